Background: an optimization exercise with open tools, aiming at small area. Do not read the settings as production practice. At most, simulation tests tie the RTL to the original design; equivalence was not proved. Runs are listed by start time; runs that overlapped did not see each other's results, and the first one shown may already differ from the original design. The series may have gaps, and a smaller design here may also do less where the tests do not look. Function not checked in runs 6 to 9: the RTL went through the layout flow alone.

## config.mk

```make
export PLATFORM = sky130hd
export DESIGN_NAME = mi_decim
export DESIGN_NICKNAME = mi_decim
export VERILOG_FILES = /design/flow/design.v
export SDC_FILE = /design/flow/constraint.sdc
export NUM_CORES = 4
export LEC_CHECK = 0
export ABC_CLOCK_PERIOD_IN_PS = 15000
export CAP_MARGIN = 20
export CORE_MARGIN = 2
export CORE_UTILIZATION = 40
export SLEW_MARGIN = 20
```

## constraint.sdc

```tcl
create_clock -name core_clock -period 40.0 [get_ports {clk}]
set_input_delay 8.0000 -clock core_clock [delete_from_list [all_inputs] [get_ports {clk}]]
set_output_delay 8.0000 -clock core_clock [all_outputs]
set_load 0.01 [all_outputs]
```

## design.v

```verilog
module mi_preset #(
    parameter integer SPAN = 46,
    parameter integer OSR  = 16
) (
    input  wire        clk,
    input  wire        rst,
    input  wire        en,
    input  wire        restart,      
    input  wire        tick,         
    input  wire        bit_in,       
    input  wire        bit_old,      
    input  wire [8:0]  nbits,        
    input  wire [8:0]  since_stuck,  
    output reg         valid,
    output reg  [31:0] word
);
    localparam integer FS = 24'h7FFFFF;
    reg [8:0]  ones;                 
    reg [7:0]  phase;
    reg        pend;
    reg        pend_ovr;
    reg        pend_settling;
    reg [4:0]  seq;
    function [23:0] scale(input [8:0] k);
        reg signed [40:0] num;
        reg        [40:0] mag;
        reg        [40:0] q;
        begin
            num = ($signed({32'd0, k}) * 2 - SPAN) * FS;
            mag = num[40] ? -num : num;
            q = (mag * 2 + SPAN) / (2 * SPAN);
            scale = num[40] ? -q[23:0] : q[23:0];
        end
    endfunction
    always @(posedge clk) begin
        if (rst || !en) begin
            ones  <= 9'd0;
            phase <= 8'd0;
            pend  <= 1'b0;
            pend_ovr <= 1'b0;
            pend_settling <= 1'b0;
            seq   <= 5'd0;
            valid <= 1'b0;
            word  <= 32'h0400_0000;   
        end else begin
            valid <= 1'b0;
            if (restart) begin
                ones  <= 9'd0;
                phase <= 8'd0;
                pend  <= 1'b0;
            end else begin
                if (tick) begin
                    ones <= ones + bit_in - bit_old;
                    if (phase == OSR - 1) begin
                        phase <= 8'd0;
                        pend <= 1'b1;
                        pend_settling <= (nbits < SPAN);
                        pend_ovr <= (since_stuck < SPAN);
                    end else begin
                        phase <= phase + 8'd1;
                    end
                end
                if (pend) begin
                    pend  <= 1'b0;
                    valid <= 1'b1;
                    seq   <= seq + 5'd1;
                    word  <= {seq + 5'd1, pend_settling, 1'b0, pend_ovr, scale(ones)};
                end
            end
        end
    end
endmodule
module mi_decim (
    input  wire        clk,
    input  wire        rst,
    input  wire        en,
    input  wire        align,
    input  wire        invert,
    input  wire        mod_tick,
    input  wire        mod_dat,
    input  wire [4:0]  guard_count,
    input  wire        guard_hi_en,
    input  wire        guard_lo_en,
    input  wire [23:0] guard_hi,
    input  wire [23:0] guard_lo,
    input  wire        ovr_clr,
    output wire        swift_valid,
    output wire [31:0] swift_word,
    output wire        control_valid,
    output wire [31:0] control_word,
    output wire        quiet_valid,
    output wire [31:0] quiet_word,
    output wire        record_valid,
    output wire [31:0] record_word,
    output reg         stat_ovr,
    output reg         ovr_sticky,
    output reg         guard_hi_live,
    output reg         guard_lo_live
);
    localparam integer LINE = 448;         
    reg          en_q;
    wire         restart = en && (align || !en_q);
    wire         tick = en && !restart && mod_tick;
    wire         b = mod_dat ^ invert;
    reg  [LINE-1:0] line;                  
    reg  [8:0]   nbits_q;
    reg          have_prev;
    reg          prev_dat;
    reg  [6:0]   run;
    reg  [8:0]   since_q;
    wire [8:0]   nbits = (nbits_q == 9'd511) ? nbits_q : nbits_q + 9'd1;
    wire [6:0]   run_n = (have_prev && mod_dat == prev_dat) ?
                         ((run == 7'd64) ? run : run + 7'd1) : 7'd1;
    wire         stuck = (run_n == 7'd64);
    wire [8:0]   since = stuck ? 9'd0 :
                         ((since_q == 9'd511) ? since_q : since_q + 9'd1);
    always @(posedge clk) begin
        if (rst) begin
            en_q       <= 1'b0;
            ovr_sticky <= 1'b0;
        end else begin
            en_q <= en;
            if (tick && stuck)
                ovr_sticky <= 1'b1;
            else if (ovr_clr)
                ovr_sticky <= 1'b0;
        end
    end
    always @(posedge clk) begin
        if (rst || !en || restart) begin
            line      <= {LINE{1'b0}};
            nbits_q   <= 9'd0;
            have_prev <= 1'b0;
            prev_dat  <= 1'b0;
            run       <= 7'd0;
            since_q   <= 9'd511;
            stat_ovr  <= 1'b0;
        end else if (tick) begin
            line      <= {line[LINE-2:0], b};
            nbits_q   <= nbits;
            have_prev <= 1'b1;
            prev_dat  <= mod_dat;
            run       <= run_n;
            since_q   <= since;
            stat_ovr  <= stuck;
        end
    end
    mi_preset #(.SPAN(46), .OSR(16)) u_swift (
        .clk(clk), .rst(rst), .en(en), .restart(restart), .tick(tick),
        .bit_in(b), .bit_old(line[45]), .nbits(nbits), .since_stuck(since),
        .valid(swift_valid), .word(swift_word));
    mi_preset #(.SPAN(114), .OSR(40)) u_control (
        .clk(clk), .rst(rst), .en(en), .restart(restart), .tick(tick),
        .bit_in(b), .bit_old(line[113]), .nbits(nbits), .since_stuck(since),
        .valid(control_valid), .word(control_word));
    mi_preset #(.SPAN(448), .OSR(160)) u_quiet (
        .clk(clk), .rst(rst), .en(en), .restart(restart), .tick(tick),
        .bit_in(b), .bit_old(line[447]), .nbits(nbits), .since_stuck(since),
        .valid(quiet_valid), .word(quiet_word));
    mi_preset #(.SPAN(62), .OSR(40)) u_record (
        .clk(clk), .rst(rst), .en(en), .restart(restart), .tick(tick),
        .bit_in(b), .bit_old(line[61]), .nbits(nbits), .since_stuck(since),
        .valid(record_valid), .word(record_word));
    wire signed [23:0] g_code = swift_word[23:0];
    wire [4:0]  g_n = (guard_count > 5'd16) ? 5'd16 : guard_count;
    reg  [4:0]  cnt_hi, cnt_lo;
    wire        g_settling = swift_word[26];
    wire        g_above = g_code > $signed(guard_hi);
    wire        g_below = g_code < $signed(guard_lo);
    wire [4:0]  cnt_hi_n = (guard_hi_en && g_above && cnt_hi != 5'd16) ? cnt_hi + 5'd1 :
                           (guard_hi_en && g_above) ? cnt_hi : 5'd0;
    wire [4:0]  cnt_lo_n = (guard_lo_en && g_below && cnt_lo != 5'd16) ? cnt_lo + 5'd1 :
                           (guard_lo_en && g_below) ? cnt_lo : 5'd0;
    always @(posedge clk) begin
        if (rst || !en) begin
            cnt_hi        <= 5'd0;
            cnt_lo        <= 5'd0;
            guard_hi_live <= 1'b0;
            guard_lo_live <= 1'b0;
        end else begin
            if (swift_valid) begin
                if (g_settling || g_n == 5'd0) begin
                    cnt_hi <= 5'd0;
                    cnt_lo <= 5'd0;
                end else begin
                    cnt_hi <= cnt_hi_n;
                    cnt_lo <= cnt_lo_n;
                    if (cnt_hi_n != 5'd0 && cnt_hi_n >= g_n)
                        guard_hi_live <= 1'b1;
                    if (cnt_lo_n != 5'd0 && cnt_lo_n >= g_n)
                        guard_lo_live <= 1'b1;
                end
                if (!g_settling && !g_above && !g_below) begin
                    guard_hi_live <= 1'b0;
                    guard_lo_live <= 1'b0;
                end
            end
        end
    end
endmodule
```

## run.sh

```bash
#!/bin/bash
# synth_recipe.tcl (not shown) runs the flow's synth.tcl, then flattens the netlist and writes it again
# the make line also repeats each setting of config.mk as NAME=value (left out here)
make -C /OpenROAD-flow-scripts/flow DESIGN_CONFIG=/design/flow/config.mk WORK_HOME=/design/flow/orfs CLKGATE_MAP_FILE= SYNTH_SCRIPT=/design/flow/synth_recipe.tcl finish
```

==> results of run 1 <==
what timing repair did:
action / 4_1_cts / 5_1_grt
gates resized for setup: 4 / 108
setup buffers: 1 / 24
endpoints found under the setup margin: 23 / 72
pin swaps: 1 / 10
cloned: 0 / 2
per-layer routing:
layer	track usage, %	routed length [µm]	up-vias
li1	-	-	43800
met1	32.7	136000	44300
met2	39.0	136000	2867
met3	2.69	17200	430
met4	7.03	8150	0
met5	0	0	-
cells by family after synthesis:
group / share of synthesized area (%)
DFF: 15.1
muxes: 2.39
xor gates and xnor gates: 10.4
other: 0.00405
buffers and inverters: 6.11
adders and majority gates: 9.04
AOI/OAI and AO/OA: 32.8
and+or+nand+nor: 24.2
layout make-up:
| cell class | count | area share [%] |
|---|---|---|
| antenna | 5 | 0.0125 |
| clock buffer | 99 | 2.18 |
| clock inverter | 49 | 0.838 |
| inverter | 517 | 1.93 |
| multi-input combinational | 9809 | 73.5 |
| sequential | 698 | 13.9 |
| tap | 3026 | 3.77 |
| timing repair buffer | 433 | 3.79 |
sequential cells by signal, summed over array words and instances, names as in the netlist, 7 cells and up:
name and count:
line 448, nbits_q 9, run 7, since_q 9, u_control.ones 9, u_control.phase 8, u_control.word 26, u_quiet.ones 9
u_quiet.phase 8, u_quiet.word 26, u_record.ones 9, u_record.phase 8, u_record.word 26, u_swift.ones 9, u_swift.phase 8, u_swift.word 26
cell usage in the layout, fill, tap and decap left out, drive strengths merged, types with 140 or more instances in the layout:
cell           instances
nor3                 369
nor2                 962
a21oi                733
o221a                460
or3                  161
o21ai                607
a31oi                167
nand4                166
a211oi               170
buf                  240
and2                 197
dfxtp                698
clkdlybuf4s50        193
nand2               1006
and3                 141
nor4                 171
xnor2                729
nand3                379
ha                   427
a21o                 162
inv                  523
xor2                 312
mux2i                140
metrics by stage:
stage               util (%)  TNS, ps
floorplan                  -        0
global placement        41.9    -2610
detailed placement      41.9    -8340
CTS                     43.2        0
global route            43.6    -41.7
finish                  43.6        0
tightest hold or removal path: stages (launching register included):
cell	delay, ps
dfxtp_1	310
nand2_1	50
o21ai_1	50
worst max-delay path by stage:
stage / endpoint / slack, ps / cells past startpoint
after floorplan: u_control.word[16] / 6820 / 135
final: u_record.word[22] / 2290 / 112
after detailed placement: u_record.word[22] / -740 / 111
after global routing: u_swift.word[18] / -20 / 126
after global placement: u_record.word[22] / -350 / 112
after CTS: u_control.word[18] / 50 / 121
==> results.cfg, run 1 <==
[hold_path]
min_path_cells = 2
hp-class = reg -> reg
holdCritStartpoint = u_record.word[17]
hold_end = u_record.word[17]

[timing]
setup-violations-final = 0
final-max-slew-violation-count = 0
layout_setup_ws_ps = 2290
slew_headroom_pct = 24.4
fmax_mhz = 26.5
worst_pin_slew_ps = 1130
finalHoldViolCount = 0
period_needed_ps = 37710
hold_ws_ps = 446
skew_ps = 51.1
fin_crit_sh_pct = 94.3

[placement]
numPortBuffers = 194
dp_cells = 14500
place_hpwl_um = 230000
dp_slack_ps = -737
placed_area_um2 = 96300
gp_congestion = 0.955

[synth]
ys_ff_latch = 698
ys_seq_area_share_pct = 15.1
synth_top_area_share_pct = 15.1
synth_common_cells = nand2_1, nor2_1, xnor2_1, dfxtp_1, a21oi_1
synth_top_cell_by_area = dfxtp_1
syn_avg_cell_area_um2 = 7.99
synth_edf_count = 0
netlist_area_um2 = 92600
ys.flop_type = dfxtp_1
ys_types = 220
yosysWarnings = 5
yosys-top-cells-area = dfxtp_1, xnor2_1, ha_1
yosysMostFrequentCell = nand2_1
syn_inst = 11600
synthArstFlopShare_pct = 0

[cts]
clk_latency_ps = 710
cts_buffer_depth = 3
cts_hold_buf = 0
clk_pin_slew_ps = 60
cts_sinks = 698
numCtsBuffers = 80
cts_tree = done
cts.htree.levels = 3
root_buffer = clkbuf_16

[cells_and_area]
seqCellArea_um2 = 14000
stdcell_count = 14600
area_delta_synth_final_pct = 8.35
final_nets = 12200
fillers = 22900
design_area_um2 = 100000
drive_gt1_share_pct = 17.7
multi_input_area_um2 = 73800

[routing]
wirelength_um = 297000
detailroute.via_count = 91400
routedWlPerCell_um = 20.3
drtPass1Iterations = 8
ant_nets = 0
drc = 0
drt-initial-drc-count = 7753
vias_per_cell = 6.24

[run_status]
status = no timing/DRC/antenna violations

[setup_path]
critPathSlowestCell = o41a_4
r2r-start = u_record.ones[1]
crit_type = reg -> reg
cpMostUsedCell = nand2_1
endpoint_kind = flop
path_max_fanout = 17
critical_path.top_delay_family = compound AO/OA/AOI/OAI gates
worstSetupStartpoint = u_record.ones[1]
rr_worst_depth = 112
regToRegEndpoint = u_record.word[22]
start_kind = flop
worstPathArrival_ps = 38310
critical_path_buf_inv_count = 4
required_ps = 40590
r2r_setup_slack_ps = 2290
cpPeakStageDelay_ps = 650

[job]
maxCapViolations = 0

[floorplanning]
start_util_pct = 40.2
rows = 176
coreArea_um2 = 230000
die-area_um2 = 235000
die_x_um = 485
die_y_um = 485
io_pins = 199

[global_route]
track_usage_pct = 23.8
antenna_found_initial = 3
gr-total-overflow = 0
grt_max_degree = 243
grt_pass1_wl_um = 470000
grt_pass1_vias = 85600
Power of run 1 is not shown: default switching activity piles up to over one toggle a cycle in this logic, so the estimate is an artifact.
==> inputs of run 2 (changes only) <==
==> design.v (replaced) <==
module mi_preset (
    input  wire        clk,
    input  wire [1:0]  c,         
    input  wire [8:0]  k,         
    input  wire [8:0]  n,         
    input  wire [10:0] n3,        
    output wire [23:0] code       
);
    reg  [9:0]  r_q;
    reg  [17:0] q_q;
    wire        s  = ~k[8] & ~k[7];           
    wire [11:0] e  = {1'b0, n3} - {1'b0, k, 2'b00} - {11'd0, s};
    wire        neg = e[11];
    wire [9:0]  r0 = {k, 1'b0} - {9'd0, neg};
    wire [23:0] dv = {{12{neg}}, e};
    reg  [5:0]  d;
    always @(*) begin
        case (c)
            2'd0: d = dv[23:18];
            2'd1: d = dv[17:12];
            2'd2: d = dv[11:6];
            default: d = dv[5:0];
        endcase
    end
    wire [9:0]  r [0:6];
    wire [5:0]  q;
    assign r[0] = (c == 2'd0) ? r0 : r_q;
    genvar i;
    generate
        for (i = 0; i < 6; i = i + 1) begin : step
            wire [10:0] t = {1'b0, r[i]} - {2'b0, n};
            assign q[5-i] = ~t[10];
            assign r[i+1] = {(q[5-i] ? t[8:0] : r[i][8:0]), d[5-i]};
        end
    endgenerate
    always @(posedge clk) begin
        r_q <= r[6];
        q_q <= {q_q[11:0], q};
    end
    assign code = {~q_q[17], q_q[16:0], q};
endmodule
module mi_decim (
    input  wire        clk,
    input  wire        rst,
    input  wire        en,
    input  wire        align,
    input  wire        invert,
    input  wire        mod_tick,
    input  wire        mod_dat,
    input  wire [4:0]  guard_count,
    input  wire        guard_hi_en,
    input  wire        guard_lo_en,
    input  wire [23:0] guard_hi,
    input  wire [23:0] guard_lo,
    input  wire        ovr_clr,
    output reg         swift_valid,
    output reg  [31:0] swift_word,
    output reg         control_valid,
    output reg  [31:0] control_word,
    output reg         quiet_valid,
    output reg  [31:0] quiet_word,
    output reg         record_valid,
    output reg  [31:0] record_word,
    output reg         stat_ovr,
    output reg         ovr_sticky,
    output reg         guard_hi_live,
    output reg         guard_lo_live
);
    reg          en_q;
    wire         restart = en & (align | ~en_q);
    wire         tick = en & ~restart & mod_tick;
    wire         b = mod_dat ^ invert;
    wire         off = rst | ~en;
    reg  [7:0]   p;           
    reg  [1:0]   blk;         
    reg  [8:0]   ones;        
    wire [8:0]   ones_n = ones + {8'd0, b};
    always @(posedge clk) begin
        if (rst | restart) begin
            p   <= 8'd0;
            blk <= 2'd0;
        end else if (tick) begin
            if (p == 8'd159) begin
                p <= 8'd0;
                if (blk != 2'd3) blk <= blk + 2'd1;
            end else begin
                p <= p + 8'd1;
            end
        end
        if (tick) ones <= ones_n;
    end
    reg  [5:0]   sw0, sw1, sw2;        
    reg  [6:0]   ct0, ct1, ct2;        
    reg  [8:0]   qt0, qt1, qt2;        
    reg  [5:0]   rc0, rc1;             
    wire         p40_5  = (p == 8'd5)  | (p == 8'd45) | (p == 8'd85) | (p == 8'd125);
    wire         p40_17 = (p == 8'd17) | (p == 8'd57) | (p == 8'd97) | (p == 8'd137);
    always @(posedge clk) begin
        if (tick && p[3:0] == 4'd1) begin
            sw2 <= sw1; sw1 <= sw0; sw0 <= ones_n[5:0];
        end
        if (tick && p40_5) begin
            ct2 <= ct1; ct1 <= ct0; ct0 <= ones_n[6:0];
        end
        if (tick && p == 8'd31) begin
            qt2 <= qt1; qt1 <= qt0; qt0 <= ones_n;
        end
        if (tick && p40_17) begin
            rc1 <= rc0; rc0 <= ones_n[5:0];
        end
    end
    reg          prev_dat;
    reg  [5:0]   run;         
    reg  [8:0]   since;       
    wire         same = (run != 6'd0) && (mod_dat == prev_dat);
    wire         stuck = same && (run == 6'd63);
    always @(posedge clk) begin
        if (rst) begin
            en_q       <= 1'b0;
            ovr_sticky <= 1'b0;
        end else begin
            en_q <= en;
            if (tick && stuck)
                ovr_sticky <= 1'b1;
            else if (ovr_clr)
                ovr_sticky <= 1'b0;
        end
        if (off | restart)
            stat_ovr <= 1'b0;
        else if (tick)
            stat_ovr <= stuck;
        if (rst | restart) begin
            run        <= 6'd0;
            since[8:6] <= 3'b111;
        end else if (tick) begin
            prev_dat <= mod_dat;
            if (!same)
                run <= 6'd1;
            else if (run != 6'd63)
                run <= run + 6'd1;
            if (stuck)
                since <= 9'd0;
            else if (since[8:6] != 3'b111)
                since <= since + 9'd1;
        end
    end
    reg          busy;
    reg  [3:0]   cnt;         
    always @(posedge clk) begin
        if (off) begin
            busy <= 1'b0;
        end else if (tick) begin
            busy <= 1'b1;
            cnt  <= 4'd0;
        end else if (busy) begin
            cnt <= cnt + 4'd1;
            if (cnt == 4'd15) busy <= 1'b0;
        end
    end
    wire [1:0]   slot = cnt[3:2];
    reg  [8:0]   snap;
    reg  [8:0]   kmask;
    reg  [8:0]   nsel;
    reg  [10:0]  n3sel;
    always @(*) begin
        case (slot)
            2'd0: begin snap = {3'd0, sw2}; kmask = 9'h03F; nsel = 9'd46;  n3sel = 11'd138;  end
            2'd1: begin snap = {2'd0, ct2}; kmask = 9'h07F; nsel = 9'd114; n3sel = 11'd342;  end
            2'd2: begin snap = {3'd0, rc1}; kmask = 9'h03F; nsel = 9'd62;  n3sel = 11'd186;  end
            default: begin snap = qt2;      kmask = 9'h1FF; nsel = 9'd448; n3sel = 11'd1344; end
        endcase
    end
    wire [8:0]   k = (ones - snap) & kmask;
    wire [23:0]  code;
    mi_preset u_scale (
        .clk(clk), .c(cnt[1:0]), .k(k), .n(nsel), .n3(n3sel), .code(code));
    wire         p40 = (p == 8'd0) | (p == 8'd40) | (p == 8'd80) | (p == 8'd120);
    wire         last = busy && (cnt[1:0] == 2'd3);
    wire         ld_swift   = last && slot == 2'd0 && p[3:0] == 4'd0;
    wire         ld_control = last && slot == 2'd1 && p40;
    wire         ld_record  = last && slot == 2'd2 && p40;
    wire         ld_quiet   = last && slot == 2'd3 && p == 8'd0;
    wire         blk0 = (blk == 2'd0);
    always @(posedge clk) begin
        swift_valid   <= ld_swift;
        control_valid <= ld_control;
        record_valid  <= ld_record;
        quiet_valid   <= ld_quiet;
        if (off) begin
            swift_word[31:24]   <= 8'h04;
            control_word[31:24] <= 8'h04;
            record_word[31:24]  <= 8'h04;
            quiet_word[31:24]   <= 8'h04;
        end else begin
            if (ld_swift)
                swift_word[31:24] <= {swift_word[31:27] + 5'd1, blk0 && p < 8'd46, 1'b0, since < 9'd46};
            if (ld_control)
                control_word[31:24] <= {control_word[31:27] + 5'd1, blk0 && p < 8'd114, 1'b0, since < 9'd114};
            if (ld_record)
                record_word[31:24] <= {record_word[31:27] + 5'd1, blk0 && p < 8'd62, 1'b0, since < 9'd62};
            if (ld_quiet)
                quiet_word[31:24] <= {quiet_word[31:27] + 5'd1, blk != 2'd3, 1'b0, since < 9'd448};
        end
        if (ld_swift)   swift_word[23:0]   <= code;
        if (ld_control) control_word[23:0] <= code;
        if (ld_record)  record_word[23:0]  <= code;
        if (ld_quiet)   quiet_word[23:0]   <= code;
    end
    wire signed [23:0] g_code = swift_word[23:0];
    wire [4:0]  g_n = (guard_count > 5'd16) ? 5'd16 : guard_count;
    reg  [4:0]  cnt_hi, cnt_lo;
    wire        g_settling = swift_word[26];
    wire        g_above = g_code > $signed(guard_hi);
    wire        g_below = g_code < $signed(guard_lo);
    wire [4:0]  cnt_hi_n = (guard_hi_en && g_above && cnt_hi != 5'd16) ? cnt_hi + 5'd1 :
                           (guard_hi_en && g_above) ? cnt_hi : 5'd0;
    wire [4:0]  cnt_lo_n = (guard_lo_en && g_below && cnt_lo != 5'd16) ? cnt_lo + 5'd1 :
                           (guard_lo_en && g_below) ? cnt_lo : 5'd0;
    always @(posedge clk) begin
        if (off) begin
            cnt_hi        <= 5'd0;
            cnt_lo        <= 5'd0;
            guard_hi_live <= 1'b0;
            guard_lo_live <= 1'b0;
        end else begin
            if (swift_valid) begin
                if (g_settling || g_n == 5'd0) begin
                    cnt_hi <= 5'd0;
                    cnt_lo <= 5'd0;
                end else begin
                    cnt_hi <= cnt_hi_n;
                    cnt_lo <= cnt_lo_n;
                    if (cnt_hi_n != 5'd0 && cnt_hi_n >= g_n)
                        guard_hi_live <= 1'b1;
                    if (cnt_lo_n != 5'd0 && cnt_lo_n >= g_n)
                        guard_lo_live <= 1'b1;
                end
                if (!g_settling && !g_above && !g_below) begin
                    guard_hi_live <= 1'b0;
                    guard_lo_live <= 1'b0;
                end
            end
        end
    end
endmodule
==> results.cfg, run 2 <==
[synth]
yosysMostFrequentCell = edfxtp_1
synth_top_area_share_pct = 36.6
synthArstFlopShare_pct = 0
syn_avg_cell_area_um2 = 11.0
syn_inst = 1444
yosys-top-cells-area = edfxtp_1, ha_1, dfxtp_1
ys_ff_latch = 289
synth_edf_count = 194
yosysWarnings = 2
ys_seq_area_share_pct = 48.6
ys_types = 84
synth_top_cell_by_area = edfxtp_1
synth_common_cells = edfxtp_1, ha_1, inv_1, nor2_1, dfxtp_1
netlist_area_um2 = 15900
ys.flop_type = edfxtp_1

[cts]
cts_sinks = 289
cts_setup_buffers = 0
cts.htree.levels = 1
clk_latency_ps = 570
cts_hold_buf = 0
cts_buffer_depth = 3
clk_pin_slew_ps = 60
postCtsResizedCells = 0
root_buffer = clkbuf_16
cts_tree = done
numCtsBuffers = 29

[setup_path]
path_max_fanout = 18
cpMostUsedCell = a21o_1
required_ps = 40440
start_kind = flop
endpoint_kind = flop
worstPathArrival_ps = 22980
worstSetupStartpoint = cnt[2]
cpPeakStageDelay_ps = 780
crit_type = reg -> reg
critPathSlowestCell = a221oi_1
r2r-start = cnt[2]

[cells_and_area]
diodes = 0
multi_input_area_um2 = 7530
mostFrequentLayoutCells = edfxtp_1, clkdlybuf4s50_1, ha_1
drive_gt1_share_pct = 6.95
fillers = 3580
seqCellArea_um2 = 7730
final_nets = 1875
area_delta_synth_final_pct = 21.7

[hold_path]
hp-class = reg -> reg
holdCritStartpoint = u_scale.q_q[8]

[timing]
finalHoldViolCount = 0
setup-violations-final = 0
fin_crit_sh_pct = 56.3
fin_tns_setup_ps = 0
skew_ps = 28.3
rsz0062_at_grt = no
period_needed_ps = 22540
final-max-slew-violation-count = 0
worst_pin_slew_ps = 1010
slew_headroom_pct = 32.5
fmax_mhz = 44.4

[routing]
vias_per_cell = 5.23
detailroute.via_count = 11500
drc = 0
drtPass1Iterations = 5
ant_nets = 0
routedWlPerCell_um = 17.8
drt-initial-drc-count = 679
wirelength_um = 39000

[floorplanning]
start_util_pct = 40.3
die_x_um = 203
io_pins = 199
rows = 73
die_y_um = 203
coreArea_um2 = 39500
die-area_um2 = 41400

[placement]
place_hpwl_um = 29700
gp_congestion = 0.912
numPortBuffers = 194

[global_route]
grt_pass1_vias = 11100
grt_max_degree = 34
grt_pass1_wl_um = 61000
antenna_found_initial = 0
track_usage_pct = 18.5
gr-total-overflow = 0

[job]
maxCapViolations = 0

[run_status]
status = no timing/DRC/antenna violations
[run 2: worst max-delay path: cells and delay by family (launching register included)]
family	cells	cell delay (ps)
AOI/OAI and AO/OA	46	12120
muxes	9	3370
adders and majority gates	10	2840
and+or+nand+nor	15	2740
buffers and inverters	7	890
DFF	1	500
[run 2: cell type report]
| class | count | area share [%] |
|---|---|---|
| Clock buffer | 40 | 4.12 |
| Clock inverter | 14 | 0.652 |
| Inverter | 132 | 2.57 |
| Multi-Input combinational cell | 988 | 38.9 |
| Sequential cell | 289 | 39.9 |
| Tap cell | 525 | 3.39 |
| Timing Repair Buffer | 206 | 10.5 |
[run 2: worst paths after layout]
check / cells past startpoint / slack (ps) / to
min: 0 / 390 / u_scale.q_q[14]
max reg2reg: 87 / 17460 / u_scale.r_q[8]
max: 87 / 17460 / u_scale.r_q[8]
min reg2reg: 0 / 390 / u_scale.q_q[14]
[run 2: logic make-up (layout without fill, tap and decap cells)]
group	after synthesis	after routing	share of synthesized area (%)
AO/OA/AOI/OAI	284	284	12.7
XOR/XNOR	96	96	5.28
adder cells (fa/ha/maj)	166	166	13.4
buffers and inverters	170	392	4.32
flip-flops	289	289	48.6
multiplexers	45	45	3.25
other	1	4	0.0236
AND/OR/NAND/NOR	393	393	12.4
[run 2: metal layers]
| metal | wire (µm) | share of wire [%] | global-route usage [%] | vias to the layer above |
|---|---|---|---|---|
| met3 | 1680 | 4.3 | 2.13 | 78 |
| met4 | 1320 | 3.4 | 6.18 | 0 |
| met1 | 17500 | 45 | 23.8 | 5421 |
| met5 | 0 | 0 | 0 | - |
| li1 | - | - | - | 5665 |
| met2 | 18400 | 47 | 32.3 | 314 |
[run 2: through the flow]
stage / utilization, % / hold slack (ps) / setup slack (ps) / cells / instance area, µm²
2_1_floorplan: - / 365 / 19580 / 1447 / 15900
3_3_place_gp: 46.7 / 381 / 18360 / 2140 / 18400
3_5_place_dp: 46.7 / 391 / 17680 / 2140 / 18400
4_1_cts: 49.1 / 398 / 17560 / 2194 / 19400
5_1_grt: 49.1 / 410 / 15300 / 2194 / 19400
6_report: 49.1 / 392 / 17460 / 2194 / 19400
Power of run 2 is left out for the same reason.
==> inputs of run 3 (changes only) <==
==> design.v (replaced) <==
module mi_add #(
    parameter integer W = 8
) (
    input  wire [W-1:0] a,
    input  wire [W-1:0] b,
    input  wire         ci,
    output wire [W-1:0] s,
    output wire         co
);
    wire [W:0] c;
    assign c[0] = ci;
    genvar i;
    generate
        for (i = 0; i < W; i = i + 1) begin : bit_
            assign s[i]   = a[i] ^ b[i] ^ c[i];
            assign c[i+1] = (a[i] & b[i]) | (c[i] & (a[i] ^ b[i]));
        end
    endgenerate
    assign co = c[W];
endmodule
module mi_inc #(
    parameter integer W = 8
) (
    input  wire [W-1:0] a,
    input  wire         ci,
    output wire [W-1:0] s
);
    wire [W:0] c;
    assign c[0] = ci;
    genvar i;
    generate
        for (i = 0; i < W; i = i + 1) begin : bit_
            assign s[i]   = a[i] ^ c[i];
            assign c[i+1] = a[i] & c[i];
        end
    endgenerate
endmodule
module mi_dec #(
    parameter integer W = 8
) (
    input  wire [W-1:0] a,
    input  wire         bi,
    output wire [W-1:0] s
);
    wire [W:0] c;
    assign c[0] = bi;
    genvar i;
    generate
        for (i = 0; i < W; i = i + 1) begin : bit_
            assign s[i]   = a[i] ^ c[i];
            assign c[i+1] = ~a[i] & c[i];
        end
    endgenerate
endmodule
module mi_preset (
    input  wire        clk,
    input  wire [2:0]  c,         
    input  wire [1:0]  slot,
    input  wire [8:0]  k,         
    output wire [23:0] code       
);
    wire        quiet = (slot == 2'd3);
    reg  [9:0]  kc;
    reg  [6:0]  nno;              
    always @(*) begin
        case (slot)
            2'd0: begin kc = 10'd34;  nno = 7'h69; end
            2'd1: begin kc = 10'd85;  nno = 7'h47; end
            2'd2: begin kc = 10'd46;  nno = 7'h61; end
            default: begin kc = (k[8] | k[7]) ? 10'd336 : 10'd335; nno = 7'h79; end
        endcase
    end
    wire [9:0]  g;
    mi_add #(.W(10)) u_g (.a(kc), .b(~{1'b0, k}), .ci(1'b1), .s(g), .co());
    wire        neg = g[9];
    wire [8:0]  kn;               
    mi_dec #(.W(9)) u_kn (.a(k), .bi(neg), .s(kn));
    wire [5:0]  r0  = quiet ? {4'd0, kn[8:7]} : kn[7:2];
    wire [24:0] dv  = quiet ? {kn[6:0], {13{neg}}, g[9:5]}
                            : {kn[1:0], {15{neg}}, g[7:0]};
    reg  [4:0]  d;
    always @(*) begin
        case (c)
            3'd0: d = dv[24:20];
            3'd1: d = dv[19:15];
            3'd2: d = dv[14:10];
            3'd3: d = dv[9:5];
            default: d = dv[4:0];
        endcase
    end
    reg  [5:0]  r_q;
    reg  [18:0] q_q;
    wire [5:0]  r [0:5];
    wire [4:0]  q;
    assign r[0] = (c == 3'd0) ? r0 : r_q;
    genvar i;
    generate
        for (i = 0; i < 5; i = i + 1) begin : step
            wire [6:0] x = {r[i], d[4-i]};
            wire [6:0] t;
            mi_add #(.W(7)) u_t (.a(x), .b(nno), .ci(1'b0), .s(t), .co(q[4-i]));
            assign r[i+1] = q[4-i] ? t[5:0] : x[5:0];
        end
    endgenerate
    always @(posedge clk) begin
        r_q <= r[5];
        q_q <= {q_q[13:0], q};
    end
    assign code = {~q_q[18], q_q[17:0], q};
endmodule
module mi_decim (
    input  wire        clk,
    input  wire        rst,
    input  wire        en,
    input  wire        align,
    input  wire        invert,
    input  wire        mod_tick,
    input  wire        mod_dat,
    input  wire [4:0]  guard_count,
    input  wire        guard_hi_en,
    input  wire        guard_lo_en,
    input  wire [23:0] guard_hi,
    input  wire [23:0] guard_lo,
    input  wire        ovr_clr,
    output reg         swift_valid,
    output wire [31:0] swift_word,
    output reg         control_valid,
    output wire [31:0] control_word,
    output reg         quiet_valid,
    output wire [31:0] quiet_word,
    output reg         record_valid,
    output wire [31:0] record_word,
    output reg         stat_ovr,
    output reg         ovr_sticky,
    output reg         guard_hi_live,
    output reg         guard_lo_live
);
    reg          en_q;
    wire         restart = en & (align | ~en_q);
    wire         tick = en & ~restart & mod_tick;
    wire         b = mod_dat ^ invert;
    wire         off = rst | ~en;
    wire         clr = rst | restart;
    reg  [2:0]   a;           
    reg  [2:0]   m5;          
    reg  [1:0]   m4;          
    reg  [1:0]   blk;         
    wire [2:0]   a_n;
    wire [1:0]   m4_n, blk_n;
    wire         a7 = (a == 3'd7);
    wire         m5_4 = (m5 == 3'd4);
    mi_inc #(.W(3)) u_a (.a(a), .ci(1'b1), .s(a_n));
    mi_inc #(.W(2)) u_m4 (.a(m4), .ci(1'b1), .s(m4_n));
    mi_inc #(.W(2)) u_blk (.a(blk), .ci(~(blk[1] & blk[0])), .s(blk_n));
    always @(posedge clk) begin
        if (clr) begin
            a   <= 3'd0;
            m5  <= 3'd0;
            m4  <= 2'd0;
            blk <= 2'd0;
        end else if (tick) begin
            a <= a_n;
            if (a7) begin
                m5 <= m5_4 ? 3'd0 : {m5[1] & m5[0], m5[1] ^ m5[0], ~m5[0]};
                if (m5_4) begin
                    m4 <= m4_n;
                    if (m4 == 2'd3) blk <= blk_n;
                end
            end
        end
    end
    reg  [8:0]   ones;
    wire [8:0]   ones_t;
    mi_inc #(.W(9)) u_ones (.a(ones), .ci(b & tick), .s(ones_t));
    always @(posedge clk) ones <= ones_t;
    reg  [5:0]   sw0, sw1, sw2;        
    reg  [6:0]   ct0, ct1, ct2;        
    reg  [8:0]   qt0, qt1, qt2;        
    reg  [5:0]   rc0, rc1;             
    wire         par = m5[0] ^ m4[0];  
    always @(posedge clk) begin
        if (tick && a == 3'd1 && !par) begin
            sw2 <= sw1; sw1 <= sw0; sw0 <= ones_t[5:0];
        end
        if (tick && a == 3'd5 && m5 == 3'd0) begin
            ct2 <= ct1; ct1 <= ct0; ct0 <= ones_t[6:0];
        end
        if (tick && a7 && m5 == 3'd3 && m4 == 2'd0) begin
            qt2 <= qt1; qt1 <= qt0; qt0 <= ones_t;
        end
        if (tick && a == 3'd1 && m5 == 3'd2) begin
            rc1 <= rc0; rc0 <= ones_t[5:0];
        end
    end
    reg          prev_dat;
    reg  [5:0]   run;         
    reg  [8:0]   since;       
    wire         run63 = &run;
    wire         same = (run != 6'd0) && (mod_dat == prev_dat);
    wire         stuck = same && run63;
    wire [5:0]   run_n;
    wire [8:0]   since_n;
    mi_inc #(.W(6)) u_run (.a(run), .ci(~run63), .s(run_n));
    mi_inc #(.W(9)) u_since (.a(since), .ci(~&since[8:6]), .s(since_n));
    always @(posedge clk) begin
        if (rst) begin
            en_q       <= 1'b0;
            ovr_sticky <= 1'b0;
        end else begin
            en_q <= en;
            if (tick && stuck)
                ovr_sticky <= 1'b1;
            else if (ovr_clr)
                ovr_sticky <= 1'b0;
        end
        if (off | restart)
            stat_ovr <= 1'b0;
        else if (tick)
            stat_ovr <= stuck;
        if (clr) begin
            run        <= 6'd0;
            since[8:6] <= 3'b111;
        end else if (tick) begin
            prev_dat <= mod_dat;
            run      <= same ? run_n : 6'd1;
            since    <= stuck ? 9'd0 : since_n;
        end
    end
    wire         ovr46, ovr114, ovr62, ovr448;
    mi_add #(.W(9)) u_o46  (.a(since), .b(~9'd46),  .ci(1'b1), .s(), .co(ovr46_n));
    mi_add #(.W(9)) u_o114 (.a(since), .b(~9'd114), .ci(1'b1), .s(), .co(ovr114_n));
    mi_add #(.W(9)) u_o62  (.a(since), .b(~9'd62),  .ci(1'b1), .s(), .co(ovr62_n));
    wire         ovr46_n, ovr114_n, ovr62_n;
    assign ovr46  = ~ovr46_n;
    assign ovr114 = ~ovr114_n;
    assign ovr62  = ~ovr62_n;
    assign ovr448 = ~&since[8:6];
    reg  [2:0]   c;           
    reg  [1:0]   slot;
    wire [1:0]   slot_n;
    wire         c4 = (c == 3'd4);
    mi_inc #(.W(2)) u_slot (.a(slot), .ci(1'b1), .s(slot_n));
    always @(posedge clk) begin
        if (off) begin
            c    <= 3'd0;
            slot <= 2'd0;
        end else if (tick || c != 3'd0 || slot != 2'd0) begin
            c <= c4 ? 3'd0 : {c[1] & c[0], c[1] ^ c[0], ~c[0]};
            if (c4) slot <= slot_n;
        end
    end
    reg  [8:0]   snap;
    reg  [8:0]   kmask;
    always @(*) begin
        case (slot)
            2'd0: begin snap = {3'd0, sw2}; kmask = 9'h03F; end
            2'd1: begin snap = {2'd0, ct2}; kmask = 9'h07F; end
            2'd2: begin snap = {3'd0, rc1}; kmask = 9'h03F; end
            default: begin snap = qt2;      kmask = 9'h1FF; end
        endcase
    end
    wire [8:0]   kd;
    mi_add #(.W(9)) u_k (.a(ones_t), .b(~snap), .ci(1'b1), .s(kd), .co());
    wire [8:0]   k = kd & kmask;
    wire [23:0]  code;
    mi_preset u_scale (.clk(clk), .c(c), .slot(slot), .k(k), .code(code));
    wire         at40 = (a == 3'd0) && (m5 == 3'd0);
    wire         ld_swift   = c4 && slot == 2'd0 && a == 3'd0 && !par;
    wire         ld_control = c4 && slot == 2'd1 && at40;
    wire         ld_record  = c4 && slot == 2'd2 && at40;
    wire         ld_quiet   = c4 && slot == 2'd3 && at40 && m4 == 2'd0;
    wire         blk0 = (blk == 2'd0);
    reg  [4:0]   sw_seq, ct_seq, rc_seq, qt_seq;
    reg          sw_set, ct_set, rc_set, qt_set;
    reg          sw_ovr, ct_ovr, rc_ovr, qt_ovr;
    reg  [23:0]  sw_code, ct_code, rc_code, qt_code;
    wire [4:0]   sw_seq_n, ct_seq_n, rc_seq_n, qt_seq_n;
    mi_inc #(.W(5)) u_sws (.a(sw_seq), .ci(1'b1), .s(sw_seq_n));
    mi_inc #(.W(5)) u_cts (.a(ct_seq), .ci(1'b1), .s(ct_seq_n));
    mi_inc #(.W(5)) u_rcs (.a(rc_seq), .ci(1'b1), .s(rc_seq_n));
    mi_inc #(.W(5)) u_qts (.a(qt_seq), .ci(1'b1), .s(qt_seq_n));
    assign swift_word   = {sw_seq, sw_set, 1'b0, sw_ovr, sw_code};
    assign control_word = {ct_seq, ct_set, 1'b0, ct_ovr, ct_code};
    assign record_word  = {rc_seq, rc_set, 1'b0, rc_ovr, rc_code};
    assign quiet_word   = {qt_seq, qt_set, 1'b0, qt_ovr, qt_code};
    always @(posedge clk) begin
        swift_valid   <= ld_swift;
        control_valid <= ld_control;
        record_valid  <= ld_record;
        quiet_valid   <= ld_quiet;
        if (off) begin
            {sw_seq, sw_set, sw_ovr} <= 7'b0000010;
            {ct_seq, ct_set, ct_ovr} <= 7'b0000010;
            {rc_seq, rc_set, rc_ovr} <= 7'b0000010;
            {qt_seq, qt_set, qt_ovr} <= 7'b0000010;
        end else begin
            if (ld_swift)
                {sw_seq, sw_set, sw_ovr} <= {sw_seq_n, blk0 && m4 == 2'd0, ovr46};
            if (ld_control)
                {ct_seq, ct_set, ct_ovr} <= {ct_seq_n, blk0 && m4 != 2'd3, ovr114};
            if (ld_record)
                {rc_seq, rc_set, rc_ovr} <= {rc_seq_n, blk0 && !m4[1], ovr62};
            if (ld_quiet)
                {qt_seq, qt_set, qt_ovr} <= {qt_seq_n, blk != 2'd3, ovr448};
        end
        if (ld_swift)   sw_code <= code;
        if (ld_control) ct_code <= code;
        if (ld_record)  rc_code <= code;
        if (ld_quiet)   qt_code <= code;
    end
    wire         g_settling = sw_set;
    wire         ge_hi, ge_lo;        
    mi_add #(.W(24)) u_ghi (.a({~guard_hi[23], guard_hi[22:0]}), .b(~{~sw_code[23], sw_code[22:0]}),
                            .ci(1'b1), .s(), .co(ge_hi));
    mi_add #(.W(24)) u_glo (.a({~sw_code[23], sw_code[22:0]}), .b(~{~guard_lo[23], guard_lo[22:0]}),
                            .ci(1'b1), .s(), .co(ge_lo));
    wire         g_above = ~ge_hi;
    wire         g_below = ~ge_lo;
    wire         gc_big = guard_count[4] & |guard_count[3:0];
    wire [4:0]   g_n = gc_big ? 5'd16 : guard_count;
    reg  [4:0]   cnt_hi, cnt_lo;
    wire [4:0]   cnt_hi_i, cnt_lo_i;
    mi_inc #(.W(5)) u_chi (.a(cnt_hi), .ci(~cnt_hi[4]), .s(cnt_hi_i));
    mi_inc #(.W(5)) u_clo (.a(cnt_lo), .ci(~cnt_lo[4]), .s(cnt_lo_i));
    wire         up_hi = guard_hi_en & g_above;
    wire         up_lo = guard_lo_en & g_below;
    wire [4:0]   cnt_hi_n = up_hi ? cnt_hi_i : 5'd0;
    wire [4:0]   cnt_lo_n = up_lo ? cnt_lo_i : 5'd0;
    wire         hit_hi, hit_lo;      
    mi_add #(.W(5)) u_hhi (.a(cnt_hi_i), .b(~g_n), .ci(1'b1), .s(), .co(hit_hi));
    mi_add #(.W(5)) u_hlo (.a(cnt_lo_i), .b(~g_n), .ci(1'b1), .s(), .co(hit_lo));
    always @(posedge clk) begin
        if (off) begin
            cnt_hi        <= 5'd0;
            cnt_lo        <= 5'd0;
            guard_hi_live <= 1'b0;
            guard_lo_live <= 1'b0;
        end else if (swift_valid) begin
            if (g_settling || g_n == 5'd0) begin
                cnt_hi <= 5'd0;
                cnt_lo <= 5'd0;
            end else begin
                cnt_hi <= cnt_hi_n;
                cnt_lo <= cnt_lo_n;
                if (up_hi && hit_hi)
                    guard_hi_live <= 1'b1;
                if (up_lo && hit_lo)
                    guard_lo_live <= 1'b1;
            end
            if (!g_settling && !g_above && !g_below) begin
                guard_hi_live <= 1'b0;
                guard_lo_live <= 1'b0;
            end
        end
    end
endmodule
==> results.cfg, run 3 <==
[floorplanning]
coreArea_um2 = 32500
io_pins = 199
rows = 66
start_util_pct = 40.7
die-area_um2 = 34600
die_y_um = 186
die_x_um = 186

[cts]
numCtsBuffers = 29
root_buffer = clkbuf_16
clk_pin_slew_ps = 70
cts_sinks = 286
cts_setup_buffers = 0
cts_tree = done
postCtsResizedCells = 0
cts.htree.levels = 1
cts_buffer_depth = 3
cts_hold_buf = 0
clk_latency_ps = 540

[timing]
fmax_mhz = 34.2
period_needed_ps = 29240
rsz0062_at_grt = no
fin_tns_setup_ps = 0
slew_headroom_pct = 37.5
final-max-slew-violation-count = 0
skew_ps = 9.81
setup-violations-final = 0
finalHoldViolCount = 0
fin_crit_sh_pct = 73.1
worst_pin_slew_ps = 937

[synth]
synth_top_area_share_pct = 41.1
syn_inst = 1040
yosys-top-cells-area = edfxtp_1, dfxtp_1, ha_1
syn_avg_cell_area_um2 = 12.7
ys_types = 67
synthArstFlopShare_pct = 0
ys_seq_area_share_pct = 56.9
netlist_area_um2 = 13200
synth_edf_count = 181
yosysWarnings = 2
yosysMostFrequentCell = edfxtp_1
ys_ff_latch = 286
synth_top_cell_by_area = edfxtp_1
synth_common_cells = edfxtp_1, ha_1, dfxtp_1, inv_1, nand2_1
ys.flop_type = edfxtp_1

[routing]
wirelength_um = 29000
detailroute.via_count = 8274
drt-initial-drc-count = 494
drc = 0
routedWlPerCell_um = 17.0
drtPass1Iterations = 5
ant_nets = 0
vias_per_cell = 4.86

[setup_path]
regToRegEndpoint = u_scale.r_q[1]
required_ps = 40430
rr_worst_depth = 91
worstPathArrival_ps = 29680
r2r-start = en_q
r2r_setup_slack_ps = 18250
crit_type = in -> reg
path_max_fanout = 16
cpPeakStageDelay_ps = 480
critPathSlowestCell = fa_1
endpoint_kind = flop
start_kind = primary input
cpMostUsedCell = fa_1

[global_route]
antenna_found_initial = 0
grt_pass1_wl_um = 44800
grt_pass1_vias = 8262
grtUsageMet1_pct = 21.2
grt_max_degree = 42
use_met2_pct = 28.6
gr-total-overflow = 0
track_usage_pct = 16.6
grt.busiest_layer = met2
grt_use_met3_pct = 3.23

[hold_path]
hp-class = reg -> reg
hold_end = u_scale.q_q[15]
min_path_cells = 0
holdCritStartpoint = u_scale.q_q[10]

[run_status]
status = no timing/DRC/antenna violations

[job]
maxCapViolations = 0

[cells_and_area]
area_delta_synth_final_pct = 25.7
drive_gt1_share_pct = 6.18
diodes = 0
mostFrequentLayoutCells = clkdlybuf4s50_1, edfxtp_1, ha_1
postLayoutCoreUtil_pct = 51.1
final_nets = 1465
fillers = 2874
final_common_cell = clkdlybuf4s50_1

[placement]
place_hpwl_um = 21400
numPortBuffers = 194
gp_congestion = 0.816
[run 3: cell count changes after synthesis, moves of 28 or more]
cell     previous run  this run
ha_1              159       124
nor2_1            112        53
fa_1                7        39
xnor2_1            43        15
nand4_1            37         3
a21o_1             50        13
xor2_1             53         9
[run 3: area by class of cell]
cell class,instances,area (µm²),area share (%)
clock inverters,15,209,1.26
flip-flops and latches,286,7540,45.3
inverters,105,397,2.38
repair buffers,203,2010,12.1
well taps,442,553,3.32
clock buffers,39,803,4.83
multi-input cells,614,5130,30.8
[run 3: per-stage QoR]
| step | setup WS [ps] | instance area (µm²) | std cells | hold slack, ps |
|---|---|---|---|---|
| finish | 10760 | 16600 | 1704 | 397 |
| floorplan | 12150 | 13200 | 1043 | 365 |
| detailed placement | 10230 | 15600 | 1650 | 390 |
| CTS | 10750 | 16600 | 1704 | 401 |
| global route | 9300 | 16600 | 1704 | 405 |
| global placement | 10850 | 15600 | 1650 | 389 |
[run 3: logic make-up after synthesis]
logic type	count (synthesis)	share of synthesized area, %
buf+inv	143	4.59
flops	286	56.9
other cells	1	0.0283
simple gates	225	8.26
mux	33	2.73
compound gates	164	8.07
xor+xnor	25	1.76
fa+ha+maj	163	17.6
[run 3: per-layer routing]
metal	vias up	part of all wire (%)
met5	-	0
met4	0	2.5
met3	53	6.5
met2	223	47
met1	3925	44
li1	4073	-
[run 3: worst max path at each step]
| stage | startpoint | endpoint |
|---|---|---|
| finish | align | u_scale.r_q[1] |
| global route | align | u_scale.r_q[1] |
| CTS | align | u_scale.r_q[1] |
| detailed placement | align | u_scale.r_q[1] |
| global placement | align | u_scale.r_q[1] |
| floorplan | align | u_scale.r_q[1] |
[run 3: critical path: cells and delay by family]
| family | cells | cell delay [ps] |
|---|---|---|
| adder cells (fa/ha/maj) | 51 | 15630 |
| buffers and inverters | 19 | 1720 |
| AND/OR/NAND/NOR | 7 | 1390 |
| XOR/XNOR | 6 | 1060 |
| multiplexers | 4 | 1050 |
| AO/OA/AOI/OAI | 5 | 790 |
Power of run 3 is not shown: the default activity estimate is doubtful for this run.
==> inputs of run 4 (changes only) <==
==> flow/run.sh (new file) <==
#!/bin/bash
# The standard layout, with each port buffered by a buf_1 rather than the
# resizer's default buffer choice. make's output goes to standard.log; the
# tools' own logs stay under orfs/logs.
set -euo pipefail
bash standard.sh "BUFFER_PORTS_ARGS=-buffer_cell sky130_fd_sc_hd__buf_1" finish > standard.log 2>&1
==> standard.sh (new file) <==
#!/bin/bash
# synth_recipe.tcl (not shown) runs the flow's synth.tcl, then flattens the netlist and writes it again
# the make line also repeats each setting of config.mk as NAME=value (left out here)
make -C /OpenROAD-flow-scripts/flow DESIGN_CONFIG=/design/flow/config.mk WORK_HOME=/design/flow/orfs CLKGATE_MAP_FILE= SYNTH_SCRIPT=/design/flow/synth_recipe.tcl "${@:-finish}"
removed: run.sh
==> results.cfg, run 4 <==
[run_status]
status = no timing/DRC/antenna violations

[routing]
routedWlPerCell_um = 16.5
routed.top_layer = met4
drt-initial-drc-count = 422
met2RoutedLength_um = 13600
drtPass1Iterations = 5
wirelength_um = 28000
met1_length_um = 12200
ant_nets = 0
routed-wl-met3_um = 1700
detailroute.via_count = 8259
drc = 0
vias_per_cell = 4.85

[setup_path]
path_max_fanout = 16
worstPathArrival_ps = 29480
cpPeakStageDelay_ps = 470
critical_path_buf_inv_count = 18
start_kind = primary input
r2r_setup_slack_ps = 18090
cpMostUsedCell = fa_1
critical_path.top_delay_family = adder cells
crit_type = in -> reg
endpoint_kind = flop
required_ps = 40430
critPathSlowestCell = fa_1

[timing]
fin_tns_setup_ps = 0
final-max-slew-violation-count = 0
fmax_mhz = 34.4
skew_ps = 19.9
rsz0062_at_grt = no
finalHoldViolCount = 0
slew_headroom_pct = 35.8
period_needed_ps = 29050
setup-violations-final = 0
fin_crit_sh_pct = 72.6
worst_pin_slew_ps = 939

[floorplanning]
io_pins = 199
die-area_um2 = 34600
die_y_um = 186
coreArea_um2 = 32500
start_util_pct = 40.7
rows = 66
die_x_um = 186

[synth]
syn_avg_cell_area_um2 = 12.7
synthArstFlopShare_pct = 0
synth_top_area_share_pct = 41.1
synth_edf_count = 181
syn_inst = 1040
ys_seq_area_share_pct = 56.9
ys.flop_type = edfxtp_1
ys_ff_latch = 286
yosysMostFrequentCell = edfxtp_1
synth_common_cells = edfxtp_1, ha_1, dfxtp_1, inv_1, nand2_1
yosysWarnings = 2
yosys-top-cells-area = edfxtp_1, dfxtp_1, ha_1
netlist_area_um2 = 13200
synth_top_cell_by_area = edfxtp_1
ys_types = 67

[cells_and_area]
mostFrequentLayoutCells = buf_1, edfxtp_1, ha_1
multi_input_area_um2 = 5130
area_delta_synth_final_pct = 16.4
drive_gt1_share_pct = 6.19
seqCellArea_um2 = 7540
final_common_cell = buf_1
diodes = 0
fillers = 2935
final_nets = 1464

[global_route]
grt_pass1_vias = 8013
antenna_found_initial = 0
gr-total-overflow = 0
grt_pass1_wl_um = 42400
grt_max_degree = 39
track_usage_pct = 15.8

[placement]
gp_congestion = 0.805
numPortBuffers = 194
place_hpwl_um = 20800

[cts]
cts_sinks = 286
cts.htree.levels = 1
numCtsBuffers = 29
clk_pin_slew_ps = 60
cts_setup_buffers = 0
postCtsResizedCells = 0
cts_buffer_depth = 3
cts_tree = done
root_buffer = clkbuf_16
cts_hold_buf = 0
clk_latency_ps = 560

[hold_path]
hp-class = reg -> reg

[job]
maxCapViolations = 0
run 4: stage by stage:
stage / instances / hold WS, ps / setup WS, ps / util, % / cell area, µm²
after floorplan: 1043 / 365 / 12150 / - / 13200
after global placement: 1649 / 398 / 10940 / 44.3 / 14400
after detailed placement: 1649 / 394 / 10340 / 44.3 / 14400
after CTS: 1702 / 397 / 10880 / 47.4 / 15400
after global routing: 1702 / 406 / 9670 / 47.4 / 15400
final: 1702 / 393 / 10950 / 47.4 / 15400
run 4: layout make-up:
type / count / area share, %
clock buffers: 35 / 4.86
clock inverters: 18 / 1.64
inverters: 105 / 2.57
multi-input cells: 614 / 33.3
flip-flops and latches: 286 / 48.9
well taps: 442 / 3.59
repair buffers: 202 / 5.12
run 4: worst paths after layout:
path,cells past startpoint,endpoint,start
max,91,u_scale.r_q[1],align
min,0,u_scale.q_q[18],u_scale.q_q[13]
max reg2reg,90,u_scale.r_q[1],en_q
min reg2reg,0,u_scale.q_q[18],u_scale.q_q[13]
run 4: worst register-to-register path: cells and delay by family, from the launching register on:
kind                     cells  cell delay (ps)
AO/OA/AOI/OAI                5              790
XOR/XNOR                     6             1070
adder cells (fa/ha/maj)     51            15540
buffers and inverters       17             1100
flip-flops                   1              350
multiplexers                 4             1030
AND/OR/NAND/NOR              7             1870
run 4: routing by layer:
layer	GRT usage, %	vias up
met5	0	-
met2	28.2	218
met4	4.22	0
met3	2.39	39
li1	-	4073
met1	19.8	3929
run 4: cells by family (layout without fill, tap and decap cells):
family	count (synthesis)	in the layout	synth area share [%]
other	1	4	0.0283
AND/OR/NAND/NOR	225	225	8.26
adder cells (fa/ha/maj)	163	163	17.6
AO/OA/AOI/OAI	164	164	8.07
buffers and inverters	143	360	4.59
XOR/XNOR	25	25	1.76
multiplexers	33	33	2.73
flip-flops	286	286	56.9
Power of run 4 is not shown: the default activity estimate is doubtful for this run.
==> inputs of run 5 (changes only) <==
==> flow/run.sh (replaced) <==
#!/bin/bash
set -euo pipefail
bash standard.sh "BUFFER_PORTS_ARGS=-buffer_cell sky130_fd_sc_hd__buf_1" \
  "CTS_ARGS=-sink_clustering_enable -repair_clock_nets -dont_use_dummy_load -buf_list sky130_fd_sc_hd__clkbuf_4" \
  finish > standard.log 2>&1
==> results.cfg, run 5 <==
[hold_path]
hp-class = reg -> reg
holdCritStartpoint = u_scale.q_q[13]

[global_route]
antenna_found_initial = 1
grt_pass1_vias = 8346
grt_pass1_wl_um = 42800
grt_max_degree = 39
track_usage_pct = 16.1
gr-total-overflow = 0

[timing]
fin_crit_sh_pct = 72.5
fin_tns_setup_ps = 0
rsz0062_at_grt = no
period_needed_ps = 29010
worst_pin_slew_ps = 938
hold_ws_ps = 370
finalHoldViolCount = 0
slew_headroom_pct = 35.9
fmax_mhz = 34.5
final-max-slew-violation-count = 0
skew_ps = 65.2
setup-violations-final = 0

[synth]
synthArstFlopShare_pct = 0
yosys-top-cells-area = edfxtp_1, dfxtp_1, ha_1
ys_seq_area_share_pct = 56.9
ys_types = 67
ys_ff_latch = 286
syn_avg_cell_area_um2 = 12.7
synth_top_cell_by_area = edfxtp_1
yosysWarnings = 2
synth_top_area_share_pct = 41.1
yosysMostFrequentCell = edfxtp_1
synth_common_cells = edfxtp_1, ha_1, dfxtp_1, inv_1, nand2_1
ys.flop_type = edfxtp_1
syn_inst = 1040
netlist_area_um2 = 13200
synth_edf_count = 181

[setup_path]
r2r-start = en_q
cpMostUsedCell = fa_1
worstPathArrival_ps = 29540
critPathSlowestCell = fa_1
path_max_fanout = 16
endpoint_kind = flop
critical_path.top_delay_family = adder cells
critical_path_buf_inv_count = 18
required_ps = 40530
cpPeakStageDelay_ps = 480
worstSetupStartpoint = align
crit_type = in -> reg
start_kind = primary input

[floorplanning]
io_pins = 199
die-area_um2 = 34600
die_y_um = 186
coreArea_um2 = 32500
rows = 66
die_x_um = 186
start_util_pct = 40.7

[placement]
place_hpwl_um = 20800
numPortBuffers = 194
gp_congestion = 0.805

[routing]
drt-initial-drc-count = 383
wirelength_um = 28200
drtPass1Iterations = 5
vias_per_cell = 4.92
detailroute.via_count = 8484
ant_nets = 0
routedWlPerCell_um = 16.4
drc = 0

[cells_and_area]
final_nets = 1509
fillers = 3019
drive_gt1_share_pct = 8.27
final_common_cell = buf_1
postLayoutCoreUtil_pct = 46.0
area_delta_synth_final_pct = 13.0
mostFrequentLayoutCells = buf_1, edfxtp_1, ha_1

[cts]
root_buffer = clkbuf_4
postCtsResizedCells = 0
cts_sinks = 286
cts.htree.levels = 3
clk_latency_ps = 650
clk_pin_slew_ps = 60
cts_hold_buf = 0
cts_buffer_depth = 3
numCtsBuffers = 74
cts_setup_buffers = 0
cts_tree = done

[job]
maxCapViolations = 0

[run_status]
status = no timing/DRC/antenna violations
==> run 5: layout make-up <==
cell class / count / area (µm²) / share of cell area, %
Timing Repair Buffer: 202 / 788 / 5.27
Inverter: 105 / 397 / 2.65
Multi-Input combinational cell: 614 / 5130 / 34.3
Antenna cell: 1 / 2.50 / 0.0167
Tap cell: 442 / 553 / 3.70
Sequential cell: 286 / 7540 / 50.4
Clock buffer: 74 / 556 / 3.71
==> run 5: final timing paths <==
path,endpoint,slack [ps],cells past startpoint
min,u_scale.q_q[18],370,0
min reg2reg,u_scale.q_q[18],370,0
max,u_scale.r_q[1],10990,91
max reg2reg,u_scale.r_q[1],18050,90
==> run 5: kinds of logic after synthesis <==
logic type / after synthesis / synth area share, %
DFF: 286 / 56.9
AOI/OAI and AO/OA: 164 / 8.07
xor gates and xnor gates: 25 / 1.76
buffers and inverters: 143 / 4.59
adders and majority gates: 163 / 17.6
and+or+nand+nor: 225 / 8.26
muxes: 33 / 2.73
other: 1 / 0.0283
==> run 5: stage by stage <==
step | std cells | instance area (µm²) | worst slack [ps]
floorplan | 1043 | 13200 | 12150
global placement | 1649 | 14400 | 10940
detailed placement | 1649 | 14400 | 10340
CTS | 1723 | 15000 | 11030
global route | 1724 | 15000 | 9800
finish | 1724 | 15000 | 10990
==> run 5: metal layers <==
metal	part of all wire, %	vias to the layer above	GRT usage (%)
li1	-	4159	-
met1	43	4037	19.1
met2	49	250	28.1
met3	6.7	38	4.34
met4	1.9	0	5.76
met5	0	-	0
Power of run 5 is not shown: the default activity estimate is doubtful for this run.
==> inputs of run 6 (changes only) <==
--- a/design.v
+++ b/design.v
@@ -14,5 +14,5 @@
         for (i = 0; i < W; i = i + 1) begin : bit_
             assign s[i]   = a[i] ^ b[i] ^ c[i];
-            assign c[i+1] = (a[i] & b[i]) | (c[i] & (a[i] ^ b[i]));
+            assign c[i+1] = (a[i] & b[i]) | (c[i] & (a[i] | b[i]));
         end
     endgenerate
==> flow/run.sh (replaced) <==
#!/bin/bash
set -euo pipefail
bash standard.sh "BUFFER_PORTS_ARGS=-buffer_cell sky130_fd_sc_hd__buf_1" \
  "CTS_ARGS=-sink_clustering_enable -repair_clock_nets -dont_use_dummy_load -buf_list sky130_fd_sc_hd__clkbuf_8 -sink_clustering_size 16 -sink_clustering_max_diameter 60" \
  finish > standard.log 2>&1
==> results.cfg, run 6 <==
[setup_path]
worstPathArrival_ps = 29640
r2r-start = slot[1]
endpoint_kind = flop
rr_worst_depth = 89
cpPeakStageDelay_ps = 500
crit_type = in -> reg
critPathSlowestCell = a211oi_4
start_kind = primary input
cpMostUsedCell = fa_1
regToRegEndpoint = u_scale.r_q[1]
path_max_fanout = 16
required_ps = 40410
r2r_setup_slack_ps = 17840

[timing]
rsz0062_at_grt = no
period_needed_ps = 29220
fin_crit_sh_pct = 73.1
worst_pin_slew_ps = 988
skew_ps = 92.2
fin_tns_setup_ps = 0
final-max-slew-violation-count = 0
finalHoldViolCount = 0
hold_ws_ps = 371
setup-violations-final = 0
fmax_mhz = 34.2
slew_headroom_pct = 34.1

[routing]
drt-initial-drc-count = 564
routedWlPerCell_um = 17.3
drc = 0
ant_nets = 0
vias_per_cell = 5.01
detailroute.via_count = 8359
drtPass1Iterations = 5
wirelength_um = 28900

[hold_path]
min_path_cells = 0
holdCritStartpoint = qt0[4]
hp-class = reg -> reg
hold_end = qt1[4]

[cts]
cts_hold_buf = 0
clk_pin_slew_ps = 90
postCtsResizedCells = 0
clk_latency_ps = 590
cts_buffer_depth = 3
cts_tree = done
numCtsBuffers = 26
cts_setup_buffers = 0
cts_sinks = 286
cts.htree.levels = 1
root_buffer = clkbuf_8

[synth]
syn_inst = 1030
yosysWarnings = 2
synth_mux_area_share_pct = 2.41
synth_top_area_share_pct = 41.8
synth_simple_gate_area_share_pct = 9.68
synthArstFlopShare_pct = 0
synthXorXnorAreaFrac_pct = 1.95
ys_ff_latch = 286
synth_comb_area_leader = adder cells
syn_avg_cell_area_um2 = 12.6
netlist_area_um2 = 13000
synth_top_cell_by_area = edfxtp_1
ys.flop_type = edfxtp_1
ys_seq_area_share_pct = 58.0
synth_common_cells = edfxtp_1, dfxtp_1, inv_1, nand2_1, ha_1
synth-compound-area-share_pct = 9.65
synth_edf_count = 181
yosysMostFrequentCell = edfxtp_1
ys_types = 76
synthAdderAreaFrac_pct = 14.0
yosys-top-cells-area = edfxtp_1, dfxtp_1, ha_1

[floorplanning]
start_util_pct = 40.3
rows = 66
die-area_um2 = 34000
die_x_um = 184
io_pins = 199
coreArea_um2 = 32300
die_y_um = 184

[global_route]
antenna_found_initial = 0
gr-total-overflow = 0
grt_max_degree = 43
grt_pass1_wl_um = 43900
track_usage_pct = 16.6
grt_pass1_vias = 8157

[cells_and_area]
final_nets = 1400
mostFrequentLayoutCells = buf_1, edfxtp_1, dfxtp_1
stdcell_count = 1668
postLayoutCoreUtil_pct = 45.1
area_delta_synth_final_pct = 12.0
final_common_cell = buf_1
diodes = 0
drive_gt1_share_pct = 5.71

[placement]
place_hpwl_um = 21100
gp_congestion = 0.869
numPortBuffers = 194
dp_cells = 1642

[run_status]
status = no timing/DRC/antenna violations

[job]
maxCapViolations = 0
[run 6: cells by family after synthesis]
logic type,after synthesis
buffers and inverters,130
multiplexers,29
XOR/XNOR,29
flip-flops,286
AO/OA/AOI/OAI,170
AND/OR/NAND/NOR,257
other,1
adder cells (fa/ha/maj),128
[run 6: area by class of cell]
cell class | instances | area, µm²
Clock buffer | 26 | 358
Fill cell | 2968 | 17700
Inverter | 94 | 360
Multi-Input combinational cell | 617 | 4960
Sequential cell | 286 | 7540
Tap cell | 442 | 553
Timing Repair Buffer | 203 | 796
[run 6: per-layer routing]
layer | routed length (µm) | GRT usage (%) | vias up | share of wire [%]
met5 | 0 | 0 | - | 0
met4 | 644 | 4.80 | 0 | 2.2
met3 | 1870 | 3.10 | 40 | 6.5
met2 | 14200 | 29.8 | 262 | 49
met1 | 12200 | 20.3 | 4010 | 42
li1 | - | - | 4047 | -
[run 6: worst max path at each step]
stage | to | from
finish | u_scale.r_q[1] | align
global route | u_scale.r_q[1] | align
CTS | u_scale.r_q[1] | align
detailed placement | u_scale.r_q[1] | align
global placement | u_scale.r_q[3] | align
floorplan | u_scale.r_q[1] | align
[run 6: stage by stage]
stage / area [µm²] / setup WS (ps)
5_1_grt: 14600 / 9590
3_5_place_dp: 14200 / 10380
3_3_place_gp: 14200 / 11030
2_1_floorplan: 13000 / 12180
6_report: 14600 / 10780
4_1_cts: 14600 / 10870
[run 6: critical path, delay by kind of cell]
| kind | cells | cell delay (ps) |
|---|---|---|
| XOR/XNOR | 5 | 860 |
| AO/OA/AOI/OAI | 9 | 2410 |
| multiplexers | 2 | 590 |
| buffers and inverters | 17 | 1310 |
| AND/OR/NAND/NOR | 9 | 1780 |
| adder cells (fa/ha/maj) | 49 | 14720 |
Power of run 6 is not shown: the default activity estimate is doubtful for this run.
==> inputs of run 7 (changes only) <==
==> flow/run.sh (replaced) <==
#!/bin/bash
set -euo pipefail
bash standard.sh "BUFFER_PORTS_ARGS=-buffer_cell sky130_fd_sc_hd__buf_1" \
  "CTS_ARGS=-sink_clustering_enable -repair_clock_nets -dont_use_dummy_load -buf_list sky130_fd_sc_hd__clkbuf_16 -sink_clustering_size 30 -sink_clustering_max_diameter 80" \
  finish > standard.log 2>&1
==> results.cfg, run 7 <==
[run_status]
status = no timing/DRC/antenna violations

[synth]
netlist_area_um2 = 13000
ys.flop_type = edfxtp_1
syn_inst = 1030
ys_seq_area_share_pct = 58.0
yosys-top-cells-area = edfxtp_1, dfxtp_1, ha_1
synth_top_area_share_pct = 41.8
yosysWarnings = 2
ys_ff_latch = 286
syn_avg_cell_area_um2 = 12.6
synth_edf_count = 181
ys_types = 76
synthArstFlopShare_pct = 0
yosysMostFrequentCell = edfxtp_1
synth_top_cell_by_area = edfxtp_1
synth_common_cells = edfxtp_1, dfxtp_1, inv_1, nand2_1, ha_1

[floorplanning]
die_x_um = 184
coreArea_um2 = 32300
io_pins = 199
start_util_pct = 40.3
die-area_um2 = 34000
die_y_um = 184
rows = 66

[cts]
cts_sinks = 286
numCtsBuffers = 15
cts_buffer_depth = 3
cts_setup_buffers = 0
clk_latency_ps = 510
postCtsResizedCells = 0
clk_pin_slew_ps = 60
root_buffer = clkbuf_16
cts.htree.levels = 1
cts_hold_buf = 0
cts_tree = done

[timing]
final-max-slew-violation-count = 0
period_needed_ps = 29190
hold_ws_ps = 400
setup-violations-final = 0
skew_ps = 58.4
slew_headroom_pct = 34.3
finalHoldViolCount = 0
fmax_mhz = 34.3
fin_crit_sh_pct = 73.0
rsz0062_at_grt = no
fin_tns_setup_ps = 0
worst_pin_slew_ps = 985

[setup_path]
cpMostUsedCell = fa_1
required_ps = 40360
critical_path_buf_inv_count = 17
cpPeakStageDelay_ps = 500
start_kind = primary input
worstPathArrival_ps = 29550
critPathSlowestCell = a211oi_4
path_max_fanout = 16
endpoint_kind = flop
critical_path.top_delay_family = adder cells
crit_type = in -> reg

[placement]
place_hpwl_um = 21100
gp_congestion = 0.869
dp_cells = 1642
numPortBuffers = 194

[routing]
drc = 0
routedWlPerCell_um = 17.2
met1_length_um = 12000
drtPass1Iterations = 5
detailroute.via_count = 8342
ant_nets = 0
drt-initial-drc-count = 562
met2RoutedLength_um = 14100
routed-wl-met3_um = 1840
routed.top_layer = met4
wirelength_um = 28500
vias_per_cell = 5.03

[hold_path]
hp-class = reg -> reg

[global_route]
track_usage_pct = 16.4
grt_pass1_wl_um = 43500
grt_max_degree = 43
gr-total-overflow = 0
antenna_found_initial = 0
grt_pass1_vias = 8078

[cells_and_area]
final_common_cell = buf_1
area_delta_synth_final_pct = 12.1
mostFrequentLayoutCells = buf_1, edfxtp_1, dfxtp_1
stdcell_count = 1657
final_nets = 1389
drive_gt1_share_pct = 4.86
diodes = 0

[job]
maxCapViolations = 0
-- run 7: cell counts after synthesis --
No cell type changed its count.
-- run 7: worst paths after layout --
path / cells after the start / start / slack [ps] / endpoint
min: 0 / qt1[7] / 400 / qt2[7]
max reg2reg: 89 / slot[1] / 17940 / u_scale.r_q[1]
min reg2reg: 0 / qt1[7] / 400 / qt2[7]
max: 91 / align / 10810 / u_scale.r_q[1]
-- run 7: layout make-up --
cell class                      count  area [µm²]
Clock buffer                       15         375
Timing Repair Buffer              203         796
Tap cell                          442         553
Fill cell                        2953       17700
Inverter                           94         360
Sequential cell                   286        7540
Multi-Input combinational cell    617        4960
-- run 7: cells by family (layout without fill, tap and decap cells) --
family / count (synthesis) / count (layout) / share of synthesized area [%]
DFF: 286 / 286 / 58.0
adders and majority gates: 128 / 128 / 14.0
and+or+nand+nor: 257 / 257 / 9.68
AOI/OAI and AO/OA: 170 / 170 / 9.65
muxes: 29 / 29 / 2.41
xor gates and xnor gates: 29 / 29 / 1.95
buffers and inverters: 130 / 312 / 4.27
other: 1 / 4 / 0.0288
-- run 7: metal layers --
layer | up-vias | track usage [%]
met1 | 4025 | 20.2
met3 | 35 | 3.16
met5 | - | 0
met4 | 0 | 4.19
met2 | 256 | 29.6
li1 | 4026 | -
-- run 7: worst register-to-register path: cells and delay by family (launching register included) --
| family | cells | cell delay (ps) |
|---|---|---|
| mux | 2 | 600 |
| fa+ha+maj | 49 | 14530 |
| compound gates | 10 | 2660 |
| buf+inv | 17 | 1980 |
| simple gates | 6 | 910 |
| xor+xnor | 5 | 870 |
| flops | 1 | 410 |
-- run 7: stage by stage --
stage / utilization, % / setup WS [ps] / instance area, µm²
global route: 45.2 / 9570 / 14600
finish: 45.2 / 10810 / 14600
floorplan: - / 12180 / 13000
global placement: 44.0 / 11030 / 14200
CTS: 45.2 / 10870 / 14600
detailed placement: 44.0 / 10380 / 14200
Power of run 7 is not shown: the default activity estimate is doubtful for this run.
==> inputs of run 8 (changes only) <==
==> flow/run.sh (replaced) <==
#!/bin/bash
set -euo pipefail
bash standard.sh "BUFFER_PORTS_ARGS=-buffer_cell sky130_fd_sc_hd__buf_1" \
  "CTS_ARGS=-sink_clustering_enable -repair_clock_nets -dont_use_dummy_load -buf_list sky130_fd_sc_hd__clkbuf_4 -sink_clustering_size 10 -sink_clustering_max_diameter 40" \
  finish > standard.log 2>&1
==> results.cfg, run 8 <==
[synth]
netlist_area_um2 = 13000
synth-compound-area-share_pct = 9.65
synthAdderAreaFrac_pct = 14.0
synth_simple_gate_area_share_pct = 9.68
ys.flop_type = edfxtp_1
syn_avg_cell_area_um2 = 12.6
synth_top_area_share_pct = 41.8
syn_inst = 1030
ys_ff_latch = 286
synthArstFlopShare_pct = 0
yosysMostFrequentCell = edfxtp_1
yosysWarnings = 2
synth_mux_area_share_pct = 2.41
synth_top_cell_by_area = edfxtp_1
synthXorXnorAreaFrac_pct = 1.95
synth_common_cells = edfxtp_1, dfxtp_1, inv_1, nand2_1, ha_1
ys_seq_area_share_pct = 58.0
synth_edf_count = 181
yosys-top-cells-area = edfxtp_1, dfxtp_1, ha_1
synth_comb_area_leader = adder cells
ys_types = 76

[setup_path]
regToRegEndpoint = u_scale.r_q[1]
start_kind = primary input
cpMostUsedCell = fa_1
worstPathArrival_ps = 29590
r2r_setup_slack_ps = 17980
crit_type = in -> reg
r2r-start = en_q
endpoint_kind = flop
required_ps = 40520
critPathSlowestCell = a211oi_4
rr_worst_depth = 90
path_max_fanout = 16
cpPeakStageDelay_ps = 490

[timing]
fmax_mhz = 34.4
finalHoldViolCount = 0
rsz0062_at_grt = no
setup-violations-final = 0
skew_ps = 115
slew_headroom_pct = 34.2
period_needed_ps = 29060
final-max-slew-violation-count = 0
worst_pin_slew_ps = 986
fin_crit_sh_pct = 72.7
fin_tns_setup_ps = 0

[hold_path]
hp-class = reg -> reg
hold_end = sw1[2]
holdCritStartpoint = sw0[2]
min_path_cells = 0

[floorplanning]
coreArea_um2 = 32300
io_pins = 199
die-area_um2 = 34000
rows = 66
die_y_um = 184
start_util_pct = 40.3
die_x_um = 184

[routing]
drc = 0
wirelength_um = 28900
vias_per_cell = 5.04
drtPass1Iterations = 5
detailroute.via_count = 8485
ant_nets = 0
routedWlPerCell_um = 17.2
drt-initial-drc-count = 502

[cells_and_area]
mostFrequentLayoutCells = buf_1, edfxtp_1, dfxtp_1
final_nets = 1416
multi_input_area_um2 = 4960
fillers = 2988
final_common_cell = buf_1
drive_gt1_share_pct = 6.92
seqCellArea_um2 = 7540
area_delta_synth_final_pct = 11.7

[cts]
cts_hold_buf = 0
cts_buffer_depth = 3
clk_pin_slew_ps = 100
postCtsResizedCells = 0
cts.htree.levels = 2
clk_latency_ps = 660
root_buffer = clkbuf_4
cts_setup_buffers = 0
cts_sinks = 286
cts_tree = done
numCtsBuffers = 42

[placement]
gp_congestion = 0.869
place_hpwl_um = 21100
numPortBuffers = 194

[global_route]
antenna_found_initial = 1
track_usage_pct = 16.8
gr-total-overflow = 0
grt_pass1_wl_um = 44100
grt_pass1_vias = 8299
grt_max_degree = 43

[run_status]
status = no timing/DRC/antenna violations

[job]
maxCapViolations = 0
-- run 8: logic make-up after synthesis --
group           Yosys count
compound gates          170
xor+xnor                 29
fa+ha+maj               128
buf+inv                 130
flops                   286
mux                      29
other cells               1
simple gates            257
-- run 8: cell type report --
| type | instances | share of cell area (%) |
|---|---|---|
| inverters | 94 | 2.48 |
| diodes | 1 | 0.0172 |
| clock buffers | 42 | 2.17 |
| well taps | 442 | 3.81 |
| repair buffers | 203 | 5.48 |
| flip-flops and latches | 286 | 51.9 |
| multi-input cells | 617 | 34.1 |
-- run 8: layer usage --
metal | global-route usage (%) | routed length (µm) | vias to the layer above
met3 | 3.97 | 2000 | 56
li1 | - | - | 4096
met1 | 20.2 | 12000 | 4046
met4 | 5.47 | 770 | 0
met2 | 29.5 | 14100 | 287
met5 | 0 | 0 | -
-- run 8: how the worst max path moves through the flow --
stage                     startpoint        endpoint  slack [ps]  cells past startpoint
final                          align  u_scale.r_q[1]       10940                     91
after global routing           align  u_scale.r_q[1]        9770                     91
after CTS                      align  u_scale.r_q[1]       11050                     91
after detailed placement       align  u_scale.r_q[1]       10380                     91
after global placement         align  u_scale.r_q[3]       11030                     91
after floorplan                align  u_scale.r_q[1]       12180                     89
-- run 8: critical path: cells and delay by family --
family / cells / cell delay [ps]
adder cells (fa/ha/maj): 49 / 14640
buffers and inverters: 17 / 1290
AO/OA/AOI/OAI: 9 / 2400
AND/OR/NAND/NOR: 9 / 1790
XOR/XNOR: 5 / 860
multiplexers: 2 / 590
-- run 8: per-stage QoR --
| step | cells | utilization (%) | area (µm²) | worst slack [ps] | hold WS, ps |
|---|---|---|---|---|---|
| after global routing | 1685 | 45.0 | 14500 | 9770 | 342 |
| after CTS | 1684 | 45.0 | 14500 | 11050 | 351 |
| after floorplan | 1033 | - | 13000 | 12180 | 365 |
| final | 1685 | 45.0 | 14500 | 10940 | 355 |
| after detailed placement | 1642 | 44.0 | 14200 | 10380 | 386 |
| after global placement | 1641 | 44.0 | 14200 | 11030 | 381 |
Power of run 8 is not shown: the default activity estimate is doubtful for this run.
==> inputs of run 9 (changes only) <==
==> flow/run.sh (replaced) <==
#!/bin/bash
set -euo pipefail
bash standard.sh "BUFFER_PORTS_ARGS=-buffer_cell sky130_fd_sc_hd__buf_1" \
  "CTS_ARGS=-sink_clustering_enable -repair_clock_nets -dont_use_dummy_load -buf_list {sky130_fd_sc_hd__clkbuf_2 sky130_fd_sc_hd__clkbuf_4} -root_buf sky130_fd_sc_hd__clkbuf_8 -sink_clustering_size 10 -sink_clustering_max_diameter 40" \
  finish > standard.log 2>&1
==> results.cfg, run 9 <==
[cells_and_area]
area_delta_synth_final_pct = 11.9
diodes = 0
final_common_cell = buf_1
drive_gt1_share_pct = 6.92
fillers = 2986
mostFrequentLayoutCells = buf_1, edfxtp_1, dfxtp_1
final_nets = 1416

[setup_path]
cpMostUsedCell = fa_1
critPathSlowestCell = a211oi_4
rr_worst_depth = 90
cp.depth = 91
r2r_setup_slack_ps = 17960
critical_path.top_delay_family = adder cells
cpPeakStageDelay_ps = 500
path_max_fanout = 16
crit_type = in -> reg
regToRegEndpoint = u_scale.r_q[1]
endpoint_kind = flop
r2r-start = en_q
worstPathArrival_ps = 29590
start_kind = primary input
critical_path_buf_inv_count = 17
required_ps = 40410

[timing]
fmax_mhz = 34.3
finalHoldViolCount = 0
final-max-slew-violation-count = 0
setup-violations-final = 0
skew_ps = 89.0
fin_crit_sh_pct = 72.9
worst_pin_slew_ps = 985
fin_tns_setup_ps = 0
slew_headroom_pct = 34.4
hold_ws_ps = 376
rsz0062_at_grt = no
period_needed_ps = 29170

[hold_path]
hold_end = u_scale.q_q[12]
min_path_cells = 0
hp-class = reg -> reg
holdCritStartpoint = u_scale.q_q[7]

[cts]
postCtsResizedCells = 0
cts_sinks = 286
numCtsBuffers = 42
clk_pin_slew_ps = 100
cts.htree.levels = 2
root_buffer = clkbuf_8
clk_latency_ps = 540
cts_buffer_depth = 3
cts_setup_buffers = 0
cts_hold_buf = 0
cts_tree = done

[global_route]
grt_pass1_vias = 8295
grt_max_degree = 43
gr-total-overflow = 0
antenna_found_initial = 0
grt_pass1_wl_um = 44100
track_usage_pct = 16.8

[synth]
yosysMostFrequentCell = edfxtp_1
netlist_area_um2 = 13000
ys.flop_type = edfxtp_1
synth_top_area_share_pct = 41.8
syn_avg_cell_area_um2 = 12.6
yosysWarnings = 2
yosys-top-cells-area = edfxtp_1, dfxtp_1, ha_1
ys_types = 76
ys_seq_area_share_pct = 58.0
syn_inst = 1030
synth_edf_count = 181
synth_top_cell_by_area = edfxtp_1
synthArstFlopShare_pct = 0
ys_ff_latch = 286
synth_common_cells = edfxtp_1, dfxtp_1, inv_1, nand2_1, ha_1

[routing]
ant_nets = 0
vias_per_cell = 5.03
wirelength_um = 28900
drtPass1Iterations = 5
drc = 0
detailroute.via_count = 8466
drt-initial-drc-count = 495
routedWlPerCell_um = 17.1

[placement]
gp_congestion = 0.869
place_hpwl_um = 21100
numPortBuffers = 194

[floorplanning]
die_y_um = 184
die_x_um = 184
start_util_pct = 40.3
die-area_um2 = 34000
coreArea_um2 = 32300
rows = 66
io_pins = 199

[job]
maxCapViolations = 0

[run_status]
status = no timing/DRC/antenna violations
run 9: cell count changes in the layout (fill, tap and decap cells not counted), sizes merged:
cell	previous run	this run
diode	1	0
run 9: metal layers:
metal / wire [µm] / up-vias / global-route usage [%]
met4: 737 / 0 / 5.50
met5: 0 / - / 0
met3: 1930 / 54 / 3.99
li1: - / 4093 / -
met2: 14100 / 282 / 29.5
met1: 12100 / 4037 / 20.3
run 9: kinds of logic (layout without fill, tap and decap cells):
logic type | count (synthesis) | count (layout) | share of synthesized area [%]
buffers and inverters | 130 | 339 | 4.27
adders and majority gates | 128 | 128 | 14.0
AOI/OAI and AO/OA | 170 | 170 | 9.65
xor gates and xnor gates | 29 | 29 | 1.95
and+or+nand+nor | 257 | 257 | 9.68
muxes | 29 | 29 | 2.41
other | 1 | 4 | 0.0288
DFF | 286 | 286 | 58.0
run 9: stage by stage:
| step | std cells | util, % | setup slack [ps] | area (µm²) |
|---|---|---|---|---|
| 6_report | 1684 | 45.1 | 10830 | 14600 |
| 2_1_floorplan | 1033 | - | 12180 | 13000 |
| 3_5_place_dp | 1642 | 44.0 | 10380 | 14200 |
| 3_3_place_gp | 1641 | 44.0 | 11030 | 14200 |
| 5_1_grt | 1684 | 45.1 | 9640 | 14600 |
| 4_1_cts | 1684 | 45.1 | 10920 | 14600 |
run 9: worst register-to-register path: cells and delay by family (launching register included):
family | cells | cell delay [ps]
buffers and inverters | 16 | 1230
DFF | 1 | 370
AOI/OAI and AO/OA | 9 | 2410
and+or+nand+nor | 9 | 1840
adders and majority gates | 49 | 14660
muxes | 2 | 600
xor gates and xnor gates | 5 | 870
run 9: final cells by class:
type,count,area (µm²),area share [%]
Clock buffer,42,347,2.38
Inverter,94,360,2.48
Multi-Input combinational cell,617,4960,34.1
Sequential cell,286,7540,51.8
Tap cell,442,553,3.80
Timing Repair Buffer,203,796,5.47
run 9: worst max-delay path by stage:
stage / from / endpoint / slack, ps
6_report: align / u_scale.r_q[1] / 10830
4_1_cts: align / u_scale.r_q[1] / 10920
5_1_grt: align / u_scale.r_q[1] / 9640
3_5_place_dp: align / u_scale.r_q[1] / 10380
2_1_floorplan: align / u_scale.r_q[1] / 12180
3_3_place_gp: align / u_scale.r_q[3] / 11030
Power of run 9 is not shown: the default activity estimate is doubtful for this run.
==> inputs of run 10 (changes only) <==
--- a/design.v
+++ b/design.v
@@ -58,4 +58,5 @@
     input  wire [1:0]  slot,
     input  wire [8:0]  k,         
+    output wire [4:0]  qbits,     
     output wire [23:0] code       
 );
@@ -107,4 +108,5 @@
         q_q <= {q_q[13:0], q};
     end
+    assign qbits = q;
     assign code = {~q_q[18], q_q[17:0], q};
 endmodule
@@ -123,11 +125,11 @@
     input  wire [23:0] guard_lo,
     input  wire        ovr_clr,
-    output reg         swift_valid,
+    output reg         swift_valid,    
     output wire [31:0] swift_word,
-    output reg         control_valid,
+    output reg         control_valid,    
     output wire [31:0] control_word,
-    output reg         quiet_valid,
+    output reg         quiet_valid,    
     output wire [31:0] quiet_word,
-    output reg         record_valid,
+    output reg         record_valid,    
     output wire [31:0] record_word,
     output reg         stat_ovr,
@@ -194,12 +196,10 @@
     end
     reg          prev_dat;
-    reg  [5:0]   run;         
+    reg  [5:0]   run;
     reg  [8:0]   since;       
-    wire         run63 = &run;
+    wire         run63 = (run == 6'd32);
     wire         same = (run != 6'd0) && (mod_dat == prev_dat);
     wire         stuck = same && run63;
-    wire [5:0]   run_n;
     wire [8:0]   since_n;
-    mi_inc #(.W(6)) u_run (.a(run), .ci(~run63), .s(run_n));
     mi_inc #(.W(9)) u_since (.a(since), .ci(~&since[8:6]), .s(since_n));
     always @(posedge clk) begin
@@ -223,5 +223,8 @@
         end else if (tick) begin
             prev_dat <= mod_dat;
-            run      <= same ? run_n : 6'd1;
+            if (!same)
+                run <= 6'd1;
+            else if (!run63)
+                run <= {run[4:0], run[5] ^ run[4]};
             since    <= stuck ? 9'd0 : since_n;
         end
@@ -240,4 +243,5 @@
     wire [1:0]   slot_n;
     wire         c4 = (c == 3'd4);
+    wire         c5 = (c == 3'd5);
     mi_inc #(.W(2)) u_slot (.a(slot), .ci(1'b1), .s(slot_n));
     always @(posedge clk) begin
@@ -246,6 +250,12 @@
             slot <= 2'd0;
         end else if (tick || c != 3'd0 || slot != 2'd0) begin
-            c <= c4 ? 3'd0 : {c[1] & c[0], c[1] ^ c[0], ~c[0]};
-            if (c4) slot <= slot_n;
+            if (c4) begin
+                c    <= (slot == 2'd3) ? 3'd5 : 3'd0;
+                slot <= slot_n;
+            end else if (c5) begin
+                c    <= 3'd0;
+            end else begin
+                c <= {c[1] & c[0], c[1] ^ c[0], ~c[0]};
+            end
         end
     end
@@ -264,43 +274,50 @@
     wire [8:0]   k = kd & kmask;
     wire [23:0]  code;
-    mi_preset u_scale (.clk(clk), .c(c), .slot(slot), .k(k), .code(code));
-    wire         at40 = (a == 3'd0) && (m5 == 3'd0);
-    wire         ld_swift   = c4 && slot == 2'd0 && a == 3'd0 && !par;
-    wire         ld_control = c4 && slot == 2'd1 && at40;
-    wire         ld_record  = c4 && slot == 2'd2 && at40;
-    wire         ld_quiet   = c4 && slot == 2'd3 && at40 && m4 == 2'd0;
+    wire [4:0]   qbits;
+    mi_preset u_scale (.clk(clk), .c(c), .slot(slot), .k(k), .qbits(qbits), .code(code));
+    wire         due16 = (a == 3'd0) && !par;
+    wire         due40 = (a == 3'd0) && (m5 == 3'd0);
+    wire         due160 = due40 && (m4 == 2'd0);
+    wire         ld_swift   = c4 && slot == 2'd0 && due16;
+    wire         ld_control = c4 && slot == 2'd1 && due40;
+    wire         ld_record  = c4 && slot == 2'd2 && due40;
+    wire         ld_quiet   = c4 && slot == 2'd3 && due160;
     wire         blk0 = (blk == 2'd0);
-    reg  [4:0]   sw_seq, ct_seq, rc_seq, qt_seq;
+    always @(*) begin
+        swift_valid   = (c == 3'd0) && slot == 2'd1 && due16;
+        control_valid = (c == 3'd0) && slot == 2'd2 && due40;
+        record_valid  = (c == 3'd0) && slot == 2'd3 && due40;
+        quiet_valid   = c5 && due160;
+    end
+    reg  [4:0]   sw_seq, cr_seq, qt_seq;
     reg          sw_set, ct_set, rc_set, qt_set;
     reg          sw_ovr, ct_ovr, rc_ovr, qt_ovr;
     reg  [23:0]  sw_code, ct_code, rc_code, qt_code;
-    wire [4:0]   sw_seq_n, ct_seq_n, rc_seq_n, qt_seq_n;
-    mi_inc #(.W(5)) u_sws (.a(sw_seq), .ci(1'b1), .s(sw_seq_n));
-    mi_inc #(.W(5)) u_cts (.a(ct_seq), .ci(1'b1), .s(ct_seq_n));
-    mi_inc #(.W(5)) u_rcs (.a(rc_seq), .ci(1'b1), .s(rc_seq_n));
-    mi_inc #(.W(5)) u_qts (.a(qt_seq), .ci(1'b1), .s(qt_seq_n));
+    wire [4:0]   seq_in = (slot == 2'd0) ? sw_seq : (slot == 2'd3) ? qt_seq : cr_seq;
+    wire [4:0]   seq_n;
+    mi_inc #(.W(5)) u_seq (.a(seq_in), .ci(1'b1), .s(seq_n));
+    wire [4:0]   ct_seq = (slot == 2'd2 && due40) ? seq_n : cr_seq;
     assign swift_word   = {sw_seq, sw_set, 1'b0, sw_ovr, sw_code};
     assign control_word = {ct_seq, ct_set, 1'b0, ct_ovr, ct_code};
-    assign record_word  = {rc_seq, rc_set, 1'b0, rc_ovr, rc_code};
+    assign record_word  = {cr_seq, rc_set, 1'b0, rc_ovr, rc_code};
     assign quiet_word   = {qt_seq, qt_set, 1'b0, qt_ovr, qt_code};
     always @(posedge clk) begin
-        swift_valid   <= ld_swift;
-        control_valid <= ld_control;
-        record_valid  <= ld_record;
-        quiet_valid   <= ld_quiet;
         if (off) begin
-            {sw_seq, sw_set, sw_ovr} <= 7'b0000010;
-            {ct_seq, ct_set, ct_ovr} <= 7'b0000010;
-            {rc_seq, rc_set, rc_ovr} <= 7'b0000010;
-            {qt_seq, qt_set, qt_ovr} <= 7'b0000010;
+            sw_seq <= 5'd0;
+            cr_seq <= 5'd0;
+            qt_seq <= 5'd0;
+            {sw_set, sw_ovr} <= 2'b10;
+            {ct_set, ct_ovr} <= 2'b10;
+            {rc_set, rc_ovr} <= 2'b10;
+            {qt_set, qt_ovr} <= 2'b10;
         end else begin
             if (ld_swift)
-                {sw_seq, sw_set, sw_ovr} <= {sw_seq_n, blk0 && m4 == 2'd0, ovr46};
+                {sw_seq, sw_set, sw_ovr} <= {seq_n, blk0 && m4 == 2'd0, ovr46};
             if (ld_control)
-                {ct_seq, ct_set, ct_ovr} <= {ct_seq_n, blk0 && m4 != 2'd3, ovr114};
+                {ct_set, ct_ovr} <= {blk0 && m4 != 2'd3, ovr114};
             if (ld_record)
-                {rc_seq, rc_set, rc_ovr} <= {rc_seq_n, blk0 && !m4[1], ovr62};
+                {cr_seq, rc_set, rc_ovr} <= {seq_n, blk0 && !m4[1], ovr62};
             if (ld_quiet)
-                {qt_seq, qt_set, qt_ovr} <= {qt_seq_n, blk != 2'd3, ovr448};
+                {qt_seq, qt_set, qt_ovr} <= {seq_n, blk != 2'd3, ovr448};
         end
         if (ld_swift)   sw_code <= code;
@@ -310,11 +327,35 @@
     end
     wire         g_settling = sw_set;
-    wire         ge_hi, ge_lo;        
-    mi_add #(.W(24)) u_ghi (.a({~guard_hi[23], guard_hi[22:0]}), .b(~{~sw_code[23], sw_code[22:0]}),
-                            .ci(1'b1), .s(), .co(ge_hi));
-    mi_add #(.W(24)) u_glo (.a({~sw_code[23], sw_code[22:0]}), .b(~{~guard_lo[23], guard_lo[22:0]}),
-                            .ci(1'b1), .s(), .co(ge_lo));
-    wire         g_above = ~ge_hi;
-    wire         g_below = ~ge_lo;
+    wire [24:0]  ghi = {1'b0, ~guard_hi[23], guard_hi[22:0]};
+    wire [24:0]  glo = {1'b0, ~guard_lo[23], guard_lo[22:0]};
+    reg  [4:0]   hch, lch;    
+    always @(*) begin
+        case (c)
+            3'd0: begin hch = ghi[24:20]; lch = glo[24:20]; end
+            3'd1: begin hch = ghi[19:15]; lch = glo[19:15]; end
+            3'd2: begin hch = ghi[14:10]; lch = glo[14:10]; end
+            3'd3: begin hch = ghi[9:5];   lch = glo[9:5];   end
+            default: begin hch = ghi[4:0]; lch = glo[4:0];  end
+        endcase
+    end
+    wire         h_gt, h_ge, l_gt, l_ge;      
+    mi_add #(.W(5)) u_hgt (.a(qbits), .b(~hch), .ci(1'b0), .s(), .co(h_gt));
+    mi_add #(.W(5)) u_hge (.a(qbits), .b(~hch), .ci(1'b1), .s(), .co(h_ge));
+    mi_add #(.W(5)) u_lgt (.a(qbits), .b(~lch), .ci(1'b0), .s(), .co(l_gt));
+    mi_add #(.W(5)) u_lge (.a(qbits), .b(~lch), .ci(1'b1), .s(), .co(l_ge));
+    reg          hi_gt, hi_lt, lo_gt, lo_lt;  
+    wire         first = (c == 3'd0);
+    wire         hi_gt0 = hi_gt & ~first, hi_lt0 = hi_lt & ~first;
+    wire         lo_gt0 = lo_gt & ~first, lo_lt0 = lo_lt & ~first;
+    always @(posedge clk) begin
+        if (slot == 2'd0) begin
+            hi_gt <= hi_gt0 | (~hi_lt0 & h_gt);
+            hi_lt <= hi_lt0 | (~hi_gt0 & ~h_ge);
+            lo_gt <= lo_gt0 | (~lo_lt0 & l_gt);
+            lo_lt <= lo_lt0 | (~lo_gt0 & ~l_ge);
+        end
+    end
+    wire         g_above = hi_gt;
+    wire         g_below = lo_lt;
     wire         gc_big = guard_count[4] & |guard_count[3:0];
     wire [4:0]   g_n = gc_big ? 5'd16 : guard_count;
==> flow/run.sh (replaced) <==
#!/bin/bash
# The standard layout (standard.sh), with two changes:
# - each port is buffered by a buf_1 instead of the resizer's default pick;
# - clock tree: clkbuf_4 buffers, clusters of at most 10 sinks within 40 um,
#   no dummy loads.
# make's output goes to standard.log; the tools' own logs are under orfs/logs.
set -euo pipefail
bash standard.sh "BUFFER_PORTS_ARGS=-buffer_cell sky130_fd_sc_hd__buf_1" \
  "CTS_ARGS=-sink_clustering_enable -repair_clock_nets -dont_use_dummy_load -buf_list sky130_fd_sc_hd__clkbuf_4 -sink_clustering_size 10 -sink_clustering_max_diameter 40" \
  finish > standard.log 2>&1
==> results.cfg, run 10 <==
[timing]
setup-violations-final = 0
slew_headroom_pct = 36.9
finalHoldViolCount = 0
period_needed_ps = 31250
fin_tns_setup_ps = 0
worst_pin_slew_ps = 947
fin_crit_sh_pct = 78.1
rsz0062_at_grt = no
final-max-slew-violation-count = 0
skew_ps = 109
fmax_mhz = 32.0

[floorplanning]
start_util_pct = 40.7
die-area_um2 = 32700
die_y_um = 181
io_pins = 199
rows = 64
die_x_um = 181
coreArea_um2 = 30700

[global_route]
antenna_found_initial = 1
track_usage_pct = 17.7
gr-total-overflow = 0
grt_pass1_vias = 8209
grt_max_degree = 48
grt_pass1_wl_um = 45700

[setup_path]
critPathSlowestCell = a211oi_2
endpoint_kind = flop
r2r-start = en_q
worstSetupStartpoint = align
required_ps = 40470
start_kind = primary input
cpMostUsedCell = fa_1
crit_type = in -> reg
cpPeakStageDelay_ps = 720
path_max_fanout = 15
worstPathArrival_ps = 31720

[hold_path]
holdCritStartpoint = u_scale.q_q[1]
hp-class = reg -> reg

[cts]
cts_tree = done
clk_latency_ps = 660
cts_sinks = 281
postCtsResizedCells = 0
cts.htree.levels = 2
cts_buffer_depth = 3
cts_setup_buffers = 0
numCtsBuffers = 41
root_buffer = clkbuf_4
cts_hold_buf = 0
clk_pin_slew_ps = 100

[routing]
drt-initial-drc-count = 513
routedWlPerCell_um = 18.3
detailroute.via_count = 8134
drc = 0
vias_per_cell = 5.18
drtPass1Iterations = 6
ant_nets = 0
wirelength_um = 28800

[synth]
synth_edf_count = 185
synthArstFlopShare_pct = 0
yosys-top-cells-area = edfxtp_1, dfxtp_1, fa_1
yosysWarnings = 2
yosysMostFrequentCell = edfxtp_1
netlist_area_um2 = 12500
synth_common_cells = edfxtp_1, dfxtp_1, nand2_1, nor2_1, ha_1
ys_ff_latch = 281
syn_inst = 973
synth_top_cell_by_area = edfxtp_1
ys_types = 71
syn_avg_cell_area_um2 = 12.9
ys.flop_type = edfxtp_1
ys_seq_area_share_pct = 59.7
synth_top_area_share_pct = 44.3

[cells_and_area]
drive_gt1_share_pct = 7.50
area_delta_synth_final_pct = 11.3
final_nets = 1332
final_common_cell = buf_1
mostFrequentLayoutCells = buf_1, edfxtp_1, dfxtp_1
fillers = 2914
stdcell_count = 1571

[placement]
dp_cells = 1529
gp_congestion = 0.881
numPortBuffers = 194
place_hpwl_um = 21100

[job]
maxCapViolations = 0

[run_status]
status = no timing/DRC/antenna violations
==> run 10: cell count changes after synthesis, sizes merged, moves of 11 or more <==
cell and delta:
nor2b -15, o21ai +12, mux2i +11, inv -33
ha -16, nand2b -14, maj3 -15
==> run 10: worst max-delay path, delay by kind of cell <==
| kind | cells | cell delay (ps) |
|---|---|---|
| xor+xnor | 6 | 1230 |
| mux | 3 | 930 |
| compound gates | 10 | 2700 |
| buf+inv | 15 | 1600 |
| fa+ha+maj | 50 | 15390 |
| simple gates | 9 | 1840 |
==> run 10: stage by stage <==
step / worst slack (ps) / hold slack (ps) / instance area (µm²) / util [%]
5_1_grt: 7150 / 363 / 13900 / 45.3
4_1_cts: 8760 / 356 / 13900 / 45.3
3_3_place_gp: 8830 / 381 / 13600 / 44.3
3_5_place_dp: 8150 / 388 / 13600 / 44.3
6_report: 8750 / 355 / 13900 / 45.3
2_1_floorplan: 10700 / 365 / 12500 / -
==> run 10: logic make-up after synthesis <==
family / Yosys count / share of synthesized area [%]
DFF: 281 / 59.7
and+or+nand+nor: 246 / 9.36
AOI/OAI and AO/OA: 166 / 8.65
buffers and inverters: 110 / 3.86
adders and majority gates: 97 / 11.8
muxes: 50 / 4.99
xor gates and xnor gates: 22 / 1.66
other: 1 / 0.0299
==> run 10: cell type report <==
| cell class | count | area (µm²) | share of cell area, % |
|---|---|---|---|
| inverter | 61 | 229 | 1.64 |
| tap | 396 | 495 | 3.55 |
| antenna | 1 | 2.50 | 0.0179 |
| clock buffer | 41 | 308 | 2.21 |
| sequential | 281 | 7480 | 53.6 |
| multi-input combinational | 585 | 4610 | 33.1 |
| timing repair buffer | 206 | 818 | 5.87 |
==> run 10: worst paths after layout <==
kind | end | slack (ps) | cells past startpoint
worst min-delay path | u_scale.q_q[6] | 350 | 0
worst max register to register | u_scale.r_q[1] | 15860 | 92
worst min register to register | u_scale.q_q[6] | 350 | 0
worst max-delay path | u_scale.r_q[1] | 8750 | 93
==> run 10: per-layer routing <==
| layer | up-vias | track usage (%) | routed length [µm] |
|---|---|---|---|
| li1 | 3904 | - | - |
| met1 | 3941 | 24.3 | 13100 |
| met2 | 242 | 29.3 | 13600 |
| met3 | 47 | 3.04 | 1640 |
| met4 | 0 | 4.42 | 481 |
| met5 | - | 0 | 0 |
Power of run 10 is not shown: the default activity estimate is doubtful for this run.
==> inputs of run 11 (changes only) <==
--- a/config.mk
+++ b/config.mk
@@ -9,4 +9,4 @@
 export CAP_MARGIN = 20
 export CORE_MARGIN = 2
-export CORE_UTILIZATION = 40
+export CORE_UTILIZATION = 60
 export SLEW_MARGIN = 20
==> results.cfg, run 11 <==
[synth]
synth_top_area_share_pct = 44.3
yosys-top-cells-area = edfxtp_1, dfxtp_1, fa_1
synth_top_cell_by_area = edfxtp_1
yosysWarnings = 2
synth_common_cells = edfxtp_1, dfxtp_1, nand2_1, nor2_1, ha_1
syn_inst = 973
ys_ff_latch = 281
yosysMostFrequentCell = edfxtp_1
ys_types = 71
synth_edf_count = 185
netlist_area_um2 = 12500
ys.flop_type = edfxtp_1
synthArstFlopShare_pct = 0
ys_seq_area_share_pct = 59.7
syn_avg_cell_area_um2 = 12.9

[setup_path]
critPathSlowestCell = a211oi_2
cpMostUsedCell = fa_1
path_max_fanout = 15
worstPathArrival_ps = 31900
required_ps = 40520
cpPeakStageDelay_ps = 750
crit_type = in -> reg
endpoint_kind = flop
start_kind = primary input

[floorplanning]
rows = 52
coreArea_um2 = 20400
die_y_um = 148
die-area_um2 = 22100
die_x_um = 148
start_util_pct = 61.5
io_pins = 199

[placement]
gp_congestion = 0.898
dp_cells = 1405
place_hpwl_um = 20200
numPortBuffers = 194

[cells_and_area]
mostFrequentLayoutCells = buf_1, edfxtp_1, dfxtp_1
final_nets = 1336
fillers = 1587
final_common_cell = buf_1
area_delta_synth_final_pct = 10.3
stdcell_count = 1449
drive_gt1_share_pct = 7.72

[timing]
slew_headroom_pct = 36.0
fmax_mhz = 31.9
fin_tns_setup_ps = 0
period_needed_ps = 31380
final-max-slew-violation-count = 0
fin_crit_sh_pct = 78.4
skew_ps = 71.4
finalHoldViolCount = 0
worst_pin_slew_ps = 959
rsz0062_at_grt = no
setup-violations-final = 0

[global_route]
grt_pass1_vias = 8036
grt_pass1_wl_um = 43700
antenna_found_initial = 1
gr-total-overflow = 0
grt_max_degree = 48
track_usage_pct = 25.7

[cts]
clk_pin_slew_ps = 100
clk_latency_ps = 650
numCtsBuffers = 42
postCtsResizedCells = 0
root_buffer = clkbuf_4
cts_sinks = 281
cts_tree = done
cts_setup_buffers = 0
cts_buffer_depth = 3
cts_hold_buf = 0
cts.htree.levels = 2

[job]
maxCapViolations = 0

[run_status]
status = no timing/DRC/antenna violations

[routing]
ant_nets = 0
vias_per_cell = 5.66
detailroute.via_count = 8200
drt-initial-drc-count = 455
routedWlPerCell_um = 19.3
drc = 0
wirelength_um = 28000
drtPass1Iterations = 4

[hold_path]
hp-class = reg -> reg
## run 11: path summary, 6_finish.rpt
check	start	endpoint	slack [ps]	cells after the start
max	align	u_scale.r_q[1]	8620	93
max reg2reg	en_q	u_scale.r_q[1]	15770	92
min	sw0[5]	sw1[5]	360	0
min reg2reg	sw0[5]	sw1[5]	360	0
## run 11: final cells by class
class                           count  area, µm²  share of cell area [%]
Multi-Input combinational cell    585       4610                    33.3
Clock buffer                       42        315                    2.28
Timing Repair Buffer              209        848                    6.14
Inverter                           61        229                    1.66
Antenna cell                        1       2.50                  0.0181
Sequential cell                   281       7480                    54.1
Tap cell                          270        338                    2.44
## run 11: kinds of logic (layout without fill, tap and decap cells)
family / count (synthesis) / after routing / share of synthesized area, %
other cells: 1 / 5 / 0.0299
flops: 281 / 281 / 59.7
fa+ha+maj: 97 / 97 / 11.8
mux: 50 / 50 / 4.99
buf+inv: 110 / 312 / 3.86
simple gates: 246 / 246 / 9.36
xor+xnor: 22 / 22 / 1.66
compound gates: 166 / 166 / 8.65
## run 11: worst max-delay path, delay by kind of cell
family,cells,cell delay [ps]
buf+inv,15,1630
simple gates,9,1770
mux,3,950
xor+xnor,6,1310
fa+ha+maj,50,15420
compound gates,10,2800
## run 11: through the flow
stage	instance area, µm²	hold slack [ps]	worst slack [ps]	util, %
floorplan	12500	365	10700	-
global placement	13500	379	8990	66.2
detailed placement	13500	384	8210	66.2
CTS	13800	341	8810	67.8
global route	13800	332	7290	67.8
finish	13800	359	8620	67.8
## run 11: layer usage
layer / track usage, % / vias to the layer above / share of wire, %
met5: 0 / - / 0
met4: 7.10 / 0 / 2.3
met2: 42.4 / 313 / 47
met1: 34.0 / 3918 / 42
li1: - / 3912 / -
met3: 6.66 / 57 / 8.2
Power of run 11 is not shown: the default activity estimate is doubtful for this run.
==> inputs of run 12 (changes only) <==
--- a/config.mk
+++ b/config.mk
@@ -9,4 +9,5 @@
 export CAP_MARGIN = 20
 export CORE_MARGIN = 2
-export CORE_UTILIZATION = 60
+export CORE_UTILIZATION = 75
+export PLACE_DENSITY = 0.85
 export SLEW_MARGIN = 20
==> results.cfg, run 12 <==
[routing]
vias_per_cell = 6.12
met2RoutedLength_um = 13300
ant_nets = 0
met1_length_um = 10800
routed-wl-met3_um = 2120
routed.top_layer = met4
drt-initial-drc-count = 738
detailroute.via_count = 8522
drtPass1Iterations = 8
wirelength_um = 27100
drc = 0
routedWlPerCell_um = 19.5

[cts]
clk_latency_ps = 650
cts_buffer_depth = 3
root_buffer = clkbuf_4
cts_setup_buffers = 0
cts_sinks = 281
postCtsResizedCells = 0
cts_hold_buf = 0
cts.htree.levels = 2
cts_tree = done
clk_pin_slew_ps = 90
numCtsBuffers = 38

[setup_path]
endpoint_kind = flop
cpMostUsedCell = fa_1
critical_path.top_delay_family = adder cells
crit_type = in -> reg
critical_path_buf_inv_count = 15
required_ps = 40470
critPathSlowestCell = a211oi_2
start_kind = primary input
path_max_fanout = 15
cpPeakStageDelay_ps = 770
worstPathArrival_ps = 32010

[global_route]
grt_pass1_wl_um = 42800
grt_max_degree = 49
gr-total-overflow = 0
track_usage_pct = 30.9
grt_pass1_vias = 8465
antenna_found_initial = 1

[cells_and_area]
mostFrequentLayoutCells = buf_1, edfxtp_1, dfxtp_1
final_nets = 1330
drive_gt1_share_pct = 7.25
final_common_cell = buf_1
area_delta_synth_final_pct = 9.31
seqCellArea_um2 = 7480
multi_input_area_um2 = 4600
fillers = 935

[run_status]
status = no timing/DRC/antenna violations

[job]
maxCapViolations = 0

[floorplanning]
die_x_um = 133
coreArea_um2 = 16500
rows = 47
die_y_um = 133
start_util_pct = 76.1
die-area_um2 = 17800
io_pins = 199

[synth]
yosys-top-cells-area = edfxtp_1, dfxtp_1, fa_1
synth_top_cell_by_area = edfxtp_1
synth_top_area_share_pct = 44.3
synth_common_cells = edfxtp_1, dfxtp_1, nand2_1, nor2_1, ha_1
syn_avg_cell_area_um2 = 12.9
yosysWarnings = 2
synth_edf_count = 185
ys_seq_area_share_pct = 59.7
netlist_area_um2 = 12500
synthArstFlopShare_pct = 0
ys_ff_latch = 281
syn_inst = 973
yosysMostFrequentCell = edfxtp_1
ys.flop_type = edfxtp_1
ys_types = 71

[timing]
setup-violations-final = 0
skew_ps = 84.4
period_needed_ps = 31530
worst_pin_slew_ps = 1070
fmax_mhz = 31.7
final-max-slew-violation-count = 0
fin_tns_setup_ps = 0
fin_crit_sh_pct = 78.8
slew_headroom_pct = 28.6
finalHoldViolCount = 0
rsz0062_at_grt = no

[placement]
place_hpwl_um = 19500
numPortBuffers = 194
gp_congestion = 0.969

[hold_path]
hp-class = reg -> reg
-- run 12: cell counts after synthesis --
No cell type changed its count.
-- run 12: cell type report --
class | instances | share of cell area (%)
sequential | 281 | 54.6
tap | 220 | 2.01
timing repair buffer | 207 | 6.03
inverter | 61 | 1.67
antenna | 1 | 0.0183
clock buffer | 38 | 2.08
multi-input combinational | 585 | 33.6
-- run 12: worst register-to-register path: cells and delay by family, from the launching register on --
family,cells,cell delay (ps)
fa+ha+maj,50,15300
compound gates,12,3000
flops,1,460
simple gates,6,930
buf+inv,15,2480
xor+xnor,7,1670
mux,3,950
-- run 12: logic make-up (layout without fill, tap and decap cells) --
| logic type | Yosys count | in the layout | synth area share (%) |
|---|---|---|---|
| DFF | 281 | 281 | 59.7 |
| and+or+nand+nor | 246 | 246 | 9.36 |
| AOI/OAI and AO/OA | 166 | 166 | 8.65 |
| buffers and inverters | 110 | 306 | 3.86 |
| adders and majority gates | 97 | 97 | 11.8 |
| muxes | 50 | 50 | 4.99 |
| xor gates and xnor gates | 22 | 22 | 1.66 |
| other | 1 | 5 | 0.0299 |
-- run 12: metal layers --
metal	global-route usage (%)	up-vias
met2	51.3	432
met4	12.6	0
li1	-	3901
met5	0	-
met1	40.5	4111
met3	6.09	78
-- run 12: worst paths after layout --
path                    endpoint  startpoint  slack [ps]  cells after the start
setup / recovery  u_scale.r_q[1]       align        8470                     95
hold / removal            sw2[3]      sw1[3]         380                      0
setup reg to reg  u_scale.r_q[1]     slot[0]       15100                     93
hold reg to reg           sw2[3]      sw1[3]         380                      0
-- run 12: per-stage QoR --
| step | hold WS, ps | std cells | worst slack [ps] | util, % | instance area [µm²] |
|---|---|---|---|---|---|
| finish | 380 | 1393 | 8470 | 83.2 | 13700 |
| global route | 401 | 1393 | 7270 | 83.2 | 13700 |
| CTS | 383 | 1392 | 8720 | 83.1 | 13700 |
| detailed placement | 384 | 1354 | 8070 | 81.4 | 13400 |
| global placement | 378 | 1354 | 8990 | 81.4 | 13400 |
| floorplan | 365 | 976 | 10700 | - | 12500 |
Power of run 12 is not shown: the default activity estimate is doubtful for this run.
==> inputs of run 13 (changes only) <==
==> flow/run.sh (replaced) <==
#!/bin/bash
# The standard layout (standard.sh), with three changes:
# - after the standard synthesis, OpenROAD's restructure re-maps the
#   combinational logic for area (registers are not touched), from a copy of
#   the Liberty file without the platform's don't-use cells;
# - each port is buffered by a buf_1 instead of the resizer's default pick;
# - clock tree: clkbuf_4 buffers, clusters of at most 10 sinks within 40 um,
#   no dummy loads.
# Each tool's output goes to a log of its own here: standard_synth.log,
# filter_lib.log, restructure.log, standard.log (the tools' own logs are under orfs/logs).
set -euo pipefail
ARGS=("BUFFER_PORTS_ARGS=-buffer_cell sky130_fd_sc_hd__buf_1"
      "CTS_ARGS=-sink_clustering_enable -repair_clock_nets -dont_use_dummy_load -buf_list sky130_fd_sc_hd__clkbuf_4 -sink_clustering_size 10 -sink_clustering_max_diameter 40")
bash standard.sh "${ARGS[@]}" synth > standard_synth.log 2>&1
RES=orfs/results/$FLOW_PLATFORM/mi_decim/base
LIB=$FLOW_HOME/platforms/$FLOW_PLATFORM/lib/sky130_fd_sc_hd__tt_025C_1v80.lib
python3 flow/filter_lib.py $LIB rs_use.lib 'sky130_fd_sc_hd__(lpflow_.*|probe_p_8|probec_p_8)' > filter_lib.log 2>&1
mkdir -p rs_work
cat > restructure.tcl <<EOT
read_db $RES/1_synth.odb
read_liberty $LIB
read_sdc $RES/1_synth.sdc
report_design_area
restructure -target area -liberty_file rs_use.lib -tielo_port sky130_fd_sc_hd__conb_1/LO -tiehi_port sky130_fd_sc_hd__conb_1/HI -work_dir rs_work
report_design_area
write_db $RES/1_synth.odb
EOT
openroad -no_init -exit restructure.tcl > restructure.log 2>&1
bash standard.sh "${ARGS[@]}" finish > standard.log 2>&1
==> flow/filter_lib.py (new file) <==
"""Copy a Liberty file without the cells whose names match the given regular
expression (the platform's don't-use cells), so that restructure cannot pick
them. Usage: filter_lib.py IN.lib OUT.lib REGEX"""
import re
import sys

src, dst, pat = sys.argv[1], sys.argv[2], re.compile(sys.argv[3])
cell = re.compile(r'^\s*cell\s*\(\s*"?([A-Za-z0-9_]+)"?\s*\)\s*\{')
out = []
skip = 0
with open(src) as f:
    for line in f:
        if skip:
            skip += line.count("{") - line.count("}")
            continue
        m = cell.match(line)
        if m and pat.fullmatch(m.group(1)):
            skip = line.count("{") - line.count("}")
            continue
        out.append(line)
with open(dst, "w") as f:
    f.writelines(out)
--- a/config.mk
+++ b/config.mk
@@ -9,5 +9,4 @@
 export CAP_MARGIN = 20
 export CORE_MARGIN = 2
-export CORE_UTILIZATION = 75
-export PLACE_DENSITY = 0.85
+export CORE_UTILIZATION = 40
 export SLEW_MARGIN = 20
==> results.cfg, run 13 <==
[global_route]
grt_pass1_wl_um = 48900
grt_pass1_vias = 8916
gr-total-overflow = 0
track_usage_pct = 20.0
grt_max_degree = 36
antenna_found_initial = 2

[routing]
ant_nets = 0
wirelength_um = 31800
routedWlPerCell_um = 18.4
vias_per_cell = 5.53
detailroute.via_count = 9566
drc = 0
drtPass1Iterations = 5
drt-initial-drc-count = 687

[cts]
cts_hold_buf = 0
cts_setup_buffers = 0
cts.htree.levels = 2
cts_sinks = 281
postCtsResizedCells = 0
cts_tree = done
root_buffer = clkbuf_4
clk_pin_slew_ps = 100
cts_buffer_depth = 3
clk_latency_ps = 640
numCtsBuffers = 40

[timing]
hold_ws_ps = 374
period_needed_ps = 29860
fin_crit_sh_pct = 74.7
rsz0062_at_grt = no
fmax_mhz = 33.5
slew_headroom_pct = 27.3
fin_tns_setup_ps = 0
worst_pin_slew_ps = 1090
setup-violations-final = 0
finalHoldViolCount = 0
skew_ps = 93.2
final-max-slew-violation-count = 0

[setup_path]
required_ps = 40490
start_kind = primary input
cpMostUsedCell = nor2_1
crit_type = in -> reg
endpoint_kind = flop
worstPathArrival_ps = 30350
cpPeakStageDelay_ps = 760
r2r_setup_slack_ps = 16770
path_max_fanout = 14
critPathSlowestCell = o2111ai_1

[run_status]
status = no timing/DRC/antenna violations

[placement]
placed_area_um2 = 13300
gp_congestion = 0.933
numPortBuffers = 194
place_hpwl_um = 22700

[cells_and_area]
final_nets = 1403
postLayoutCoreUtil_pct = 46.1
mostFrequentLayoutCells = buf_1, edfxtp_1, nor2_1
drive_gt1_share_pct = 5.08
design_area_um2 = 13600
area_delta_synth_final_pct = 14.1
final_common_cell = buf_1

[floorplanning]
die-area_um2 = 31200
io_pins = 199
rows = 63
coreArea_um2 = 29500
start_util_pct = 40.4
die_y_um = 177
die_x_um = 177

[synth]
syn_avg_cell_area_um2 = 10.9
netlist_area_um2 = 11900
yosysWarnings = 2
syn_inst = 1092

[hold_path]
hp-class = reg -> reg

[job]
maxCapViolations = 0
-- run 13: area by class of cell --
| class | instances | area, µm² |
|---|---|---|
| multi-input cells | 688 | 4010 |
| flip-flops and latches | 281 | 7480 |
| fillers | 2884 | 15900 |
| inverters | 115 | 432 |
| clock buffers | 40 | 300 |
| diodes | 2 | 5.00 |
| well taps | 390 | 488 |
| repair buffers | 214 | 878 |
-- run 13: per-stage QoR --
| step | cells | setup WS, ps |
|---|---|---|
| global route | 1729 | 6860 |
| floorplan | 1092 | 13440 |
| finish | 1730 | 10140 |
| detailed placement | 1688 | 9970 |
| global placement | 1688 | 10980 |
| CTS | 1728 | 10470 |
-- run 13: worst paths after layout --
check	from	endpoint	cells after the start
worst min-delay path	u_scale.q_q[4]	u_scale.q_q[9]	0
worst min register to register	u_scale.q_q[4]	u_scale.q_q[9]	0
worst max register to register	slot[0]	u_scale.r_q[2]	105
worst max-delay path	align	u_scale.r_q[2]	106
-- run 13: critical path, delay by kind of cell --
kind | cells | cell delay, ps
compound gates | 42 | 10480
simple gates | 53 | 8770
buf+inv | 9 | 2740
xor+xnor | 2 | 290
-- run 13: layer usage --
| metal | global-route usage, % | part of all wire [%] | up-vias |
|---|---|---|---|
| met5 | 0 | 0 | - |
| met4 | 7.64 | 3.3 | 0 |
| met3 | 3.53 | 7.2 | 79 |
| met2 | 33.3 | 47 | 396 |
| met1 | 26.1 | 43 | 4447 |
| li1 | - | - | 4644 |
Power of run 13 is not shown: the default activity estimate is doubtful for this run.
==> inputs of run 14 (changes only) <==
--- a/config.mk
+++ b/config.mk
@@ -7,6 +7,6 @@
 export LEC_CHECK = 0
 export ABC_CLOCK_PERIOD_IN_PS = 15000
-export CAP_MARGIN = 20
+export CAP_MARGIN = 5
 export CORE_MARGIN = 2
 export CORE_UTILIZATION = 40
-export SLEW_MARGIN = 20
+export SLEW_MARGIN = 5
==> results.cfg, run 14 <==
[run_status]
status = no timing/DRC/antenna violations

[routing]
ant_nets = 0
drc = 0
vias_per_cell = 5.53
drt-initial-drc-count = 687
detailroute.via_count = 9566
wirelength_um = 31800
routedWlPerCell_um = 18.4
drtPass1Iterations = 5

[timing]
period_needed_ps = 29860
skew_ps = 93.2
setup-violations-final = 0
fin_crit_sh_pct = 74.7
finalHoldViolCount = 0
worst_pin_slew_ps = 1090
fmax_mhz = 33.5
slew_headroom_pct = 27.3
fin_tns_setup_ps = 0
final-max-slew-violation-count = 0
rsz0062_at_grt = no

[setup_path]
cpMostUsedCell = nor2_1
r2r_setup_slack_ps = 16770
endpoint_kind = flop
cpPeakStageDelay_ps = 760
required_ps = 40490
crit_type = in -> reg
start_kind = primary input
critPathSlowestCell = o2111ai_1
worstPathArrival_ps = 30350
path_max_fanout = 14

[floorplanning]
die_x_um = 177
io_pins = 199
rows = 63
die-area_um2 = 31200
start_util_pct = 40.4
coreArea_um2 = 29500
die_y_um = 177

[global_route]
antenna_found_initial = 2
grt_pass1_wl_um = 48900
grt_pass1_vias = 8916
grt_max_degree = 36
track_usage_pct = 20.0
gr-total-overflow = 0

[cts]
postCtsResizedCells = 0
clk_latency_ps = 640
cts_buffer_depth = 3
root_buffer = clkbuf_4
numCtsBuffers = 40
cts.htree.levels = 2
clk_pin_slew_ps = 100
cts_setup_buffers = 0
cts_sinks = 281
cts_tree = done
cts_hold_buf = 0

[cells_and_area]
drive_gt1_share_pct = 5.08
area_delta_synth_final_pct = 14.1
mostFrequentLayoutCells = buf_1, edfxtp_1, nor2_1
final_common_cell = buf_1
final_nets = 1403
fillers = 2884

[placement]
gp_congestion = 0.933
numPortBuffers = 194
place_hpwl_um = 22700

[synth]
syn_inst = 1092
syn_avg_cell_area_um2 = 10.9
yosysWarnings = 2
netlist_area_um2 = 11900

[job]
maxCapViolations = 0

[hold_path]
hp-class = reg -> reg
-- run 14: area by class of cell --
| class | instances | area (µm²) | share of cell area (%) |
|---|---|---|---|
| diodes | 2 | 5.00 | 0.0368 |
| clock buffers | 40 | 300 | 2.21 |
| inverters | 115 | 432 | 3.18 |
| multi-input cells | 688 | 4010 | 29.5 |
| flip-flops and latches | 281 | 7480 | 55.0 |
| well taps | 390 | 488 | 3.59 |
| repair buffers | 214 | 878 | 6.46 |
-- run 14: layer usage --
layer / share of wire [%] / global-route usage (%) / up-vias / routed length (µm)
met1: 43 / 26.1 / 4447 / 13600
met4: 3.3 / 7.64 / 0 / 1040
met3: 7.2 / 3.53 / 79 / 2280
met5: 0 / 0 / - / 0
li1: - / - / 4644 / -
met2: 47 / 33.3 / 396 / 14900
-- run 14: path summary, 6_finish.rpt --
path,startpoint,to,cells after the start
worst max-delay path,align,u_scale.r_q[2],106
worst min-delay path,u_scale.q_q[4],u_scale.q_q[9],0
worst max register to register,slot[0],u_scale.r_q[2],105
worst min register to register,u_scale.q_q[4],u_scale.q_q[9],0
-- run 14: through the flow --
step | cells | hold slack [ps] | worst slack (ps) | util, % | cell area, µm²
after floorplan | 1092 | 365 | 13440 | - | 11900
after CTS | 1728 | 367 | 10470 | 46.1 | 13600
final | 1730 | 374 | 10140 | 46.1 | 13600
after global routing | 1729 | 372 | 6860 | 46.1 | 13600
after detailed placement | 1688 | 385 | 9970 | 45.1 | 13300
after global placement | 1688 | 382 | 10980 | 45.1 | 13300
-- run 14: critical path: cells and delay by family --
family,cells,cell delay [ps]
buf+inv,9,2740
compound gates,42,10480
simple gates,53,8770
xor+xnor,2,290
Power of run 14 is not shown: the default activity estimate is doubtful for this run.
==> inputs of run 15 (changes only) <==
--- a/flow/run.sh
+++ b/flow/run.sh
@@ -11,5 +11,5 @@
 set -euo pipefail
 ARGS=("BUFFER_PORTS_ARGS=-buffer_cell sky130_fd_sc_hd__buf_1"
-      "CTS_ARGS=-sink_clustering_enable -repair_clock_nets -dont_use_dummy_load -buf_list sky130_fd_sc_hd__clkbuf_4 -sink_clustering_size 10 -sink_clustering_max_diameter 40")
+      "CTS_ARGS=-sink_clustering_enable -repair_clock_nets -dont_use_dummy_load -buf_list {sky130_fd_sc_hd__clkbuf_1 sky130_fd_sc_hd__clkbuf_2} -sink_clustering_size 6 -sink_clustering_max_diameter 30")
 bash standard.sh "${ARGS[@]}" synth > standard_synth.log 2>&1
 RES=orfs/results/$FLOW_PLATFORM/mi_decim/base
--- a/config.mk
+++ b/config.mk
@@ -7,6 +7,6 @@
 export LEC_CHECK = 0
 export ABC_CLOCK_PERIOD_IN_PS = 15000
-export CAP_MARGIN = 5
+export CAP_MARGIN = 20
 export CORE_MARGIN = 2
 export CORE_UTILIZATION = 40
-export SLEW_MARGIN = 5
+export SLEW_MARGIN = 20
==> results.cfg, run 15 <==
[global_route]
grt_max_degree = 36
antenna_found_initial = 2
track_usage_pct = 20.2
gr-total-overflow = 0
grt_pass1_wl_um = 49300
grt_pass1_vias = 9148

[floorplanning]
io_pins = 199
die_x_um = 177
start_util_pct = 40.4
die_y_um = 177
die-area_um2 = 31200
rows = 63
coreArea_um2 = 29500

[cts]
cts_buffer_depth = 3
clk_latency_ps = 850
postCtsResizedCells = 0
cts_tree = done
clk_pin_slew_ps = 100
cts_sinks = 281
cts_hold_buf = 0
cts_setup_buffers = 0
numCtsBuffers = 61
cts.htree.levels = 2
root_buffer = clkbuf_2

[placement]
place_hpwl_um = 22700
gp_congestion = 0.933
numPortBuffers = 194

[timing]
fmax_mhz = 33.6
worst_pin_slew_ps = 1060
fin_tns_setup_ps = 0
fin_crit_sh_pct = 74.4
final-max-slew-violation-count = 0
period_needed_ps = 29750
slew_headroom_pct = 28.9
finalHoldViolCount = 0
skew_ps = 145
rsz0062_at_grt = no
setup-violations-final = 0

[routing]
detailroute.via_count = 9617
drc = 0
vias_per_cell = 5.49
drtPass1Iterations = 5
drt-initial-drc-count = 728
wirelength_um = 31900
routedWlPerCell_um = 18.2
ant_nets = 0

[setup_path]
start_kind = primary input
path_max_fanout = 14
cpMostUsedCell = nor2_1
crit_type = in -> reg
critical_path_buf_inv_count = 9
r2r_setup_slack_ps = 16710
critical_path.top_delay_family = compound AO/OA/AOI/OAI gates
endpoint_kind = flop
worstPathArrival_ps = 30420
required_ps = 40670
cpPeakStageDelay_ps = 770
critPathSlowestCell = o2111ai_1

[synth]
syn_inst = 1092
yosysWarnings = 2
syn_avg_cell_area_um2 = 10.9
netlist_area_um2 = 11900

[cells_and_area]
final_common_cell = buf_1
drive_gt1_share_pct = 6.55
area_delta_synth_final_pct = 14.2
mostFrequentLayoutCells = buf_1, edfxtp_1, nor2_1
fillers = 2902
final_nets = 1424

[job]
maxCapViolations = 0

[hold_path]
hp-class = reg -> reg

[run_status]
status = no timing/DRC/antenna violations
-- run 15: cell types whose count changed in the layout (fill, tap and decap cells not counted) --
cell / change
clkbuf_2: +61
diode_2: +1
clkbuf_4: -40
-- run 15: path summary, 6_finish.rpt --
check / startpoint / to / cells after the start
setup / recovery: align / u_scale.r_q[2] / 106
setup reg to reg: slot[0] / u_scale.r_q[2] / 105
hold reg to reg: u_scale.q_q[4] / u_scale.q_q[9] / 0
hold / removal: u_scale.q_q[4] / u_scale.q_q[9] / 0
-- run 15: area by class of cell --
class	count	area [µm²]	area share, %
Multi-Input combinational cell	688	4010	29.5
Antenna cell	3	7.51	0.0552
Inverter	115	432	3.18
Clock buffer	61	305	2.25
Timing Repair Buffer	214	878	6.46
Tap cell	390	488	3.59
Sequential cell	281	7480	55.0
-- run 15: worst reg2reg max path: cells and delay by family, from the launching register on --
| kind | cells | cell delay, ps |
|---|---|---|
| compound gates | 43 | 10450 |
| simple gates | 50 | 8100 |
| buf+inv | 10 | 3580 |
| flops | 1 | 720 |
| xor+xnor | 2 | 290 |
-- run 15: routing by layer --
layer  vias to the layer above  GRT usage, %  part of all wire [%]
met1                      4505          25.8                    44
met4                         0          8.33                   3.1
met5                         -             0                     0
met2                       336          33.4                    47
li1                       4700             -                     -
met3                        76          4.26                   6.5
-- run 15: stage by stage --
step                std cells  cell area (µm²)  worst slack (ps)  utilization [%]  hold slack (ps)
floorplan                1092            11900             13440                -              365
global placement         1688            13300             10980             45.1              382
detailed placement       1688            13300              9970             45.1              385
CTS                      1749            13600             10660             46.1              304
global route             1751            13600              7050             46.1              334
finish                   1752            13600             10250             46.1              338
Power of run 15 is not shown: the default activity estimate is doubtful for this run.
==> inputs of run 16 (changes only) <==
--- a/flow/run.sh
+++ b/flow/run.sh
@@ -11,5 +11,5 @@
 set -euo pipefail
 ARGS=("BUFFER_PORTS_ARGS=-buffer_cell sky130_fd_sc_hd__buf_1"
-      "CTS_ARGS=-sink_clustering_enable -repair_clock_nets -dont_use_dummy_load -buf_list {sky130_fd_sc_hd__clkbuf_1 sky130_fd_sc_hd__clkbuf_2} -sink_clustering_size 6 -sink_clustering_max_diameter 30")
+      "CTS_ARGS=-sink_clustering_enable -repair_clock_nets -dont_use_dummy_load -buf_list sky130_fd_sc_hd__clkbuf_4 -sink_clustering_size 10 -sink_clustering_max_diameter 40")
 bash standard.sh "${ARGS[@]}" synth > standard_synth.log 2>&1
 RES=orfs/results/$FLOW_PLATFORM/mi_decim/base
--- a/config.mk
+++ b/config.mk
@@ -10,3 +10,5 @@
 export CORE_MARGIN = 2
 export CORE_UTILIZATION = 40
+export GPL_ROUTABILITY_DRIVEN = 0
+export GPL_TIMING_DRIVEN = 0
 export SLEW_MARGIN = 20
==> results.cfg, run 16 <==
[run_status]
status = no timing/DRC/antenna violations

[routing]
drt-initial-drc-count = 715
vias_per_cell = 5.43
detailroute.via_count = 9484
wirelength_um = 30500
drc = 0
drtPass1Iterations = 6
routedWlPerCell_um = 17.5
ant_nets = 0

[floorplanning]
die_x_um = 177
coreArea_um2 = 29500
io_pins = 199
die-area_um2 = 31200
die_y_um = 177
start_util_pct = 40.4
rows = 63

[setup_path]
required_ps = 40530
endpoint_kind = flop
start_kind = primary input
path_max_fanout = 14
worstPathArrival_ps = 31880
cpMostUsedCell = nor2_1
cpPeakStageDelay_ps = 800
crit_type = in -> reg
critPathSlowestCell = a21oi_1

[timing]
fmax_mhz = 31.9
fin_tns_setup_ps = 0
final-max-slew-violation-count = 0
skew_ps = 85.1
rsz0062_at_grt = no
hold_ws_ps = 363
setup-violations-final = 0
slew_headroom_pct = 32.1
finalHoldViolCount = 0
worst_pin_slew_ps = 1020
period_needed_ps = 31350
fin_crit_sh_pct = 78.4

[cts]
cts_buffer_depth = 3
clk_pin_slew_ps = 100
root_buffer = clkbuf_4
cts_sinks = 281
cts_hold_buf = 0
cts_tree = done
postCtsResizedCells = 0
clk_latency_ps = 670
numCtsBuffers = 41
cts.htree.levels = 2
cts_setup_buffers = 0

[global_route]
antenna_found_initial = 2
track_usage_pct = 19.4
grt_max_degree = 41
grt_pass1_vias = 8895
grt_pass1_wl_um = 47500
gr-total-overflow = 0

[cells_and_area]
drive_gt1_share_pct = 6.28
final_common_cell = buf_1
final_nets = 1419
area_delta_synth_final_pct = 15.5
mostFrequentLayoutCells = buf_1, edfxtp_1, nor2_1

[placement]
numPortBuffers = 194
place_hpwl_um = 22200

[hold_path]
hp-class = reg -> reg

[synth]
netlist_area_um2 = 11900
syn_inst = 1092
yosysWarnings = 2
syn_avg_cell_area_um2 = 10.9

[job]
maxCapViolations = 0
[run 16: cell count changes in the layout (fill, tap and decap cells not counted), sizes merged]
cell,delta
clkbuf,-20
buf,+15
[run 16: cell type report]
class	count	area (µm²)
Antenna cell	3	7.51
Buffer	8	30.0
Clock buffer	41	308
Fill cell	2828	15700
Inverter	115	433
Multi-Input combinational cell	688	4030
Sequential cell	281	7480
Tap cell	390	488
Timing Repair Buffer	221	971
[run 16: stage by stage]
step | instances | worst slack (ps) | instance area (µm²) | util, %
after floorplan | 1092 | 13440 | 11900 | -
after global placement | 1676 | 7840 | 13100 | 44.5
after detailed placement | 1703 | 8400 | 13400 | 45.5
after CTS | 1744 | 8960 | 13700 | 46.6
after global routing | 1745 | 5360 | 13700 | 46.6
final | 1747 | 8650 | 13700 | 46.6
[run 16: path summary, 6_finish.rpt]
path                            cells past startpoint     from  slack (ps)             end
worst max-delay path                              106    align        8650  u_scale.r_q[3]
worst min-delay path                                0   ct0[5]         360          ct1[5]
worst max register to register                    104  slot[0]       14800  u_scale.r_q[3]
worst min register to register                      0   ct0[5]         360          ct1[5]
[run 16: worst max-delay path, delay by kind of cell]
family / cells / cell delay, ps
AO/OA/AOI/OAI: 43 / 11680
XOR/XNOR: 2 / 290
buffers and inverters: 9 / 3010
AND/OR/NAND/NOR: 52 / 8880
[run 16: routing by layer]
layer / GRT usage, % / part of all wire (%) / vias up
met2: 31.2 / 46 / 343
met4: 8.92 / 4.0 / 0
li1: - / - / 4669
met5: 0 / 0 / -
met3: 3.75 / 7.0 / 73
met1: 25.5 / 43 / 4399
Power of run 16 is not shown: the default activity estimate is doubtful for this run.
==> inputs of run 17 (changes only) <==
--- a/config.mk
+++ b/config.mk
@@ -10,5 +10,4 @@
 export CORE_MARGIN = 2
 export CORE_UTILIZATION = 40
-export GPL_ROUTABILITY_DRIVEN = 0
-export GPL_TIMING_DRIVEN = 0
+export PLACE_DENSITY = 0.6
 export SLEW_MARGIN = 20
==> results.cfg, run 17 <==
[synth]
yosysWarnings = 2
syn_inst = 1092
netlist_area_um2 = 11900
syn_avg_cell_area_um2 = 10.9

[timing]
slew_headroom_pct = 27.3
rsz0062_at_grt = no
final-max-slew-violation-count = 0
worst_pin_slew_ps = 1090
skew_ps = 93.2
setup-violations-final = 0
period_needed_ps = 29860
finalHoldViolCount = 0
fin_tns_setup_ps = 0
fmax_mhz = 33.5
fin_crit_sh_pct = 74.7

[floorplanning]
rows = 63
die_x_um = 177
die-area_um2 = 31200
die_y_um = 177
coreArea_um2 = 29500
start_util_pct = 40.4
io_pins = 199

[cells_and_area]
final_common_cell = buf_1
mostFrequentLayoutCells = buf_1, edfxtp_1, nor2_1
fillers = 2884
seqCellArea_um2 = 7480
drive_gt1_share_pct = 5.08
final_nets = 1403
multi_input_area_um2 = 4010
area_delta_synth_final_pct = 14.1

[setup_path]
endpoint_kind = flop
crit_type = in -> reg
critPathSlowestCell = o2111ai_1
start_kind = primary input
cpPeakStageDelay_ps = 760
r2r_setup_slack_ps = 16770
cpMostUsedCell = nor2_1
critical_path.top_delay_family = compound AO/OA/AOI/OAI gates
worstPathArrival_ps = 30350
critical_path_buf_inv_count = 9
required_ps = 40490
path_max_fanout = 14

[routing]
detailroute.via_count = 9566
drtPass1Iterations = 5
wirelength_um = 31800
vias_per_cell = 5.53
drc = 0
drt-initial-drc-count = 687
ant_nets = 0
routedWlPerCell_um = 18.4

[job]
maxCapViolations = 0

[global_route]
grt_max_degree = 36
gr-total-overflow = 0
antenna_found_initial = 2
grt_pass1_vias = 8916
track_usage_pct = 20.0
grt_pass1_wl_um = 48900

[cts]
cts_buffer_depth = 3
postCtsResizedCells = 0
cts_setup_buffers = 0
clk_pin_slew_ps = 100
cts_tree = done
clk_latency_ps = 640
numCtsBuffers = 40
root_buffer = clkbuf_4
cts_hold_buf = 0
cts.htree.levels = 2
cts_sinks = 281

[hold_path]
hp-class = reg -> reg

[placement]
numPortBuffers = 194
gp_congestion = 0.933
place_hpwl_um = 22700

[run_status]
status = no timing/DRC/antenna violations
run 17: path summary, 6_finish.rpt:
kind,startpoint,to,cells past startpoint
max reg2reg,slot[0],u_scale.r_q[2],105
min,u_scale.q_q[4],u_scale.q_q[9],0
max,align,u_scale.r_q[2],106
min reg2reg,u_scale.q_q[4],u_scale.q_q[9],0
run 17: through the flow:
| stage | hold slack (ps) | setup WS, ps | instances | utilization [%] | cell area, µm² |
|---|---|---|---|---|---|
| 2_1_floorplan | 365 | 13440 | 1092 | - | 11900 |
| 6_report | 374 | 10140 | 1730 | 46.1 | 13600 |
| 3_3_place_gp | 382 | 10980 | 1688 | 45.1 | 13300 |
| 5_1_grt | 372 | 6860 | 1729 | 46.1 | 13600 |
| 4_1_cts | 367 | 10470 | 1728 | 46.1 | 13600 |
| 3_5_place_dp | 385 | 9970 | 1688 | 45.1 | 13300 |
run 17: cell type report:
| type | instances | share of cell area [%] |
|---|---|---|
| diodes | 2 | 0.0368 |
| clock buffers | 40 | 2.21 |
| inverters | 115 | 3.18 |
| multi-input cells | 688 | 29.5 |
| flip-flops and latches | 281 | 55.0 |
| well taps | 390 | 3.59 |
| repair buffers | 214 | 6.46 |
run 17: worst reg2reg max path: cells and delay by family (launching register included):
family / cells / cell delay (ps)
compound gates: 43 / 10390
xor+xnor: 2 / 290
buf+inv: 10 / 3610
flops: 1 / 710
simple gates: 50 / 8090
run 17: routing by layer:
metal | part of all wire, % | track usage (%) | vias up
met2 | 47 | 33.3 | 396
li1 | - | - | 4644
met1 | 43 | 26.1 | 4447
met3 | 7.2 | 3.53 | 79
met5 | 0 | 0 | -
met4 | 3.3 | 7.64 | 0
Power of run 17 is not shown: the default activity estimate is doubtful for this run.
==> inputs of run 18 (changes only) <==
==> flow/run.sh (replaced) <==
#!/bin/bash
# The standard layout (standard.sh), with three changes:
# - the combinational logic of the standard synthesis is mapped again for
#   area by ABC (deepsyn, then amap) in Yosys; the flip-flops are kept as
#   they are (same instances, names and cells), only the gates between them
#   change;
# - each port is buffered by a buf_1 instead of the resizer's default pick;
# - clock tree: clkbuf_4 buffers, clusters of at most 10 sinks within 40 um,
#   no dummy loads.
# Each tool's output goes to a log of its own here: standard_synth.log,
# prep.log, resynth.log, check.log, standard.log (the tools' own logs of the
# standard steps are under orfs/logs).
set -euo pipefail
ARGS=("BUFFER_PORTS_ARGS=-buffer_cell sky130_fd_sc_hd__buf_1"
      "CTS_ARGS=-sink_clustering_enable -repair_clock_nets -dont_use_dummy_load -buf_list sky130_fd_sc_hd__clkbuf_4 -sink_clustering_size 10 -sink_clustering_max_diameter 40")
RES=$PWD/orfs/results/$FLOW_PLATFORM/mi_decim/base
LIB=$FLOW_HOME/platforms/$FLOW_PLATFORM/lib/sky130_fd_sc_hd__tt_025C_1v80.lib
YOSYS=$(command -v yosys || echo "$FLOW_HOME/../tools/install/yosys/bin/yosys")

# 1. the standard synthesis, up to its netlist
bash standard.sh "${ARGS[@]}" "$RES/1_2_yosys.v" > standard_synth.log 2>&1
cp "$RES/1_2_yosys.v" standard_netlist.v

# 2. the library without the platform's don't-use cells, its combinational
#    cells as Verilog, and the netlist with its flip-flops as Yosys cells
{
  python3 flow/filter_lib.py "$LIB" use.lib 'sky130_fd_sc_hd__(lpflow_.*|probe_p_8|probec_p_8)'
  python3 flow/genmodels.py use.lib comb_models.v
  python3 flow/ff2int.py standard_netlist.v netlist_int.v
} > prep.log 2>&1

# 3. map the gates again
cat > resynth.ys <<EOT
read_liberty -lib use.lib
read_verilog -overwrite comb_models.v
read_verilog -icells netlist_int.v
hierarchy -check -top $FLOW_TOP
flatten
simplemap
opt_clean -purge
abc -liberty use.lib -script flow/area.abc
read_liberty -lib -overwrite use.lib
opt_clean -purge
hilomap -singleton -hicell sky130_fd_sc_hd__conb_1 HI -locell sky130_fd_sc_hd__conb_1 LO
splitnets
insbuf -buf sky130_fd_sc_hd__buf_4 A X
opt_clean -purge
check -assert
write_verilog -noattr -noexpr -nohex -nodec resynth_int.v
EOT
"$YOSYS" -s resynth.ys > resynth.log 2>&1
python3 flow/int2ff.py resynth_int.v resynth.v >> prep.log 2>&1

# 4. check the new netlist: mapped, and the same flip-flops as the standard one
cat > check.ys <<EOT
read_liberty -lib use.lib
read_verilog resynth.v
hierarchy -check -top $FLOW_TOP
check -assert -mapped
stat -liberty use.lib
EOT
"$YOSYS" -s check.ys > check.log 2>&1
python3 - >> check.log 2>&1 <<'EOT'
import re, sys
def flops(f):
    v = open(f).read()
    return sorted((t, n.strip()) for t, n in
                  re.findall(r'^\s*(sky130_fd_sc_hd__\w*df\w*)\s+(\S+\s?)\s*\(', v, re.M))
a, b = flops('standard_netlist.v'), flops('resynth.v')
print('flip-flops: standard', len(a), 'resynthesized', len(b), 'same' if a == b else 'DIFFERENT')
sys.exit(0 if a == b else 1)
EOT
cp resynth.v "$RES/1_2_yosys.v"

# 5. the rest of the standard layout
bash standard.sh "${ARGS[@]}" finish > standard.log 2>&1
==> flow/area.abc (new file) <==
strash
&get -n
&deepsyn -J 200 -T 900
&put
dch -f
amap
topo
==> flow/ff2int.py (new file) <==
"""Rewrite the synthesized netlist's flip-flops as Yosys internal cells so that
ABC treats them as boundaries: dfxtp_1 -> $_DFF_P_, edfxtp_1 -> $_DFFE_PP_.
Instance names are kept. Usage: ff2int.py IN.v OUT.v"""
import re, sys
v = open(sys.argv[1]).read()
def rep(m):
    typ, name, body = m.group(1), m.group(2), m.group(3)
    pins = dict(re.findall(r'\.(\w+)\(([^()]*)\)', body))
    if typ == 'sky130_fd_sc_hd__dfxtp_1':
        return f"\\$_DFF_P_ {name} (.C({pins['CLK']}), .D({pins['D']}), .Q({pins['Q']}));"
    return f"\\$_DFFE_PP_ {name} (.C({pins['CLK']}), .D({pins['D']}), .E({pins['DE']}), .Q({pins['Q']}));"
v2, n = re.subn(r'(sky130_fd_sc_hd__e?dfxtp_1)\s+(\S+\s?)\s*\((.*?)\);', rep, v, flags=re.S)
open(sys.argv[2], 'w').write(v2)
print(n, 'flip-flops')
==> flow/genmodels.py (new file) <==
"""Write a Verilog module for each combinational cell of a Liberty file, from
its pins' function attributes, so that Yosys can see the logic of a mapped
netlist. Usage: genmodels.py IN.lib OUT.v"""
import re, sys
lib = open(sys.argv[1]).read()
out = []
# split into cell groups
for m in re.finditer(r'\n\s*cell\s*\(\s*"?(\w+)"?\s*\)\s*\{', lib):
    name = m.group(1)
    start = m.end()
    depth = 1; i = start
    while depth:
        c = lib[i]
        if c == '{': depth += 1
        elif c == '}': depth -= 1
        i += 1
    body = lib[start:i]
    if re.search(r'\b(ff|latch|statetable)\s*\(', body): continue
    pins = []
    for pm in re.finditer(r'\n\s*pin\s*\(\s*"?(\w+)"?\s*\)\s*\{', body):
        ps = pm.end(); d = 1; j = ps
        while d:
            c = body[j]
            if c == '{': d += 1
            elif c == '}': d -= 1
            j += 1
        pb = body[ps:j]
        dm = re.search(r'direction\s*:\s*"?(\w+)"?', pb)
        fm = re.search(r'function\s*:\s*"([^"]*)"', pb)
        pins.append((pm.group(1), dm.group(1) if dm else None, fm.group(1) if fm else None))
    outs = [p for p in pins if p[1] == 'output']
    ins = [p for p in pins if p[1] == 'input']
    if not outs or any(p[2] is None for p in outs): continue
    def conv(f):
        f = f.replace('!', '~')
        f = re.sub(r'\)\s*\(', ') & (', f)
        f = re.sub(r'(\w)\s+(?=[\w(~])', r'\1 & ', f)
        return f
    ports = ', '.join([p[0] for p in ins] + [p[0] for p in outs])
    lines = [f'module {name}({ports});']
    lines += [f'  input {p[0]};' for p in ins]
    lines += [f'  output {p[0]};' for p in outs]
    lines += [f'  assign {p[0]} = {conv(p[2])};' for p in outs]
    lines.append('endmodule')
    out.append('\n'.join(lines))
open(sys.argv[2], 'w').write('\n'.join(out) + '\n')
print(len(out))
==> flow/int2ff.py (new file) <==
"""Turn the $_DFF_P_ / $_DFFE_PP_ cells back into the platform flip-flops they
came from (dfxtp_1 / edfxtp_1), keeping instance names. Usage: int2ff.py IN OUT"""
import re, sys
v = open(sys.argv[1]).read()
def rep(m):
    typ, name, body = m.group(1), m.group(2), m.group(3)
    pins = dict((k, x.strip() + ' ') for k, x in re.findall(r'\.(\w+)\(([^()]*)\)', body))
    if typ == '$_DFF_P_':
        return f"sky130_fd_sc_hd__dfxtp_1 {name} (.CLK({pins['C']}), .D({pins['D']}), .Q({pins['Q']}));"
    return f"sky130_fd_sc_hd__edfxtp_1 {name} (.CLK({pins['C']}), .D({pins['D']}), .DE({pins['E']}), .Q({pins['Q']}));"
v2, n = re.subn(r'\\(\$_DFF_P_|\$_DFFE_PP_)\s+(\S+\s?)\s*\((.*?)\);', rep, v, flags=re.S)
open(sys.argv[2], 'w').write(v2)
print(n, 'flip-flops')
--- a/config.mk
+++ b/config.mk
@@ -10,4 +10,3 @@
 export CORE_MARGIN = 2
 export CORE_UTILIZATION = 40
-export PLACE_DENSITY = 0.6
 export SLEW_MARGIN = 20
==> results.cfg, run 18 <==
[cts]
cts_setup_buffers = 0
clk_latency_ps = 690
cts_tree = done
clk_pin_slew_ps = 100
root_buffer = clkbuf_4
cts.htree.levels = 2
cts_sinks = 281
numCtsBuffers = 43
postCtsResizedCells = 0
cts_buffer_depth = 3
cts_hold_buf = 0

[timing]
skew_ps = 144
slew_headroom_pct = 38.1
fin_tns_setup_ps = 0
fmax_mhz = 40.8
fin_crit_sh_pct = 61.2
worst_pin_slew_ps = 919
final-max-slew-violation-count = 0
period_needed_ps = 24480
setup-violations-final = 0
finalHoldViolCount = 0
rsz0062_at_grt = no

[cells_and_area]
drive_gt1_share_pct = 5.00
fillers = 2707
area_delta_synth_final_pct = 12.8
mostFrequentLayoutCells = buf_1, nor2_1, edfxtp_1
final_common_cell = buf_1
final_nets = 1365

[setup_path]
rr_worst_depth = 95
worstPathArrival_ps = 24880
endpoint_kind = flop
path_max_fanout = 13
r2r_setup_slack_ps = 22030
worstSetupStartpoint = align
critical_path_buf_inv_count = 18
r2r-start = slot[0]
cpPeakStageDelay_ps = 710
critical_path.top_delay_family = simple AND/OR/NAND/NOR gates
regToRegEndpoint = lo_gt
required_ps = 40400
critPathSlowestCell = o21ai_1
cp.depth = 99
endpoint = lo_gt
start_kind = primary input
cpMostUsedCell = nor2_1
crit_type = in -> reg

[synth]
netlist_area_um2 = 11500
syn_inst = 1077
syn_avg_cell_area_um2 = 10.7
yosysWarnings = 2

[floorplanning]
start_util_pct = 40.4
die_x_um = 174
rows = 62
die_y_um = 174
io_pins = 199
die-area_um2 = 30100
coreArea_um2 = 28500

[routing]
ant_nets = 0
drtPass1Iterations = 5
detailroute.via_count = 8861
wirelength_um = 29400
drt-initial-drc-count = 815
drc = 0
vias_per_cell = 5.26
routedWlPerCell_um = 17.5

[global_route]
grt_pass1_vias = 8154
track_usage_pct = 19.2
gr-total-overflow = 0
grt_max_degree = 28
antenna_found_initial = 1
grt_pass1_wl_um = 44900

[placement]
numPortBuffers = 194
gp_congestion = 0.913
place_hpwl_um = 21800

[job]
maxCapViolations = 0

[hold_path]
hp-class = reg -> reg

[run_status]
status = no timing/DRC/antenna violations
-- run 18: cell count changes in the layout (fill, tap and decap cells not counted), sizes merged, moves of 7 or more --
cell	before	now
a22oi	18	8
nor2	154	189
o211ai	10	0
a2111oi	0	7
a31oi	18	3
nand2	58	80
o22a	13	6
o22ai	41	56
a2bb2oi	12	0
a21boi	7	0
o221a	18	1
clkinv	115	124
o221ai	18	8
-- run 18: cell type report --
type	instances	area [µm²]	area share, %
diodes	1	2.50	0.0193
clock buffers	43	323	2.49
inverters	124	465	3.59
multi-input cells	643	3380	26.0
flip-flops and latches	281	7480	57.7
well taps	384	480	3.71
repair buffers	209	841	6.49
-- run 18: how the worst min path moves through the flow --
stage	start	end	slack, ps	depth (start not counted)
floorplan	u_scale.q_q[5]	u_scale.q_q[10]	370	0
global placement	u_scale.q_q[2]	u_scale.q_q[7]	380	0
detailed placement	u_scale.q_q[2]	u_scale.q_q[7]	380	0
CTS	ct0[6]	ct1[6]	360	0
global route	ct0[6]	ct1[6]	360	0
finish	ct0[6]	ct1[6]	360	0
-- run 18: metrics by stage --
| step | hold slack [ps] | cells | worst slack (ps) | util, % | area, µm² |
|---|---|---|---|---|---|
| after floorplan | 365 | 1080 | 17370 | - | 11500 |
| after global routing | 357 | 1685 | 13090 | 45.5 | 13000 |
| after CTS | 357 | 1684 | 15580 | 45.5 | 13000 |
| final | 360 | 1685 | 15520 | 45.5 | 13000 |
| after detailed placement | 384 | 1641 | 14960 | 44.4 | 12600 |
| after global placement | 379 | 1641 | 15840 | 44.4 | 12600 |
-- run 18: worst reg2reg max path: cells and delay by family, from the launching register on --
| kind | cells | cell delay (ps) |
|---|---|---|
| compound gates | 31 | 7050 |
| buf+inv | 18 | 3260 |
| flops | 1 | 600 |
| simple gates | 46 | 6780 |
-- run 18: layer usage --
metal / track usage (%) / routed length [µm] / up-vias
li1: - / - / 4350
met3: 4.28 / 2340 / 73
met1: 24.8 / 12600 / 4053
met4: 7.45 / 1020 / 0
met5: 0 / 0 / -
met2: 31.6 / 13400 / 385
Power of run 18 is not shown: the default activity estimate is doubtful for this run.
==> inputs of run 19 (changes only) <==
--- a/design.v
+++ b/design.v
@@ -246,5 +246,5 @@
     mi_inc #(.W(2)) u_slot (.a(slot), .ci(1'b1), .s(slot_n));
     always @(posedge clk) begin
-        if (off) begin
+        if (rst) begin
             c    <= 3'd0;
             slot <= 2'd0;
==> results.cfg, run 19 <==
[job]
maxCapViolations = 0

[timing]
final-max-slew-violation-count = 0
slew_headroom_pct = 28.4
fin_tns_setup_ps = 0
setup-violations-final = 0
period_needed_ps = 26840
rsz0062_at_grt = no
finalHoldViolCount = 0
fmax_mhz = 37.3
fin_crit_sh_pct = 67.1
layout_setup_ws_ps = 13160
worst_pin_slew_ps = 1060
skew_ps = 122

[cts]
cts_buffer_depth = 3
clk_pin_slew_ps = 100
cts_sinks = 281
cts.htree.levels = 2
numCtsBuffers = 41
cts_hold_buf = 0
cts_setup_buffers = 0
clk_latency_ps = 680
cts_tree = done
postCtsResizedCells = 0
root_buffer = clkbuf_4

[floorplanning]
rows = 62
die_y_um = 173
start_util_pct = 40.3
io_pins = 199
die_x_um = 173
die-area_um2 = 30100
coreArea_um2 = 28500

[setup_path]
endpoint_kind = flop
critical_path.top_delay_family = compound AO/OA/AOI/OAI gates
critical_path_buf_inv_count = 19
cpPeakStageDelay_ps = 860
path_max_fanout = 12
start_kind = primary input
required_ps = 40510
crit_type = in -> reg
critPathSlowestCell = o21ai_0
cpMostUsedCell = nor2_1
worstPathArrival_ps = 27350

[routing]
met1_length_um = 12800
vias_per_cell = 5.23
drtPass1Iterations = 22
drc = 0
routed-wl-met3_um = 2070
drt-initial-drc-count = 665
wirelength_um = 29400
routed.top_layer = met4
ant_nets = 0
detailroute.via_count = 8775
met2RoutedLength_um = 13700
routedWlPerCell_um = 17.5

[cells_and_area]
mostFrequentLayoutCells = buf_1, edfxtp_1, nor2_1
final_common_cell = buf_1
drive_gt1_share_pct = 5.34
stdcell_count = 1677
area_delta_synth_final_pct = 12.9
final_nets = 1357
postLayoutCoreUtil_pct = 45.5

[placement]
place_hpwl_um = 21300
dp_cells = 1635
numPortBuffers = 194
dp_slack_ps = 12830
gp_congestion = 0.880

[global_route]
grt_pass1_wl_um = 45200
grt_max_degree = 29
antenna_found_initial = 1
gr-total-overflow = 0
grt_pass1_vias = 8236
track_usage_pct = 19.2

[synth]
netlist_area_um2 = 11500
yosysWarnings = 2
syn_avg_cell_area_um2 = 10.8
syn_inst = 1066

[hold_path]
hp-class = reg -> reg

[run_status]
status = no timing/DRC/antenna violations
## run 19: final timing paths
kind                    end  slack [ps]      startpoint  cells past startpoint
max          u_scale.r_q[1]       13160           align                    105
min          u_scale.q_q[6]         370  u_scale.q_q[1]                      0
max reg2reg  u_scale.r_q[1]       19490         slot[1]                    102
min reg2reg  u_scale.q_q[6]         370  u_scale.q_q[1]                      0
## run 19: through the flow
stage          area, µm²  hold slack [ps]
3_5_place_dp       12600              383
2_1_floorplan      11500              365
4_1_cts            13000              374
3_3_place_gp       12600              382
6_report           13000              368
5_1_grt            13000              388
## run 19: area by class of cell
| class | instances | area, µm² |
|---|---|---|
| fill | 2765 | 15500 |
| sequential | 281 | 7480 |
| multi-input combinational | 635 | 3360 |
| timing repair buffer | 214 | 878 |
| tap | 384 | 480 |
| inverter | 121 | 454 |
| clock buffer | 41 | 308 |
| antenna | 1 | 2.50 |
## run 19: worst register-to-register path: cells and delay by family (launching register included)
kind / cells / cell delay [ps]
flip-flops: 1 / 460
AND/OR/NAND/NOR: 41 / 6760
buffers and inverters: 20 / 4050
AO/OA/AOI/OAI: 41 / 9070
## run 19: routing by layer
layer | GRT usage (%) | vias up
met5 | 0 | -
met4 | 6.50 | 0
met3 | 4.39 | 70
met2 | 32.4 | 338
met1 | 24.3 | 4047
li1 | - | 4320
Power of run 19 is not shown: the default activity estimate is doubtful for this run.
==> inputs of run 20 (changes only) <==
==> flow/area.abc (replaced) <==
strash
&get -n
&deepsyn -J 800 -T 1800
&put
dch -f
amap
strash
dch -f
amap
topo
==> results.cfg, run 20 <==
[run_status]
status = no timing/DRC/antenna violations

[cells_and_area]
final_common_cell = buf_1
drive_gt1_share_pct = 4.92
area_delta_synth_final_pct = 12.6
design_area_um2 = 12900
final_nets = 1366
mostFrequentLayoutCells = buf_1, nor2_1, edfxtp_1
seqCellArea_um2 = 7480
multi_input_area_um2 = 3320
fillers = 2670

[timing]
finalHoldViolCount = 0
setup-violations-final = 0
fin_crit_sh_pct = 62.6
slew_headroom_pct = 22.7
rsz0062_at_grt = no
final-max-slew-violation-count = 0
hold_ws_ps = 367
fin_tns_setup_ps = 0
period_needed_ps = 25030
skew_ps = 73.2
worst_pin_slew_ps = 1140
fmax_mhz = 40.0

[routing]
vias_per_cell = 5.24
drt-initial-drc-count = 619
drc = 0
wirelength_um = 30900
detailroute.via_count = 8815
drtPass1Iterations = 8
routedWlPerCell_um = 18.4
ant_nets = 0

[cts]
cts_hold_buf = 0
numCtsBuffers = 42
cts.htree.levels = 2
cts_setup_buffers = 0
postCtsResizedCells = 0
root_buffer = clkbuf_4
cts_buffer_depth = 3
clk_pin_slew_ps = 80
cts_tree = done
cts_sinks = 281
clk_latency_ps = 640

[synth]
syn_avg_cell_area_um2 = 10.6
yosysWarnings = 2
netlist_area_um2 = 11500
syn_inst = 1079

[placement]
numPortBuffers = 194
place_hpwl_um = 22800
placed_area_um2 = 12600
gp_congestion = 0.910

[setup_path]
start_kind = primary input
cpPeakStageDelay_ps = 600
path_max_fanout = 8
crit_type = in -> reg
endpoint_kind = flop
worstPathArrival_ps = 25320
critical_path_buf_inv_count = 11
critPathSlowestCell = nor3_1
cpMostUsedCell = nor2_1
required_ps = 40300
critical_path.top_delay_family = compound AO/OA/AOI/OAI gates

[global_route]
grt_pass1_wl_um = 46900
grt_max_degree = 28
grt_pass1_vias = 8355
antenna_found_initial = 1
gr-total-overflow = 0
track_usage_pct = 20.2

[floorplanning]
rows = 61
die-area_um2 = 30000
io_pins = 199
die_y_um = 173
start_util_pct = 40.9
coreArea_um2 = 28000
die_x_um = 173

[hold_path]
hp-class = reg -> reg

[job]
maxCapViolations = 0
[run 20: changes by cell type in the layout (fill, tap and decap cells not counted), moves of 6 or more]
cell	change
nor2_1	+31
o22ai_1	-15
nor3_1	+6
o21ai_0	+6
or2_0	-6
[run 20: per-layer routing]
metal | GRT usage [%] | routed length [µm] | vias up
li1 | - | - | 4330
met1 | 26.2 | 13500 | 4024
met2 | 31.9 | 13700 | 380
met3 | 4.54 | 2180 | 81
met4 | 10.3 | 1480 | 0
met5 | 0 | 0 | -
[run 20: area by class of cell]
class / instances / area share [%]
Antenna cell: 2 / 0.0388
Multi-Input combinational cell: 646 / 25.8
Sequential cell: 281 / 58.0
Timing Repair Buffer: 209 / 6.52
Tap cell: 378 / 3.67
Clock buffer: 42 / 2.44
Inverter: 123 / 3.58
[run 20: path summary, 6_finish.rpt]
check           from      to  slack, ps  depth (start not counted)
min           sw0[5]  sw1[5]        370                          0
max            align   lo_gt      14970                         95
max reg2reg  slot[0]   lo_gt      21160                         95
min reg2reg   sw0[5]  sw1[5]        370                          0
[run 20: through the flow]
step / util [%] / instances / worst slack, ps
floorplan: - / 1082 / 18180
global placement: 44.9 / 1637 / 15560
detailed placement: 44.9 / 1637 / 14820
CTS: 46.0 / 1679 / 15450
global route: 46.0 / 1681 / 12580
finish: 46.0 / 1681 / 14970
[run 20: worst register-to-register path: cells and delay by family (launching register included)]
family	cells	cell delay [ps]
AO/OA/AOI/OAI	37	7550
buffers and inverters	13	3690
flip-flops	1	310
AND/OR/NAND/NOR	45	6970
Power of run 20 is not shown: the default activity estimate is doubtful for this run.
==> inputs of run 21 (changes only) <==
--- a/flow/run.sh
+++ b/flow/run.sh
@@ -13,5 +13,5 @@
 set -euo pipefail
 ARGS=("BUFFER_PORTS_ARGS=-buffer_cell sky130_fd_sc_hd__buf_1"
-      "CTS_ARGS=-sink_clustering_enable -repair_clock_nets -dont_use_dummy_load -buf_list sky130_fd_sc_hd__clkbuf_4 -sink_clustering_size 10 -sink_clustering_max_diameter 40")
+      "CTS_ARGS=-sink_clustering_enable -repair_clock_nets -dont_use_dummy_load -buf_list sky130_fd_sc_hd__clkbuf_4 -sink_clustering_size 10 -sink_clustering_max_diameter 60")
 RES=$PWD/orfs/results/$FLOW_PLATFORM/mi_decim/base
 LIB=$FLOW_HOME/platforms/$FLOW_PLATFORM/lib/sky130_fd_sc_hd__tt_025C_1v80.lib
==> flow/area.abc (replaced) <==
strash
&get -n
&deepsyn -J 200 -T 900
&put
dch -f
amap
topo
==> results.cfg, run 21 <==
[cts]
postCtsResizedCells = 0
cts.htree.levels = 2
numCtsBuffers = 36
cts_setup_buffers = 0
cts_sinks = 281
cts_hold_buf = 0
root_buffer = clkbuf_4
clk_latency_ps = 660
cts_tree = done
cts_buffer_depth = 3
clk_pin_slew_ps = 100

[timing]
finalHoldViolCount = 0
worst_pin_slew_ps = 1110
fin_tns_setup_ps = 0
hold_ws_ps = 378
period_needed_ps = 27030
fmax_mhz = 37.0
skew_ps = 89.8
fin_crit_sh_pct = 67.6
slew_headroom_pct = 25.1
setup-violations-final = 0
final-max-slew-violation-count = 0
rsz0062_at_grt = no

[hold_path]
hp-class = reg -> reg

[global_route]
grt_max_degree = 29
track_usage_pct = 19.3
antenna_found_initial = 1
grt_pass1_vias = 8231
gr-total-overflow = 0
grt_pass1_wl_um = 45500

[routing]
drt-initial-drc-count = 709
drc = 0
ant_nets = 0
vias_per_cell = 5.25
wirelength_um = 29600
drtPass1Iterations = 5
detailroute.via_count = 8770
routedWlPerCell_um = 17.7

[setup_path]
crit_type = in -> reg
required_ps = 40450
cpMostUsedCell = nor2_1
endpoint_kind = flop
cpPeakStageDelay_ps = 890
start_kind = primary input
worstPathArrival_ps = 27480
critPathSlowestCell = o21ai_0
path_max_fanout = 12

[cells_and_area]
final_common_cell = buf_1
multi_input_area_um2 = 3360
fillers = 2766
drive_gt1_share_pct = 4.97
mostFrequentLayoutCells = buf_1, edfxtp_1, nor2_1
final_nets = 1352
postLayoutCoreUtil_pct = 45.4
area_delta_synth_final_pct = 12.6
seqCellArea_um2 = 7480

[floorplanning]
die_y_um = 173
coreArea_um2 = 28500
die-area_um2 = 30100
die_x_um = 173
io_pins = 199
rows = 62
start_util_pct = 40.3

[run_status]
status = no timing/DRC/antenna violations

[placement]
numPortBuffers = 194
gp_congestion = 0.880
place_hpwl_um = 21300

[synth]
yosysWarnings = 2
syn_avg_cell_area_um2 = 10.8
netlist_area_um2 = 11500
syn_inst = 1066

[job]
maxCapViolations = 0
==> run 21: cell count changes in the layout (fill, tap and decap cells not counted), sizes merged, moves of 5 or more <==
cell	previous run	this run
nor2	192	161
o22ai	50	65
clkbuf	42	36
o21ai	82	76
or2	8	14
buf	209	214
o211ai	1	6
==> run 21: final timing paths <==
check	from	endpoint	slack (ps)	cells after the start
worst max register to register	slot[1]	u_scale.r_q[1]	19370	104
worst max-delay path	align	u_scale.r_q[1]	12970	107
worst min-delay path	u_scale.q_q[1]	u_scale.q_q[6]	380	0
worst min register to register	u_scale.q_q[1]	u_scale.q_q[6]	380	0
==> run 21: layout make-up <==
type                       count  share of cell area [%]
antenna                        1                  0.0194
multi-input combinational    635                    26.0
tap                          384                    3.72
inverter                     121                    3.51
sequential                   281                    57.9
clock buffer                  36                    2.09
timing repair buffer         214                    6.80
==> run 21: worst max-delay path: cells and delay by family <==
| kind | cells | cell delay, ps |
|---|---|---|
| AOI/OAI and AO/OA | 42 | 9160 |
| buffers and inverters | 19 | 3260 |
| and+or+nand+nor | 46 | 7010 |
==> run 21: stage by stage <==
step           setup slack, ps  cells  cell area (µm²)
6_report                 12970   1672            12900
4_1_cts                  13320   1671            12900
3_5_place_dp             12830   1635            12600
3_3_place_gp             13710   1635            12600
5_1_grt                  10140   1672            12900
2_1_floorplan            14660   1069            11500
==> run 21: per-layer routing <==
metal  GRT usage, %  up-vias  share of wire, %
met2           32.5      309                47
met5              0        -                 0
met3           4.12       73               6.2
met1           24.6     4078                44
li1               -     4310                 -
met4           7.13        0               3.1
Power of run 21 is not shown: the default activity estimate is doubtful for this run.
==> inputs of run 22 (changes only) <==
--- a/design.v
+++ b/design.v
@@ -246,5 +246,5 @@
     mi_inc #(.W(2)) u_slot (.a(slot), .ci(1'b1), .s(slot_n));
     always @(posedge clk) begin
-        if (rst) begin
+        if (off) begin
             c    <= 3'd0;
             slot <= 2'd0;
--- a/flow/run.sh
+++ b/flow/run.sh
@@ -13,5 +13,5 @@
 set -euo pipefail
 ARGS=("BUFFER_PORTS_ARGS=-buffer_cell sky130_fd_sc_hd__buf_1"
-      "CTS_ARGS=-sink_clustering_enable -repair_clock_nets -dont_use_dummy_load -buf_list sky130_fd_sc_hd__clkbuf_4 -sink_clustering_size 10 -sink_clustering_max_diameter 60")
+      "CTS_ARGS=-sink_clustering_enable -repair_clock_nets -dont_use_dummy_load -buf_list sky130_fd_sc_hd__clkbuf_4 -sink_clustering_size 10 -sink_clustering_max_diameter 40")
 RES=$PWD/orfs/results/$FLOW_PLATFORM/mi_decim/base
 LIB=$FLOW_HOME/platforms/$FLOW_PLATFORM/lib/sky130_fd_sc_hd__tt_025C_1v80.lib
==> flow/area.abc (replaced) <==
strash
&get -n
&deepsyn -J 800 -T 1800
&put
dch -f
amap
strash
dch -f
amap
topo
==> results.cfg, run 22 <==
[run_status]
status = no timing/DRC/antenna violations

[timing]
setup-violations-final = 0
finalHoldViolCount = 0
slew_headroom_pct = 34.1
fin_crit_sh_pct = 61.1
final-max-slew-violation-count = 0
skew_ps = 119
worst_pin_slew_ps = 980
rsz0062_at_grt = no
fmax_mhz = 40.9
fin_tns_setup_ps = 0
period_needed_ps = 24450

[floorplanning]
rows = 61
io_pins = 199
coreArea_um2 = 28000
start_util_pct = 40.9
die_y_um = 173
die-area_um2 = 30000
die_x_um = 173

[setup_path]
crit_type = in -> reg
cpPeakStageDelay_ps = 650
required_ps = 40570
critPathSlowestCell = o21ai_0
start_kind = primary input
endpoint_kind = flop
cpMostUsedCell = nor2_1
worstPathArrival_ps = 25010
path_max_fanout = 12

[placement]
dp_cells = 1635
gp_congestion = 0.955
numPortBuffers = 194
place_hpwl_um = 21800

[cells_and_area]
seqCellArea_um2 = 7480
final_common_cell = buf_1
multi_input_area_um2 = 3390
mostFrequentLayoutCells = buf_1, nor2_1, edfxtp_1
area_delta_synth_final_pct = 12.8
drive_gt1_share_pct = 5.16
fillers = 2697
stdcell_count = 1681
final_nets = 1364

[routing]
ant_nets = 0
drc = 0
drtPass1Iterations = 5
vias_per_cell = 5.29
drt-initial-drc-count = 766
detailroute.via_count = 8896
wirelength_um = 29700
routedWlPerCell_um = 17.6

[synth]
syn_inst = 1074
netlist_area_um2 = 11500
syn_avg_cell_area_um2 = 10.7
yosysWarnings = 2

[cts]
cts_hold_buf = 0
cts_buffer_depth = 3
cts_sinks = 281
postCtsResizedCells = 0
cts_tree = done
cts_setup_buffers = 0
root_buffer = clkbuf_4
clk_latency_ps = 660
cts.htree.levels = 2
clk_pin_slew_ps = 90
numCtsBuffers = 42

[job]
maxCapViolations = 0

[global_route]
gr-total-overflow = 0
antenna_found_initial = 4
grt_pass1_vias = 8352
grt_pass1_wl_um = 45800
grt_max_degree = 28
track_usage_pct = 19.4

[hold_path]
hp-class = reg -> reg
==> run 22: worst max-delay path: cells and delay by family <==
kind                   cells  cell delay, ps
AO/OA/AOI/OAI             34            7100
AND/OR/NAND/NOR           52            7280
buffers and inverters     15            2610
==> run 22: layer usage <==
layer	vias up	track usage, %	share of wire (%)
met5	-	0	0
met3	62	4.25	8.0
met4	0	7.49	3.4
met2	375	31.6	46
met1	4130	25.4	43
li1	4329	-	-
==> run 22: final timing paths <==
check | slack [ps] | endpoint | start | cells past startpoint
max | 15550 | u_scale.r_q[4] | align | 101
min reg2reg | 370 | rc1[2] | rc0[2] | 0
min | 370 | rc1[2] | rc0[2] | 0
max reg2reg | 22200 | u_scale.r_q[4] | slot[0] | 98
==> run 22: final cells by class <==
cell class	instances	area share, %
sequential	281	57.8
multi-input combinational	659	26.3
timing repair buffer	212	6.68
tap	378	3.66
inverter	105	3.05
clock buffer	42	2.44
antenna	4	0.0774
==> run 22: per-stage QoR <==
stage               setup WS (ps)  hold WS [ps]  cell area, µm²  utilization (%)
finish                      15550           370           12900             46.1
global route                13080           391           12900             46.1
CTS                         15450           357           12900             46.1
detailed placement          14880           380           12600             45.0
global placement            15960           380           12600             45.0
floorplan                   17120           365           11500                -
Power of run 22 is not shown: the default activity estimate is doubtful for this run.
==> inputs of run 23 (changes only) <==
--- a/design.v
+++ b/design.v
@@ -246,5 +246,5 @@
     mi_inc #(.W(2)) u_slot (.a(slot), .ci(1'b1), .s(slot_n));
     always @(posedge clk) begin
-        if (off) begin
+        if (rst) begin
             c    <= 3'd0;
             slot <= 2'd0;
--- a/flow/run.sh
+++ b/flow/run.sh
@@ -6,5 +6,5 @@
 #   change;
 # - each port is buffered by a buf_1 instead of the resizer's default pick;
-# - clock tree: clkbuf_4 buffers, clusters of at most 10 sinks within 40 um,
+# - clock tree: clkbuf_4 buffers, clusters of at most 10 sinks within 60 um,
 #   no dummy loads.
 # Each tool's output goes to a log of its own here: standard_synth.log,
@@ -13,5 +13,5 @@
 set -euo pipefail
 ARGS=("BUFFER_PORTS_ARGS=-buffer_cell sky130_fd_sc_hd__buf_1"
-      "CTS_ARGS=-sink_clustering_enable -repair_clock_nets -dont_use_dummy_load -buf_list sky130_fd_sc_hd__clkbuf_4 -sink_clustering_size 10 -sink_clustering_max_diameter 40")
+      "CTS_ARGS=-sink_clustering_enable -repair_clock_nets -dont_use_dummy_load -buf_list sky130_fd_sc_hd__clkbuf_4 -sink_clustering_size 10 -sink_clustering_max_diameter 60")
 RES=$PWD/orfs/results/$FLOW_PLATFORM/mi_decim/base
 LIB=$FLOW_HOME/platforms/$FLOW_PLATFORM/lib/sky130_fd_sc_hd__tt_025C_1v80.lib
==> results.cfg, run 23 <==
[floorplanning]
start_util_pct = 40.9
io_pins = 199
die_x_um = 173
coreArea_um2 = 28000
die-area_um2 = 30000
rows = 61
die_y_um = 173

[global_route]
grt_use_met3_pct = 4.56
gr-total-overflow = 0
antenna_found_initial = 1
track_usage_pct = 20.1
use_met2_pct = 31.6
grt_pass1_wl_um = 46600
grt_max_degree = 28
grt_pass1_vias = 8224
grtUsageMet1_pct = 26.3
grt.busiest_layer = met2

[setup_path]
start_kind = primary input
required_ps = 40370
r2r-start = slot[0]
critPathSlowestCell = a221oi_1
r2r_setup_slack_ps = 21140
crit_type = in -> reg
cpMostUsedCell = nor2_1
cpPeakStageDelay_ps = 830
worstPathArrival_ps = 25320
regToRegEndpoint = hi_gt
rr_worst_depth = 95
path_max_fanout = 8
endpoint_kind = flop

[timing]
rsz0062_at_grt = no
finalHoldViolCount = 0
fin_tns_setup_ps = 0
slew_headroom_pct = 26.5
skew_ps = 90.2
fmax_mhz = 40.1
period_needed_ps = 24950
worst_pin_slew_ps = 1090
final-max-slew-violation-count = 0
fin_crit_sh_pct = 62.4
setup-violations-final = 0

[cts]
cts_hold_buf = 0
root_buffer = clkbuf_4
cts_tree = done
clk_latency_ps = 670
cts_setup_buffers = 0
cts_sinks = 281
cts.htree.levels = 2
cts_buffer_depth = 3
postCtsResizedCells = 0
numCtsBuffers = 34
clk_pin_slew_ps = 90

[run_status]
status = no timing/DRC/antenna violations

[routing]
detailroute.via_count = 8795
drt-initial-drc-count = 644
ant_nets = 0
routedWlPerCell_um = 18.4
vias_per_cell = 5.26
drtPass1Iterations = 6
wirelength_um = 30800
drc = 0

[hold_path]
min_path_cells = 0
holdCritStartpoint = u_scale.q_q[3]
hold_end = u_scale.q_q[8]
hp-class = reg -> reg

[cells_and_area]
final_nets = 1358
mostFrequentLayoutCells = buf_1, nor2_1, edfxtp_1
fillers = 2659
multi_input_area_um2 = 3320
drive_gt1_share_pct = 4.33
final_common_cell = buf_1
area_delta_synth_final_pct = 12.1
seqCellArea_um2 = 7480

[job]
maxCapViolations = 0

[synth]
yosysWarnings = 2
syn_inst = 1079
netlist_area_um2 = 11500
syn_avg_cell_area_um2 = 10.6

[placement]
gp_congestion = 0.910
place_hpwl_um = 22800
numPortBuffers = 194
-- run 23: changes by cell type in the layout (fill, tap and decap cells not counted), sizes merged, moves of 4 or more --
cell,previous run,this run
a211oi,13,18
a21oi,53,62
and2,6,1
clkbuf,42,34
clkinv,105,123
nor2,188,192
nor3,47,35
o21ai,86,82
o221ai,9,3
o32ai,4,8
-- run 23: through the flow --
step                area, µm²  hold slack (ps)  util (%)  instances  setup slack [ps]
floorplan               11500              365         -       1082             18180
global placement        12600              387      44.9       1637             15560
detailed placement      12600              388      44.9       1637             14820
CTS                     12800              386      45.8       1671             15440
global route            12800              404      45.8       1673             12510
finish                  12800              373      45.8       1673             15050
-- run 23: area by class of cell --
type / instances / share of cell area (%)
flip-flops and latches: 281 / 58.2
diodes: 2 / 0.0390
well taps: 378 / 3.68
repair buffers: 209 / 6.55
clock buffers: 34 / 1.99
inverters: 123 / 3.60
multi-input cells: 646 / 25.9
-- run 23: worst max-delay path: cells and delay by family --
| kind | cells | cell delay, ps |
|---|---|---|
| compound gates | 39 | 8230 |
| buf+inv | 11 | 2210 |
| simple gates | 45 | 6860 |
-- run 23: worst max path at each step --
| stage | from | to | slack [ps] | depth (start not counted) |
|---|---|---|---|---|
| global placement | align | hi_gt | 15560 | 95 |
| floorplan | align | hi_gt | 18180 | 94 |
| CTS | align | hi_gt | 15440 | 95 |
| finish | align | hi_gt | 15050 | 95 |
| global route | align | hi_gt | 12510 | 95 |
| detailed placement | align | hi_gt | 14820 | 95 |
-- run 23: metal layers --
metal | routed length (µm) | vias up
met5 | 0 | -
met4 | 1580 | 0
met3 | 2280 | 80
met2 | 13500 | 368
met1 | 13500 | 4044
li1 | - | 4303
Power of run 23 is not shown: the default activity estimate is doubtful for this run.

[port drivers added, routing unchanged]
No port has a modelled driver above. Below, the same layouts with a new extraction and two added sets of constraints.
Step 1 (the two cells are an assumption about what drives the block):
set clk [get_ports {clk}]
set_driving_cell -lib_cell sky130_fd_sc_hd__clkbuf_16 $clk
set_driving_cell -lib_cell sky130_fd_sc_hd__buf_2 [delete_from_list [all_inputs] $clk]
Step 2 adds t to the input delays and takes it off the output delays; t is the mean of the earliest and latest rising clock arrival at the registers after step 1. Input paths then give back, and output paths get back, about the clock's delay inside the block.
Three values: ideal, step 1, step 2; two values: the first two.
run	shift t [ns]	setup slack, ns	hold WS [ns]	worst register clock-pin slew, ns	worst data-port slew with drivers (ns)
run 1	0.778	2.286 / 2.286 / 2.286	0.446 / 0.446 / 0.446	0.08 / 0.08	0.07
run 2	0.601	17.465 / 17.465 / 17.465	0.392 / 0.392 / 0.392	0.06 / 0.06	0.05
run 3	0.586	10.759 / 10.777 / 10.191	0.397 / 0.397 / 0.397	0.07 / 0.07	0.05
run 4	0.598	10.946 / 10.975 / 10.377	0.393 / 0.393 / 0.393	0.06 / 0.06	0.04
run 5	0.668	10.994 / 11.019 / 10.351	0.370 / 0.370 / 0.370	0.07 / 0.07	0.04
run 6	0.590	10.776 / 10.804 / 10.214	0.371 / 0.371 / 0.371	0.10 / 0.10	0.09
run 7	0.530	10.806 / 10.836 / 10.306	0.400 / 0.400 / 0.400	0.12 / 0.12	0.09
run 8	0.635	10.936 / 10.952 / 10.317	0.355 / 0.355 / 0.355	0.11 / 0.11	0.09
run 9	0.544	10.827 / 10.852 / 10.308	0.376 / 0.376 / 0.376	0.10 / 0.10	0.09
run 10	0.645	8.747 / 8.764 / 8.119	0.355 / 0.355 / 0.355	0.11 / 0.11	0.07
run 11	0.657	8.624 / 8.645 / 7.987	0.359 / 0.359 / 0.359	0.10 / 0.10	0.06
run 12	0.649	8.466 / 8.488 / 7.839	0.380 / 0.380 / 0.380	0.11 / 0.11	0.06
run 13	0.637	10.139 / 10.163 / 9.525	0.374 / 0.374 / 0.374	0.10 / 0.10	0.10
run 14	0.637	10.139 / 10.163 / 9.525	0.374 / 0.374 / 0.374	0.10 / 0.10	0.10
run 15	0.819	10.253 / 10.276 / 9.458	0.338 / 0.338 / 0.338	0.12 / 0.12	0.10
run 16	0.664	8.650 / 8.674 / 8.010	0.363 / 0.363 / 0.363	0.10 / 0.10	0.10
run 17	0.637	10.139 / 10.163 / 9.525	0.374 / 0.374 / 0.374	0.10 / 0.10	0.10
run 18	0.657	15.518 / 15.539 / 14.882	0.360 / 0.360 / 0.360	0.10 / 0.10	0.11
run 19	0.663	13.157 / 13.180 / 12.517	0.368 / 0.368 / 0.368	0.11 / 0.11	0.07
run 20	0.652	14.971 / 14.993 / 14.341	0.367 / 0.367 / 0.367	0.10 / 0.10	0.06
run 21	0.670	12.973 / 13.000 / 12.330	0.378 / 0.378 / 0.378	0.12 / 0.12	0.07
run 22	0.648	15.551 / 15.579 / 14.931	0.370 / 0.370 / 0.370	0.10 / 0.10	0.09
run 23	0.666	15.051 / 15.076 / 14.410	0.373 / 0.373 / 0.373	0.12 / 0.12	0.06
After both steps setup and hold are still met in every run listed. For run 15, which loses most, drivers alone change the setup slack by +0.023 ns; drivers and shift together by -0.795 ns.
